Background: an optimization exercise with open tools, aiming at small area. Do not read the settings as production practice. Where RTL was checked, it was by simulation tests only, not by an equivalence proof against the original. Order is by start time. A run may have started before the one above it ended, and the first run may already hold edits. Some runs may be left out. An edit can pass the tests and still lose a function that they never use. No functional check of the RTL was part of runs 1, 3, 8 and 9. The clock port is modelled as an ideal driver; clocking choices that lean on that would not hold on a real chip. Power is estimated from default activity; no workload was simulated.

File: config.mk
export PLATFORM = sky130hd
export DESIGN_NAME = lath_rx
export DESIGN_NICKNAME = lath_rx
export VERILOG_FILES = /design/flow/design.v
export SDC_FILE = /design/flow/constraint.sdc
export NUM_CORES = 4
export LEC_CHECK = 0
export CAP_MARGIN = 20
export CORE_MARGIN = 2
export CORE_UTILIZATION = 40
export SLEW_MARGIN = 20
File: constraint.sdc
create_clock -name core_clock -period 25.0 [get_ports {clk}]
set_input_delay 5.0000 -clock core_clock [delete_from_list [all_inputs] [get_ports {clk}]]
set_output_delay 5.0000 -clock core_clock [all_outputs]
set_load 0.01 [all_outputs]
File: design.v
module lath_8b10b (
    input  wire [9:0] sym,
    input  wire       rd,        
    output reg  [7:0] data,      
    output reg        is_k,      
    output reg        err,       
    output reg        rd_next    
);
    function automatic [5:0] code6(input [4:0] x);
        case (x)
            5'd0:  code6 = 6'b100111;
            5'd1:  code6 = 6'b011101;
            5'd2:  code6 = 6'b101101;
            5'd3:  code6 = 6'b110001;
            5'd4:  code6 = 6'b110101;
            5'd5:  code6 = 6'b101001;
            5'd6:  code6 = 6'b011001;
            5'd7:  code6 = 6'b111000;
            5'd8:  code6 = 6'b111001;
            5'd9:  code6 = 6'b100101;
            5'd10: code6 = 6'b010101;
            5'd11: code6 = 6'b110100;
            5'd12: code6 = 6'b001101;
            5'd13: code6 = 6'b101100;
            5'd14: code6 = 6'b011100;
            5'd15: code6 = 6'b010111;
            5'd16: code6 = 6'b011011;
            5'd17: code6 = 6'b100011;
            5'd18: code6 = 6'b010011;
            5'd19: code6 = 6'b110010;
            5'd20: code6 = 6'b001011;
            5'd21: code6 = 6'b101010;
            5'd22: code6 = 6'b011010;
            5'd23: code6 = 6'b111010;
            5'd24: code6 = 6'b110011;
            5'd25: code6 = 6'b100110;
            5'd26: code6 = 6'b010110;
            5'd27: code6 = 6'b110110;
            5'd28: code6 = 6'b001110;
            5'd29: code6 = 6'b101110;
            5'd30: code6 = 6'b011110;
            default: code6 = 6'b101011;
        endcase
    endfunction
    function automatic [2:0] ones6(input [5:0] c);
        ones6 = c[0] + c[1] + c[2] + c[3] + c[4] + c[5];
    endfunction
    function automatic [2:0] ones4(input [3:0] c);
        ones4 = c[0] + c[1] + c[2] + c[3];
    endfunction
    function automatic [10:0] encode(input [7:0] d, input k, input rd_in);
        reg [5:0] c6;
        reg [3:0] c4;
        reg       rd6;
        reg       a7;
        reg [4:0] x;
        reg [2:0] y;
        begin
            x = d[4:0];
            y = d[7:5];
            if (k && x == 5'd28)
                c6 = 6'b001111;
            else
                c6 = code6(x);
            if (rd_in && (ones6(c6) != 3'd3 || c6 == 6'b111000))
                c6 = ~c6;
            rd6 = (ones6(c6) == 3'd3) ? rd_in : ~rd_in;
            if (k) begin
                case (y)
                    3'd0: c4 = 4'b1011;
                    3'd1: c4 = 4'b0110;
                    3'd2: c4 = 4'b1010;
                    3'd3: c4 = 4'b1100;
                    3'd4: c4 = 4'b1101;
                    3'd5: c4 = 4'b0101;
                    3'd6: c4 = 4'b1001;
                    default: c4 = 4'b0111;
                endcase
                if (rd6)
                    c4 = ~c4;
            end else begin
                a7 = (!rd6 && (x == 5'd17 || x == 5'd18 || x == 5'd20)) ||
                     ( rd6 && (x == 5'd11 || x == 5'd13 || x == 5'd14));
                case (y)
                    3'd0: c4 = 4'b1011;
                    3'd1: c4 = 4'b1001;
                    3'd2: c4 = 4'b0101;
                    3'd3: c4 = 4'b1100;
                    3'd4: c4 = 4'b1101;
                    3'd5: c4 = 4'b1010;
                    3'd6: c4 = 4'b0110;
                    default: c4 = a7 ? 4'b0111 : 4'b1110;
                endcase
                if (rd6 && (ones4(c4) != 3'd2 || c4 == 4'b1100))
                    c4 = ~c4;
            end
            encode = {((ones4(c4) == 3'd2) ? rd6 : ~rd6), c6, c4};
        end
    endfunction
    function automatic [4:0] dec6(input [5:0] c);
        reg [4:0] r;
        integer i;
        begin
            r = 5'd0;
            for (i = 0; i < 32; i = i + 1) begin
                if (code6(i[4:0]) == c)
                    r = i[4:0];
                else if ((ones6(code6(i[4:0])) != 3'd3 || i == 7) && ~code6(i[4:0]) == c)
                    r = i[4:0];
            end
            dec6 = r;
        end
    endfunction
    function automatic [2:0] dec4(input [3:0] c);
        case (c)
            4'b1011, 4'b0100: dec4 = 3'd0;
            4'b1001:          dec4 = 3'd1;
            4'b0101:          dec4 = 3'd2;
            4'b1100, 4'b0011: dec4 = 3'd3;
            4'b1101, 4'b0010: dec4 = 3'd4;
            4'b1010:          dec4 = 3'd5;
            4'b0110:          dec4 = 3'd6;
            default:          dec4 = 3'd7;
        endcase
    endfunction
    reg [7:0]  cand;
    reg [10:0] enc_d;
    reg [10:0] enc_k281, enc_k285, enc_k277, enc_k297;
    reg [3:0]  ones;
    always @* begin
        cand     = {dec4(sym[3:0]), dec6(sym[9:4])};
        enc_d    = encode(cand, 1'b0, rd);
        enc_k281 = encode(8'h3C, 1'b1, rd);
        enc_k285 = encode(8'hBC, 1'b1, rd);
        enc_k277 = encode(8'hFB, 1'b1, rd);
        enc_k297 = encode(8'hFD, 1'b1, rd);
        ones     = sym[0] + sym[1] + sym[2] + sym[3] + sym[4] +
                   sym[5] + sym[6] + sym[7] + sym[8] + sym[9];
        data    = cand;
        is_k    = 1'b0;
        err     = 1'b0;
        rd_next = enc_d[10];
        if (enc_d[9:0] == sym) begin
            data    = cand;
            rd_next = enc_d[10];
        end else if (enc_k281[9:0] == sym) begin
            data    = 8'h3C;
            is_k    = 1'b1;
            rd_next = enc_k281[10];
        end else if (enc_k285[9:0] == sym) begin
            data    = 8'hBC;
            is_k    = 1'b1;
            rd_next = enc_k285[10];
        end else if (enc_k277[9:0] == sym) begin
            data    = 8'hFB;
            is_k    = 1'b1;
            rd_next = enc_k277[10];
        end else if (enc_k297[9:0] == sym) begin
            data    = 8'hFD;
            is_k    = 1'b1;
            rd_next = enc_k297[10];
        end else begin
            err = 1'b1;
            if (ones > 4'd5)
                rd_next = 1'b1;
            else if (ones < 4'd5)
                rd_next = 1'b0;
            else
                rd_next = rd;
        end
    end
endmodule
module lath_rx (
    input  wire        clk,
    input  wire        rst,           
    input  wire        in_valid,
    input  wire [9:0]  in_sym,        
    output reg         locked,
    output reg         code_err,      
    output reg         fold,          
    output reg         fold_det,      
    output reg         fr_sof,        
    output reg         fr_valid,      
    output reg  [7:0]  fr_data,
    output reg         fr_end,        
    output reg  [1:0]  fr_status,     
    output reg         mk_valid,      
    output reg         mk_err,        
    output reg  [7:0]  mk_id,
    output reg  [23:0] mk_lead,
    output reg         mk_origin
);
    localparam [7:0] K281 = 8'h3C;    
    localparam [7:0] K285 = 8'hBC;    
    localparam [7:0] K277 = 8'hFB;    
    localparam [7:0] K297 = 8'hFD;    
    localparam [7:0] D102 = 8'h4A;    
    localparam [1:0] ST_OK      = 2'd0;
    localparam [1:0] ST_BAD_CRC = 2'd1;
    localparam [1:0] ST_BAD_LEN = 2'd2;
    localparam [1:0] ST_ABORT   = 2'd3;
    localparam [1:0] P_IDLE  = 2'd0;
    localparam [1:0] P_FRAME = 2'd1;
    localparam [1:0] P_MARK  = 2'd2;
    localparam [8:0] MAX_FRAME = 9'd266;    
    function automatic [31:0] crc32c_byte(input [31:0] crc, input [7:0] d);
        reg [31:0] c;
        integer i;
        begin
            c = crc ^ {24'd0, d};
            for (i = 0; i < 8; i = i + 1)
                c = c[0] ? ((c >> 1) ^ 32'h82F63B78) : (c >> 1);
            crc32c_byte = c;
        end
    endfunction
    function automatic [7:0] crc8_byte(input [7:0] crc, input [7:0] d);
        reg [7:0] c;
        integer i;
        begin
            c = crc ^ d;
            for (i = 0; i < 8; i = i + 1)
                c = c[7] ? ((c << 1) ^ 8'h07) : (c << 1);
            crc8_byte = c;
        end
    endfunction
    function automatic [6:0] popcount63(input [62:0] v);
        integer i;
        begin
            popcount63 = 7'd0;
            for (i = 0; i < 63; i = i + 1)
                popcount63 = popcount63 + {6'd0, v[i]};
        end
    endfunction
    reg         rd;             
    reg  [1:0]  comma_cnt;      
    reg  [62:0] err_hist;       
    reg  [8:0]  nocomma;        
    reg         prev_k285;      
    reg  [3:0]  fold_run;       
    reg  [1:0]  pstate;
    reg  [8:0]  cnt;            
    reg  [15:0] len;            
    reg  [31:0] crc;            
    reg  [31:0] rx_crc;         
    reg  [7:0]  crc8;
    reg  [39:0] mk_buf;         
    wire [7:0] d_data;
    wire       d_k;
    wire       d_err;
    wire       d_rd;
    lath_8b10b u_dec (
        .sym     (in_sym),
        .rd      (rd),
        .data    (d_data),
        .is_k    (d_k),
        .err     (d_err),
        .rd_next (d_rd)
    );
    wire is_comma = !d_err && d_k && (d_data == K281 || d_data == K285);
    wire is_sof   = !d_err && d_k && d_data == K277;
    wire is_eof   = !d_err && d_k && d_data == K297;
    wire is_mark  = !d_err && d_k && d_data == K281;
    wire is_dat   = !d_err && !d_k;
    wire lose_err     = d_err && (popcount63(err_hist) >= 7'd3);
    wire lose_nocomma = !is_comma && (nocomma == 9'd511);
    wire lose         = locked && (lose_err || lose_nocomma);
    wire parse        = locked && !lose;
    reg [1:0] pstate_n;
    reg [8:0] idx;
    always @(posedge clk) begin
        if (rst) begin
            rd        <= 1'b0;
            locked    <= 1'b0;
            comma_cnt <= 2'd0;
            err_hist  <= 63'd0;
            nocomma   <= 9'd0;
            prev_k285 <= 1'b0;
            fold_run  <= 4'd0;
            pstate    <= P_IDLE;
            cnt       <= 9'd0;
            len       <= 16'd0;
            crc       <= 32'hFFFFFFFF;
            rx_crc    <= 32'd0;
            crc8      <= 8'd0;
            mk_buf    <= 40'd0;
            code_err  <= 1'b0;
            fold      <= 1'b0;
            fold_det  <= 1'b0;
            fr_sof    <= 1'b0;
            fr_valid  <= 1'b0;
            fr_data   <= 8'd0;
            fr_end    <= 1'b0;
            fr_status <= 2'd0;
            mk_valid  <= 1'b0;
            mk_err    <= 1'b0;
            mk_id     <= 8'd0;
            mk_lead   <= 24'd0;
            mk_origin <= 1'b0;
        end else begin
            code_err <= 1'b0;
            fold     <= 1'b0;
            fold_det <= 1'b0;
            fr_sof   <= 1'b0;
            fr_valid <= 1'b0;
            fr_end   <= 1'b0;
            mk_valid <= 1'b0;
            mk_err   <= 1'b0;
            if (in_valid) begin
                pstate_n  = pstate;
                idx       = cnt;
                rd        <= d_rd;
                code_err  <= d_err;
                prev_k285 <= is_comma && d_data == K285;
                if (!locked) begin
                    if (d_err)
                        comma_cnt <= 2'd0;
                    else if (is_comma) begin
                        if (comma_cnt == 2'd3) begin
                            locked    <= 1'b1;
                            comma_cnt <= 2'd0;
                            err_hist  <= 63'd0;
                            nocomma   <= 9'd0;
                        end else
                            comma_cnt <= comma_cnt + 2'd1;
                    end
                end else if (lose) begin
                    locked    <= 1'b0;
                    comma_cnt <= 2'd0;
                end else begin
                    err_hist <= {err_hist[61:0], d_err};
                    nocomma  <= is_comma ? 9'd0 : nocomma + 9'd1;
                end
                if (!parse) begin
                    fold_run <= 4'd0;
                    if (pstate == P_FRAME && locked) begin
                        fr_end    <= 1'b1;
                        fr_status <= ST_ABORT;
                    end
                    pstate <= P_IDLE;
                end else begin
                    if (pstate == P_FRAME && is_eof) begin
                        fr_end <= 1'b1;
                        if (cnt < 9'd10 || len > 16'd256 || {7'd0, cnt} != len + 16'd10)
                            fr_status <= ST_BAD_LEN;
                        else if ((crc ^ 32'hFFFFFFFF) != rx_crc)
                            fr_status <= ST_BAD_CRC;
                        else
                            fr_status <= ST_OK;
                        pstate_n = P_IDLE;
                    end else if (pstate == P_FRAME && (!is_dat || cnt == MAX_FRAME)) begin
                        fr_end    <= 1'b1;
                        fr_status <= ST_ABORT;
                        pstate_n  = P_IDLE;
                    end else if (pstate == P_MARK && !is_dat) begin
                        pstate_n = P_IDLE;
                    end
                    if (pstate == P_FRAME && pstate_n == P_FRAME) begin
                        fr_valid <= 1'b1;
                        fr_data  <= d_data;
                        cnt      <= cnt + 9'd1;
                        if (idx == 9'd4)
                            len[7:0] <= d_data;
                        if (idx == 9'd5)
                            len[15:8] <= d_data;
                        if (idx < 9'd6 || {7'd0, idx} < len + 16'd6)
                            crc <= crc32c_byte(crc, d_data);
                        else if ({7'd0, idx} < len + 16'd10)
                            rx_crc[8 * (idx - len[8:0] - 9'd6) +: 8] <= d_data;
                    end else if (pstate == P_MARK && pstate_n == P_MARK) begin
                        cnt <= cnt + 9'd1;
                        if (cnt < 9'd5) begin
                            mk_buf <= {mk_buf[31:0], d_data};
                            crc8   <= crc8_byte(crc8, d_data);
                        end else begin
                            pstate_n = P_IDLE;
                            if (crc8 == d_data) begin
                                mk_valid  <= 1'b1;
                                mk_id     <= mk_buf[39:32];
                                mk_lead   <= {mk_buf[15:8], mk_buf[23:16], mk_buf[31:24]};
                                mk_origin <= mk_buf[0];
                            end else
                                mk_err <= 1'b1;
                        end
                    end else if (pstate_n == P_IDLE) begin
                        if (is_sof) begin
                            fr_sof   <= 1'b1;
                            pstate_n = P_FRAME;
                            cnt      <= 9'd0;
                            len      <= 16'd0;
                            crc      <= 32'hFFFFFFFF;
                            rx_crc   <= 32'd0;
                        end else if (is_mark) begin
                            pstate_n = P_MARK;
                            cnt      <= 9'd0;
                            crc8     <= 8'd0;
                        end
                    end
                    if (pstate_n == P_IDLE && is_dat && d_data == D102 && prev_k285 &&
                        pstate == P_IDLE) begin
                        fold     <= 1'b1;
                        fold_det <= (fold_run >= 4'd7);
                        fold_run <= (fold_run >= 4'd8) ? 4'd8 : fold_run + 4'd1;
                    end else if (!(is_comma && d_data == K285))
                        fold_run <= 4'd0;
                    pstate <= pstate_n;
                end
            end
        end
    end
endmodule
File: run.sh
#!/bin/bash
# synth_recipe.tcl (not shown) runs the flow's synth.tcl, then flattens the netlist and writes it again
# the make line also repeats each setting of config.mk as NAME=value (left out here)
make -C /OpenROAD-flow-scripts/flow DESIGN_CONFIG=/design/flow/config.mk WORK_HOME=/design/flow/orfs CLKGATE_MAP_FILE= SYNTH_SCRIPT=/design/flow/synth_recipe.tcl finish
==> results of run 1 <==
==> registers in the layout (all words and copies together) (netlist names), 4 cells and up, named ones only <==
register / cells
cnt: 9
mk_lead: 24
fr_data: 8
len: 16
crc8: 8
mk_id: 8
fold_run: 4
rx_crc: 32
crc: 32
mk_buf: 40
err_hist: 63
nocomma: 9
==> stage by stage <==
stage	util [%]	area, µm²	total power [mW]	hold slack (ps)
after detailed placement	42.4	19600	0.802	444
final	44.9	20800	1.29	453
after floorplan	-	18700	0.722	431
after CTS	44.9	20800	1.30	452
after global routing	44.9	20800	1.35	478
after global placement	42.4	19600	0.799	442
==> cell type report <==
class | count | share of cell area, %
Clock inverter | 15 | 1.18
Clock buffer | 40 | 4.23
Inverter | 146 | 2.64
Tap cell | 607 | 3.66
Multi-Input combinational cell | 1714 | 58.3
Sequential cell | 271 | 26.1
Timing Repair Buffer | 86 | 3.87
==> synthesized netlist by cell type (all sizes together), types with 10 or more instances <==
master | instances | area share [%]
or3 | 19 | 0.66
nor4 | 29 | 1.0
o211ai | 18 | 0.72
nor2b | 12 | 0.40
o22a | 18 | 0.84
mux2i | 55 | 3.0
a21oi | 209 | 5.6
xor2 | 40 | 1.9
o21ai | 79 | 2.1
nor2 | 178 | 3.6
and2 | 16 | 0.55
nor3b | 11 | 0.44
nand3 | 137 | 3.7
and3 | 19 | 0.64
ha | 81 | 5.4
nand4 | 30 | 1.1
buf | 49 | 1.5
xnor3 | 12 | 1.4
or4 | 10 | 0.40
xnor2 | 127 | 6.0
fa | 69 | 7.4
nand2 | 260 | 5.2
nor3 | 43 | 1.2
a211oi | 19 | 0.76
dfxtp | 271 | 29
clkbuf | 91 | 1.8
inv | 143 | 2.9
a21o | 11 | 0.44
nand2b | 24 | 0.80
a31oi | 17 | 0.73
==> cells in the final DEF, fill, tap and decap left out, types with 40 or more instances in the layout <==
master           count
a21oi_1            208
clkdlybuf4s50_1     63
dfxtp_1            270
fa_1                69
ha_1                81
inv_1              142
mux2i_1             55
nand2_1            260
nand3_1            137
nor2_1             174
o21ai_0             74
xnor2_1            126
xor2_1              40
==> path summary, 6_finish.rpt <==
| kind | startpoint | end | depth (start not counted) | slack (ps) |
|---|---|---|---|---|
| worst min register to register | mk_buf[2] | mk_buf[2] | 2 | 450 |
| worst min-delay path | mk_buf[2] | mk_buf[2] | 2 | 450 |
| worst max-delay path | in_sym[6] | mk_id[6] | 54 | 5560 |
| worst max register to register | flip-flop | mk_id[6] | 39 | 14930 |
==> routing by layer <==
metal  part of all wire (%)  track usage (%)  wire length [µm]  vias up
li1                       -                -                 -     7851
met1                     47             30.3             24800     7823
met2                     45             34.2             23500      449
met3                    5.5             3.41              2910       90
met4                    2.7             6.00              1450        0
met5                      0                0                 0        -
==> cells by family after synthesis <==
kind of cell    count (synthesis)  synth area share [%]
fa+ha+maj                     150                  12.8
buf+inv                       286                  6.28
flops                         271                  29.1
compound gates                490                  17.1
xor+xnor                      181                  9.58
simple gates                  833                  21.8
mux                            60                  3.37
==> power breakdown <==
group | internal (mW) | total (mW) | switching (mW) | leakage, nW
sequential | 0.432 | 0.433 | 0.000218 | 2.18
clock | 0.299 | 0.491 | 0.191 | 0.545
combinational | 0.146 | 0.365 | 0.219 | 5.19
total | 0.877 | 1.29 | 0.411 | 7.92
==> worst register-to-register path: cells and delay by family, from the launching register on <==
kind / cells / cell delay (ps)
AO/OA/AOI/OAI: 8 / 1980
XOR/XNOR: 3 / 750
AND/OR/NAND/NOR: 14 / 3480
buffers and inverters: 6 / 930
multiplexers: 1 / 270
adder cells (fa/ha/maj): 7 / 2220
flip-flops: 1 / 320
==> results.txt, run 1 <==
- Setup bufs post-CTS: 0
- Max-Cap Viols: 0
- Total grt overflow: 0
- Multi-input gate area: 12,100 µm²
- Yosys Warn Count: 2
- Die Width: around 220 µm
- 1st-iter DRT viols: 1,327
- FF+latch count, synth: ~270
- Reg clk slew, reported paths: ~60 ps
- Gpl congestion: 0.926
- Initial Util: between 40% and 50%
- DRC: 0
- Initial antenna violation count: 0
- Sequential area share after synthesis: between 20% and 30%
- Library cells used by synthesis: between 100 and 150
- Syn Nets: between 2,000 and 2,500
- Post-CTS Hold Fix Bufs: 0
- Via total after detailed routing: roughly 16,000
- Htree depth: 1
- Sink Count: between 200 and 300
- Peak VDD IR: 51.2 µV
- Max Root-Sink Buffers: 3
- Hold Fails Final Rpt: 0
- Static Leak: a little under 8 nW
- Final setup violation count: 0
- Layout area overhead: 11.3%
- Slew Limit Fails: 0
- Final Skew: 22.3 ps
- Tcrit/Tclk final: between 70% and 80%
- Fillers: between 4,000 and 5,000
- CTS tree: done
- Core footprint: 46,300 µm²
- Mean Syn Cell Area: between 8 and 9 µm²
- Worst path max stage delay: between 800 and 900 ps
- Minimum clock period: 19,440 ps
- First-pass GRT wire length: 84,000 µm
- Final cell count without fillers: ~2,900
- CTS Buf Count: 30
- Hold WC Path Type: flip-flop to flip-flop
- DP Cell Count: about 2,800
- Post-synth EDFFs: 0
- I/O Pins: 65
- Cell Pwr Density: between 60 and 70 nW/µm²
- GRT Total Usage: between 20% and 30%
- Via/cell ratio: about 5.6
- Final wirelength: roughly 53,000 µm
- Synth Instances: 2,271
- Antenna diodes: 0
- Cell family with most CP delay: adder cells
- Share of cells above drive strength 1: ~5.7%
- Number of global-route vias before repair: roughly 15,000
- PortBufs: 64
- Buf+Inv Stages, Crit Path: 10
- Main flop type after synthesis: dfxtp_1
- Cell Area, Synth: between 15,000 and 20,000 µm²
- Fin nets: between 2,000 and 2,500
- Die ar.: around 48,000 µm²
- Fmax: 51.4 MHz
- WL/cell: ~18 µm
- Largest net degree at the start of global routing: between 90 and 100
- Crit path launch type: input pin
- CP Data Required Time: around 25,000 ps
- Least-Margin Pin Slew: 1110 ps
- RSZ-0062 raised after global routing: no
- Critical Path Fanout Max: 37
- Clock latency (worst-skew pair): about 590 ps
- Die height: between 200 and 250 µm
- CP endpoint kind: flip-flop
- Slew margin rel.: about a quarter
- Setup TNS: 0 ps
- Post-route setup slack: 5560 ps
- Status: complete, no violations
- Post-route ant nets: 0
- Post-CTS Resized: 0
- Dpl ws: about 5100 ps
- Critical path class: input pin to flip-flop
- Crit path arrival time: 19,880 ps
- Async set or reset register ratio after synthesis: 0%
- DR pass1 iterations: 5
- HPWL Detailed: between 30,000 and 40,000 µm
- Std cell rows: 79
- Root buffer cell: clkbuf_16
- FF+latch area: 5430 µm²
- Max stage delay cell, worst path: or4_1
==> inputs of run 2 (changes only) <==
==> design.v (replaced) <==
module lath_8b10b (
    input  wire [9:0] sym,
    input  wire       rd,        
    output wire [7:0] data,      
    output wire       is_dat,    
    output wire       is_k281,   
    output wire       is_k285,   
    output wire       is_k277,   
    output wire       is_k297,   
    output wire       err,       
    output wire       rd_next    
);
    function automatic [2:0] ones6(input [5:0] c);
        ones6 = c[0] + c[1] + c[2] + c[3] + c[4] + c[5];
    endfunction
    function automatic [2:0] ones4(input [3:0] c);
        ones4 = c[0] + c[1] + c[2] + c[3];
    endfunction
    function automatic [4:0] dec6(input [5:0] c);
        case (c)
            6'b100111, 6'b011000: dec6 = 5'd0;
            6'b011101, 6'b100010: dec6 = 5'd1;
            6'b101101, 6'b010010: dec6 = 5'd2;
            6'b110001:            dec6 = 5'd3;
            6'b110101, 6'b001010: dec6 = 5'd4;
            6'b101001:            dec6 = 5'd5;
            6'b011001:            dec6 = 5'd6;
            6'b111000, 6'b000111: dec6 = 5'd7;
            6'b111001, 6'b000110: dec6 = 5'd8;
            6'b100101:            dec6 = 5'd9;
            6'b010101:            dec6 = 5'd10;
            6'b110100:            dec6 = 5'd11;
            6'b001101:            dec6 = 5'd12;
            6'b101100:            dec6 = 5'd13;
            6'b011100:            dec6 = 5'd14;
            6'b010111, 6'b101000: dec6 = 5'd15;
            6'b011011, 6'b100100: dec6 = 5'd16;
            6'b100011:            dec6 = 5'd17;
            6'b010011:            dec6 = 5'd18;
            6'b110010:            dec6 = 5'd19;
            6'b001011:            dec6 = 5'd20;
            6'b101010:            dec6 = 5'd21;
            6'b011010:            dec6 = 5'd22;
            6'b111010, 6'b000101: dec6 = 5'd23;
            6'b110011, 6'b001100: dec6 = 5'd24;
            6'b100110:            dec6 = 5'd25;
            6'b010110:            dec6 = 5'd26;
            6'b110110, 6'b001001: dec6 = 5'd27;
            6'b001110:            dec6 = 5'd28;
            6'b101110, 6'b010001: dec6 = 5'd29;
            6'b011110, 6'b100001: dec6 = 5'd30;
            default:              dec6 = 5'd31;
        endcase
    endfunction
    function automatic [2:0] dec4(input [3:0] c);
        case (c)
            4'b1011, 4'b0100: dec4 = 3'd0;
            4'b1001:          dec4 = 3'd1;
            4'b0101:          dec4 = 3'd2;
            4'b1100, 4'b0011: dec4 = 3'd3;
            4'b1101, 4'b0010: dec4 = 3'd4;
            4'b1010:          dec4 = 3'd5;
            4'b0110:          dec4 = 3'd6;
            default:          dec4 = 3'd7;
        endcase
    endfunction
    wire [9:0] t  = sym ^ {10{rd}};
    wire [5:0] t6 = t[9:4];
    wire [2:0] p6 = ones6(t6);
    wire       u  = (p6 == 3'd4);
    wire       v6 = (p6 == 3'd3 && t6 != 6'b000111) ||
                    (u && t6 != 6'b001111 && t6 != 6'b111100);
    wire [3:0] n4 = t[3:0] ^ {4{u}};
    wire       a7 = !u && t[5] && t[4];
    wire       v4 = (ones4(n4) == 3'd2 && n4 != 4'b0011) ||
                    n4 == 4'b1011 || n4 == 4'b1101 ||
                    (!a7 && n4 == 4'b1110) || (a7 && n4 == 4'b0111);
    assign is_dat  = v6 && v4;
    assign is_k281 = (t == 10'b0011111001);
    assign is_k285 = (t == 10'b0011111010);
    assign is_k277 = (t == 10'b1101101000);
    assign is_k297 = (t == 10'b1011101000);
    assign err     = !(is_dat || is_k281 || is_k285 || is_k277 || is_k297);
    assign data    = {dec4(sym[3:0]), dec6(sym[9:4])};
    wire [3:0] ones = sym[0] + sym[1] + sym[2] + sym[3] + sym[4] +
                      sym[5] + sym[6] + sym[7] + sym[8] + sym[9];
    assign rd_next = (ones > 4'd5) || (ones == 4'd5 && rd);
endmodule
module lath_rx (
    input  wire        clk,
    input  wire        rst,           
    input  wire        in_valid,
    input  wire [9:0]  in_sym,        
    output reg         locked,
    output reg         code_err,      
    output reg         fold,          
    output reg         fold_det,      
    output reg         fr_sof,        
    output reg         fr_valid,      
    output reg  [7:0]  fr_data,
    output reg         fr_end,        
    output reg  [1:0]  fr_status,     
    output reg         mk_valid,      
    output reg         mk_err,        
    output reg  [7:0]  mk_id,
    output reg  [23:0] mk_lead,
    output reg         mk_origin
);
    localparam [31:0] CRC_RESIDUE = 32'hB798B438;
    function automatic [31:0] crc32c_byte(input [31:0] crc, input [7:0] d);
        reg [31:0] c;
        integer i;
        begin
            c = crc ^ {24'd0, d};
            for (i = 0; i < 8; i = i + 1)
                c = c[0] ? ((c >> 1) ^ 32'h82F63B78) : (c >> 1);
            crc32c_byte = c;
        end
    endfunction
    function automatic [7:0] crc8_byte(input [7:0] crc, input [7:0] d);
        reg [7:0] c;
        integer i;
        begin
            c = crc ^ d;
            for (i = 0; i < 8; i = i + 1)
                c = c[7] ? ((c << 1) ^ 8'h07) : (c << 1);
            crc8_byte = c;
        end
    endfunction
    function automatic [5:0] age_inc(input [5:0] a);    
        age_inc = (a == 6'd63) ? a : a + 6'd1;
    endfunction
    reg         rd;             
    reg  [1:0]  comma_cnt;      
    reg  [5:0]  age1, age2, age3;   
    reg  [8:0]  nocomma;        
    reg         prev_k285;      
    reg  [2:0]  fold_run;       
    reg         in_frame, in_mark;
    reg  [8:0]  cnt;            
    reg  [31:0] crc;            
    reg  [7:0]  crc8;
    wire [7:0] d;
    wire       is_dat, is_k281, is_k285, is_sof, is_eof, d_err, d_rd;
    lath_8b10b u_dec (
        .sym     (in_sym),
        .rd      (rd),
        .data    (d),
        .is_dat  (is_dat),
        .is_k281 (is_k281),
        .is_k285 (is_k285),
        .is_k277 (is_sof),
        .is_k297 (is_eof),
        .err     (d_err),
        .rd_next (d_rd)
    );
    wire is_comma = is_k281 || is_k285;
    wire lose     = locked && ((d_err && age3 != 6'd63) || (!is_comma && nocomma == 9'd511));
    wire parse    = locked && !lose;
    wire idle     = !in_frame && !in_mark;
    wire full     = (cnt == 9'd266);
    wire [31:0] crc_n  = crc32c_byte(crc, d);
    wire [7:0]  crc8_n = crc8_byte(crc8, d);
    wire [8:0]  len9   = {mk_lead[16], mk_lead[15:8]};
    wire        len_hi = |mk_lead[23:17];
    wire        bad_len = len_hi || ({1'b0, cnt} != {1'b0, len9} + 10'd10);
    wire        bad_crc = (crc != CRC_RESIDUE);
    wire shift_mk = in_valid && is_dat &&
                    ((in_mark && cnt < 9'd4) || (in_frame && (cnt == 9'd4 || cnt == 9'd5)));
    always @(posedge clk) begin
        fr_data   <= d;
        fr_status <= (is_eof && !lose) ? (bad_len ? 2'd2 : bad_crc ? 2'd1 : 2'd0) : 2'd3;
        if (in_valid) begin
            prev_k285 <= is_k285;
            cnt       <= (idle || !is_dat) ? 9'd0 : cnt + 9'd1;
            crc       <= (in_frame && is_dat) ? crc_n : 32'hFFFFFFFF;
            crc8      <= (in_mark && is_dat) ? crc8_n : 8'd0;
        end
        if (shift_mk) begin
            mk_id   <= mk_lead[7:0];
            mk_lead <= {d, mk_lead[23:8]};
        end
        if (in_valid && in_mark && is_dat && cnt == 9'd4)
            mk_origin <= d[0];
        if (!locked) begin
            age1 <= 6'd63; age2 <= 6'd63; age3 <= 6'd63;
            nocomma <= 9'd0;
            fold_run <= 3'd0;
            in_frame <= 1'b0;
            in_mark  <= 1'b0;
        end else if (in_valid) begin
            if (d_err) begin
                age1 <= 6'd0;
                age2 <= age_inc(age1);
                age3 <= age_inc(age2);
            end else begin
                age1 <= age_inc(age1);
                age2 <= age_inc(age2);
                age3 <= age_inc(age3);
            end
            nocomma  <= is_comma ? 9'd0 : nocomma + 9'd1;
            in_frame <= parse && ((in_frame && is_dat && !full) || is_sof);
            in_mark  <= parse && ((in_mark && is_dat && cnt != 9'd5) || is_k281);
            if (!parse)
                fold_run <= 3'd0;
            else if (idle && is_dat && d == 8'h4A && prev_k285)
                fold_run <= (fold_run == 3'd7) ? 3'd7 : fold_run + 3'd1;
            else if (!is_k285)
                fold_run <= 3'd0;
        end
        if (rst) begin
            rd        <= 1'b0;
            locked    <= 1'b0;
            comma_cnt <= 2'd0;
            code_err  <= 1'b0;
            fold      <= 1'b0;
            fold_det  <= 1'b0;
            fr_sof    <= 1'b0;
            fr_valid  <= 1'b0;
            fr_end    <= 1'b0;
            mk_valid  <= 1'b0;
            mk_err    <= 1'b0;
        end else begin
            code_err <= in_valid && d_err;
            fold     <= in_valid && parse && idle && is_dat && d == 8'h4A && prev_k285;
            fold_det <= in_valid && parse && idle && is_dat && d == 8'h4A && prev_k285 && fold_run == 3'd7;
            fr_sof   <= in_valid && parse && is_sof;
            fr_valid <= in_valid && parse && in_frame && is_dat && !full;
            fr_end   <= in_valid && locked && in_frame && (lose || !is_dat || full);
            mk_valid <= in_valid && parse && in_mark && is_dat && cnt == 9'd5 && crc8_n == 8'd0;
            mk_err   <= in_valid && parse && in_mark && is_dat && cnt == 9'd5 && crc8_n != 8'd0;
            if (in_valid) begin
                rd <= d_rd;
                if (locked) begin
                    if (lose)
                        locked <= 1'b0;
                    comma_cnt <= 2'd0;
                end else if (d_err)
                    comma_cnt <= 2'd0;
                else if (is_comma) begin
                    comma_cnt <= comma_cnt + 2'd1;
                    if (comma_cnt == 2'd3)
                        locked <= 1'b1;
                end
            end
        end
    end
endmodule
==> results.txt, run 2 <==
- Worst Setup SP: in_sym[5]
- R2r worst-path depth: 20
- Fin nets: 923
- Finished Core Util: between 40% and 50%
- Setup TNS: 0 ps
- I/O Pins: 65
- Final wirelength: between 15,000 and 20,000 µm
- Most frequent cells after synthesis: nand2_1 (90), edfxtp_1 (83), xnor2_1 (82)
- Syn Nets: approximately 860
- Dpl ws: about 14,000 ps
- Worst path max stage delay: 780 ps
- Via/cell ratio: 5.22
- Main flop type after synthesis: edfxtp_1
- Layout area overhead: 17.6%
- Initial Util: 40.5%
- First-pass GRT wire length: roughly 31,000 µm
- CTS Buf Count: 17
- Htree depth: 4
- Crit path arrival time: about 11,000 ps
- Via total after detailed routing: 6,060
- Crit path top cell by count: fa_1
- Post-route ant nets: 0
- RSZ-0062 raised after global routing: no
- Most frequent cells in the layout: nand2_1 (90), edfxtp_1 (83), xnor2_1 (82)
- Crit path launch type: input pin
- Most common cell after layout, fill and taps aside: nand2_1
- Post-route setup slack: 13,960 ps
- Tcrit/Tclk final: about 44%
- Max stage delay cell, worst path: clkdlybuf4s50_1
- Area contributors post-synth: edfxtp_1 (30%), dfxtp_1 (13%), xnor2_1 (8.5%)
- Final Skew: 12.0 ps
- Antenna diodes: 0
- Sequence of cells on the critical path: clkdlybuf4s50_1 -> inv_1 -> ha_1 -> inv_1 -> fa_1 -> inv_1 -> fa_1 -> fa_1 -> nor3b_4 -> xnor2_1 -> xnor2_1 -> fa_1 -> ha_1 -> nor2_1 -> o311ai_1 -> a41o_1 -> a31oi_1 -> buf_4 -> nand2_1 -> nor4b_2 -> or3b_1 -> a21oi_1
- Top flop regs: crc x32, mk_lead x24
- Setup bufs post-CTS: 0
- DRC: 0
- Multi-input gate area: 4580 µm²
- Minimum clock period: around 11,000 ps
- Least-Margin Pin Slew: about 900 ps
- Core footprint: around 21,000 µm²
- Root buffer cell: clkbuf_16
- Share of cells above drive strength 1: under 10%
- Total grt overflow: 0
- 1st-iter DRT viols: between 400 and 500
- Critical path depth in cells: 22
- DR pass1 iterations: 5
- Cell taking the most area after synthesis: edfxtp_1
- Sequential area share after synthesis: ~42%
- Fmax: 90.6 MHz
- CP Data Required Time: between 20,000 and 30,000 ps
- Sink Count: 137
- Std cell rows: between 50 and 60
- Area share of the largest cell type after synthesis: around 30%
- PortBufs: 64
- Max reg flops: 32
- Final setup violation count: 0
- Synth Instances: between 800 and 900
- Static Leak: about 3.5 nW
- Post-synth EDFFs: 83
- Cell Pwr Density: roughly 70 nW/µm²
- FF+latch count, synth: about 140
- Reg-to-reg slack, setup: roughly 19,000 ps
- CP endpoint kind: flip-flop
- Top-count cell post-synth: nand2_1
- Fillers: 2,008
- Critical path class: input pin to flip-flop
- Hold WC Path Type: flip-flop to flip-flop
- Reg clk slew, reported paths: about 60 ps
- Buf+Inv Stages, Crit Path: 5
- Die Width: about 150 µm
- HPWL Detailed: roughly 13,000 µm
- Die ar.: ~22,000 µm²
- Critical Path Fanout Max: 16
- Total power: about 0.71 mW
- Number of global-route vias before repair: between 5,000 and 6,000
- Yosys Warn Count: 2
- Die height: between 100 and 150 µm
- CTS tree: done
- Async set or reset register ratio after synthesis: 0%
- Cell Area, Synth: 8430 µm²
- Status: complete, no violations
- Gpl congestion: ~0.84
- Cell family with most CP delay: adder cells
- Peak VDD IR: between 40 and 50 µV
- Max Root-Sink Buffers: 2
- Mean Syn Cell Area: slightly above 10 µm²
- GRT Total Usage: ~18%
- Reg-to-Reg End: fold_run[1]
- Post-CTS Hold Fix Bufs: 0
- Biggest register: crc
- Post-CTS Resized: 0
- Initial antenna violation count: 0
- Max-Cap Viols: 0
- Hold Fails Final Rpt: 0
- FF+latch area: about 3600 µm²
- Clock latency (worst-skew pair): roughly 420 ps
- Largest net degree at the start of global routing: 53
- Slew Limit Fails: 0
- WL/cell: around 16 µm
- Slew margin rel.: 40.1%
- Setup crit end: fold_run[1]
- Library cells used by synthesis: between 90 and 100
[run 2: worst min path at each step]
| stage | from | endpoint | slack (ps) | cells past startpoint |
|---|---|---|---|---|
| final | mk_lead[2] | mk_id[2] | 450 | 0 |
| after CTS | mk_lead[2] | mk_id[2] | 450 | 0 |
| after floorplan | fold_run[1] | fold_run[1] | 440 | 2 |
| after global placement | mk_lead[2] | mk_id[2] | 430 | 0 |
| after detailed placement | mk_lead[2] | mk_id[2] | 440 | 0 |
| after global routing | mk_lead[2] | mk_id[2] | 450 | 0 |
[run 2: stage by stage]
step | hold WS [ps] | cells | area, µm²
after floorplan | 436 | 814 | 8430
after global placement | 432 | 1130 | 9330
after detailed placement | 437 | 1130 | 9330
after CTS | 446 | 1162 | 9910
after global routing | 454 | 1162 | 9910
final | 445 | 1162 | 9910
[run 2: logic make-up after synthesis]
kind of cell	synth area share, %
xor+xnor	18.2
mux	2.21
compound gates	11.2
fa+ha+maj	6.23
flops	42.4
buf+inv	3.29
simple gates	16.5
[run 2: cell type report]
| class | instances | area share, % |
|---|---|---|
| clock buffers | 22 | 5.01 |
| clock inverters | 10 | 0.871 |
| inverters | 37 | 1.40 |
| multi-input cells | 610 | 46.2 |
| flip-flops and latches | 137 | 36.1 |
| well taps | 275 | 3.47 |
| repair buffers | 71 | 6.97 |
[run 2: metal layers]
layer | track usage [%] | up-vias | wire (µm)
met1 | 25.5 | 2922 | 9310
met3 | 3.49 | 14 | 716
met5 | 0 | - | 0
met2 | 27.8 | 114 | 8900
met4 | 5.10 | 0 | 175
li1 | - | 3010 | -
[run 2: power breakdown]
group	internal [mW]	switching, mW	leakage (nW)	total (mW)
clock	0.151	0.0975	0.296	0.249
sequential	0.242	0.00465	1.14	0.247
combinational	0.0938	0.122	2.03	0.215
==> inputs of run 3 (changes only) <==
--- a/design.v
+++ b/design.v
@@ -1,21 +1,15 @@
 module lath_8b10b (
     input  wire [9:0] sym,
-    input  wire       rd,        
-    output wire [7:0] data,      
-    output wire       is_dat,    
-    output wire       is_k281,   
-    output wire       is_k285,   
-    output wire       is_k277,   
-    output wire       is_k297,   
-    output wire       err,       
-    output wire       rd_next    
+    input  wire       rd,
+    output wire [7:0] data,
+    output wire       is_dat,
+    output wire       is_k281,
+    output wire       is_k285,
+    output wire       is_k277,
+    output wire       is_k297,
+    output wire       err,
+    output wire       rd_next
 );
-    function automatic [2:0] ones6(input [5:0] c);
-        ones6 = c[0] + c[1] + c[2] + c[3] + c[4] + c[5];
-    endfunction
-    function automatic [2:0] ones4(input [3:0] c);
-        ones4 = c[0] + c[1] + c[2] + c[3];
-    endfunction
     function automatic [4:0] dec6(input [5:0] c);
         case (c)
             6'b100111, 6'b011000: dec6 = 5'd0;
@@ -64,27 +58,51 @@
             default:          dec4 = 3'd7;
         endcase
     endfunction
-    wire [9:0] t  = sym ^ {10{rd}};
-    wire [5:0] t6 = t[9:4];
-    wire [2:0] p6 = ones6(t6);
-    wire       u  = (p6 == 3'd4);
-    wire       v6 = (p6 == 3'd3 && t6 != 6'b000111) ||
-                    (u && t6 != 6'b001111 && t6 != 6'b111100);
-    wire [3:0] n4 = t[3:0] ^ {4{u}};
-    wire       a7 = !u && t[5] && t[4];
-    wire       v4 = (ones4(n4) == 3'd2 && n4 != 4'b0011) ||
-                    n4 == 4'b1011 || n4 == 4'b1101 ||
-                    (!a7 && n4 == 4'b1110) || (a7 && n4 == 4'b0111);
+    wire [5:0] s = sym[9:4];
+    wire [3:0] c = sym[3:0];
+    wire [2:0] p = s[0] + s[1] + s[2] + s[3] + s[4] + s[5];
+    wire [2:0] q = c[0] + c[1] + c[2] + c[3];
+    wire p3 = (p == 3'd3);
+    wire rd6 = rd ^ !p3;
+    wire v6 = rd ? ((p3 && s != 6'b111000) || (p == 3'd2 && s != 6'b110000 && s != 6'b000011))
+                 : ((p3 && s != 6'b000111) || (p == 3'd4 && s != 6'b001111 && s != 6'b111100));
+    wire a7 = p3 && (rd6 ? (!s[1] && !s[0]) : (s[1] && s[0]));
+    wire v4 = rd6 ? ((q == 3'd2 && c != 4'b1100) || c == 4'b0100 || c == 4'b0010 || (a7 ? c == 4'b1000 : c == 4'b0001))
+                  : ((q == 3'd2 && c != 4'b0011) || c == 4'b1011 || c == 4'b1101 || (a7 ? c == 4'b0111 : c == 4'b1110));
     assign is_dat  = v6 && v4;
-    assign is_k281 = (t == 10'b0011111001);
-    assign is_k285 = (t == 10'b0011111010);
-    assign is_k277 = (t == 10'b1101101000);
-    assign is_k297 = (t == 10'b1011101000);
+    assign is_k281 = rd ? (sym == 10'b1100000110) : (sym == 10'b0011111001);
+    assign is_k285 = rd ? (sym == 10'b1100000101) : (sym == 10'b0011111010);
+    assign is_k277 = rd ? (sym == 10'b0010010111) : (sym == 10'b1101101000);
+    assign is_k297 = rd ? (sym == 10'b0100010111) : (sym == 10'b1011101000);
     assign err     = !(is_dat || is_k281 || is_k285 || is_k277 || is_k297);
-    assign data    = {dec4(sym[3:0]), dec6(sym[9:4])};
-    wire [3:0] ones = sym[0] + sym[1] + sym[2] + sym[3] + sym[4] +
-                      sym[5] + sym[6] + sym[7] + sym[8] + sym[9];
-    assign rd_next = (ones > 4'd5) || (ones == 4'd5 && rd);
+    wire a = s[5], b = s[4], cc = s[3], d = s[2], e = s[1], i = s[0];
+    wire aeqb = ~(a ^ b), ceqd = ~(cc ^ d), eeqi = ~(e ^ i);
+    wire p22 = (a & b & ~cc & ~d) | (cc & d & ~a & ~b) | (~aeqb & ~ceqd);
+    wire p13 = (~aeqb & ~cc & ~d) | (~ceqd & ~a & ~b);
+    wire p31 = (~aeqb & cc & d) | (~ceqd & a & b);
+    wire p22bceeqi   = p22 & b & cc & eeqi;
+    wire p22bncneeqi = p22 & ~b & ~cc & eeqi;
+    wire p22aceeqi   = p22 & a & cc & eeqi;
+    wire p22ancneeqi = p22 & ~a & ~cc & eeqi;
+    wire p13in  = p13 & ~i;
+    wire p31i   = p31 & i;
+    wire p13dei = p13 & d & e & i;
+    wire p13en  = p13 & ~e;
+    wire anbnenin = ~a & ~b & ~e & ~i;
+    wire abei     = a & b & e & i;
+    wire cndnenin = ~cc & ~d & ~e & ~i;
+    wire compa = p22bncneeqi | p31i | p13dei | p22ancneeqi | p13en | abei | cndnenin;
+    wire compb = p22bceeqi | p31i | p13dei | p22aceeqi | p13en | abei | cndnenin;
+    wire compc = p22bceeqi | p31i | p13dei | p22ancneeqi | p13en | anbnenin | cndnenin;
+    wire compd = p22bncneeqi | p31i | p13dei | p22aceeqi | p13en | abei | cndnenin;
+    wire compe = p22bncneeqi | p13in | p13dei | p22ancneeqi | p13en | anbnenin | cndnenin;
+    wire f = c[3], g = c[2], h = c[1], j = c[0];
+    wire y0 = (~g & ~h) | (f & ~j) | (~f & h & j);
+    wire y1 = (~f & j) | (g & h) | (f & ~h & ~j);
+    wire y2 = (~f & ~g & ~h) | (g & h) | (~g & ~j) | (f & g & j);
+    assign data = {y2, y1, y0, e ^ compe, d ^ compd, cc ^ compc, b ^ compb, a ^ compa};
+    wire [3:0] tot = p + q + rd;
+    assign rd_next = tot >= 4'd6;
 endmodule
 module lath_rx (
     input  wire        clk,
--- a/config.mk
+++ b/config.mk
@@ -8,4 +8,7 @@
 export CAP_MARGIN = 20
 export CORE_MARGIN = 2
 export CORE_UTILIZATION = 40
+export CTS_BUF_LIST = sky130_fd_sc_hd__clkbuf_8
+export CTS_CLUSTER_DIAMETER = 150
+export CTS_CLUSTER_SIZE = 50
 export SLEW_MARGIN = 20
==> results.txt, run 3 <==
- Status: complete, no violations
- Via/cell ratio: around 5.2
- Slew Limit Fails: 0
- Biggest register: crc
- I/O Pins: 65
- Async set or reset register ratio after synthesis: 0%
- Slew margin rel.: ~34%
- Max reg flops: 32
- Critical Path Fanout Max: 32
- DP Cell Count: roughly 1,100
- CP endpoint kind: flip-flop
- Tcrit/Tclk final: 40.3%
- Die height: 146 µm
- Max Root-Sink Buffers: 2
- Area contributors post-synth: edfxtp_1 (31%), dfxtp_1 (13%), xnor2_1 (7.9%)
- Fin nets: between 800 and 900
- Post-synth EDFFs: 83
- Minimum clock period: 10,090 ps
- P_int: 0.422 mW
- Layout area overhead: 15.8%
- Fmax: between 90 and 100 MHz
- Setup bufs post-CTS: 0
- Initial antenna violation count: 0
- CP Data Required Time: approximately 25,000 ps
- Cell taking the most area after synthesis: edfxtp_1
- Most frequent cells after synthesis: edfxtp_1 (83), nand2_1 (83), nor2_1 (77)
- Reg clk slew, reported paths: 80 ps
- Std cell rows: between 50 and 60
- Clk network pwr share: just under 30%
- Adder-Cell Fraction of Synth Area: approximately 6%
- Library cells used by synthesis: 78
- Final setup violation count: 0
- 1st-iter DRT viols: around 310
- Final Skew: around 16 ps
- Die Width: 146 µm
- WL/cell: roughly 17 µm
- Post-synthesis compound-gate area fraction: a little over a tenth
- Hold-critical path depth: 0
- Antenna diodes: 0
- Clock latency (worst-skew pair): between 400 and 500 ps
- R2r worst-path depth: 9
- Crit path launch type: input pin
- Cell Area, Synth: just over 8000 µm²
- Via total after detailed routing: 5,891
- Syn Nets: ~840
- CTS Buf Count: 17
- Area share of the largest cell type after synthesis: a little under a third
- Hold Fails Final Rpt: 0
- Largest net degree at the start of global routing: 45
- Number of global-route vias before repair: around 5,700
- CTS tree: done
- FF-to-FF Start: rd
- GRT Total Usage: between 10% and 20%
- Peak VDD IR: about 34 µV
- Final cell count without fillers: 1,125
- Sequential area share after synthesis: approximately 44%
- Cell Pwr Density: 65.7 nW/µm²
- Core footprint: 19,700 µm²
- Static Leak: 3.31 nW
- Simple-gate share of the synthesized area: 17.4%
- RSZ-0062 raised after global routing: no
- DRC: 0
- First-pass GRT wire length: ~30,000 µm
- Die ar.: between 20,000 and 25,000 µm²
- HPWL Detailed: ~14,000 µm
- Sw Share: between 30% and 40%
- Sequential power share: about 40%
- Main flop type after synthesis: edfxtp_1
- Reg-to-Reg End: mk_lead[21]
- FF+latch count, synth: 137
- Yosys Warn Count: 1
- Post-CTS Resized: 0
- Synth Instances: 790
- XOR/XNOR Fraction of Synth Area: 16.8%
- Largest family of logic cells by synthesized area: simple AND/OR/NAND/NOR gates
- Initial Util: between 40% and 50%
- Crit path arrival time: slightly above 10,000 ps
- Sink Count: around 140
- Top flop regs: crc x32, mk_lead x24
- Share of cells above drive strength 1: under 10%
- Hold WC Path Type: flip-flop to flip-flop
- PortBufs: 64
- Post-CTS Hold Fix Bufs: 0
- Critical path class: input pin to flip-flop
- Hold path start: mk_lead[0]
- Gpl congestion: around 0.9
- DR pass1 iterations: 5
- Setup TNS: 0 ps
- Mean Syn Cell Area: between 10 and 15 µm²
- Post-route ant nets: 0
- Root buffer cell: clkbuf_8
- Net Sw Power: 0.192 mW
- Most frequent cells in the layout: nand2_1 (83), edfxtp_1 (83), nor2_1 (77)
- Total grt overflow: 0
- Finished Core Util: 47.5%
- Least-Margin Pin Slew: 991 ps
- Max-Cap Viols: 0
- Htree depth: 4
- Reg-to-reg slack, setup: about 21,000 ps
- Logic pwr share: a little under a third
- Hold EP: mk_id[0]
- Post-route setup slack: ~15,000 ps
- Multiplexer area fraction after synthesis: around 1.6%
- Dpl ws: approximately 14,000 ps
- Final wirelength: between 15,000 and 20,000 µm
[run 3: layer usage]
layer / wire [µm] / GRT usage [%] / vias to the layer above
met5: 0 / 0 / -
met3: 783 / 3.25 / 18
li1: - / - / 2916
met4: 326 / 5.78 / 0
met1: 8770 / 24.3 / 2825
met2: 8960 / 29.4 / 132
[run 3: power groups by stage]
stage	registers, mW	logic (mW)	clock network (mW)
after floorplan	0.250	0.148	0
after global placement	0.251	0.186	0
after detailed placement	0.251	0.187	0
after CTS	0.245	0.188	0.187
after global routing	0.246	0.205	0.196
final	0.245	0.187	0.181
[run 3: metrics by stage]
stage	instance area [µm²]	total power [mW]	hold WS, ps
floorplan	8070	0.398	436
CTS	9350	0.620	457
detailed placement	8950	0.438	437
finish	9350	0.614	454
global placement	8950	0.437	433
global route	9350	0.647	461
[run 3: cells by family (layout without fill, tap and decap cells)]
| family | after synthesis | after routing |
|---|---|---|
| and+or+nand+nor | 283 | 283 |
| DFF | 137 | 137 |
| AOI/OAI and AO/OA | 128 | 128 |
| xor gates and xnor gates | 127 | 127 |
| buffers and inverters | 68 | 138 |
| adders and majority gates | 34 | 34 |
| muxes | 13 | 13 |
[run 3: worst max-delay path: stages]
cell and delay, ps:
clkdlybuf4s50_1 670, inv_1 150, ha_1 330, inv_1 70, fa_1 480, inv_1 50, fa_1 380, fa_1 570
nand3b_1 200, nor4_1 260, o21ai_0 130, a22o_1 270, nor2_1 290, nand2_1 500, o21ai_0 300, and3_1 180
buf_4 370
[run 3: worst max-delay path by stage]
stage | start | endpoint | slack, ps
after floorplan | in_sym[4] | mk_id[0] | 15370
after global placement | in_sym[4] | mk_id[6] | 14560
after detailed placement | in_sym[4] | mk_id[6] | 14480
after CTS | in_sym[4] | mk_lead[12] | 14970
after global routing | in_sym[4] | mk_lead[20] | 14470
final | in_sym[4] | mk_lead[21] | 14920
[run 3: layout make-up]
class,count,area [µm²]
well taps,265,332
fillers,1879,10300
multi-input cells,585,4220
flip-flops and latches,137,3570
inverters,35,131
clock inverters,14,148
repair buffers,71,691
clock buffers,18,248
==> inputs of run 4 (changes only) <==
--- a/design.v
+++ b/design.v
@@ -64,17 +64,21 @@
     wire [2:0] q = c[0] + c[1] + c[2] + c[3];
     wire p3 = (p == 3'd3);
     wire rd6 = rd ^ !p3;
-    wire v6 = rd ? ((p3 && s != 6'b111000) || (p == 3'd2 && s != 6'b110000 && s != 6'b000011))
-                 : ((p3 && s != 6'b000111) || (p == 3'd4 && s != 6'b001111 && s != 6'b111100));
-    wire a7 = p3 && (rd6 ? (!s[1] && !s[0]) : (s[1] && s[0]));
-    wire v4 = rd6 ? ((q == 3'd2 && c != 4'b1100) || c == 4'b0100 || c == 4'b0010 || (a7 ? c == 4'b1000 : c == 4'b0001))
-                  : ((q == 3'd2 && c != 4'b0011) || c == 4'b1011 || c == 4'b1101 || (a7 ? c == 4'b0111 : c == 4'b1110));
+    wire v6 = (p3 && (rd ? (s[2] | s[1] | s[0]) : (s[5] | s[4] | s[3]))) ||
+              (rd ? (p == 3'd2 && !(s[5] && s[4]) && !(s[1] && s[0]))
+                  : (p == 3'd4 && (s[5] || s[4]) && (s[1] || s[0])));
+    wire a7 = (s[1] == s[0]) && (s[1] != rd6);
+    wire v4 = (q == 3'd2 && (rd6 ? (c[1] | c[0]) : (c[3] | c[2]))) ||
+              (rd6 ? (q == 3'd1 && (a7 ? !c[0] : !c[3]))
+                   : (q == 3'd3 && (a7 ? c[0] : c[3])));
     assign is_dat  = v6 && v4;
     assign is_k281 = rd ? (sym == 10'b1100000110) : (sym == 10'b0011111001);
     assign is_k285 = rd ? (sym == 10'b1100000101) : (sym == 10'b0011111010);
     assign is_k277 = rd ? (sym == 10'b0010010111) : (sym == 10'b1101101000);
     assign is_k297 = rd ? (sym == 10'b0100010111) : (sym == 10'b1011101000);
     assign err     = !(is_dat || is_k281 || is_k285 || is_k277 || is_k297);
+    wire [3:0] tot = p + q + rd;
+    assign rd_next = tot >= 4'd6;
     wire a = s[5], b = s[4], cc = s[3], d = s[2], e = s[1], i = s[0];
     wire aeqb = ~(a ^ b), ceqd = ~(cc ^ d), eeqi = ~(e ^ i);
     wire p22 = (a & b & ~cc & ~d) | (cc & d & ~a & ~b) | (~aeqb & ~ceqd);
@@ -101,8 +105,6 @@
     wire y1 = (~f & j) | (g & h) | (f & ~h & ~j);
     wire y2 = (~f & ~g & ~h) | (g & h) | (~g & ~j) | (f & g & j);
     assign data = {y2, y1, y0, e ^ compe, d ^ compd, cc ^ compc, b ^ compb, a ^ compa};
-    wire [3:0] tot = p + q + rd;
-    assign rd_next = tot >= 4'd6;
 endmodule
 module lath_rx (
     input  wire        clk,
@@ -115,7 +117,7 @@
     output reg         fold_det,      
     output reg         fr_sof,        
     output reg         fr_valid,      
-    output reg  [7:0]  fr_data,
+    output wire [7:0]  fr_data,
     output reg         fr_end,        
     output reg  [1:0]  fr_status,     
     output reg         mk_valid,      
@@ -125,6 +127,7 @@
     output reg         mk_origin
 );
     localparam [31:0] CRC_RESIDUE = 32'hB798B438;
+    localparam [7:0]  C8_RESIDUE  = 8'hAF;
     function automatic [31:0] crc32c_byte(input [31:0] crc, input [7:0] d);
         reg [31:0] c;
         integer i;
@@ -149,7 +152,6 @@
         age_inc = (a == 6'd63) ? a : a + 6'd1;
     endfunction
     reg         rd;             
-    reg  [1:0]  comma_cnt;      
     reg  [5:0]  age1, age2, age3;   
     reg  [8:0]  nocomma;        
     reg         prev_k285;      
@@ -157,7 +159,7 @@
     reg         in_frame, in_mark;
     reg  [8:0]  cnt;            
     reg  [31:0] crc;            
-    reg  [7:0]  crc8;
+    assign fr_data = mk_lead[23:16];
     wire [7:0] d;
     wire       is_dat, is_k281, is_k285, is_sof, is_eof, d_err, d_rd;
     lath_8b10b u_dec (
@@ -174,35 +176,43 @@
     );
     wire is_comma = is_k281 || is_k285;
     wire lose     = locked && ((d_err && age3 != 6'd63) || (!is_comma && nocomma == 9'd511));
+    wire gain     = !locked && is_comma && nocomma[1:0] == 2'd3;
     wire parse    = locked && !lose;
     wire idle     = !in_frame && !in_mark;
     wire full     = (cnt == 9'd266);
     wire [31:0] crc_n  = crc32c_byte(crc, d);
-    wire [7:0]  crc8_n = crc8_byte(crc8, d);
-    wire [8:0]  len9   = {mk_lead[16], mk_lead[15:8]};
-    wire        len_hi = |mk_lead[23:17];
+    wire [7:0]  crc8_n = crc8_byte(crc[7:0], d);
+    wire [8:0]  len9    = {mk_lead[8], mk_lead[7:0]};
+    wire        len_hi  = |mk_lead[15:9];
     wire        bad_len = len_hi || ({1'b0, cnt} != {1'b0, len9} + 10'd10);
     wire        bad_crc = (crc != CRC_RESIDUE);
-    wire shift_mk = in_valid && is_dat &&
-                    ((in_mark && cnt < 9'd4) || (in_frame && (cnt == 9'd4 || cnt == 9'd5)));
+    wire load_top = in_valid && !(in_mark && cnt[2]);
+    wire shift_lo = in_valid && is_dat &&
+                    ((in_mark && cnt < 9'd4) || (in_frame && (cnt == 9'd5 || cnt == 9'd6)));
+    wire nc_clr = locked ? (is_comma || lose) : (d_err || gain);
+    wire nc_inc = locked || is_comma;
     always @(posedge clk) begin
-        fr_data   <= d;
         fr_status <= (is_eof && !lose) ? (bad_len ? 2'd2 : bad_crc ? 2'd1 : 2'd0) : 2'd3;
         if (in_valid) begin
             prev_k285 <= is_k285;
             cnt       <= (idle || !is_dat) ? 9'd0 : cnt + 9'd1;
-            crc       <= (in_frame && is_dat) ? crc_n : 32'hFFFFFFFF;
-            crc8      <= (in_mark && is_dat) ? crc8_n : 8'd0;
-        end
-        if (shift_mk) begin
-            mk_id   <= mk_lead[7:0];
-            mk_lead <= {d, mk_lead[23:8]};
+            if (in_frame && is_dat)
+                crc <= crc_n;
+            else if (in_mark && is_dat)
+                crc <= {24'hFFFFFF, crc8_n};
+            else
+                crc <= 32'hFFFFFFFF;
+        end
+        if (load_top)
+            mk_lead[23:16] <= d;
+        if (shift_lo) begin
+            mk_id         <= mk_lead[7:0];
+            mk_lead[15:0] <= mk_lead[23:8];
         end
         if (in_valid && in_mark && is_dat && cnt == 9'd4)
             mk_origin <= d[0];
         if (!locked) begin
             age1 <= 6'd63; age2 <= 6'd63; age3 <= 6'd63;
-            nocomma <= 9'd0;
             fold_run <= 3'd0;
             in_frame <= 1'b0;
             in_mark  <= 1'b0;
@@ -216,7 +226,6 @@
                 age2 <= age_inc(age2);
                 age3 <= age_inc(age3);
             end
-            nocomma  <= is_comma ? 9'd0 : nocomma + 9'd1;
             in_frame <= parse && ((in_frame && is_dat && !full) || is_sof);
             in_mark  <= parse && ((in_mark && is_dat && cnt != 9'd5) || is_k281);
             if (!parse)
@@ -229,7 +238,7 @@
         if (rst) begin
             rd        <= 1'b0;
             locked    <= 1'b0;
-            comma_cnt <= 2'd0;
+            nocomma   <= 9'd0;
             code_err  <= 1'b0;
             fold      <= 1'b0;
             fold_det  <= 1'b0;
@@ -245,21 +254,18 @@
             fr_sof   <= in_valid && parse && is_sof;
             fr_valid <= in_valid && parse && in_frame && is_dat && !full;
             fr_end   <= in_valid && locked && in_frame && (lose || !is_dat || full);
-            mk_valid <= in_valid && parse && in_mark && is_dat && cnt == 9'd5 && crc8_n == 8'd0;
-            mk_err   <= in_valid && parse && in_mark && is_dat && cnt == 9'd5 && crc8_n != 8'd0;
+            mk_valid <= in_valid && parse && in_mark && is_dat && cnt == 9'd5 && crc8_n == C8_RESIDUE;
+            mk_err   <= in_valid && parse && in_mark && is_dat && cnt == 9'd5 && crc8_n != C8_RESIDUE;
             if (in_valid) begin
                 rd <= d_rd;
-                if (locked) begin
-                    if (lose)
-                        locked <= 1'b0;
-                    comma_cnt <= 2'd0;
-                end else if (d_err)
-                    comma_cnt <= 2'd0;
-                else if (is_comma) begin
-                    comma_cnt <= comma_cnt + 2'd1;
-                    if (comma_cnt == 2'd3)
-                        locked <= 1'b1;
-                end
+                if (lose)
+                    locked <= 1'b0;
+                else if (gain)
+                    locked <= 1'b1;
+                if (nc_clr)
+                    nocomma <= 9'd0;
+                else if (nc_inc)
+                    nocomma <= nocomma + 9'd1;
             end
         end
     end
==> flow/run.sh (new file) <==
#!/bin/bash
# Own layout flow: the standard synthesis, then an area-oriented re-mapping of
# the combinational logic only (registers, their names and cell types are kept
# exactly as the standard synthesis made them), then the standard layout steps
# with smaller port buffers.
set -euo pipefail
W=$PWD
R=$W/orfs/results/$FLOW_PLATFORM/lath_rx/base
LIB=$FLOW_HOME/platforms/$FLOW_PLATFORM/lib/sky130_fd_sc_hd__tt_025C_1v80.lib
YOSYS=${YOSYS_EXE:-$FLOW_HOME/../tools/install/yosys/bin/yosys}

# 1. standard synthesis, unchanged
bash standard.sh synth > $W/flow_synth_std.log 2>&1
cp $R/1_2_yosys.v $W/std_1_2_yosys.v

# 2. re-map the combinational cells for area
DU=""
for c in $(sed -n '/^export DONT_USE_CELLS/,/^#/p' $FLOW_HOME/platforms/$FLOW_PLATFORM/config.mk | tr -d '\\' | grep -o 'sky130_fd_sc_hd__[a-z0-9_]*'); do
  DU="$DU -dont_use $c"
done
cat > $W/resyn.ys <<EOF
read_liberty -ignore_miss_func $LIB
read_verilog $W/std_1_2_yosys.v
hierarchy -top $FLOW_TOP
blackbox sky130_fd_sc_hd__*df* sky130_fd_sc_hd__*dl* sky130_fd_sc_hd__conb_1
flatten
rename -hide w:*.*
opt_clean -purge
abc -liberty $LIB $DU -script $W/flow/area.abc
opt_clean -purge
hilomap -singleton -hicell sky130_fd_sc_hd__conb_1 HI -locell sky130_fd_sc_hd__conb_1 LO
insbuf -buf sky130_fd_sc_hd__buf_1 A X
opt_clean -purge
tee -o $W/resyn_stat.txt stat -liberty $LIB
write_verilog -noattr -noexpr -nohex -nodec $R/1_2_yosys.v
EOF
$YOSYS -s $W/resyn.ys > $W/flow_resyn.log 2>&1
rm -f $R/1_synth.odb $R/1_synth.sdc

# 3. the standard layout steps on the re-mapped netlist
bash standard.sh "BUFFER_PORTS_ARGS=-buffer_cell sky130_fd_sc_hd__buf_1" finish > $W/flow_finish.log 2>&1
==> flow/area.abc (new file) <==
strash
&get -n
&deepsyn -T 120
&put
dch -f
amap
strash
dch -f
amap
==> standard.sh (new file) <==
#!/bin/bash
# synth_recipe.tcl (not shown) runs the flow's synth.tcl, then flattens the netlist and writes it again
# the make line also repeats each setting of config.mk as NAME=value (left out here)
make -C /OpenROAD-flow-scripts/flow DESIGN_CONFIG=/design/flow/config.mk WORK_HOME=/design/flow/orfs CLKGATE_MAP_FILE= SYNTH_SCRIPT=/design/flow/synth_recipe.tcl "${@:-finish}"
--- a/config.mk
+++ b/config.mk
@@ -9,6 +9,4 @@
 export CORE_MARGIN = 2
 export CORE_UTILIZATION = 40
 export CTS_BUF_LIST = sky130_fd_sc_hd__clkbuf_8
-export CTS_CLUSTER_DIAMETER = 150
-export CTS_CLUSTER_SIZE = 50
 export SLEW_MARGIN = 20
removed: run.sh
==> results.txt, run 4 <==
- Reg-to-reg slack, setup: 21,450 ps
- HPWL Detailed: roughly 13,000 µm
- Number of global-route vias before repair: ~5,300
- Sink Count: between 100 and 150
- Mean Syn Cell Area: ~8.3 µm²
- Layout area overhead: 13.9%
- Crit path launch type: input pin
- First-pass GRT wire length: roughly 27,000 µm
- Biggest register: crc
- Total grt overflow: 0
- Post-CTS Hold Fix Bufs: 0
- Final setup violation count: 0
- CTS tree: done
- Syn Nets: 758
- Largest net degree at the start of global routing: 54
- Hold path start: fold_run[2]
- CP endpoint kind: flip-flop
- Wire length on met3: 1140 µm
- Final Skew: between 10 and 15 ps
- Initial antenna violation count: 0
- Tcrit/Tclk final: a little under 40%
- Reg-to-Reg End: crc[3]
- Max-Cap Viols: 0
- Crit path arrival time: about 10000 ps
- GRT Total Usage: 21.3%
- CP Data Required Time: about 25,000 ps
- Fillers: ~1,500
- Hold Fails Final Rpt: 0
- Peak VDD IR: 39.7 µV
- Static Leak: approximately 2.2 nW
- Least-Margin Pin Slew: approximately 900 ps
- Critical Path Fanout Max: 10
- Yosys Warn Count: 1
- Top flop regs: crc x32, mk_lead x24
- Dpl ws: 14,940 ps
- DRC: 0
- CTS Buf Count: 17
- DR pass1 iterations: 5
- Via total after detailed routing: around 5,800
- Root buffer cell: clkbuf_8
- Final cell count without fillers: 1,024
- 1st-iter DRT viols: 500
- Post-CTS Resized: 0
- Htree depth: 4
- Multi-input gate area: 2660 µm²
- Hold-critical path depth: 2
- Die Width: roughly 130 µm
- Hold EP: fold_run[2]
- Status: complete, no violations
- Die height: roughly 130 µm
- Die ar.: approximately 17,000 µm²
- Most common cell after layout, fill and taps aside: nor2_1
- Slew margin rel.: between 30% and 40%
- FF+latch area: 3130 µm²
- Share of cells above drive strength 1: between 4 and 5%
- PortBufs: 64
- Hold WC Path Type: flip-flop to flip-flop
- Max layer used: met4
- I/O Pins: between 60 and 70
- Reg clk slew, reported paths: roughly 70 ps
- Slew Limit Fails: 0
- Cell Pwr Density: about 66 nW/µm²
- Antenna diodes: 0
- Core footprint: approximately 15,000 µm²
- Clock latency (worst-skew pair): 440 ps
- Setup bufs post-CTS: 0
- Std cell rows: 45
- WL met1: 7500 µm
- FF-to-FF Start: crc[6]
- DP Cell Count: just under 1,000
- Fin nets: approximately 840
- Most frequent cells in the layout: nor2_1 (154), clkinv_1 (106), nand2_1 (75), edfxtp_1 (75), buf_1 (63)
- Gpl congestion: ~0.95
- Cell Area, Synth: ~6200 µm²
- Synth Instances: ~750
- Via/cell ratio: about 5.6
- Post-route ant nets: 0
- R2r worst-path depth: 8
- Max reg flops: 32
- WL/cell: roughly 17 µm
- Post-route setup slack: ~15,000 ps
- Critical path class: input pin to flip-flop
- RSZ-0062 raised after global routing: no
- Fmax: 102 MHz
- Finished Core Util: a little under half
- Max Root-Sink Buffers: 2
- Minimum clock period: between 9000 and 10,000 ps
- Total power: between 0.4 and 0.5 mW
- Setup TNS: 0 ps
- Wire length on met2: between 7000 and 8000 µm
- Initial Util: about two fifths
- Final wirelength: around 17,000 µm
-- run 4: cell types whose count changed in the layout (fill, tap and decap cells not counted), moves of 12 or more --
cell / before / now
o22ai_1: 5 / 44
mux2i_1: 12 / 0
ha_1: 28 / 0
xor2_1: 37 / 1
buf_1: 0 / 63
nand3_1: 27 / 9
xnor2_1: 73 / 0
clkdlybuf4s50_1: 63 / 0
nor2_1: 77 / 154
inv_1: 36 / 0
clkinv_1: 1 / 106
-- run 4: how the worst max path moves through the flow --
stage | from | endpoint | slack (ps) | cells after the start
2_1_floorplan | in_sym[8] | mk_id[0] | 16170 | 14
3_3_place_gp | in_sym[5] | crc[1] | 15140 | 22
3_5_place_dp | in_sym[5] | crc[1] | 14940 | 22
4_1_cts | in_sym[5] | crc[1] | 15390 | 22
5_1_grt | in_sym[5] | crc[1] | 14600 | 22
6_report | in_sym[5] | crc[1] | 15210 | 22
-- run 4: final cells by class --
class / count / area share [%]
Timing Repair Buffer: 67 / 3.73
Tap cell: 188 / 3.33
Clock buffer: 17 / 3.31
Sequential cell: 119 / 44.3
Clock inverter: 15 / 2.16
Multi-Input combinational cell: 513 / 37.6
Inverter: 105 / 5.57
-- run 4: per-layer routing --
layer / vias to the layer above / global-route usage, %
met2: 237 / 34.7
met5: - / 0
met1: 2635 / 27.8
met4: 0 / 8.38
li1: 2864 / -
met3: 31 / 4.74
-- run 4: where the power goes --
group,switching [mW],internal (mW)
clock network,0.0809,0.0885
logic,0.0540,0.0227
registers,0.00437,0.214
-- run 4: through the flow --
stage,hold slack (ps),cell area [µm²]
2_1_floorplan,425,6210
3_3_place_gp,443,6680
3_5_place_dp,465,6680
4_1_cts,476,7070
5_1_grt,501,7070
6_report,474,7070
-- run 4: critical path: stages --
cell,delay [ps]
buf_1,330
clkinv_1,340
nor2_1,270
nor2_1,140
o32ai_1,330
a21oi_1,70
o31ai_1,100
o211ai_1,180
o22a_1,190
a21oi_1,100
o21ai_0,230
o21ai_0,710
clkinv_1,350
nand2_1,160
o21ai_0,190
o21ai_0,500
clkinv_1,170
o22ai_1,210
nand2_1,120
nand2_1,80
o21ai_0,80
o21a_1,120
==> inputs of run 5 (changes only) <==
==> run.sh (new file) <==
#!/bin/bash
# synth_recipe.tcl (not shown) runs the flow's synth.tcl, then flattens the netlist and writes it again
# the make line also repeats each setting of config.mk as NAME=value (left out here)
make -C /OpenROAD-flow-scripts/flow DESIGN_CONFIG=/design/flow/config.mk WORK_HOME=/design/flow/orfs CLKGATE_MAP_FILE= SYNTH_SCRIPT=/design/flow/synth_recipe.tcl finish
removed: flow/run.sh
removed: flow/area.abc
removed: standard.sh
==> results.txt, run 5 <==
- Area contributors post-synth: edfxtp_1 (30%), dfxtp_1 (12%), xnor2_1 (7.7%)
- DR pass1 iterations: 5
- Post-CTS Hold Fix Bufs: 0
- Status: complete, no violations
- Worst path max stage delay: 850 ps
- Clock latency (worst-skew pair): roughly 440 ps
- Cell area after layout: ~8700 µm²
- HPWL Detailed: 13,100 µm
- Post-synthesis compound-gate area fraction: 11.4%
- Top-count cell post-synth: nand2_1
- DRC: 0
- Antenna diodes: 0
- Setup bufs post-CTS: 0
- WL/cell: roughly 17 µm
- Most common cell after layout, fill and taps aside: nand2_1
- Largest net degree at the start of global routing: between 60 and 70
- Max-Cap Viols: 0
- Slew Limit Fails: 0
- Final Skew: approximately 13 ps
- Biggest register: crc
- Reg-to-Reg End: crc[0]
- Crit path arrival time: 10,580 ps
- Die Width: about 140 µm
- Max reg flops: 32
- Critical path depth in cells: 17
- Minimum clock period: around 10,000 ps
- Setup TNS: 0 ps
- Multi-input gate area: slightly above 4000 µm²
- Async set or reset register ratio after synthesis: 0%
- Post-CTS Resized: 0
- I/O Pins: 65
- Die height: ~140 µm
- Sequential area share after synthesis: about two fifths
- DP Area: approximately 8300 µm²
- Area share of the largest cell type after synthesis: 29.7%
- Reg-to-reg slack, setup: between 20,000 and 25,000 ps
- Slew margin rel.: between 30% and 40%
- Top flop regs: crc x32, mk_lead x24
- FF+latch area: roughly 3100 µm²
- Total grt overflow: 0
- Fmax: about 97 MHz
- Root buffer cell: clkbuf_8
- Core footprint: 18,600 µm²
- Total power: between 0.6 and 0.7 mW
- Critical path class: input pin to flip-flop
- Die ar.: 20,100 µm²
- First-pass GRT wire length: around 30,000 µm
- Synth Instances: roughly 760
- Via total after detailed routing: a little under 6,000
- Adder-Cell Fraction of Synth Area: roughly 5.4%
- Post-route ant nets: 0
- R2r worst-path depth: 9
- Reg clk slew, reported paths: ~70 ps
- Crit path launch type: input pin
- Max stage delay cell, worst path: clkdlybuf4s50_1
- Hold Fails Final Rpt: 0
- GRT Total Usage: between 10% and 20%
- Htree depth: 4
- Gpl congestion: about 0.84
- Fillers: between 1,500 and 2,000
- Cell Pwr Density: 70.0 nW/µm²
- Static Leak: 3.15 nW
- Via/cell ratio: 5.52
- Cell taking the most area after synthesis: edfxtp_1
- Layout area overhead: 15.3%
- FF+latch count, synth: between 100 and 150
- Cell Area, Synth: around 7600 µm²
- Cell family with most CP delay: adder cells
- Most frequent cells in the layout: nand2_1 (87), edfxtp_1 (75), xnor2_1 (67)
- 1st-iter DRT viols: between 500 and 600
- Sink Count: about 120
- RSZ-0062 raised after global routing: no
- Initial antenna violation count: 0
- Buf+Inv Stages, Crit Path: 5
- Yosys Warn Count: 1
- Fin nets: 847
- Hold-critical path depth: 2
- CP endpoint kind: flip-flop
- Simple-gate share of the synthesized area: 18.0%
- Final wirelength: 18,200 µm
- Mean Syn Cell Area: roughly 10 µm²
- Largest family of logic cells by synthesized area: XOR/XNOR gates
- Tcrit/Tclk final: between 40 and 50%
- PortBufs: 64
- Hold EP: nocomma[8]
- Syn Nets: around 800
- Least-Margin Pin Slew: around 1000 ps
- Share of cells above drive strength 1: between 6 and 7%
- Hold WC Path Type: flip-flop to flip-flop
- Library cells used by synthesis: 82
- Hold path start: nocomma[8]
- Worst Setup SP: in_sym[5]
- Std cell rows: 50
- CTS tree: done
- Main flop type after synthesis: edfxtp_1
- Multiplexer area fraction after synthesis: 1.20%
- CTS Buf Count: 17
- Most frequent cells after synthesis: nand2_1 (87), edfxtp_1 (75), xnor2_1 (67)
- CP Data Required Time: 25,270 ps
- Number of global-route vias before repair: ~5,700
- Max Root-Sink Buffers: 2
- Peak VDD IR: 42.5 µV
- Sequence of cells on the critical path: clkdlybuf4s50_1 -> inv_1 -> ha_1 -> inv_1 -> fa_1 -> inv_1 -> fa_1 -> fa_1 -> nand3b_1 -> xnor2_1 -> nor3_1 -> a2111o_1 -> a211oi_1 -> buf_4 -> and2_2 -> nor2_1 -> a22oi_1
- FF-to-FF Start: rd
- XOR/XNOR Fraction of Synth Area: approximately 18%
- Initial Util: about two fifths
- Final setup violation count: 0
- Critical Path Fanout Max: 33
- Post-synth EDFFs: 75
-- run 5: cell count changes in the layout (fill, tap and decap cells not counted), moves of 34 or more --
| cell | delta |
|---|---|
| clkinv_1 | -105 |
| nor2_1 | -97 |
| xnor2_1 | +67 |
| buf_1 | -63 |
| clkdlybuf4s50_1 | +63 |
| o22ai_1 | -41 |
| inv_1 | +35 |
| xor2_1 | +34 |
-- run 5: cell type report --
cell class | instances | area share (%)
Tap cell | 234 | 3.35
Multi-Input combinational cell | 566 | 47.3
Timing Repair Buffer | 69 | 7.70
Inverter | 32 | 1.37
Sequential cell | 119 | 35.8
Clock inverter | 14 | 1.65
Clock buffer | 18 | 2.83
-- run 5: worst max-delay path by stage --
stage	to	slack, ps
5_1_grt	crc[7]	14230
6_report	crc[0]	14690
3_5_place_dp	crc[0]	13770
3_3_place_gp	crc[7]	14000
2_1_floorplan	mk_id[0]	15290
4_1_cts	crc[0]	14270
-- run 5: layer usage --
| metal | share of wire [%] | up-vias | routed length (µm) | global-route usage, % |
|---|---|---|---|---|
| met3 | 5.0 | 25 | 906 | 4.08 |
| met5 | 0 | - | 0 | 0 |
| met4 | 1.3 | 0 | 243 | 5.58 |
| met2 | 47 | 185 | 8550 | 30.9 |
| met1 | 47 | 2799 | 8530 | 25.2 |
| li1 | - | 2795 | - | - |
-- run 5: logic make-up after synthesis --
group,after synthesis
adders and majority gates,29
xor gates and xnor gates,126
buffers and inverters,72
muxes,9
AOI/OAI and AO/OA,126
and+or+nand+nor,276
DFF,119
-- run 5: power by group --
group          internal (mW)  switching, mW
Sequential             0.212        0.00451
Combinational          0.106          0.114
Clock                 0.0985         0.0769
Total                  0.417          0.195
-- run 5: worst min-delay path, delay by kind of cell, from the launching register on --
family	cells	cell delay (ps)
AOI/OAI and AO/OA	1	60
DFF	1	320
and+or+nand+nor	1	60
-- run 5: per-stage QoR --
step           setup WS, ps  util [%]  std cells  hold slack, ps
2_1_floorplan         15290         -        757             441
6_report              14690      46.9       1052             485
3_5_place_dp          13770      44.8       1020             476
5_1_grt               14230      46.9       1052             502
4_1_cts               14270      46.9       1052             487
3_3_place_gp          14000      44.8       1020             450
==> inputs of run 6 (changes only) <==
==> flow/run.sh (new file) <==
#!/bin/bash
# Own layout flow: the standard synthesis, then an area-oriented re-mapping of
# the combinational logic only (registers, their names and cell types are kept
# exactly as the standard synthesis made them), then the standard layout steps
# with smaller port buffers.
set -euo pipefail
W=$PWD
R=$W/orfs/results/$FLOW_PLATFORM/lath_rx/base
LIB=$FLOW_HOME/platforms/$FLOW_PLATFORM/lib/sky130_fd_sc_hd__tt_025C_1v80.lib
YOSYS=${YOSYS_EXE:-$FLOW_HOME/../tools/install/yosys/bin/yosys}

# 1. standard synthesis, unchanged
bash standard.sh synth > $W/flow_synth_std.log 2>&1
cp $R/1_2_yosys.v $W/std_1_2_yosys.v

# 2. re-map the combinational cells for area
DU=""
for c in $(sed -n '/^export DONT_USE_CELLS/,/^#/p' $FLOW_HOME/platforms/$FLOW_PLATFORM/config.mk | tr -d '\\' | grep -o 'sky130_fd_sc_hd__[a-z0-9_]*'); do
  DU="$DU -dont_use $c"
done
cat > $W/resyn.ys <<EOF
read_liberty -ignore_miss_func $LIB
read_verilog $W/std_1_2_yosys.v
hierarchy -top $FLOW_TOP
blackbox sky130_fd_sc_hd__*df* sky130_fd_sc_hd__*dl* sky130_fd_sc_hd__conb_1
flatten
rename -hide w:*.*
opt_clean -purge
abc -liberty $LIB $DU -script $W/flow/area.abc
opt_clean -purge
hilomap -singleton -hicell sky130_fd_sc_hd__conb_1 HI -locell sky130_fd_sc_hd__conb_1 LO
insbuf -buf sky130_fd_sc_hd__buf_1 A X
opt_clean -purge
tee -o $W/resyn_stat.txt stat -liberty $LIB
write_verilog -noattr -noexpr -nohex -nodec $R/1_2_yosys.v
EOF
$YOSYS -s $W/resyn.ys > $W/flow_resyn.log 2>&1
rm -f $R/1_synth.odb $R/1_synth.sdc

# 3. the standard layout steps on the re-mapped netlist
bash standard.sh "BUFFER_PORTS_ARGS=-buffer_cell sky130_fd_sc_hd__buf_1" finish > $W/flow_finish.log 2>&1
==> flow/area.abc (new file) <==
strash
dch
amap
==> standard.sh (new file) <==
#!/bin/bash
# synth_recipe.tcl (not shown) runs the flow's synth.tcl, then flattens the netlist and writes it again
# the make line also repeats each setting of config.mk as NAME=value (left out here)
make -C /OpenROAD-flow-scripts/flow DESIGN_CONFIG=/design/flow/config.mk WORK_HOME=/design/flow/orfs CLKGATE_MAP_FILE= SYNTH_SCRIPT=/design/flow/synth_recipe.tcl "${@:-finish}"
--- a/config.mk
+++ b/config.mk
@@ -5,8 +5,8 @@
 export SDC_FILE = /design/flow/constraint.sdc
 export NUM_CORES = 4
 export LEC_CHECK = 0
-export CAP_MARGIN = 20
+export CAP_MARGIN = 0
 export CORE_MARGIN = 2
 export CORE_UTILIZATION = 40
 export CTS_BUF_LIST = sky130_fd_sc_hd__clkbuf_8
-export SLEW_MARGIN = 20
+export SLEW_MARGIN = 0
removed: run.sh
==> results.txt, run 6 <==
- Cell Area, Synth: 6470 µm²
- PortBufs: 64
- First-pass GRT wire length: 28,300 µm
- DR pass1 iterations: 5
- DP Cell Count: around 1,100
- Post-CTS Hold Fix Bufs: 0
- HPWL Detailed: 13,200 µm
- Fmax: between 90 and 100 MHz
- Synth Instances: just under 800
- Die ar.: 17,200 µm²
- Worst path max stage delay: roughly 670 ps
- Static Leak: 2.25 nW
- Die Width: around 130 µm
- Reg-to-Reg End: crc[6]
- Layout area overhead: 14.3%
- Total grt overflow: 0
- Max stage delay cell, worst path: o22ai_1
- R2r worst-path depth: 13
- Setup bufs post-CTS: 0
- Max-Cap Viols: 0
- Gpl congestion: about 0.94
- GRT Total Usage: 20.6%
- Via/cell ratio: 5.59
- Hold path start: fold_run[2]
- Reg-to-reg slack, setup: slightly above 20,000 ps
- Syn Nets: between 800 and 900
- Slew margin rel.: ~29%
- WL/cell: between 15 and 20 µm
- Root buffer cell: clkbuf_8
- RSZ-0062 raised after global routing: no
- CTS tree: done
- Core footprint: ~16,000 µm²
- Yosys Warn Count: 1
- Cell Pwr Density: roughly 66 nW/µm²
- Final Skew: around 14 ps
- Crit path arrival time: just over 10,000 ps
- Clock latency (worst-skew pair): between 400 and 500 ps
- Peak VDD IR: 38.5 µV
- Setup TNS: 0 ps
- Critical path class: input pin to flip-flop
- Initial Util: 40.9%
- Most frequent cells in the layout: nor2_1 (144), clkinv_1 (114), edfxtp_1 (75)
- Post-route ant nets: 0
- Crit path top cell by count: clkinv_1
- Status: complete, no violations
- CP Data Required Time: 25,220 ps
- Mean Syn Cell Area: slightly above 8 µm²
- Most common cell after layout, fill and taps aside: nor2_1
- Initial antenna violation count: 0
- Reg clk slew, reported paths: roughly 70 ps
- Final cell count without fillers: ~1,100
- Total power: about 0.48 mW
- Post-route setup slack: about 15,000 ps
- Hold EP: fold_run[2]
- Std cell rows: 46
- Finished Core Util: 46.7%
- Post-CTS Resized: 0
- Hold WC Path Type: flip-flop to flip-flop
- Fin nets: around 900
- Final wirelength: roughly 18,000 µm
- Htree depth: 4
- Largest net degree at the start of global routing: 58
- Least-Margin Pin Slew: about 1100 ps
- Hold-critical path depth: 2
- Tcrit/Tclk final: between 40% and 50%
- Fillers: 1,575
- CTS Buf Count: 17
- FF-to-FF Start: crc[3]
- Top flop regs: crc x32, mk_lead x24
- Final setup violation count: 0
- Die height: roughly 130 µm
- Slew Limit Fails: 0
- Sink Count: between 100 and 150
- Hold Fails Final Rpt: 0
- Max reg flops: 32
- Share of cells above drive strength 1: 4.31%
- Max Root-Sink Buffers: 2
- Crit path launch type: input pin
- Sequence of cells on the critical path: buf_1 -> clkinv_1 -> nor2_1 -> nor2_1 -> clkinv_1 -> nor3_1 -> a211oi_1 -> nand2_1 -> clkinv_1 -> o21ai_0 -> nor2_1 -> clkinv_1 -> o21ai_0 -> clkinv_1 -> o22ai_1 -> clkinv_1 -> o22ai_1 -> nand2_1 -> o21ai_0 -> clkinv_1 -> nand2_1 -> nor2_1 -> a311oi_1
- I/O Pins: between 60 and 70
- DRC: 0
- Critical Path Fanout Max: 8
- CP endpoint kind: flip-flop
- Antenna diodes: 0
- 1st-iter DRT viols: 500
- Biggest register: crc
- Via total after detailed routing: approximately 6,100
- Number of global-route vias before repair: approximately 5,600
- Dpl ws: between 10,000 and 15,000 ps
- Minimum clock period: between 10,000 and 15,000 ps
## run 6: cell count changes in the layout (fill, tap and decap cells not counted), moves of 16 or more
| cell | before | now |
|---|---|---|
| inv_1 | 35 | 0 |
| a21oi_1 | 19 | 58 |
| clkinv_1 | 1 | 114 |
| xnor2_1 | 67 | 0 |
| nand2_1 | 87 | 71 |
| buf_1 | 0 | 63 |
| clkdlybuf4s50_1 | 63 | 0 |
| xor2_1 | 35 | 2 |
| nand3_1 | 28 | 9 |
| o22ai_1 | 3 | 52 |
| ha_1 | 23 | 0 |
| nor2_1 | 57 | 144 |
| o21ai_0 | 36 | 61 |
## run 6: worst max path at each step
stage,to,startpoint,slack [ps]
5_1_grt,crc[11],in_sym[9],14260
3_5_place_dp,crc[11],in_sym[9],14610
6_report,crc[6],in_sym[9],14830
3_3_place_gp,crc[11],in_sym[9],14480
2_1_floorplan,crc[11],in_sym[9],16010
4_1_cts,crc[6],in_sym[9],15080
## run 6: report_power, final
group,switching [mW],leakage [nW],internal [mW]
clock,0.0874,0.187,0.0904
sequential,0.00303,0.979,0.211
combinational,0.0674,1.09,0.0256
## run 6: through the flow
stage	cell area, µm²	hold WS, ps
floorplan	6470	430
global placement	6990	447
detailed placement	6990	448
CTS	7390	464
global route	7390	494
finish	7390	457
## run 6: layout make-up
cell class	count	area (µm²)	area share [%]
flip-flops and latches	119	3130	42.4
multi-input cells	548	2880	38.9
inverters	114	428	5.79
repair buffers	69	279	3.77
well taps	216	270	3.66
clock buffers	17	234	3.16
clock inverters	15	170	2.30
## run 6: layer usage
layer | part of all wire, % | up-vias | track usage, %
met5 | 0 | - | 0
met4 | 3.1 | 0 | 9.06
met3 | 6.0 | 42 | 4.48
met2 | 46 | 227 | 33.0
met1 | 44 | 2783 | 26.8
li1 | - | 3088 | -
## run 6: worst max-delay path, delay by kind of cell
kind | cells | cell delay (ps)
compound gates | 7 | 2530
simple gates | 8 | 1120
buf+inv | 8 | 1730
==> inputs of run 7 (changes only) <==
--- a/flow/run.sh
+++ b/flow/run.sh
@@ -38,4 +38,4 @@
 rm -f $R/1_synth.odb $R/1_synth.sdc
 
 # 3. the standard layout steps on the re-mapped netlist
-bash standard.sh "BUFFER_PORTS_ARGS=-buffer_cell sky130_fd_sc_hd__buf_1" finish > $W/flow_finish.log 2>&1
+bash standard.sh "BUFFER_PORTS_ARGS=-buffer_cell sky130_fd_sc_hd__buf_1" "CTS_ARGS=-sink_clustering_enable -repair_clock_nets -sink_clustering_size 40 -sink_clustering_max_diameter 300 -sink_clustering_levels 1 -buf_list sky130_fd_sc_hd__clkbuf_16 -root_buf sky130_fd_sc_hd__clkbuf_16" finish > $W/flow_finish.log 2>&1
--- a/config.mk
+++ b/config.mk
@@ -8,5 +8,5 @@
 export CAP_MARGIN = 0
 export CORE_MARGIN = 2
 export CORE_UTILIZATION = 40
-export CTS_BUF_LIST = sky130_fd_sc_hd__clkbuf_8
+export CTS_BUF_LIST = sky130_fd_sc_hd__clkbuf_16
 export SLEW_MARGIN = 0
==> results.txt, run 7 <==
- Share of cells above drive strength 1: under 10%
- Status: complete, no violations
- Initial Util: 40.9%
- Buf+Inv Stages, Crit Path: 8
- Slew margin rel.: a little under a third
- Worst path max stage delay: ~670 ps
- Sink Count: between 100 and 150
- DP Area: ~7000 µm²
- CTS Buf Count: 17
- Max reg flops: 32
- Max stage delay cell, worst path: o22ai_1
- Sw Share: 30.1%
- R2r worst-path depth: 13
- Total power: approximately 0.55 mW
- Reg-to-reg slack, setup: a little over 20,000 ps
- Root buffer cell: clkbuf_16
- Hold WC Path Type: flip-flop to flip-flop
- DP Cell Count: approximately 1,100
- Fillers: around 1,600
- Via total after detailed routing: ~6,200
- Post-CTS Hold Fix Bufs: 0
- Number of global-route vias before repair: 5,598
- Via/cell ratio: between 5 and 6
- Hold path start: fold_run[2]
- WL/cell: between 15 and 20 µm
- Critical Path Fanout Max: 8
- RSZ-0062 raised after global routing: no
- Most frequent cells in the layout: nor2_1 (144), clkinv_1 (114), edfxtp_1 (75)
- Biggest register: crc
- CP endpoint kind: flip-flop
- Final setup violation count: 0
- Initial antenna violation count: 0
- Antenna diodes: 0
- P_int: 0.386 mW
- PortBufs: 64
- Max-Cap Viols: 0
- Max layer used: met4
- Hold Fails Final Rpt: 0
- Cell Pwr Density: roughly 73 nW/µm²
- Fin nets: between 800 and 900
- Reg clk slew, reported paths: ~60 ps
- Core footprint: roughly 16,000 µm²
- DR pass1 iterations: 5
- Minimum clock period: about 10,000 ps
- First-pass GRT wire length: approximately 28,000 µm
- Fmax: just under 100 MHz
- Gpl congestion: approximately 0.94
- Clock latency (worst-skew pair): 420 ps
- Htree depth: 4
- Finished Core Util: 47.9%
- Clk network pwr share: between 40% and 50%
- Largest net degree at the start of global routing: 58
- Total grt overflow: 0
- Cell area after layout: between 7000 and 8000 µm²
- Static Leak: 2.34 nW
- HPWL Detailed: 13,200 µm
- Tcrit/Tclk final: a little over 40%
- Final cell count without fillers: 1,098
- Peak VDD IR: roughly 53 µV
- Std cell rows: 46
- Hold EP: fold_run[2]
- Die Width: about 130 µm
- WL met1: around 8000 µm
- Final Skew: 8.84 ps
- Logic pwr share: approximately 17%
- Crit path arrival time: approximately 10,000 ps
- Wire length on met3: between 900 and 1000 µm
- Wire length on met2: around 8100 µm
- Net Sw Power: ~0.17 mW
- Synth Instances: between 700 and 800
- DRC: 0
- Sequential power share: about two fifths
- Setup TNS: 0 ps
- Cell family with most CP delay: compound AO/OA/AOI/OAI gates
- Final wirelength: about 18,000 µm
- Crit path top cell by count: clkinv_1
- Max Root-Sink Buffers: 2
- Crit path launch type: input pin
- Layout area overhead: 17.2%
- Post-CTS Resized: 0
- Mean Syn Cell Area: about 8.2 µm²
- Reg-to-Reg End: crc[6]
- Cell Area, Synth: approximately 6500 µm²
- Top flop regs: crc x32, mk_lead x24
- 1st-iter DRT viols: 478
- Yosys Warn Count: 1
- GRT Total Usage: 20.7%
- Syn Nets: 802
- Hold-critical path depth: 2
- Die ar.: between 15,000 and 20,000 µm²
- Post-route ant nets: 0
- CTS tree: done
- Sequence of cells on the critical path: buf_1 -> clkinv_1 -> nor2_1 -> nor2_1 -> clkinv_1 -> nor3_1 -> a211oi_1 -> nand2_1 -> clkinv_1 -> o21ai_0 -> nor2_1 -> clkinv_1 -> o21ai_0 -> clkinv_1 -> o22ai_1 -> clkinv_1 -> o22ai_1 -> nand2_1 -> o21ai_0 -> clkinv_1 -> nand2_1 -> nor2_1 -> a311oi_1
- Setup bufs post-CTS: 0
- Most common cell after layout, fill and taps aside: nor2_1
- FF-to-FF Start: crc[3]
- Least-Margin Pin Slew: just over 1000 ps
- Slew Limit Fails: 0
- Critical path class: input pin to flip-flop
- I/O Pins: 65
- Die height: around 130 µm
- CP Data Required Time: between 20,000 and 30,000 ps
## run 7: power by group through the flow
stage          Combinational, mW  Sequential (mW)  Clock [mW]
5_1_grt                    0.103            0.215       0.256
3_5_place_dp              0.0908            0.219           0
6_report                  0.0928            0.215       0.245
2_1_floorplan             0.0643            0.219           0
4_1_cts                   0.0912            0.215       0.248
3_3_place_gp              0.0915            0.219           0
## run 7: routing by layer
metal	vias up	GRT usage, %
li1	3085	-
met3	47	4.55
met2	231	33.3
met1	2791	26.6
met4	0	9.42
met5	-	0
## run 7: worst max-delay path by stage
stage                   start       to  depth (start not counted)
finish              in_sym[9]   crc[6]                         23
global route        in_sym[9]  crc[11]                         21
CTS                 in_sym[9]   crc[6]                         23
detailed placement  in_sym[9]  crc[11]                         22
global placement    in_sym[9]  crc[11]                         18
floorplan           in_sym[9]  crc[11]                         17
## run 7: final cells by class
class | instances | area (µm²) | share of cell area (%)
Tap cell | 216 | 270 | 3.56
Timing Repair Buffer | 69 | 279 | 3.68
Inverter | 114 | 428 | 5.64
Clock buffer | 17 | 425 | 5.61
Sequential cell | 119 | 3130 | 41.3
Multi-Input combinational cell | 548 | 2880 | 38.0
Clock inverter | 15 | 170 | 2.24
## run 7: worst min-delay path: stages, from the launching register on
cell and delay (ps):
dfxtp_1 330, nand2_1 50, o21ai_0 50
## run 7: stage by stage
stage | worst slack [ps] | hold slack, ps
floorplan | 16010 | 430
global placement | 14480 | 447
detailed placement | 14610 | 448
CTS | 15040 | 460
global route | 14210 | 490
finish | 14830 | 455
==> inputs of run 8 (changes only) <==
--- a/design.v
+++ b/design.v
@@ -148,9 +148,17 @@
             crc8_byte = c;
         end
     endfunction
-    function automatic [5:0] age_inc(input [5:0] a);    
-        age_inc = (a == 6'd63) ? a : a + 6'd1;
-    endfunction
+    localparam [5:0] AGE0   = 6'b111110;
+    localparam [5:0] AGEOUT = 6'b111111;
+    function automatic [5:0] age_inc(input [5:0] a);
+        age_inc = {a[4:0], ~(a[5] ^ a[4]) | (&a[4:0])};
+    endfunction
+    localparam [8:0] NC0   = 9'b111111110;
+    localparam [8:0] NC511 = 9'b111111111;
+    function automatic [8:0] nc_inc(input [8:0] a);
+        nc_inc = {a[7:0], ~(a[8] ^ a[4]) | (&a[7:0])};
+    endfunction
+    localparam [8:0] CNT0 = 9'd502;
     reg         rd;             
     reg  [5:0]  age1, age2, age3;   
     reg  [8:0]  nocomma;        
@@ -175,27 +183,28 @@
         .rd_next (d_rd)
     );
     wire is_comma = is_k281 || is_k285;
-    wire lose     = locked && ((d_err && age3 != 6'd63) || (!is_comma && nocomma == 9'd511));
-    wire gain     = !locked && is_comma && nocomma[1:0] == 2'd3;
+    wire lose     = locked && ((d_err && age3 != AGEOUT) || (!is_comma && nocomma == NC511));
+    wire gain     = !locked && is_comma && !nocomma[3];
     wire parse    = locked && !lose;
     wire idle     = !in_frame && !in_mark;
-    wire full     = (cnt == 9'd266);
+    wire full     = cnt[8] && !cnt[7];
+    wire mk_tail  = cnt[3] && cnt[1];
     wire [31:0] crc_n  = crc32c_byte(crc, d);
     wire [7:0]  crc8_n = crc8_byte(crc[7:0], d);
     wire [8:0]  len9    = {mk_lead[8], mk_lead[7:0]};
-    wire        len_hi  = |mk_lead[15:9];
-    wire        bad_len = len_hi || ({1'b0, cnt} != {1'b0, len9} + 10'd10);
+    wire        len_hi  = (|mk_lead[15:9]) || (mk_lead[8] && (|mk_lead[7:0]));
+    wire        bad_len = len_hi || (cnt != len9);
     wire        bad_crc = (crc != CRC_RESIDUE);
-    wire load_top = in_valid && !(in_mark && cnt[2]);
+    wire load_top = in_valid && !(in_mark && mk_tail);
     wire shift_lo = in_valid && is_dat &&
-                    ((in_mark && cnt < 9'd4) || (in_frame && (cnt == 9'd5 || cnt == 9'd6)));
+                    ((in_mark && !mk_tail) || (in_frame && (cnt == CNT0 + 9'd5 || cnt == CNT0 + 9'd6)));
     wire nc_clr = locked ? (is_comma || lose) : (d_err || gain);
-    wire nc_inc = locked || is_comma;
+    wire nc_step = locked || is_comma;
     always @(posedge clk) begin
         fr_status <= (is_eof && !lose) ? (bad_len ? 2'd2 : bad_crc ? 2'd1 : 2'd0) : 2'd3;
         if (in_valid) begin
             prev_k285 <= is_k285;
-            cnt       <= (idle || !is_dat) ? 9'd0 : cnt + 9'd1;
+            cnt       <= (idle || !is_dat) ? CNT0 : cnt + 9'd1;
             if (in_frame && is_dat)
                 crc <= crc_n;
             else if (in_mark && is_dat)
@@ -209,16 +218,16 @@
             mk_id         <= mk_lead[7:0];
             mk_lead[15:0] <= mk_lead[23:8];
         end
-        if (in_valid && in_mark && is_dat && cnt == 9'd4)
+        if (in_valid && in_mark && is_dat && mk_tail && !cnt[0])
             mk_origin <= d[0];
         if (!locked) begin
-            age1 <= 6'd63; age2 <= 6'd63; age3 <= 6'd63;
+            age1 <= AGEOUT; age2 <= AGEOUT; age3 <= AGEOUT;
             fold_run <= 3'd0;
             in_frame <= 1'b0;
             in_mark  <= 1'b0;
         end else if (in_valid) begin
             if (d_err) begin
-                age1 <= 6'd0;
+                age1 <= AGE0;
                 age2 <= age_inc(age1);
                 age3 <= age_inc(age2);
             end else begin
@@ -227,7 +236,7 @@
                 age3 <= age_inc(age3);
             end
             in_frame <= parse && ((in_frame && is_dat && !full) || is_sof);
-            in_mark  <= parse && ((in_mark && is_dat && cnt != 9'd5) || is_k281);
+            in_mark  <= parse && ((in_mark && is_dat && !(mk_tail && cnt[0])) || is_k281);
             if (!parse)
                 fold_run <= 3'd0;
             else if (idle && is_dat && d == 8'h4A && prev_k285)
@@ -238,7 +247,7 @@
         if (rst) begin
             rd        <= 1'b0;
             locked    <= 1'b0;
-            nocomma   <= 9'd0;
+            nocomma   <= NC0;
             code_err  <= 1'b0;
             fold      <= 1'b0;
             fold_det  <= 1'b0;
@@ -254,8 +263,8 @@
             fr_sof   <= in_valid && parse && is_sof;
             fr_valid <= in_valid && parse && in_frame && is_dat && !full;
             fr_end   <= in_valid && locked && in_frame && (lose || !is_dat || full);
-            mk_valid <= in_valid && parse && in_mark && is_dat && cnt == 9'd5 && crc8_n == C8_RESIDUE;
-            mk_err   <= in_valid && parse && in_mark && is_dat && cnt == 9'd5 && crc8_n != C8_RESIDUE;
+            mk_valid <= in_valid && parse && in_mark && is_dat && mk_tail && cnt[0] && crc8_n == C8_RESIDUE;
+            mk_err   <= in_valid && parse && in_mark && is_dat && mk_tail && cnt[0] && crc8_n != C8_RESIDUE;
             if (in_valid) begin
                 rd <= d_rd;
                 if (lose)
@@ -263,9 +272,9 @@
                 else if (gain)
                     locked <= 1'b1;
                 if (nc_clr)
-                    nocomma <= 9'd0;
-                else if (nc_inc)
-                    nocomma <= nocomma + 9'd1;
+                    nocomma <= NC0;
+                else if (nc_step)
+                    nocomma <= nc_inc(nocomma);
             end
         end
     end
--- a/flow/run.sh
+++ b/flow/run.sh
@@ -38,4 +38,4 @@
 rm -f $R/1_synth.odb $R/1_synth.sdc
 
 # 3. the standard layout steps on the re-mapped netlist
-bash standard.sh "BUFFER_PORTS_ARGS=-buffer_cell sky130_fd_sc_hd__buf_1" "CTS_ARGS=-sink_clustering_enable -repair_clock_nets -sink_clustering_size 40 -sink_clustering_max_diameter 300 -sink_clustering_levels 1 -buf_list sky130_fd_sc_hd__clkbuf_16 -root_buf sky130_fd_sc_hd__clkbuf_16" finish > $W/flow_finish.log 2>&1
+bash standard.sh "BUFFER_PORTS_ARGS=-buffer_cell sky130_fd_sc_hd__buf_1" "CTS_ARGS=-sink_clustering_enable -repair_clock_nets -dont_use_dummy_load -buf_list sky130_fd_sc_hd__clkbuf_8" finish > $W/flow_finish.log 2>&1
==> config.mk (replaced) <==
export PLATFORM = sky130hd
export DESIGN_NAME = lath_rx
export DESIGN_NICKNAME = lath_rx
export VERILOG_FILES = /design/flow/design.v
export SDC_FILE = /design/flow/constraint.sdc
export NUM_CORES = 4
export LEC_CHECK = 0
export CAP_MARGIN = 20
export CORE_MARGIN = 2
export CORE_UTILIZATION = 40
export SLEW_MARGIN = 20
==> results.txt, run 8 <==
- Worst Setup SP: in_sym[8]
- Root buffer cell: clkbuf_8
- Crit path launch type: input pin
- WL/cell: around 18 µm
- Cell area after layout: 6870 µm²
- Most frequent cells in the layout: nor2_1 (125), clkinv_1 (87), edfxtp_1 (75)
- Least-Margin Pin Slew: between 900 and 1000 ps
- Max reg flops: 32
- Cell Area, Synth: slightly above 6000 µm²
- Antenna diodes: 0
- I/O Pins: 65
- Post-route ant nets: 0
- Max-Cap Viols: 0
- Die Width: around 130 µm
- Max stage delay cell, worst path: o22ai_1
- Post-CTS Hold Fix Bufs: 0
- DRC: 0
- Fmax: between 90 and 100 MHz
- Status: complete, no violations
- Tcrit/Tclk final: about two fifths
- Std cell rows: 45
- Critical path depth in cells: 27
- Critical Path Fanout Max: 9
- FF-to-FF Start: crc[5]
- Mean Syn Cell Area: 8.58 µm²
- Initial Util: about two fifths
- Die height: about 130 µm
- 1st-iter DRT viols: roughly 440
- Hold WC Path Type: flip-flop to flip-flop
- Peak VDD IR: between 20 and 30 µV
- Reg-to-Reg End: crc[3]
- Core footprint: 15,100 µm²
- Clock latency (worst-skew pair): 440 ps
- Final setup violation count: 0
- Gpl congestion: 0.987
- First-pass GRT wire length: around 28,000 µm
- Syn Nets: a little over 700
- Worst path max stage delay: a little over 500 ps
- Initial antenna violation count: 0
- Cell family with most CP delay: compound AO/OA/AOI/OAI gates
- Most common cell after layout, fill and taps aside: nor2_1
- Via total after detailed routing: roughly 5,800
- R2r worst-path depth: 12
- Hold WS: approximately 460 ps
- Slew margin rel.: a little over a third
- Fin nets: between 800 and 900
- Top flop regs: crc x32, mk_lead x24
- Htree depth: 4
- Finished Core Util: between 40% and 50%
- Critical path class: input pin to flip-flop
- Fillers: about 1,500
- Crit path arrival time: between 10,000 and 15,000 ps
- Hold Fails Final Rpt: 0
- Cell Pwr Density: about 60 nW/µm²
- Synth Instances: between 700 and 800
- Total grt overflow: 0
- Layout area overhead: 12.3%
- Minimum clock period: between 10,000 and 15,000 ps
- Post-CTS Resized: 0
- RSZ-0062 raised after global routing: no
- Crit path top cell by count: nor2_1
- Slew Limit Fails: 0
- Max Root-Sink Buffers: 2
- Biggest register: crc
- Reg clk slew, reported paths: about 70 ps
- CTS Buf Count: 17
- Final wirelength: 17,500 µm
- Share of cells above drive strength 1: 3.52%
- Buf+Inv Stages, Crit Path: 6
- Setup bufs post-CTS: 0
- Yosys Warn Count: 1
- Number of global-route vias before repair: between 5,000 and 6,000
- DP Area: approximately 6600 µm²
- Sink Count: between 100 and 150
- DR pass1 iterations: 5
- PortBufs: between 60 and 70
- Final Skew: roughly 23 ps
- Setup TNS: 0 ps
- Setup crit end: crc[2]
- HPWL Detailed: 13,100 µm
- Die ar.: roughly 16,000 µm²
- Via/cell ratio: approximately 5.9
- Static Leak: just over 2 nW
- Largest net degree at the start of global routing: 57
- CP Data Required Time: 25,180 ps
- Reg-to-reg slack, setup: roughly 21,000 ps
- CTS tree: done
- GRT Total Usage: 21.9%
- CP endpoint kind: flip-flop
[run 8: layout make-up]
type	count	area, µm²	area share, %
clock buffers	17	234	3.40
inverters	87	327	4.75
multi-input cells	499	2640	38.3
flip-flops and latches	119	3130	45.6
well taps	188	235	3.42
repair buffers	73	309	4.50
[run 8: per-stage QoR]
step           total power [mW]  cells  setup slack [ps]
2_1_floorplan             0.275    713             15750
3_3_place_gp              0.299    966             14570
3_5_place_dp              0.300    966             14320
4_1_cts                   0.424    983             14800
5_1_grt                   0.442    983             13760
6_report                  0.423    983             14560
[run 8: where the power goes]
group / internal, mW / switching, mW / total [mW]
Combinational: 0.0234 / 0.0620 / 0.0854
Sequential: 0.211 / 0.00185 / 0.213
Clock: 0.0596 / 0.0650 / 0.125
[run 8: worst min path at each step]
stage	from	end	depth (start not counted)
5_1_grt	locked	age1[1]	1
2_1_floorplan	fold_run[2]	fold_det	2
4_1_cts	locked	age1[1]	1
6_report	locked	age1[1]	1
3_3_place_gp	locked	age1[1]	1
3_5_place_dp	locked	age1[1]	1
[run 8: per-layer routing]
metal | track usage [%] | part of all wire [%] | vias up
met4 | 10.9 | 3.3 | 0
met2 | 35.3 | 46 | 304
met5 | 0 | 0 | -
met3 | 4.80 | 7.0 | 39
met1 | 27.9 | 43 | 2657
li1 | - | - | 2820
==> inputs of run 9 (changes only) <==
--- a/flow/run.sh
+++ b/flow/run.sh
@@ -38,4 +38,4 @@
 rm -f $R/1_synth.odb $R/1_synth.sdc
 
 # 3. the standard layout steps on the re-mapped netlist
-bash standard.sh "BUFFER_PORTS_ARGS=-buffer_cell sky130_fd_sc_hd__buf_1" "CTS_ARGS=-sink_clustering_enable -repair_clock_nets -dont_use_dummy_load -buf_list sky130_fd_sc_hd__clkbuf_8" finish > $W/flow_finish.log 2>&1
+bash standard.sh "BUFFER_PORTS_ARGS=-buffer_cell sky130_fd_sc_hd__buf_1" "CTS_ARGS=-sink_clustering_enable -repair_clock_nets -dont_use_dummy_load -sink_clustering_size 30 -sink_clustering_max_diameter 100 -sink_clustering_levels 1 -buf_list sky130_fd_sc_hd__clkbuf_4 sky130_fd_sc_hd__clkbuf_8 -root_buf sky130_fd_sc_hd__clkbuf_8 -tree_buf sky130_fd_sc_hd__clkbuf_8" finish > $W/flow_finish.log 2>&1
==> results.txt, run 9 <==
- Status: stopped before the end
- Halt Stage: 4_1_cts
- Error message: [ERROR STA-0564] clock_tree_synthesis positional arguments not supported.
- Syn Nets: 726
- Initial Util: about two fifths
- Cell Area, Synth: about 6100 µm²
- PortBufs: 64
- Die height: approximately 130 µm
- Gpl congestion: 0.987
- HPWL Detailed: 13,100 µm
- Std cell rows: 45
- DP Area: around 6600 µm²
- Synth Instances: 713
- Yosys Warn Count: 1
- Mean Syn Cell Area: 8.58 µm²
- Die Width: 128 µm
- I/O Pins: 65
[run 9: power groups by stage]
stage	logic (mW)	clock network, mW	registers (mW)
floorplan	0.0577	0	0.217
global placement	0.0826	0	0.217
detailed placement	0.0828	0	0.217
[run 9: worst max path at each step]
| stage | startpoint | endpoint | slack (ps) | cells past startpoint |
|---|---|---|---|---|
| global placement | in_sym[8] | crc[2] | 14570 | 27 |
| detailed placement | in_sym[8] | crc[2] | 14320 | 27 |
| floorplan | in_sym[8] | crc[2] | 15750 | 26 |
[run 9: metrics by stage]
stage                     utilization (%)  total power [mW]  instances  setup slack [ps]  hold slack [ps]
after detailed placement             44.0             0.300        966             14320              422
after global placement               44.0             0.299        966             14570              422
after floorplan                         -             0.275        713             15750              439
==> inputs of run 10 (changes only) <==
--- a/design.v
+++ b/design.v
@@ -117,17 +117,17 @@
     output reg         fold_det,      
     output reg         fr_sof,        
     output reg         fr_valid,      
-    output wire [7:0]  fr_data,
+    output reg  [7:0]  fr_data,
     output reg         fr_end,        
     output reg  [1:0]  fr_status,     
     output reg         mk_valid,      
     output reg         mk_err,        
-    output reg  [7:0]  mk_id,
-    output reg  [23:0] mk_lead,
-    output reg         mk_origin
+    output wire [7:0]  mk_id,
+    output wire [23:0] mk_lead,
+    output wire        mk_origin
 );
     localparam [31:0] CRC_RESIDUE = 32'hB798B438;
-    localparam [7:0]  C8_RESIDUE  = 8'hAF;
+    localparam [7:0]  C8_RESIDUE  = 8'h00;
     function automatic [31:0] crc32c_byte(input [31:0] crc, input [7:0] d);
         reg [31:0] c;
         integer i;
@@ -167,7 +167,10 @@
     reg         in_frame, in_mark;
     reg  [8:0]  cnt;            
     reg  [31:0] crc;            
-    assign fr_data = mk_lead[23:16];
+    reg  [9:0]  aux;            
+    assign mk_id     = crc[7:0];
+    assign mk_lead   = crc[31:8];
+    assign mk_origin = aux[8];
     wire [7:0] d;
     wire       is_dat, is_k281, is_k285, is_sof, is_eof, d_err, d_rd;
     lath_8b10b u_dec (
@@ -189,37 +192,38 @@
     wire idle     = !in_frame && !in_mark;
     wire full     = cnt[8] && !cnt[7];
     wire mk_tail  = cnt[3] && cnt[1];
-    wire [31:0] crc_n  = crc32c_byte(crc, d);
-    wire [7:0]  crc8_n = crc8_byte(crc[7:0], d);
-    wire [8:0]  len9    = {mk_lead[8], mk_lead[7:0]};
-    wire        len_hi  = (|mk_lead[15:9]) || (mk_lead[8] && (|mk_lead[7:0]));
+    wire [7:0]  crc_x  = {8{in_frame}} & (crc[7:0] ^ d);
+    wire [31:0] crc_n  = {8'd0, crc[31:8]} ^ crc32c_byte(32'd0, crc_x) ^ {{8{in_mark}} & d, 24'd0};
+    wire [7:0]  crc8_n = crc8_byte(aux[7:0], d);
+    wire [8:0]  len9    = aux[8:0];
+    wire        len_hi  = aux[9] || (aux[8] && (|aux[7:0]));
     wire        bad_len = len_hi || (cnt != len9);
     wire        bad_crc = (crc != CRC_RESIDUE);
-    wire load_top = in_valid && !(in_mark && mk_tail);
-    wire shift_lo = in_valid && is_dat &&
-                    ((in_mark && !mk_tail) || (in_frame && (cnt == CNT0 + 9'd5 || cnt == CNT0 + 9'd6)));
+    wire fr_len   = cnt[8] && cnt[7] && cnt[3] && !cnt[2] && cnt[1];
     wire nc_clr = locked ? (is_comma || lose) : (d_err || gain);
     wire nc_step = locked || is_comma;
     always @(posedge clk) begin
         fr_status <= (is_eof && !lose) ? (bad_len ? 2'd2 : bad_crc ? 2'd1 : 2'd0) : 2'd3;
+        fr_data   <= d;
         if (in_valid) begin
             prev_k285 <= is_k285;
             cnt       <= (idle || !is_dat) ? CNT0 : cnt + 9'd1;
-            if (in_frame && is_dat)
+            if (is_dat && (in_frame || (in_mark && !mk_tail)))
                 crc <= crc_n;
-            else if (in_mark && is_dat)
-                crc <= {24'hFFFFFF, crc8_n};
-            else
+            else if (!(is_dat && in_mark))
                 crc <= 32'hFFFFFFFF;
-        end
-        if (load_top)
-            mk_lead[23:16] <= d;
-        if (shift_lo) begin
-            mk_id         <= mk_lead[7:0];
-            mk_lead[15:0] <= mk_lead[23:8];
-        end
-        if (in_valid && in_mark && is_dat && mk_tail && !cnt[0])
-            mk_origin <= d[0];
+            if (is_dat && in_frame && fr_len) begin
+                if (!cnt[0])
+                    aux[7:0] <= d;
+                else
+                    aux[9:8] <= {|d[7:1], d[0]};
+            end else if (is_dat && in_mark) begin
+                aux[7:0] <= crc8_n;
+                if (mk_tail && !cnt[0])
+                    aux[8] <= d[0];
+            end else if (!is_dat || idle)
+                aux[7:0] <= 8'd0;
+        end
         if (!locked) begin
             age1 <= AGEOUT; age2 <= AGEOUT; age3 <= AGEOUT;
             fold_run <= 3'd0;
--- a/flow/run.sh
+++ b/flow/run.sh
@@ -38,4 +38,4 @@
 rm -f $R/1_synth.odb $R/1_synth.sdc
 
 # 3. the standard layout steps on the re-mapped netlist
-bash standard.sh "BUFFER_PORTS_ARGS=-buffer_cell sky130_fd_sc_hd__buf_1" "CTS_ARGS=-sink_clustering_enable -repair_clock_nets -dont_use_dummy_load -sink_clustering_size 30 -sink_clustering_max_diameter 100 -sink_clustering_levels 1 -buf_list sky130_fd_sc_hd__clkbuf_4 sky130_fd_sc_hd__clkbuf_8 -root_buf sky130_fd_sc_hd__clkbuf_8 -tree_buf sky130_fd_sc_hd__clkbuf_8" finish > $W/flow_finish.log 2>&1
+bash standard.sh "BUFFER_PORTS_ARGS=-buffer_cell sky130_fd_sc_hd__buf_1" "CTS_ARGS=-sink_clustering_enable -repair_clock_nets -dont_use_dummy_load -buf_list sky130_fd_sc_hd__clkbuf_8" finish > $W/flow_finish.log 2>&1
==> flow/area.abc (replaced) <==
strash
&get -n
&deepsyn -T 120
&put
dch -f
amap
strash
dch -f
amap
==> results.txt, run 10 <==
- Status: complete, no violations
- Crit path launch type: input pin
- Reg clk slew, reported paths: 110 ps
- Cell Pwr Density: slightly above 50 nW/µm²
- First-pass GRT wire length: around 28,000 µm
- Die ar.: around 15,000 µm²
- CP Data Required Time: around 25,000 ps
- Max stage delay cell, worst path: o22ai_1
- Wire length on met3: approximately 1100 µm
- FF-to-FF Start: crc[0]
- Minimum clock period: about 11,000 ps
- Hold WC Path Type: flip-flop to flip-flop
- Crit path top cell by count: clkinv_1
- Max layer used: met4
- CTS Buf Count: 9
- Post-route ant nets: 0
- Worst path max stage delay: 510 ps
- Cell Area, Synth: between 5000 and 6000 µm²
- Final Skew: 35.6 ps
- Max reg flops: 32
- WL met1: between 8000 and 9000 µm
- Final wirelength: between 15,000 and 20,000 µm
- Biggest register: crc
- Worst Setup SP: in_sym[4]
- Syn Nets: roughly 750
- Hold-critical path depth: 2
- DR pass1 iterations: 5
- Peak VDD IR: between 20 and 25 µV
- Setup crit end: crc[19]
- Finished Core Util: 46.2%
- Slew Limit Fails: 0
- Setup TNS: 0 ps
- Crit path arrival time: 11,080 ps
- Static Leak: about 1.9 nW
- Post-CTS Resized: 0
- Slew margin rel.: around a third
- Post-CTS Hold Fix Bufs: 0
- Gpl congestion: about 0.95
- PortBufs: 64
- Antenna diodes: 0
- Largest net degree at the start of global routing: 20
- Total grt overflow: 0
- Hold path start: fold_run[0]
- Critical Path Fanout Max: 8
- Top flop regs: crc x32, aux x10
- Synth Instances: about 730
- Root buffer cell: clkbuf_8
- Initial Util: around two fifths
- HPWL Detailed: about 14,000 µm
- Share of cells above drive strength 1: 2.33%
- Final setup violation count: 0
- Fillers: about 1,500
- CP endpoint kind: flip-flop
- Die height: between 100 and 150 µm
- Htree depth: 3
- I/O Pins: 65
- Mean Syn Cell Area: slightly below 8 µm²
- Wire length on met2: ~8400 µm
- Number of global-route vias before repair: ~5,200
- Yosys Warn Count: 1
- Most frequent cells in the layout: nor2_1 (153), clkinv_1 (107), buf_1 (64)
- RSZ-0062 raised after global routing: no
- Reg-to-Reg End: crc[19]
- Reg-to-reg slack, setup: 20,620 ps
- Std cell rows: 43
- Layout area overhead: 12.0%
- Tcrit/Tclk final: 43.8%
- Hold Fails Final Rpt: 0
- Fmax: just over 90 MHz
- Sequence of cells on the critical path: buf_1 -> clkinv_1 -> nor2_1 -> o22ai_1 -> a21o_1 -> a21oi_1 -> a221oi_1 -> o21ai_0 -> clkinv_1 -> o22ai_1 -> nand2_1 -> o21ai_0 -> clkinv_1 -> o22ai_1 -> clkinv_1 -> o22ai_1 -> clkinv_1 -> o221ai_1 -> clkinv_1 -> nor2_1 -> a21oi_1 -> nor3_1 -> a21oi_1
- Max Root-Sink Buffers: 2
- CTS tree: done
- Core footprint: 14,000 µm²
- GRT Total Usage: around a quarter
- Clock latency (worst-skew pair): just under 400 ps
- Least-Margin Pin Slew: about 1000 ps
- WL/cell: around 18 µm
- Critical path class: input pin to flip-flop
- Die Width: between 100 and 150 µm
- 1st-iter DRT viols: 547
- R2r worst-path depth: 15
- Fin nets: a little over 800
- DRC: 0
- Via total after detailed routing: about 5,800
- Sink Count: approximately 100
- Initial antenna violation count: 0
- Via/cell ratio: ~5.9
- Setup bufs post-CTS: 0
- Most common cell after layout, fill and taps aside: nor2_1
- Max-Cap Viols: 0
==> run 10: cell type report <==
class                   instances  area (µm²)  share of cell area [%]
flip-flops and latches        104        2600                    40.3
multi-input cells             522        2780                    43.0
repair buffers                 73         328                    5.08
inverters                     107         402                    6.22
well taps                     180         225                    3.49
clock buffers                   9         124                    1.92
==> run 10: through the flow <==
step	setup slack [ps]	hold WS, ps	instances	area, µm²	power (mW)
finish	14060	455	995	6460	0.325
global route	13450	478	995	6460	0.340
CTS	14360	462	995	6460	0.326
detailed placement	13960	448	986	6330	0.242
global placement	13800	439	984	6300	0.242
floorplan	15730	419	733	5760	0.224
==> run 10: how the worst min path moves through the flow <==
stage / to
2_1_floorplan: fold_det
3_3_place_gp: fold_det
3_5_place_dp: fold_det
4_1_cts: fold_det
5_1_grt: fold_det
6_report: fold_det
==> run 10: per-layer routing <==
layer  GRT usage (%)  vias up
met3            3.57       24
li1                -     2850
met2            38.8      246
met1            33.8     2711
met5               0        -
met4            7.09        0
==> run 10: worst max-delay path: cells and delay by family <==
kind            cells  cell delay (ps)
compound gates     12             3160
buf+inv             7             2040
simple gates        4              900
==> run 10: power breakdown <==
part           internal, mW  total (mW)  switching (mW)  leakage (nW)
logic                0.0164      0.0573          0.0409         0.978
clock network        0.0324      0.0849          0.0524        0.0647
registers             0.181       0.183         0.00160         0.821
total                 0.230       0.325          0.0949          1.86
==> inputs of run 11 (changes only) <==
--- a/flow/run.sh
+++ b/flow/run.sh
@@ -37,5 +37,13 @@
 $YOSYS -s $W/resyn.ys > $W/flow_resyn.log 2>&1
 rm -f $R/1_synth.odb $R/1_synth.sdc
 
-# 3. the standard layout steps on the re-mapped netlist
-bash standard.sh "BUFFER_PORTS_ARGS=-buffer_cell sky130_fd_sc_hd__buf_1" "CTS_ARGS=-sink_clustering_enable -repair_clock_nets -dont_use_dummy_load -buf_list sky130_fd_sc_hd__clkbuf_8" finish > $W/flow_finish.log 2>&1
+# 3. the standard layout steps on the re-mapped netlist, with buf_1 port
+#    buffers and, before CTS, the flip-flops split by placement into groups of
+#    about 16, each clocked by its own clkbuf_8 (flow/prects.tcl); CTS then
+#    only buffers the clock net from the port to those group buffers
+export PRE_CTS_TCL=$W/flow/prects.tcl
+export CLK_GROUP=16
+export CLK_GROUP_BUF=sky130_fd_sc_hd__clkbuf_8
+bash standard.sh "BUFFER_PORTS_ARGS=-buffer_cell sky130_fd_sc_hd__buf_1" \
+  "CTS_ARGS=-clk_nets clk -repair_clock_nets -dont_use_dummy_load -buf_list sky130_fd_sc_hd__clkbuf_4" \
+  finish > $W/flow_finish.log 2>&1
==> flow/area.abc (replaced) <==
strash
dch
amap
==> flow/prects.tcl (new file) <==
# Manual clock clustering before CTS: the flip-flops are split by placement
# into groups of about CLK_GROUP (k-means on their locations), and each group
# gets one clock buffer at its centroid, fed from the clock net. CTS then only
# has the group buffers as sinks of the clock net.
set group_size [expr {[info exists ::env(CLK_GROUP)] ? $::env(CLK_GROUP) : 30}]
set clk_buf [expr {[info exists ::env(CLK_GROUP_BUF)] ? $::env(CLK_GROUP_BUF) : "sky130_fd_sc_hd__clkbuf_8"}]
set block [ord::get_db_block]
set db [ord::get_db]
set cnet [$block findNet clk]
set master [$db findMaster $clk_buf]
set sinks {}
foreach it [$cnet getITerms] {
  set inst [$it getInst]
  set bb [$inst getBBox]
  lappend sinks [list $it [expr {([$bb xMin] + [$bb xMax]) / 2.0}] [expr {([$bb yMin] + [$bb yMax]) / 2.0}]]
}
set n [llength $sinks]
set k [expr {int(ceil(double($n) / $group_size))}]
set cap [expr {int(ceil(double($n) / $k))}]
puts "manual clock groups: $n sinks in $k groups"
# k-means, seeded by sorting on x+y
set sorted [lsort -real -index 1 $sinks]
set cx {}; set cy {}
for {set c 0} {$c < $k} {incr c} {
  set s [lindex $sorted [expr {int(($c + 0.5) * $n / $k)}]]
  lappend cx [lindex $s 1]; lappend cy [lindex $s 2]
}
for {set iter 0} {$iter < 50} {incr iter} {
  # assign nearest-first, at most cap sinks per group
  set pairs {}
  for {set i 0} {$i < $n} {incr i} {
    set s [lindex $sinks $i]
    for {set c 0} {$c < $k} {incr c} {
      lappend pairs [list [expr {abs([lindex $s 1] - [lindex $cx $c]) + abs([lindex $s 2] - [lindex $cy $c])}] $i $c]
    }
  }
  set assign [lrepeat $n -1]
  set fill [lrepeat $k 0]
  foreach p [lsort -real -index 0 $pairs] {
    lassign $p d i c
    if {[lindex $assign $i] < 0 && [lindex $fill $c] < $cap} {
      lset assign $i $c
      lset fill $c [expr {[lindex $fill $c] + 1}]
    }
  }
  set sx [lrepeat $k 0.0]; set sy [lrepeat $k 0.0]; set sn [lrepeat $k 0]
  foreach s $sinks a $assign {
    lset sx $a [expr {[lindex $sx $a] + [lindex $s 1]}]
    lset sy $a [expr {[lindex $sy $a] + [lindex $s 2]}]
    lset sn $a [expr {[lindex $sn $a] + 1}]
  }
  for {set c 0} {$c < $k} {incr c} {
    if {[lindex $sn $c] > 0} {
      lset cx $c [expr {[lindex $sx $c] / [lindex $sn $c]}]
      lset cy $c [expr {[lindex $sy $c] / [lindex $sn $c]}]
    }
  }
}
for {set c 0} {$c < $k} {incr c} {
  set gnet [odb::dbNet_create $block "clknet_grp_$c"]
  $gnet setSigType CLOCK
  set inst [odb::dbInst_create $block $master "clkbuf_grp_$c"]
  $inst setLocation [expr {int([lindex $cx $c])}] [expr {int([lindex $cy $c])}]
  $inst setPlacementStatus PLACED
  [$inst findITerm A] connect $cnet
  [$inst findITerm X] connect $gnet
}
foreach s $sinks a $assign {
  set it [lindex $s 0]
  $it disconnect
  $it connect [$block findNet "clknet_grp_$a"]
}
puts "group sizes: [lsort -integer $sn]"
--- a/config.mk
+++ b/config.mk
@@ -8,4 +8,5 @@
 export CAP_MARGIN = 20
 export CORE_MARGIN = 2
 export CORE_UTILIZATION = 40
+export GPL_TIMING_DRIVEN = 0
 export SLEW_MARGIN = 20
==> results.txt, run 11 <==
- Initial antenna violation count: 0
- Final wirelength: approximately 17,000 µm
- Initial Util: between 40% and 50%
- Logic pwr share: 19.2%
- Max-Cap Viols: 0
- CTS Buf Count: 3
- Total power: between 0.3 and 0.4 mW
- Post-route ant nets: 0
- Sw Share: 31.6%
- Clk network pwr share: 26.2%
- HPWL Detailed: about 13,000 µm
- Critical Path Fanout Max: 18
- Share of cells above drive strength 1: just under 2%
- Syn Nets: about 800
- Critical path class: input pin to flip-flop
- Crit path arrival time: around 12,000 ps
- Post-CTS Resized: 0
- Fmax: between 90 and 100 MHz
- Hold Fails Final Rpt: 0
- WL/cell: roughly 16 µm
- Cell Area, Synth: around 6000 µm²
- First-pass GRT wire length: 27,500 µm
- Via total after detailed routing: 6,026
- Gpl congestion: approximately 0.9
- Peak VDD IR: between 30 and 40 µV
- Biggest register: crc
- Post-CTS Hold Fix Bufs: 0
- Largest net degree at the start of global routing: 25
- Std cell rows: 44
- P_int: 0.229 mW
- Total grt overflow: 0
- Setup bufs post-CTS: 0
- CP Data Required Time: between 20,000 and 30,000 ps
- 1st-iter DRT viols: ~600
- Synth Instances: 798
- Via/cell ratio: around 5.7
- Layout area overhead: 11.3%
- CP endpoint kind: flip-flop
- Core footprint: 14,600 µm²
- Die Width: approximately 130 µm
- Final setup violation count: 0
- Fillers: around 1,500
- Least-Margin Pin Slew: approximately 1200 ps
- Most common cell after layout, fill and taps aside: nor2_1
- Mean Syn Cell Area: 7.55 µm²
- Number of global-route vias before repair: around 5,300
- Tcrit/Tclk final: around 44%
- Slew Limit Fails: 0
- CTS tree: done
- I/O Pins: 65
- Hold WC Path Type: flip-flop to flip-flop
- Top flop regs: crc x32, aux x10
- Fin nets: slightly below 900
- Sequential power share: a little over half
- GRT Total Usage: between 20% and 30%
- R2r worst-path depth: 11
- Max reg flops: 32
- Antenna diodes: 0
- RSZ-0062 raised after global routing: no
- Net Sw Power: approximately 0.11 mW
- Clock latency (worst-skew pair): about 540 ps
- Setup TNS: 0 ps
- Die height: 127 µm
- Final Skew: 50.0 ps
- Static Leak: about 2.0 nW
- Hold-critical path depth: 2
- Most frequent cells in the layout: nor2_1 (158), clkinv_1 (117), o21ai_0 (75)
- DR pass1 iterations: 7
- DRC: 0
- Slew margin rel.: between 10% and 20%
- Status: complete, no violations
- Minimum clock period: roughly 11,000 ps
- Yosys Warn Count: 1
- Crit path launch type: input pin
- PortBufs: 64
- Cell Pwr Density: approximately 50 nW/µm²
- Reg clk slew, reported paths: approximately 90 ps
- Die ar.: ~16,000 µm²
-- run 11: worst paths after layout --
kind	to	startpoint	slack, ps
max	mk_valid	in_sym[5]	13930
max reg2reg	mk_valid	rd	20340
min reg2reg	age2[0]	age2[0]	500
min	age2[0]	age2[0]	500
-- run 11: final cells by class, without the clock buffers --
type,count,area [µm²],share of cell area (%)
Inverter,117,439,6.55
Sequential cell,104,2600,38.8
Multi-Input combinational cell,577,3000,44.7
Tap cell,184,230,3.43
Buffer,7,96.3,1.44
Timing Repair Buffer,68,317,4.72
-- run 11: stage by stage --
step / hold slack [ps] / worst slack (ps) / util, % / std cells / area, µm²
6_report: 499 / 13930 / 45.8 / 1060 / 6700
5_1_grt: 519 / 13210 / 45.8 / 1060 / 6700
4_1_cts: 504 / 14070 / 45.7 / 1059 / 6700
3_5_place_dp: 489 / 13520 / 44.9 / 1049 / 6580
3_3_place_gp: 485 / 13050 / 44.4 / 1046 / 6490
2_1_floorplan: 438 / 15120 / - / 798 / 6020
-- run 11: power by group through the flow --
stage               Clock, mW  Combinational (mW)  Sequential, mW
floorplan                   0              0.0430           0.187
global placement            0              0.0615           0.187
detailed placement          0              0.0629           0.187
CTS                    0.0909              0.0631           0.183
global route           0.0966              0.0712           0.183
finish                 0.0879              0.0644           0.183
-- run 11: per-layer routing --
metal | up-vias | GRT usage (%) | part of all wire [%]
met1 | 2751 | 30.2 | 47
met3 | 23 | 2.83 | 5.6
met5 | - | 0 | 0
met2 | 183 | 34.3 | 46
li1 | 3069 | - | -
met4 | 0 | 4.72 | 1.8
-- run 11: critical path, cell delays in order --
cell,delay (ps)
buf_1,320
nor2_1,130
nor2_1,310
clkinv_1,300
nand2_1,110
o21ai_0,130
a21o_1,220
o21ai_0,440
o21ai_0,270
nand2_1,170
nand3_1,130
a21oi_1,400
clkinv_1,140
nor3_1,200
o21ai_0,110
o21ai_0,110
o2111ai_1,350
nand2_1,580
clkinv_1,610
a21oi_1,470
nand4_1,300
or4_1,570
nor2b_1,130
==> inputs of run 12 (changes only) <==
--- a/config.mk
+++ b/config.mk
@@ -7,6 +7,6 @@
 export LEC_CHECK = 0
 export CAP_MARGIN = 20
 export CORE_MARGIN = 2
-export CORE_UTILIZATION = 40
+export CORE_UTILIZATION = 65
 export GPL_TIMING_DRIVEN = 0
 export SLEW_MARGIN = 20
==> results.txt, run 12 <==
- Max-Cap Viols: 0
- Peak VDD IR: 44.8 µV
- DR pass1 iterations: 6
- Least-Margin Pin Slew: roughly 1100 ps
- Post-CTS Resized: 0
- Post-route ant nets: 0
- Final setup violation count: 0
- Number of global-route vias before repair: approximately 5,600
- Cell Pwr Density: around 50 nW/µm²
- RSZ-0062 raised after global routing: no
- Syn Nets: approximately 800
- Die Width: 100 µm
- HPWL Detailed: between 10,000 and 15,000 µm
- Yosys Warn Count: 1
- Core footprint: 9110 µm²
- Via total after detailed routing: ~6,300
- Biggest register: crc
- CP endpoint kind: flip-flop
- Hold WS: between 500 and 600 ps
- DRC: 0
- P_int: between 0.2 and 0.25 mW
- 1st-iter DRT viols: around 590
- Dpl ws: 13,640 ps
- Net Sw Power: roughly 0.1 mW
- Slew Limit Fails: 0
- Tcrit/Tclk final: 44.2%
- Final Skew: about 46 ps
- Most common cell after layout, fill and taps aside: nor2_1
- Total grt overflow: 0
- Initial Util: around 66%
- Crit path launch type: input pin
- Setup TNS: 0 ps
- Hold Fails Final Rpt: 0
- Gpl congestion: approximately 0.95
- DP Cell Count: slightly below 1,000
- Clk network pwr share: about a quarter
- Cell Area, Synth: between 6000 and 7000 µm²
- First-pass GRT wire length: 26,900 µm
- Most frequent cells in the layout: nor2_1 (158), clkinv_1 (117), o21ai_0 (75)
- Final wirelength: 16,400 µm
- Share of cells above drive strength 1: between 1.5 and 2%
- Sequential power share: 55.1%
- Sw Share: between 30% and 40%
- Max reg flops: 32
- Layout area overhead: 9.14%
- Post-route setup slack: ~14,000 ps
- CTS Buf Count: 3
- Setup bufs post-CTS: 0
- Mean Syn Cell Area: approximately 7.5 µm²
- Via/cell ratio: around 6.4
- GRT Total Usage: 32.9%
- Static Leak: 2.00 nW
- Clock latency (worst-skew pair): between 500 and 600 ps
- Antenna diodes: 0
- Initial antenna violation count: 0
- Fin nets: just under 900
- Synth Instances: around 800
- Logic pwr share: between 10% and 20%
- Fmax: just over 90 MHz
- Status: complete, no violations
- Die ar.: 10,100 µm²
- Minimum clock period: 11,050 ps
- Crit path arrival time: ~12,000 ps
- Largest net degree at the start of global routing: 39
- PortBufs: 64
- WL/cell: approximately 17 µm
- Slew margin rel.: 25.9%
- Critical path class: input pin to flip-flop
- Top flop regs: crc x32, aux x10
- Critical Path Fanout Max: 18
- Post-CTS Hold Fix Bufs: 0
- Die height: roughly 100 µm
- CTS tree: done
- Std cell rows: 35
- CP Data Required Time: around 25,000 ps
- Reg clk slew, reported paths: roughly 100 ps
- Hold WC Path Type: flip-flop to flip-flop
- I/O Pins: between 60 and 70
- Final cell count without fillers: 986
- Total power: roughly 0.33 mW
[run 12: changes by cell type in the layout (fill, tap and decap cells not counted)]
cell    delta
buf_16     -1
buf_2      +1
buf_8      -1
[run 12: worst max-delay path, stage by stage]
cell and delay [ps]:
buf_1 290, nor2_1 120, nor2_1 300, clkinv_1 300, nand2_1 110, o21ai_0 140
a21o_1 230, o21ai_0 450, o21ai_0 270, nand2_1 160, nand3_1 130, a21oi_1 410
clkinv_1 170, nor3_1 200, nor2_1 80, o21ai_0 160, o2111ai_1 280, nand2_1 560
clkinv_1 590, a21oi_1 490, nand4_1 290, or4_1 600, nor2_1 140
[run 12: area by class of cell, without the clock buffers]
| type | instances | area, µm² |
|---|---|---|
| Multi-Input combinational cell | 577 | 3000 |
| Sequential cell | 104 | 2600 |
| Fill cell | 746 | 2530 |
| Inverter | 117 | 439 |
| Timing Repair Buffer | 67 | 279 |
| Tap cell | 111 | 139 |
| Buffer | 7 | 96.3 |
[run 12: worst paths after layout]
kind | from | endpoint | slack, ps | cells past startpoint
max | in_sym[5] | mk_err | 13950 | 23
min | age2[0] | age2[0] | 500 | 2
max reg2reg | rd | mk_err | 20290 | 11
min reg2reg | age2[0] | age2[0] | 500 | 2
[run 12: power by group through the flow]
stage / clock, mW / combinational (mW) / sequential, mW
2_1_floorplan: 0 / 0.0430 / 0.187
3_3_place_gp: 0 / 0.0591 / 0.187
3_5_place_dp: 0 / 0.0616 / 0.187
4_1_cts: 0.0852 / 0.0620 / 0.183
5_1_grt: 0.0911 / 0.0713 / 0.183
6_report: 0.0847 / 0.0641 / 0.183
[run 12: per-stage QoR]
step           cell area, µm²  util [%]
2_1_floorplan            6020         -
3_3_place_gp             6400      70.3
3_5_place_dp             6450      70.8
4_1_cts                  6570      72.1
5_1_grt                  6580      72.2
6_report                 6580      72.2
[run 12: per-layer routing]
layer,up-vias,track usage [%],part of all wire [%]
met3,50,5.08,9.5
met5,-,0,0
met2,345,52.8,45
li1,3067,-,-
met4,0,11.3,2.8
met1,2809,45.7,42
==> inputs of run 13 (changes only) <==
==> config.mk (replaced) <==
export PLATFORM = sky130hd
export DESIGN_NAME = lath_rx
export DESIGN_NICKNAME = lath_rx
export VERILOG_FILES = /design/flow/design.v
export SDC_FILE = /design/flow/constraint.sdc
export NUM_CORES = 4
export LEC_CHECK = 0
export CAP_MARGIN = 0
export CORE_MARGIN = 2
export CORE_UTILIZATION = 75
export GPL_TIMING_DRIVEN = 0
export SLEW_MARGIN = 0
==> results.txt, run 13 <==
- Status: complete, no violations
- Total grt overflow: 0
- Gpl congestion: roughly 1.1
- Most common cell after layout, fill and taps aside: nor2_1
- Mean Syn Cell Area: about 7.5 µm²
- Cell family with most CP delay: simple AND/OR/NAND/NOR gates
- Post-CTS Resized: 0
- FF-to-FF Start: rd
- Post-route ant nets: 0
- Cell Pwr Density: ~51 nW/µm²
- Cell area after layout: 6550 µm²
- Std cell rows: 32
- Critical path class: input pin to flip-flop
- Post-CTS Hold Fix Bufs: 0
- Syn Nets: between 800 and 900
- Worst path max stage delay: between 700 and 800 ps
- Slew Limit Fails: 0
- DP Area: between 6000 and 7000 µm²
- Yosys Warn Count: 1
- Critical Path Fanout Max: 21
- Hold path start: fold_run[2]
- CP Data Required Time: 25,220 ps
- Fillers: approximately 510
- Top flop regs: crc x32, aux x10
- DRC: 0
- CTS tree: done
- Reg-to-Reg End: mk_err
- Max stage delay cell, worst path: nor2_2
- Hold WC Path Type: flip-flop to flip-flop
- Most frequent cells in the layout: nor2_1 (158), clkinv_1 (117), o21ai_0 (76)
- DP Cell Count: slightly below 1,000
- Number of global-route vias before repair: 5,893
- Tcrit/Tclk final: roughly 44%
- I/O Pins: 65
- Share of cells above drive strength 1: between 1.5 and 2%
- GRT Total Usage: 38.9%
- Biggest register: crc
- Largest net degree at the start of global routing: 39
- Least-Margin Pin Slew: 1270 ps
- Cell Area, Synth: approximately 6000 µm²
- Total power: about 0.33 mW
- Reg-to-reg slack, setup: ~20,000 ps
- Crit path launch type: input pin
- DR pass1 iterations: 6
- Final wirelength: 17,200 µm
- Sequence of cells on the critical path: buf_1 -> nor2_1 -> nor2_1 -> clkinv_1 -> nand2_1 -> o21ai_0 -> a21o_1 -> o21ai_0 -> o21ai_0 -> nand2_1 -> nand3_1 -> a21oi_1 -> clkinv_1 -> nor3_1 -> nor2_1 -> o21ai_0 -> o2111ai_1 -> nor2_1 -> nor2_1 -> nor2_2 -> clkinv_1 -> a21oi_1 -> o21ai_0
- Static Leak: 1.99 nW
- FF+latch area: between 2000 and 3000 µm²
- RSZ-0062 raised after global routing: no
- Peak VDD IR: roughly 44 µV
- Layout area overhead: 8.66%
- Via total after detailed routing: 6,579
- CP endpoint kind: flip-flop
- Via/cell ratio: slightly below 7
- Finished Core Util: roughly 84%
- Initial Util: ~78%
- Hold Fails Final Rpt: 0
- Max reg flops: 32
- Initial antenna violation count: 0
- Buf+Inv Stages, Crit Path: 4
- Fin nets: between 800 and 900
- Final setup violation count: 0
- Die ar.: 8770 µm²
- Hold-critical path depth: 2
- Setup TNS: 0 ps
- Crit path arrival time: about 11,000 ps
- Wire length on met3: between 2000 and 2500 µm
- HPWL Detailed: roughly 12,000 µm
- Reg clk slew, reported paths: roughly 90 ps
- Hold EP: fold_det
- CTS Buf Count: 3
- WL/cell: ~18 µm
- WL met1: 6360 µm
- R2r worst-path depth: 11
- Critical path depth in cells: 23
- 1st-iter DRT viols: 884
- Minimum clock period: 11,000 ps
- Die height: roughly 94 µm
- Final Skew: ~19 ps
- Setup bufs post-CTS: 0
- Max-Cap Viols: 0
- Clock latency (worst-skew pair): 500 ps
- PortBufs: 64
- Die Width: 93.6 µm
- Multi-input gate area: roughly 3000 µm²
- First-pass GRT wire length: about 27,000 µm
- Antenna diodes: 0
- Max layer used: met4
- Core footprint: 7770 µm²
- Wire length on met2: 8150 µm
- Slew margin rel.: roughly 15%
- Synth Instances: roughly 800
- Final cell count without fillers: around 1,000
- Fmax: between 90 and 100 MHz
==> run 13: layout make-up, without the clock buffers <==
type / instances / area share [%]
buffer: 7 / 1.47
inverter: 117 / 6.71
multi-input combinational: 577 / 45.8
sequential: 104 / 39.8
tap: 102 / 1.95
timing repair buffer: 65 / 3.99
==> run 13: per-stage QoR <==
| step | hold WS, ps | setup slack (ps) |
|---|---|---|
| 2_1_floorplan | 438 | 15120 |
| 3_3_place_gp | 474 | 13630 |
| 3_5_place_dp | 483 | 13200 |
| 4_1_cts | 501 | 13630 |
| 5_1_grt | 536 | 13390 |
| 6_report | 496 | 14000 |
==> run 13: tightest hold or removal path, stage by stage, from the launching register on <==
cell and delay, ps:
dfxtp_1 330, clkinv_1 60, nor4_1 60
==> run 13: layer usage <==
metal / GRT usage, % / up-vias
met3: 6.12 / 78
met1: 51.4 / 2967
met4: 14.5 / 0
li1: - / 3053
met2: 64.9 / 481
met5: 0 / -
==> run 13: how the worst max path moves through the flow <==
| stage | endpoint | slack [ps] | from |
|---|---|---|---|
| 6_report | crc[9] | 14000 | in_sym[5] |
| 2_1_floorplan | crc[0] | 15120 | in_sym[4] |
| 3_5_place_dp | crc[9] | 13200 | in_sym[5] |
| 3_3_place_gp | crc[19] | 13630 | in_sym[5] |
| 5_1_grt | mk_err | 13390 | in_sym[5] |
| 4_1_cts | crc[19] | 13630 | in_sym[5] |
==> run 13: power by group <==
part | switching, mW | internal (mW) | total, mW
Sequential | 0.00180 | 0.181 | 0.183
Combinational | 0.0481 | 0.0166 | 0.0647
Clock | 0.0525 | 0.0309 | 0.0834
Total | 0.102 | 0.229 | 0.331
==> inputs of run 14 (changes only) <==
--- a/design.v
+++ b/design.v
@@ -163,7 +163,6 @@
     reg  [5:0]  age1, age2, age3;   
     reg  [8:0]  nocomma;        
     reg         prev_k285;      
-    reg  [2:0]  fold_run;       
     reg         in_frame, in_mark;
     reg  [8:0]  cnt;            
     reg  [31:0] crc;            
@@ -200,6 +199,9 @@
     wire        bad_len = len_hi || (cnt != len9);
     wire        bad_crc = (crc != CRC_RESIDUE);
     wire fr_len   = cnt[8] && cnt[7] && cnt[3] && !cnt[2] && cnt[1];
+    wire [2:0] fold_run  = cnt[2:0] ^ CNT0[2:0];
+    wire       fold_set  = idle && is_dat && d == 8'h4A && prev_k285;
+    wire [2:0] fold_next = (fold_run == 3'd7) ? 3'd7 : fold_run + 3'd1;
     wire nc_clr = locked ? (is_comma || lose) : (d_err || gain);
     wire nc_step = locked || is_comma;
     always @(posedge clk) begin
@@ -207,7 +209,12 @@
         fr_data   <= d;
         if (in_valid) begin
             prev_k285 <= is_k285;
-            cnt       <= (idle || !is_dat) ? CNT0 : cnt + 9'd1;
+            if (parse && is_dat && ((in_frame && !full) || (in_mark && !(mk_tail && cnt[0]))))
+                cnt <= cnt + 9'd1;
+            else if (parse && fold_set)
+                cnt[2:0] <= fold_next ^ CNT0[2:0];
+            else if (!(parse && idle && is_k285))
+                cnt <= CNT0;
             if (is_dat && (in_frame || (in_mark && !mk_tail)))
                 crc <= crc_n;
             else if (!(is_dat && in_mark))
@@ -226,7 +233,6 @@
         end
         if (!locked) begin
             age1 <= AGEOUT; age2 <= AGEOUT; age3 <= AGEOUT;
-            fold_run <= 3'd0;
             in_frame <= 1'b0;
             in_mark  <= 1'b0;
         end else if (in_valid) begin
@@ -241,12 +247,6 @@
             end
             in_frame <= parse && ((in_frame && is_dat && !full) || is_sof);
             in_mark  <= parse && ((in_mark && is_dat && !(mk_tail && cnt[0])) || is_k281);
-            if (!parse)
-                fold_run <= 3'd0;
-            else if (idle && is_dat && d == 8'h4A && prev_k285)
-                fold_run <= (fold_run == 3'd7) ? 3'd7 : fold_run + 3'd1;
-            else if (!is_k285)
-                fold_run <= 3'd0;
         end
         if (rst) begin
             rd        <= 1'b0;
@@ -262,8 +262,8 @@
             mk_err    <= 1'b0;
         end else begin
             code_err <= in_valid && d_err;
-            fold     <= in_valid && parse && idle && is_dat && d == 8'h4A && prev_k285;
-            fold_det <= in_valid && parse && idle && is_dat && d == 8'h4A && prev_k285 && fold_run == 3'd7;
+            fold     <= in_valid && parse && fold_set;
+            fold_det <= in_valid && parse && fold_set && fold_run == 3'd7;
             fr_sof   <= in_valid && parse && is_sof;
             fr_valid <= in_valid && parse && in_frame && is_dat && !full;
             fr_end   <= in_valid && locked && in_frame && (lose || !is_dat || full);
==> flow/area.abc (replaced) <==
strash
&get -n
&deepsyn -T 240
&put
dch -f
amap
strash
dch -f
amap
--- a/config.mk
+++ b/config.mk
@@ -5,8 +5,8 @@
 export SDC_FILE = /design/flow/constraint.sdc
 export NUM_CORES = 4
 export LEC_CHECK = 0
-export CAP_MARGIN = 0
+export CAP_MARGIN = 20
 export CORE_MARGIN = 2
 export CORE_UTILIZATION = 75
 export GPL_TIMING_DRIVEN = 0
-export SLEW_MARGIN = 0
+export SLEW_MARGIN = 20
==> results.txt, run 14 <==
- Hold Fails Final Rpt: 0
- Final Skew: 41.0 ps
- Least-Margin Pin Slew: 1040 ps
- Critical path class: input pin to flip-flop
- Synth Instances: ~740
- Peak VDD IR: 54.8 µV
- Hold WC Path Type: flip-flop to flip-flop
- Post-CTS Hold Fix Bufs: 0
- Most common cell after layout, fill and taps aside: nor2_1
- Final cell count without fillers: 912
- Fillers: 439
- Max reg flops: 32
- GRT Total Usage: between 30% and 40%
- Die ar.: about 8400 µm²
- RSZ-0062 raised after global routing: no
- Setup TNS: 0 ps
- Slew margin rel.: between 20% and 30%
- 1st-iter DRT viols: ~1,100
- Setup bufs post-CTS: 0
- Minimum clock period: 11,460 ps
- CP endpoint kind: flip-flop
- DR pass1 iterations: 9
- Max-Cap Viols: 0
- Met3 global-route usage: 8.22%
- Core footprint: 7330 µm²
- DP Area: slightly above 6000 µm²
- Biggest register: crc
- WL/cell: around 18 µm
- Die Width: slightly above 90 µm
- Cell Pwr Density: about 53 nW/µm²
- Crit path arrival time: roughly 12,000 ps
- Static Leak: approximately 1.9 nW
- Gpl congestion: roughly 1.1
- Std cell rows: 31
- Syn Nets: 750
- Total grt overflow: 0
- First-pass GRT wire length: 27,000 µm
- Final wirelength: around 17,000 µm
- Clock latency (worst-skew pair): 510 ps
- Multi-input gate area: 2790 µm²
- DP Cell Count: roughly 900
- Met2 Usage GRT: between 60% and 70%
- Via total after detailed routing: 6,423
- Crit path launch type: input pin
- Fin nets: 828
- CTS tree: done
- Number of global-route vias before repair: 5,751
- Top flop regs: crc x32, aux x10
- Post-route ant nets: 0
- FF+latch area: between 2000 and 3000 µm²
- Most Crowded Layer GR: met2
- Layout area overhead: 9.16%
- Die height: between 90 and 100 µm
- HPWL Detailed: 12,300 µm
- Reg clk slew, reported paths: around 80 ps
- Critical Path Fanout Max: 9
- PortBufs: 64
- Antenna diodes: 0
- Largest net degree at the start of global routing: 21
- Yosys Warn Count: 1
- Fmax: 87.3 MHz
- Post-route setup slack: 13,540 ps
- Cell Area, Synth: around 5700 µm²
- Dpl ws: 13,520 ps
- DRC: 0
- Cell area after layout: between 6000 and 7000 µm²
- Via/cell ratio: 7.04
- Initial Util: between 70% and 80%
- Share of cells above drive strength 1: 1.72%
- Final setup violation count: 0
- Tcrit/Tclk final: 45.8%
- Most frequent cells in the layout: nor2_1 (163), clkinv_1 (108), buf_1 (66)
- Mean Syn Cell Area: ~8 µm²
- CP Data Required Time: ~25,000 ps
- Post-CTS Resized: 0
- GR Layer Usage met1: about half
- CTS Buf Count: 3
- Initial antenna violation count: 0
- Slew Limit Fails: 0
- I/O Pins: 65
- Status: complete, no violations
run 14: final timing paths:
path | start | to | slack (ps) | cells past startpoint
worst max register to register | rd | cnt[2] | 19400 | 16
worst min register to register | nocomma[0] | nocomma[0] | 510 | 2
worst max-delay path | in_sym[7] | crc[20] | 13540 | 24
worst min-delay path | nocomma[0] | nocomma[0] | 510 | 2
run 14: power by group:
part	total, mW	internal (mW)	switching, mW
registers	0.178	0.176	0.00146
clock network	0.0809	0.0309	0.0500
logic	0.0725	0.0199	0.0525
total	0.331	0.227	0.104
run 14: layer usage:
layer / share of wire, % / vias up
met1: 36 / 2819
li1: - / 2879
met4: 4.6 / 0
met5: 0 / -
met3: 15 / 106
met2: 45 / 619
run 14: critical path, cell delays in order:
cell      delay, ps
buf_1           280
clkinv_1        290
o21ai_0         610
nand2_1         160
nor2_1          160
a21oi_1          60
o221ai_1        580
clkinv_1        470
o221ai_1        380
o311ai_0        380
clkinv_1        270
nor2_1           60
a21oi_1         470
clkinv_1        330
o22ai_1         380
clkinv_1        210
o22ai_1         300
clkinv_1        170
o22ai_1         390
nor2_1           90
a21oi_1         280
nor2_1           90
a21oi_1         130
a22oi_1          80
run 14: metrics by stage:
step,power (mW),hold slack [ps],utilization [%]
5_1_grt,0.342,520,85.4
3_3_place_gp,0.246,470,83.2
3_5_place_dp,0.249,488,83.8
6_report,0.331,510,85.4
4_1_cts,0.326,503,85.4
2_1_floorplan,0.231,452,-
run 14: final cells by class, without the clock buffers:
cell class                 instances  share of cell area [%]
multi-input combinational        526                    44.6
sequential                       101                    40.6
inverter                         108                    6.47
timing repair buffer              66                    4.36
tap                               99                    1.98
buffer                             9                    1.66
==> inputs of run 15 (changes only) <==
--- a/config.mk
+++ b/config.mk
@@ -7,6 +7,6 @@
 export LEC_CHECK = 0
 export CAP_MARGIN = 20
 export CORE_MARGIN = 2
-export CORE_UTILIZATION = 75
+export CORE_UTILIZATION = 65
 export GPL_TIMING_DRIVEN = 0
 export SLEW_MARGIN = 20
==> results.txt, run 15 <==
- Status: complete, no violations
- Crit path top cell by count: nor2_1
- Max reg flops: 32
- DRC: 0
- Total power: approximately 0.33 mW
- CTS tree: done
- Number of global-route vias before repair: between 5,000 and 6,000
- RSZ-0062 raised after global routing: no
- Biggest register: crc
- Reg-to-reg slack, setup: between 15,000 and 20,000 ps
- Buf+Inv Stages, Crit Path: 5
- Die ar.: about 9600 µm²
- Post-route ant nets: 0
- 1st-iter DRT viols: about 700
- Max stage delay cell, worst path: nor2_1
- DP Area: 6150 µm²
- Setup TNS: 0 ps
- First-pass GRT wire length: roughly 27,000 µm
- Worst Setup SP: in_sym[7]
- Multi-input gate area: about 2800 µm²
- DR pass1 iterations: 6
- Top flop regs: crc x32, aux x10
- Reg clk slew, reported paths: around 100 ps
- P_int: ~0.23 mW
- WL/cell: approximately 18 µm
- Total grt overflow: 0
- Core footprint: around 8600 µm²
- Layout area overhead: 9.40%
- Final wirelength: 16,700 µm
- Most frequent cells in the layout: nor2_1 (164), clkinv_1 (108), buf_1 (66)
- Final cell count without fillers: 922
- Critical Path Fanout Max: 14
- Fmax: just under 90 MHz
- Initial Util: roughly two thirds
- Slew margin rel.: roughly 25%
- Setup crit end: cnt[2]
- HPWL Detailed: about 13,000 µm
- Worst path max stage delay: ~900 ps
- FF+latch area: about 2500 µm²
- Std cell rows: 34
- FF-to-FF Start: rd
- Tcrit/Tclk final: 45.5%
- Final setup violation count: 0
- Least-Margin Pin Slew: 1120 ps
- Minimum clock period: around 11,000 ps
- Finished Core Util: just over 70%
- Fillers: about 700
- Setup bufs post-CTS: 0
- Mean Syn Cell Area: just under 8 µm²
- Final Skew: a little under 70 ps
- Static Leak: between 1.5 and 2 nW
- Via/cell ratio: 6.65
- Hold WC Path Type: flip-flop to flip-flop
- Antenna diodes: 0
- Crit path launch type: input pin
- Critical path class: input pin to flip-flop
- GRT Total Usage: around 34%
- Cell Area, Synth: between 5000 and 6000 µm²
- Crit path arrival time: 11,620 ps
- Yosys Warn Count: 1
- Net Sw Power: 0.106 mW
- Critical path depth in cells: 23
- Hold Fails Final Rpt: 0
- CP Data Required Time: roughly 25,000 ps
- Via total after detailed routing: just over 6,000
- Peak VDD IR: ~43 µV
- CTS Buf Count: 3
- Cell Pwr Density: 53.1 nW/µm²
- Largest net degree at the start of global routing: 23
- I/O Pins: 65
- Clk network pwr share: 25.4%
- Share of cells above drive strength 1: about 1.7%
- Die Width: just under 100 µm
- Fin nets: just over 800
- Sequence of cells on the critical path: buf_1 -> clkinv_1 -> o21ai_0 -> nor2_1 -> a21oi_1 -> nand2_1 -> o21ai_0 -> clkinv_1 -> nor2_1 -> nand2_1 -> o21ai_0 -> nor2_1 -> a311oi_1 -> a32oi_1 -> nor4_1 -> clkinv_1 -> nor2_1 -> clkinv_1 -> o22a_1 -> a21oi_1 -> nor2_1 -> nor2_1 -> o31ai_1
- Most common cell after layout, fill and taps aside: nor2_1
- R2r worst-path depth: 16
- Sequential power share: about 53%
- Gpl congestion: between 0.9 and 1
- CP endpoint kind: flip-flop
- PortBufs: 64
- Post-CTS Hold Fix Bufs: 0
- Synth Instances: roughly 740
- Clock latency (worst-skew pair): 540 ps
- Initial antenna violation count: 0
- Sw Share: 31.9%
- Post-CTS Resized: 0
- Slew Limit Fails: 0
- Syn Nets: 750
- Reg-to-Reg End: cnt[2]
- Die height: 97.9 µm
- Logic pwr share: between 20% and 30%
- Cell family with most CP delay: simple AND/OR/NAND/NOR gates
- DP Cell Count: slightly above 900
- Max-Cap Viols: 0
- Cell area after layout: ~6300 µm²
[run 15: final cells by class, without the clock buffers]
class,count,area share (%)
plain buffers,9,1.65
inverters,108,6.46
multi-input cells,526,44.4
flip-flops and latches,101,40.5
well taps,108,2.15
repair buffers,67,4.43
[run 15: how the worst min path moves through the flow]
stage               slack (ps)          to  startpoint  depth (start not counted)
detailed placement         490     age1[0]      locked                          1
global placement           470  nocomma[0]  nocomma[0]                          2
CTS                        510  nocomma[0]  nocomma[0]                          2
global route               540     age3[4]     age3[3]                          2
floorplan                  450  nocomma[0]  nocomma[0]                          2
finish                     500  nocomma[0]  nocomma[0]                          2
[run 15: through the flow]
| stage | worst slack [ps] | hold slack (ps) |
|---|---|---|
| 2_1_floorplan | 15470 | 452 |
| 3_3_place_gp | 13480 | 469 |
| 3_5_place_dp | 13380 | 486 |
| 4_1_cts | 13850 | 506 |
| 5_1_grt | 12970 | 537 |
| 6_report | 13640 | 503 |
[run 15: metal layers]
layer  vias up  wire length (µm)  global-route usage [%]
met3        66              1840                    5.15
met4         0               566                    12.9
met1      2763              6550                    45.4
met2       416              7730                    55.5
li1       2884                 -                       -
met5         -                 0                       0
[run 15: worst min-delay path, cell delays in order (launching register included)]
cell      delay, ps
dfxtp_1         340
clkinv_1         50
o22ai_1          70
[run 15: power groups by stage]
stage / Clock (mW) / Sequential (mW) / Combinational (mW)
final: 0.0848 / 0.178 / 0.0708
after global routing: 0.0891 / 0.178 / 0.0773
after CTS: 0.0850 / 0.178 / 0.0681
after detailed placement: 0 / 0.182 / 0.0677
after global placement: 0 / 0.182 / 0.0655
after floorplan: 0 / 0.182 / 0.0485
==> inputs of run 16 (changes only) <==
==> flow/area.abc (replaced) <==
strash
&get -n
&deepsyn -T 900
&put
dch -f
amap
strash
dch -f
amap
--- a/config.mk
+++ b/config.mk
@@ -7,6 +7,6 @@
 export LEC_CHECK = 0
 export CAP_MARGIN = 20
 export CORE_MARGIN = 2
-export CORE_UTILIZATION = 65
+export CORE_UTILIZATION = 75
 export GPL_TIMING_DRIVEN = 0
 export SLEW_MARGIN = 20
==> results.txt, run 16 <==
- Status: complete, no violations
- Least-Margin Pin Slew: 1130 ps
- Total power: between 0.3 and 0.4 mW
- Reg-to-Reg End: mk_err
- Reg-to-reg slack, setup: about 21,000 ps
- Final setup violation count: 0
- Mean Syn Cell Area: around 8 µm²
- Crit path arrival time: 10,810 ps
- Peak VDD IR: 52.8 µV
- Most common cell after layout, fill and taps aside: nor2_1
- HPWL Detailed: around 13,000 µm
- Antenna diodes: 0
- Fillers: around 450
- CP Data Required Time: around 25,000 ps
- Die ar.: between 8000 and 9000 µm²
- Wire length on met2: around 7700 µm
- Wire length on met3: 2670 µm
- Critical path class: input pin to flip-flop
- Reg clk slew, reported paths: 90 ps
- Fmax: between 90 and 100 MHz
- WL met1: around 6300 µm
- FF+latch area: approximately 2500 µm²
- Biggest register: crc
- CTS tree: done
- DRC: 0
- Static Leak: 1.87 nW
- Slew margin rel.: 24.5%
- Clock latency (worst-skew pair): roughly 550 ps
- Syn Nets: ~750
- Tcrit/Tclk final: a little over two fifths
- Layout area overhead: 9.19%
- Worst Setup SP: in_sym[8]
- Share of cells above drive strength 1: around 1.9%
- Slew Limit Fails: 0
- Minimum clock period: roughly 10,000 ps
- Max-Cap Viols: 0
- Cell Pwr Density: between 50 and 60 nW/µm²
- Max reg flops: 32
- Setup bufs post-CTS: 0
- Gpl congestion: ~1.1
- Crit path launch type: input pin
- Largest net degree at the start of global routing: 21
- Multi-input gate area: roughly 2800 µm²
- Hold WS: between 400 and 500 ps
- FF-to-FF Start: rd
- Setup TNS: 0 ps
- Yosys Warn Count: 1
- Number of global-route vias before repair: slightly below 6,000
- Initial antenna violation count: 0
- Hold Fails Final Rpt: 0
- Synth Instances: ~730
- GRT Total Usage: around two fifths
- WL/cell: a little under 20 µm
- Max layer used: met4
- Cell Area, Synth: 5750 µm²
- Via total after detailed routing: ~6,500
- Std cell rows: 31
- Hold WC Path Type: flip-flop to flip-flop
- DR pass1 iterations: 8
- Final Skew: a little over 100 ps
- Core footprint: ~7300 µm²
- Post-CTS Resized: 0
- Post-route ant nets: 0
- Initial Util: about four fifths
- RSZ-0062 raised after global routing: no
- R2r worst-path depth: 17
- CTS Buf Count: 3
- Critical Path Fanout Max: 8
- Most frequent cells in the layout: nor2_1 (144), clkinv_1 (120), buf_1 (66)
- 1st-iter DRT viols: 1,092
- Final wirelength: roughly 17,000 µm
- Via/cell ratio: about 7.1
- CP endpoint kind: flip-flop
- Die Width: ~90 µm
- Total grt overflow: 0
- I/O Pins: 65
- First-pass GRT wire length: between 20,000 and 30,000 µm
- Setup crit end: mk_err
- PortBufs: 64
- Post-CTS Hold Fix Bufs: 0
- Die height: roughly 90 µm
- Top flop regs: crc x32, aux x10
- Fin nets: between 800 and 900
==> run 16: critical path: stages <==
cell	delay (ps)
buf_1	340
clkinv_1	290
nor2_1	200
nor2_1	150
nand2_1	130
o21ai_0	280
o21ai_0	620
clkinv_1	280
nand2_1	200
nor2_1	60
a21oi_1	290
nand3_1	160
nor2_1	140
a221oi_1	60
a31oi_1	220
clkinv_1	180
o22ai_1	340
clkinv_1	110
o21ai_0	300
nor2_1	110
a22oi_1	330
nand3_1	320
or3_1	530
nor2_1	160
==> run 16: routing by layer <==
| metal | global-route usage, % | vias to the layer above |
|---|---|---|
| met5 | 0 | - |
| met3 | 8.96 | 122 |
| met1 | 55.8 | 2849 |
| met4 | 15.0 | 0 |
| met2 | 65.0 | 637 |
| li1 | - | 2848 |
==> run 16: layout make-up, without the clock buffers <==
type | count | share of cell area, %
Buffer | 9 | 1.66
Timing Repair Buffer | 65 | 4.27
Sequential cell | 101 | 40.5
Tap cell | 99 | 1.97
Multi-Input combinational cell | 510 | 44.0
Inverter | 120 | 7.18
==> run 16: power by group <==
part           switching (mW)  internal (mW)  total, mW
combinational          0.0510         0.0192     0.0702
clock                  0.0521         0.0308     0.0830
sequential            0.00161          0.176      0.178
total                   0.105          0.226      0.331
==> run 16: worst min path at each step <==
stage,cells past startpoint,start,endpoint
global placement,2,age1[5],age1[5]
CTS,2,age1[5],age1[5]
global route,2,age1[5],age1[5]
detailed placement,2,age1[5],age1[5]
floorplan,2,age1[5],age1[5]
finish,2,age1[5],age1[5]
==> run 16: per-stage QoR <==
step                      instance area, µm²  instances  setup WS (ps)  utilization (%)
after global routing                    6270        907          14300             85.6
after CTS                               6270        907          15000             85.5
after detailed placement                6150        897          14470             83.9
after floorplan                         5750        733          16090                -
after global placement                  6110        896          14130             83.4
final                                   6270        907          14570             85.6
==> inputs of run 17 (changes only) <==
--- a/config.mk
+++ b/config.mk
@@ -7,6 +7,6 @@
 export LEC_CHECK = 0
 export CAP_MARGIN = 20
 export CORE_MARGIN = 2
-export CORE_UTILIZATION = 75
+export CORE_UTILIZATION = 65
 export GPL_TIMING_DRIVEN = 0
 export SLEW_MARGIN = 20
==> results.txt, run 17 <==
- Status: complete, no violations
- Tcrit/Tclk final: approximately two fifths
- Share of cells above drive strength 1: just under 2%
- CTS Buf Count: 3
- Hold WC Path Type: flip-flop to flip-flop
- Final wirelength: between 15,000 and 20,000 µm
- RSZ-0062 raised after global routing: no
- Post-CTS Hold Fix Bufs: 0
- Hold WS: approximately 480 ps
- DRC: 0
- R2r worst-path depth: 12
- Post-route setup slack: between 10,000 and 15,000 ps
- Clock latency (worst-skew pair): around 540 ps
- I/O Pins: 65
- Critical Path Fanout Max: 20
- Layout area overhead: 9.43%
- HPWL Detailed: between 10,000 and 15,000 µm
- DP Cell Count: 906
- WL/cell: roughly 19 µm
- Reg-to-Reg End: crc[31]
- Max-Cap Viols: 0
- Std cell rows: 34
- Max stage delay cell, worst path: clkinv_1
- First-pass GRT wire length: around 28,000 µm
- 1st-iter DRT viols: between 600 and 700
- Gpl congestion: between 1 and 1.5
- Crit path top cell by count: nor2_1
- Reg clk slew, reported paths: 90 ps
- CP Data Required Time: between 20,000 and 30,000 ps
- GRT Total Usage: a little over a third
- Static Leak: about 1.9 nW
- DR pass1 iterations: 7
- Largest net degree at the start of global routing: 22
- Hold path start: age1[3]
- Dpl ws: 14,340 ps
- Core footprint: around 8600 µm²
- Cell Area, Synth: 5750 µm²
- Via/cell ratio: roughly 6.7
- Worst Setup SP: in_sym[9]
- Die ar.: between 9000 and 10,000 µm²
- Fin nets: just over 800
- Yosys Warn Count: 1
- Die height: 98.0 µm
- Post-route ant nets: 0
- Setup TNS: 0 ps
- Setup bufs post-CTS: 0
- Worst path max stage delay: slightly above 800 ps
- Slew Limit Fails: 0
- Setup crit end: crc[31]
- Max reg flops: 32
- Least-Margin Pin Slew: about 1200 ps
- Most common cell after layout, fill and taps aside: nor2_1
- Biggest register: crc
- Crit path arrival time: 10,780 ps
- Via total after detailed routing: a little over 6,000
- Peak VDD IR: ~57 µV
- Hold Fails Final Rpt: 0
- FF-to-FF Start: rd
- Cell Pwr Density: between 50 and 60 nW/µm²
- Minimum clock period: about 10,000 ps
- Post-CTS Resized: 0
- Synth Instances: ~730
- Initial antenna violation count: 0
- Die Width: about 98 µm
- Slew margin rel.: between 20% and 30%
- CTS tree: done
- Final cell count without fillers: just over 900
- CP endpoint kind: flip-flop
- Mean Syn Cell Area: 7.84 µm²
- Most frequent cells in the layout: nor2_1 (143), clkinv_1 (120), buf_1 (66)
- Antenna diodes: 0
- Top flop regs: crc x32, aux x10
- Finished Core Util: 72.8%
- Fmax: 95.7 MHz
- Total grt overflow: 0
- Crit path launch type: input pin
- Final Skew: about 99 ps
- Critical path class: input pin to flip-flop
- Syn Nets: 746
- Final setup violation count: 0
- PortBufs: 64
- Initial Util: 66.5%
- Number of global-route vias before repair: around 5,600
- Sequence of cells on the critical path: buf_1 -> clkinv_1 -> nor2_1 -> nor2_1 -> nand2_1 -> o21ai_0 -> o21ai_0 -> clkinv_1 -> nor2_1 -> a22oi_1 -> a211oi_1 -> a21oi_1 -> nor2_2 -> clkinv_1 -> or2_0 -> o22ai_1 -> o21a_1 -> nor2_1 -> o31ai_1
- Reg-to-reg slack, setup: between 20,000 and 25,000 ps
- Fillers: 654
run 17: worst min-delay path by stage:
stage | to | slack, ps | cells past startpoint
floorplan | age1[5] | 430 | 2
global placement | age1[5] | 440 | 2
detailed placement | age1[1] | 460 | 2
CTS | age1[1] | 480 | 2
global route | age1[2] | 510 | 2
finish | age1[3] | 480 | 2
run 17: critical path: cells and delay by family:
family | cells | cell delay [ps]
and+or+nand+nor | 7 | 2100
AOI/OAI and AO/OA | 8 | 2050
buffers and inverters | 4 | 1610
run 17: final cells by class, without the clock buffers:
type / instances / area (µm²) / area share [%]
Timing Repair Buffer: 65 / 268 / 4.26
Multi-Input combinational cell: 510 / 2770 / 44.0
Sequential cell: 101 / 2540 / 40.4
Tap cell: 108 / 135 / 2.15
Buffer: 9 / 104 / 1.65
Inverter: 120 / 450 / 7.16
run 17: report_power, final:
| part | total, mW | internal [mW] | switching, mW |
|---|---|---|---|
| Clock | 0.0840 | 0.0309 | 0.0531 |
| Combinational | 0.0703 | 0.0192 | 0.0512 |
| Sequential | 0.178 | 0.176 | 0.00146 |
run 17: metrics by stage:
step | power (mW) | instance area [µm²]
final | 0.332 | 6290
after detailed placement | 0.249 | 6160
after global placement | 0.247 | 6120
after floorplan | 0.229 | 5750
after CTS | 0.329 | 6280
after global routing | 0.344 | 6290
run 17: routing by layer:
| layer | vias to the layer above | routed length, µm | GRT usage [%] |
|---|---|---|---|
| li1 | 2858 | - | - |
| met1 | 2791 | 6990 | 51.1 |
| met2 | 426 | 8080 | 56.9 |
| met3 | 66 | 1860 | 4.37 |
| met4 | 0 | 589 | 13.6 |
| met5 | - | 0 | 0 |
==> inputs of run 18 (changes only) <==
--- a/flow/run.sh
+++ b/flow/run.sh
@@ -39,11 +39,12 @@
 
 # 3. the standard layout steps on the re-mapped netlist, with buf_1 port
 #    buffers and, before CTS, the flip-flops split by placement into groups of
-#    about 16, each clocked by its own clkbuf_8 (flow/prects.tcl); CTS then
-#    only buffers the clock net from the port to those group buffers
+#    about 16, each clocked by its own clkbuf_8, all fed by one root clkbuf_8
+#    on the clock port (flow/prects.tcl); CTS then has nothing left to build
 export PRE_CTS_TCL=$W/flow/prects.tcl
 export CLK_GROUP=16
 export CLK_GROUP_BUF=sky130_fd_sc_hd__clkbuf_8
+export CLK_ROOT_BUF=sky130_fd_sc_hd__clkbuf_8
 bash standard.sh "BUFFER_PORTS_ARGS=-buffer_cell sky130_fd_sc_hd__buf_1" \
   "CTS_ARGS=-clk_nets clk -repair_clock_nets -dont_use_dummy_load -buf_list sky130_fd_sc_hd__clkbuf_4" \
   finish > $W/flow_finish.log 2>&1
==> flow/area.abc (replaced) <==
strash
&get -n
&deepsyn -T 240
&put
dch -f
amap
strash
dch -f
amap
--- a/flow/prects.tcl
+++ b/flow/prects.tcl
@@ -1,7 +1,8 @@
 # Manual clock clustering before CTS: the flip-flops are split by placement
-# into groups of about CLK_GROUP (k-means on their locations), and each group
-# gets one clock buffer at its centroid, fed from the clock net. CTS then only
-# has the group buffers as sinks of the clock net.
+# into groups of about CLK_GROUP (k-means on their locations, at most an even
+# share per group), and each group gets one clock buffer at its centroid. With
+# CLK_ROOT_BUF set, one root buffer between the clock port and the group
+# buffers drives them all, and CTS then finds nothing left to build.
 set group_size [expr {[info exists ::env(CLK_GROUP)] ? $::env(CLK_GROUP) : 30}]
 set clk_buf [expr {[info exists ::env(CLK_GROUP_BUF)] ? $::env(CLK_GROUP_BUF) : "sky130_fd_sc_hd__clkbuf_8"}]
 set block [ord::get_db_block]
@@ -71,3 +72,22 @@
   $it connect [$block findNet "clknet_grp_$a"]
 }
 puts "group sizes: [lsort -integer $sn]"
+# one root buffer between the clock port and the group buffers
+if {[info exists ::env(CLK_ROOT_BUF)]} {
+  set rmaster [$db findMaster $::env(CLK_ROOT_BUF)]
+  set rnet [odb::dbNet_create $block "clknet_grp_root"]
+  $rnet setSigType CLOCK
+  set rinst [odb::dbInst_create $block $rmaster "clkbuf_grp_root"]
+  set sx 0.0; set sy 0.0
+  for {set c 0} {$c < $k} {incr c} { set sx [expr {$sx + [lindex $cx $c]}]; set sy [expr {$sy + [lindex $cy $c]}] }
+  $rinst setLocation [expr {int($sx / $k)}] [expr {int($sy / $k)}]
+  $rinst setPlacementStatus PLACED
+  for {set c 0} {$c < $k} {incr c} {
+    set it [[$block findInst "clkbuf_grp_$c"] findITerm A]
+    $it disconnect
+    $it connect $rnet
+  }
+  [$rinst findITerm A] connect $cnet
+  [$rinst findITerm X] connect $rnet
+}
+set_propagated_clock [all_clocks]
--- a/config.mk
+++ b/config.mk
@@ -7,6 +7,6 @@
 export LEC_CHECK = 0
 export CAP_MARGIN = 20
 export CORE_MARGIN = 2
-export CORE_UTILIZATION = 65
+export CORE_UTILIZATION = 75
 export GPL_TIMING_DRIVEN = 0
 export SLEW_MARGIN = 20
==> results.txt, run 18 <==
- Status: complete, no violations
- Dpl ws: approximately 14,000 ps
- Antenna diodes: 0
- DP Area: 6140 µm²
- Sw Share: 31.6%
- Die ar.: approximately 8400 µm²
- DP Cell Count: about 900
- I/O Pins: 65
- Die height: around 91 µm
- First-pass GRT wire length: 26,900 µm
- Number of global-route vias before repair: between 5,000 and 6,000
- Initial Util: between 70% and 80%
- Hold WS: roughly 500 ps
- Final Skew: ~14 ps
- Top flop regs: crc x32, aux x10
- HPWL Detailed: about 12,000 µm
- Final setup violation count: 0
- Sequence of cells on the critical path: buf_1 -> clkinv_1 -> o21ai_0 -> nand2_1 -> nor2_1 -> a21oi_1 -> o221ai_1 -> clkinv_1 -> o221ai_1 -> o221ai_1 -> clkinv_1 -> nor2_1 -> a21oi_1 -> clkinv_1 -> o22ai_1 -> clkinv_1 -> o22ai_1 -> clkinv_1 -> o22ai_1 -> clkinv_1 -> o22ai_1 -> nor2_1 -> a21oi_1 -> a22oi_1
- Worst path max stage delay: about 620 ps
- Post-route ant nets: 0
- CP endpoint kind: flip-flop
- Cell Area, Synth: 5740 µm²
- Critical path class: input pin to flip-flop
- Clock latency (worst-skew pair): between 300 and 400 ps
- Gpl congestion: ~1.1
- CP Data Required Time: approximately 25,000 ps
- Via total after detailed routing: approximately 6,500
- GRT Total Usage: 38.8%
- Max stage delay cell, worst path: o21ai_0
- 1st-iter DRT viols: 952
- Crit path top cell by count: clkinv_1
- Net Sw Power: approximately 0.10 mW
- Hold WC Path Type: flip-flop to flip-flop
- Cell Pwr Density: around 53 nW/µm²
- Crit path arrival time: between 10,000 and 15,000 ps
- Total power: approximately 0.33 mW
- Core footprint: approximately 7300 µm²
- Hold Fails Final Rpt: 0
- Post-route setup slack: 13,430 ps
- Tcrit/Tclk final: a little under half
- Fillers: 443
- Syn Nets: 750
- RSZ-0062 raised after global routing: no
- Buf+Inv Stages, Crit Path: 8
- Post-CTS Hold Fix Bufs: 0
- Die Width: roughly 91 µm
- Fin nets: between 800 and 900
- Critical Path Fanout Max: 9
- Minimum clock period: 11,570 ps
- Slew margin rel.: between 20% and 30%
- Max-Cap Viols: 0
- DRC: 0
- PortBufs: 64
- Yosys Warn Count: 1
- Fmax: just under 90 MHz
- Biggest register: crc
- Reg clk slew, reported paths: 90 ps
- Clk network pwr share: between 20% and 30%
- Synth Instances: ~740
- FF+latch area: 2540 µm²
- Initial antenna violation count: 0
- Post-CTS Resized: 0
- Via/cell ratio: 7.10
- P_int: between 0.2 and 0.25 mW
- Setup TNS: 0 ps
- WL/cell: approximately 18 µm
- Cell area after layout: ~6300 µm²
- Most common cell after layout, fill and taps aside: nor2_1
- Slew Limit Fails: 0
- Sequential power share: 54.0%
- Mean Syn Cell Area: approximately 7.8 µm²
- Std cell rows: 31
- Layout area overhead: 9.01%
- Setup bufs post-CTS: 0
- Peak VDD IR: around 58 µV
- Least-Margin Pin Slew: ~1000 ps
- Most frequent cells in the layout: nor2_1 (163), clkinv_1 (108), buf_1 (66)
- DR pass1 iterations: 8
- Max reg flops: 32
- Cell family with most CP delay: compound AO/OA/AOI/OAI gates
- Final wirelength: roughly 17,000 µm
- Final cell count without fillers: between 900 and 1,000
- Total grt overflow: 0
- Multi-input gate area: approximately 2800 µm²
- Share of cells above drive strength 1: about 1.5%
- Static Leak: 1.86 nW
- Finished Core Util: between 80% and 90%
- Crit path launch type: input pin
- Largest net degree at the start of global routing: 21
- Logic pwr share: 22.0%
[run 18: power groups by stage]
stage          Clock [mW]  Sequential (mW)  Combinational (mW)
6_report           0.0790            0.178              0.0726
2_1_floorplan           0            0.182              0.0485
3_3_place_gp            0            0.182              0.0640
5_1_grt            0.0832            0.178              0.0778
4_1_cts            0.0771            0.178              0.0683
3_5_place_dp            0            0.181              0.0678
[run 18: final cells by class]
cell class / count / area share, %
repair buffers: 66 / 4.36
multi-input cells: 526 / 44.6
plain buffers: 10 / 1.88
well taps: 99 / 1.98
inverters: 108 / 6.48
flip-flops and latches: 101 / 40.7
[run 18: worst register-to-register path, cell delays in order, from the launching register on]
cell	delay, ps
dfxtp_1	400
clkinv_1	160
nor2_1	230
clkinv_1	120
a21oi_1	150
nor2_1	60
a311oi_1	260
a32oi_1	90
nor4_1	810
clkinv_1	230
nor2_1	810
clkinv_1	660
o22a_1	380
a21oi_1	620
nor2_1	170
nor2_1	130
o31ai_1	70
[run 18: worst paths after layout]
check | slack [ps] | depth (start not counted) | to | startpoint
worst max-delay path | 13430 | 24 | crc[2] | in_sym[7]
worst min-delay path | 510 | 2 | nocomma[0] | nocomma[0]
worst max register to register | 19410 | 16 | cnt[2] | rd
worst min register to register | 510 | 2 | nocomma[0] | nocomma[0]
[run 18: metal layers]
layer  wire, µm  global-route usage [%]
met1       5960                    51.1
met4        740                    12.6
met2       7540                    64.8
met3       2520                    6.97
met5          0                       0

[separate check: timing with driven ports]
In the flow no input, the clock included, has a driving cell. The finished layouts below were timed again as built, in two steps. Step 1: set_driving_cell puts a clkbuf_16 on clk and a buf_2 on each other input, an assumption about the parent block. Step 2 adds t to the input delays and takes it off the output delays; t is the mean of the earliest and latest rising clock arrival at the registers after step 1. Input paths then give back, and output paths get back, about the clock's delay inside the block. Slacks: no drivers / after step 1 / after step 2; pairs: no drivers / after step 1.
run | t (ns) | slack for setup (ns) | worst hold slack (ns) | slew at the worst register clock pin (ns) | cell pins on the clock port's net
run 1 | 0.633 | 5.560 / 5.585 / 4.952 | 0.453 / 0.453 / 0.453 | 0.07 / 0.07 | 1
run 2 | 0.465 | 13.962 / 13.990 / 13.525 | 0.445 / 0.445 / 0.445 | 0.06 / 0.06 | 1
run 3 | 0.472 | 14.915 / 14.932 / 14.460 | 0.454 / 0.454 / 0.454 | 0.09 / 0.09 | 1
run 4 | 0.467 | 15.212 / 15.221 / 14.754 | 0.474 / 0.474 / 0.474 | 0.07 / 0.07 | 1
run 5 | 0.479 | 14.691 / 14.713 / 14.234 | 0.485 / 0.485 / 0.485 | 0.07 / 0.07 | 1
run 6 | 0.476 | 14.831 / 14.846 / 14.370 | 0.457 / 0.457 / 0.457 | 0.08 / 0.08 | 1
run 7 | 0.456 | 14.834 / 14.853 / 14.397 | 0.455 / 0.455 / 0.455 | 0.06 / 0.06 | 1
run 8 | 0.467 | 14.555 / 14.570 / 14.103 | 0.464 / 0.464 / 0.464 | 0.07 / 0.07 | 1
run 10 | 0.408 | 14.056 / 14.064 / 13.656 | 0.455 / 0.455 / 0.455 | 0.11 / 0.11 | 1
run 11 | 0.551 | 13.927 / 13.941 / 13.389 | 0.499 / 0.499 / 0.499 | 0.12 / 0.12 | 1
run 12 | 0.534 | 13.950 / 13.961 / 13.427 | 0.503 / 0.503 / 0.503 | 0.11 / 0.11 | 1
run 13 | 0.518 | 13.997 / 14.007 / 13.489 | 0.496 / 0.496 / 0.496 | 0.11 / 0.11 | 1
run 14 | 0.516 | 13.540 / 13.548 / 13.032 | 0.510 / 0.510 / 0.510 | 0.10 / 0.10 | 1
run 15 | 0.538 | 13.636 / 13.646 / 13.108 | 0.503 / 0.503 / 0.503 | 0.11 / 0.11 | 1
run 16 | 0.524 | 14.571 / 14.573 / 14.049 | 0.465 / 0.465 / 0.465 | 0.11 / 0.11 | 1
run 17 | 0.520 | 14.554 / 14.554 / 14.034 | 0.483 / 0.483 / 0.483 | 0.12 / 0.12 | 1
run 18 | 0.412 | 13.428 / 13.441 / 13.029 | 0.508 / 0.508 / 0.508 | 0.10 / 0.10 | 1
After both steps setup and hold are still met in every run listed. For run 1, which loses most, drivers alone change the setup slack by +0.025 ns; drivers and shift together by -0.608 ns.
